From an optimization exercise on the open Yosys and OpenROAD flow, aimed at small area, a short achievable clock period and few clock cycles; shortcuts taken in it are not production practice. Only simulation tests tie the RTL to the original design; equivalence was not proved. The runs stand in the order in which they began. Some may have run side by side, so a run need not build on the results above it, and the first need not be the original design. The series may have gaps, and a smaller design here may also do less where the tests do not look.

==> design/flow/design.v <==
module sha256_core (
    input  wire         clk,
    input  wire         rst,
    input  wire         in_valid,
    input  wire         in_first,
    input  wire [31:0]  in_data,
    output wire         in_ready,
    output reg          out_valid,
    output wire [255:0] digest
);
    localparam [1:0] S_LOAD  = 2'd0,
                     S_INIT  = 2'd1,
                     S_ROUND = 2'd2,
                     S_FINAL = 2'd3;
    reg [1:0]  state;
    reg [3:0]  wcnt;
    reg [5:0]  t;
    reg [31:0] w [0:15];         
    reg [31:0] h [0:7];          
    reg [31:0] a, b, c, d, e, f, g, hh;
    reg [31:0] k_t;
    always @(*) begin
        begin
            case (t)
                6'd0:  k_t = 32'h428a2f98;  6'd1:  k_t = 32'h71374491;
                6'd2:  k_t = 32'hb5c0fbcf;  6'd3:  k_t = 32'he9b5dba5;
                6'd4:  k_t = 32'h3956c25b;  6'd5:  k_t = 32'h59f111f1;
                6'd6:  k_t = 32'h923f82a4;  6'd7:  k_t = 32'hab1c5ed5;
                6'd8:  k_t = 32'hd807aa98;  6'd9:  k_t = 32'h12835b01;
                6'd10: k_t = 32'h243185be;  6'd11: k_t = 32'h550c7dc3;
                6'd12: k_t = 32'h72be5d74;  6'd13: k_t = 32'h80deb1fe;
                6'd14: k_t = 32'h9bdc06a7;  6'd15: k_t = 32'hc19bf174;
                6'd16: k_t = 32'he49b69c1;  6'd17: k_t = 32'hefbe4786;
                6'd18: k_t = 32'h0fc19dc6;  6'd19: k_t = 32'h240ca1cc;
                6'd20: k_t = 32'h2de92c6f;  6'd21: k_t = 32'h4a7484aa;
                6'd22: k_t = 32'h5cb0a9dc;  6'd23: k_t = 32'h76f988da;
                6'd24: k_t = 32'h983e5152;  6'd25: k_t = 32'ha831c66d;
                6'd26: k_t = 32'hb00327c8;  6'd27: k_t = 32'hbf597fc7;
                6'd28: k_t = 32'hc6e00bf3;  6'd29: k_t = 32'hd5a79147;
                6'd30: k_t = 32'h06ca6351;  6'd31: k_t = 32'h14292967;
                6'd32: k_t = 32'h27b70a85;  6'd33: k_t = 32'h2e1b2138;
                6'd34: k_t = 32'h4d2c6dfc;  6'd35: k_t = 32'h53380d13;
                6'd36: k_t = 32'h650a7354;  6'd37: k_t = 32'h766a0abb;
                6'd38: k_t = 32'h81c2c92e;  6'd39: k_t = 32'h92722c85;
                6'd40: k_t = 32'ha2bfe8a1;  6'd41: k_t = 32'ha81a664b;
                6'd42: k_t = 32'hc24b8b70;  6'd43: k_t = 32'hc76c51a3;
                6'd44: k_t = 32'hd192e819;  6'd45: k_t = 32'hd6990624;
                6'd46: k_t = 32'hf40e3585;  6'd47: k_t = 32'h106aa070;
                6'd48: k_t = 32'h19a4c116;  6'd49: k_t = 32'h1e376c08;
                6'd50: k_t = 32'h2748774c;  6'd51: k_t = 32'h34b0bcb5;
                6'd52: k_t = 32'h391c0cb3;  6'd53: k_t = 32'h4ed8aa4a;
                6'd54: k_t = 32'h5b9cca4f;  6'd55: k_t = 32'h682e6ff3;
                6'd56: k_t = 32'h748f82ee;  6'd57: k_t = 32'h78a5636f;
                6'd58: k_t = 32'h84c87814;  6'd59: k_t = 32'h8cc70208;
                6'd60: k_t = 32'h90befffa;  6'd61: k_t = 32'ha4506ceb;
                6'd62: k_t = 32'hbef9a3f7;  default: k_t = 32'hc67178f2;
            endcase
        end
    end
    function [31:0] rotr;
        input [31:0] x;
        input integer n;
        begin
            rotr = (x >> n) | (x << (32 - n));
        end
    endfunction
    wire [31:0] s1   = rotr(e, 6) ^ rotr(e, 11) ^ rotr(e, 25);
    wire [31:0] ch   = (e & f) ^ (~e & g);
    wire [31:0] t1   = hh + s1 + ch + k_t + w[0];
    wire [31:0] s0   = rotr(a, 2) ^ rotr(a, 13) ^ rotr(a, 22);
    wire [31:0] maj  = (a & b) ^ (a & c) ^ (b & c);
    wire [31:0] t2   = s0 + maj;
    wire [31:0] ss0  = rotr(w[1], 7) ^ rotr(w[1], 18) ^ (w[1] >> 3);
    wire [31:0] ss1  = rotr(w[14], 17) ^ rotr(w[14], 19) ^ (w[14] >> 10);
    wire [31:0] wnew = ss1 + w[9] + ss0 + w[0];
    assign in_ready = (state == S_LOAD);
    assign digest   = {h[0], h[1], h[2], h[3], h[4], h[5], h[6], h[7]};
    integer i;
    always @(posedge clk) begin
        out_valid <= 1'b0;
        if (rst) begin
            state <= S_LOAD;
            wcnt  <= 4'd0;
        end else begin
            case (state)
                S_LOAD: begin
                    if (in_valid) begin
                        w[wcnt] <= in_data;
                        if (wcnt == 4'd0 && in_first) begin
                            h[0] <= 32'h6a09e667; h[1] <= 32'hbb67ae85;
                            h[2] <= 32'h3c6ef372; h[3] <= 32'ha54ff53a;
                            h[4] <= 32'h510e527f; h[5] <= 32'h9b05688c;
                            h[6] <= 32'h1f83d9ab; h[7] <= 32'h5be0cd19;
                        end
                        wcnt <= wcnt + 4'd1;
                        if (wcnt == 4'd15)
                            state <= S_INIT;
                    end
                end
                S_INIT: begin
                    a  <= h[0]; b <= h[1]; c <= h[2]; d  <= h[3];
                    e  <= h[4]; f <= h[5]; g <= h[6]; hh <= h[7];
                    t     <= 6'd0;
                    state <= S_ROUND;
                end
                S_ROUND: begin
                    hh <= g;
                    g  <= f;
                    f  <= e;
                    e  <= d + t1;
                    d  <= c;
                    c  <= b;
                    b  <= a;
                    a  <= t1 + t2;
                    for (i = 0; i < 15; i = i + 1)
                        w[i] <= w[i + 1];
                    w[15] <= wnew;
                    t <= t + 6'd1;
                    if (t == 6'd63)
                        state <= S_FINAL;
                end
                S_FINAL: begin
                    h[0] <= h[0] + a;  h[1] <= h[1] + b;
                    h[2] <= h[2] + c;  h[3] <= h[3] + d;
                    h[4] <= h[4] + e;  h[5] <= h[5] + f;
                    h[6] <= h[6] + g;  h[7] <= h[7] + hh;
                    out_valid <= 1'b1;
                    state     <= S_LOAD;
                end
            endcase
        end
    end
endmodule
==> design/flow/run.sh <==
#!/bin/bash
# synth_recipe.tcl (not shown) runs the flow's synth.tcl, then flattens the netlist and writes it again
# the make line also repeats each setting of config.mk as NAME=value (left out here)
make -C /OpenROAD-flow-scripts/flow DESIGN_CONFIG=/design/flow/config.mk WORK_HOME=/design/flow/orfs CLKGATE_MAP_FILE= SYNTH_SCRIPT=/design/flow/synth_recipe.tcl finish
==> design/flow/config.mk <==
export PLATFORM = sky130hd
export DESIGN_NAME = sha256_core
export DESIGN_NICKNAME = sha256_core
export VERILOG_FILES = /design/flow/design.v
export SDC_FILE = /design/flow/constraint.sdc
export NUM_CORES = 4
export LEC_CHECK = 0
export CAP_MARGIN = 20
export CORE_MARGIN = 2
export CORE_UTILIZATION = 40
export SLEW_MARGIN = 20
==> design/flow/constraint.sdc <==
create_clock -name core_clock -period 10.0 [get_ports {clk}]
set_input_delay 2.0000 -clock core_clock [delete_from_list [all_inputs] [get_ports {clk}]]
set_output_delay 2.0000 -clock core_clock [all_outputs]
set_load 0.01 [all_outputs]
==> results by group, run 1 <==
CTS
  – TritonCTS clock tree: built
  – H-tree levels: 3
  – Clock Path Buffers: 3
  – Clock sinks: between 1000 and 1500
  – CTS Buf Count: between 100 and 150
  – Resized Gates After CTS: 0
  – Clock transition at path regs: 60 ps
  – CTS root buffer: clkbuf_16
  – Skew-Pair Late Insertion Delay: 800 ps
  – Postcts setup bufs: 0
  – Hold-fix buffers, CTS: 0

Finish
  – Share of post-route cells with drive strength above 1: 8.76%
  – Layout Nets: roughly 6900
  – Fillers: around 16000
  – P&R area growth vs syn: 13.4%
  – Reg area: 0.0317 sq mm
  – Area of the multi-input gates: 0.0342 sq mm
  – Final core utilization: between 40% and 50%

Logic synthesis
  – Synth unique cells: 92
  – Top FF cell, synth: edfxtp_1
  – Sequential-to-total area share from yosys stat: 46.3%
  – Synth Warn #: 2
  – Synth Cell Area: 0.0685 sq mm
  – Asr flop ratio synth: 0%
  – Syn_nets: 6763
  – EDFF count, synth: 1030
  – Synth Area per Inst: 11.2 sq um
  – Register bit total from synthesis: 1069
  – Syn Inst Count: 6135

GRT
  – First-pass GRT wire length: around 330 mm
  – Largest net degree at the start of global routing: 228
  – GR Util All Layers: 25.3%
  – Vias in the first global route: 48100
  – Initial antenna violation count: 0
  – Grt total ovfl: 0

Critical path
  – Critical path arrival: 8560 ps
  – WP data required: 10520 ps
  – Critical Path Start Type: register
  – Crit path kind: reg -> reg
  – Crit-path max FO: 6
  – Most common cell type on the critical path: fa_1
  – Peak per-stage delay on the critical path: 620 ps
  – Worst path slowest cell: a2111oi_0
  – CP endpoint kind: register
  – Worst reg2reg path startpoint: e[26]
  – CP Launch Point: e[26]

Job
  – Maxcap violations: 0

Detailed routing
  – Residual DRC: 0
  – Starting DRC count in detailed routing: 4466
  – Routed vias/inst: 5.71
  – Vias: between 40000 and 50000
  – Routed WL: approximately 220 mm
  – Detailed Routing Iterations Pass 1: 8
  – WL/cell: 26.0 um
  – DRT antenna net count: 0

Timing
  – RSZ-0062 raised after global routing: false
  – Setup WS post-layout: 1970 ps
  – Actual slew at the worst max-slew pin: 1220 ps
  – Fin crit period: around 8000 ps
  – Slew HR: 18.7%
  – Fin. max-slew vios: 0
  – Final hold vios: 0
  – Fmax: 0.124 GHz
  – Final Skew: roughly 36 ps
  – Setup violations, final: 0
  – Total Neg Setup Slack: 0 ps
  – Fin crit share: between 80 and 90%

Die
  – Die height: approximately 420 um
  – Io pins: 294
  – Core ar.: 0.170 sq mm
  – Starting density of the core: 40.4%
  – Die X: 418 um
  – Die Area: 0.174 sq mm
  – Rows: roughly 150

Worst hold path
  – Hold Crit Class: reg -> reg
  – Hold Path Origin: w[5][10]

Placed design
  – Detailed Place HPWL: approximately 170 mm
  – Pre-CTS setup slack: between 2000 and 2500 ps
  – Number of buffers added on ports: 293
  – Gpl congestion: 1.03

Status
  – Status: no timing/DRC/antenna violations
==> metal layers <==
layer  global-route usage, %  up-vias  part of all wire, %
li1                        -    22600                    -
met3                    2.92      400                  4.8
met5                       0        -                    0
met2                    42.1     1501                   48
met1                    32.9    24900                   42
met4                    12.2        0                  5.5
==> area by class of cell <==
class / instances / area share, %
antenna: 1 / 0.00322
clock inverter: 80 / 1.07
tap: 2218 / 3.57
multi-input combinational: 4354 / 44.0
inverter: 416 / 2.02
sequential: 1069 / 40.8
clock buffer: 144 / 4.04
timing repair buffer: 355 / 4.46
==> worst paths after layout <==
kind / to / slack [ps] / cells after the start
hold / removal: w[4][10] / 500 / 1
setup / recovery: a[29] / 1970 / 31
hold reg to reg: w[4][10] / 500 / 1
setup reg to reg: a[29] / 1970 / 31
==> Yosys cell counts (all sizes together), types with 7 or more instances <==
cell / count / share of area (%)
edfxtp: 1030 / 45
a21o: 665 / 7.3
inv: 415 / 2.3
ha: 397 / 7.3
nand2: 386 / 2.1
xnor2: 362 / 4.6
a21oi: 345 / 2.5
nor2: 336 / 1.8
o21ai: 336 / 2.5
clkbuf: 276 / 1.5
mux2: 256 / 4.2
xor2: 205 / 2.6
fa: 195 / 5.7
nor3: 81 / 0.60
nand2b: 72 / 0.66
nand3: 59 / 0.43
o21a: 59 / 0.65
a211oi: 55 / 0.62
and2: 53 / 0.48
nor2b: 47 / 0.43
o21bai: 44 / 0.48
a31oi: 43 / 0.40
dfxtp: 39 / 1.1
and3: 28 / 0.26
o211ai: 27 / 0.30
o31ai: 24 / 0.28
nand4: 23 / 0.21
or3: 23 / 0.21
buf: 20 / 0.11
a211o: 18 / 0.23
a31o: 16 / 0.20
a21boi: 13 / 0.14
o31a: 12 / 0.15
a2111oi: 11 / 0.19
o2111ai: 11 / 0.14
o311ai: 11 / 0.17
or2: 11 / 0.10
nor3b: 10 / 0.11
o221ai: 10 / 0.14
a221o: 9 / 0.13
a221oi: 9 / 0.12
o22ai: 8 / 0.073
a311oi: 7 / 0.090
==> registers in the layout, summed over array words and instances (netlist names), 32 cells and up <==
signal  count
w         512
h         256
a          32
b          32
c          32
d          32
e          32
f          32
g          32
hh         32
k_t        32
==> layout by cell type, fill, tap and decap left out, drive strengths merged, types with 13 or more instances in the layout <==
master and instances:
a211o 18, a211oi 55, a21boi 13, a21o 665, a21oi 345, a31o 16, a31oi 43, and2 53
and3 28, buf 62, clkbuf 144, clkdlybuf4s50 293, clkinv 56, dfxtp 39, edfxtp 1030, fa 195
ha 397, inv 419, mux2 256, nand2 386, nand2b 72, nand3 59, nand4 23, nor2 336
nor2b 47, nor3 81, o211ai 27, o21a 59, o21ai 336, o21bai 44, o31ai 24, or3 23
xnor2 362, xor2 205
==> metrics by stage <==
step                      instances  cell area, sq um  hold slack [ps]
after detailed placement       8412             73700              502
final                          8637             77700              497
after floorplan                6135             68500              482
after global placement         8412             73700              496
after global routing           8636             77700              519
after CTS                      8636             77700              509
==> worst max-delay path, delay by kind of cell (launching register included) <==
family | cells | cell delay [ps]
muxes | 1 | 260
xor gates and xnor gates | 3 | 560
adders and majority gates | 7 | 2890
buffers and inverters | 4 | 270
DFF | 1 | 570
AOI/OAI and AO/OA | 8 | 1980
and+or+nand+nor | 8 | 1230
==> kinds of logic after synthesis <==
kind of cell	count (synthesis)	synth area share, %
xor gates and xnor gates	567	7.25
buffers and inverters	712	3.90
AOI/OAI and AO/OA	1779	17.5
adders and majority gates	595	13.0
and+or+nand+nor	1151	7.70
DFF	1069	46.3
muxes	262	4.30
Testbench counts, summed over its fixed seeds: cycles 41,984.
Power of run 1 is not shown: the default activity estimate is doubtful for this run.
==> run 2, diff against run 1 <==
==> design/flow/design.v (replaced) <==
module sha256_core (
    input  wire         clk,
    input  wire         rst,
    input  wire         in_valid,
    input  wire         in_first,
    input  wire [31:0]  in_data,
    output wire         in_ready,
    output reg          out_valid,
    output wire [255:0] digest
);
    localparam [31:0] IV0 = 32'h6a09e667, IV1 = 32'hbb67ae85,
                      IV2 = 32'h3c6ef372, IV3 = 32'ha54ff53a,
                      IV4 = 32'h510e527f, IV5 = 32'h9b05688c,
                      IV6 = 32'h1f83d9ab, IV7 = 32'h5be0cd19;
    function [31:0] rotr;
        input [31:0] x;
        input integer n;
        begin
            rotr = (x >> n) | (x << (32 - n));
        end
    endfunction
    function [31:0] csa_s;
        input [31:0] x, y, z;
        begin
            csa_s = x ^ y ^ z;
        end
    endfunction
    function [31:0] csa_c;
        input [31:0] x, y, z;
        begin
            csa_c = ((x & y) | (x & z) | (y & z)) << 1;
        end
    endfunction
    reg        running;      
    reg [5:0]  t;            
    reg [5:0]  kx;           
    reg        fin;          
    reg [3:0]  q;            
    reg [4:0]  j;            
    reg        nf;           
    reg        cf;           
    reg        init;         
    assign in_ready = (j == 5'd0) ? (!running || t >= 6'd49)
                                  : (j != 5'd16 && q == j[3:0]);
    wire take  = in_valid && in_ready;
    wire start = init && (j[4] || in_valid);
    wire rot   = fin || (running && t >= 6'd61);
    wire       running_n = start || (running && t != 6'd63);
    wire [3:0] q_n       = (take && j == 5'd0) ? 4'd1 : q + 4'd1;
    wire [4:0] j_n       = start ? 5'd0 : take ? j + 5'd1 : j;
    reg [31:0] k_n;
    always @(*) begin
        case (kx)
            6'd0:  k_n = 32'h428a2f98;  6'd1:  k_n = 32'h71374491;
            6'd2:  k_n = 32'hb5c0fbcf;  6'd3:  k_n = 32'he9b5dba5;
            6'd4:  k_n = 32'h3956c25b;  6'd5:  k_n = 32'h59f111f1;
            6'd6:  k_n = 32'h923f82a4;  6'd7:  k_n = 32'hab1c5ed5;
            6'd8:  k_n = 32'hd807aa98;  6'd9:  k_n = 32'h12835b01;
            6'd10: k_n = 32'h243185be;  6'd11: k_n = 32'h550c7dc3;
            6'd12: k_n = 32'h72be5d74;  6'd13: k_n = 32'h80deb1fe;
            6'd14: k_n = 32'h9bdc06a7;  6'd15: k_n = 32'hc19bf174;
            6'd16: k_n = 32'he49b69c1;  6'd17: k_n = 32'hefbe4786;
            6'd18: k_n = 32'h0fc19dc6;  6'd19: k_n = 32'h240ca1cc;
            6'd20: k_n = 32'h2de92c6f;  6'd21: k_n = 32'h4a7484aa;
            6'd22: k_n = 32'h5cb0a9dc;  6'd23: k_n = 32'h76f988da;
            6'd24: k_n = 32'h983e5152;  6'd25: k_n = 32'ha831c66d;
            6'd26: k_n = 32'hb00327c8;  6'd27: k_n = 32'hbf597fc7;
            6'd28: k_n = 32'hc6e00bf3;  6'd29: k_n = 32'hd5a79147;
            6'd30: k_n = 32'h06ca6351;  6'd31: k_n = 32'h14292967;
            6'd32: k_n = 32'h27b70a85;  6'd33: k_n = 32'h2e1b2138;
            6'd34: k_n = 32'h4d2c6dfc;  6'd35: k_n = 32'h53380d13;
            6'd36: k_n = 32'h650a7354;  6'd37: k_n = 32'h766a0abb;
            6'd38: k_n = 32'h81c2c92e;  6'd39: k_n = 32'h92722c85;
            6'd40: k_n = 32'ha2bfe8a1;  6'd41: k_n = 32'ha81a664b;
            6'd42: k_n = 32'hc24b8b70;  6'd43: k_n = 32'hc76c51a3;
            6'd44: k_n = 32'hd192e819;  6'd45: k_n = 32'hd6990624;
            6'd46: k_n = 32'hf40e3585;  6'd47: k_n = 32'h106aa070;
            6'd48: k_n = 32'h19a4c116;  6'd49: k_n = 32'h1e376c08;
            6'd50: k_n = 32'h2748774c;  6'd51: k_n = 32'h34b0bcb5;
            6'd52: k_n = 32'h391c0cb3;  6'd53: k_n = 32'h4ed8aa4a;
            6'd54: k_n = 32'h5b9cca4f;  6'd55: k_n = 32'h682e6ff3;
            6'd56: k_n = 32'h748f82ee;  6'd57: k_n = 32'h78a5636f;
            6'd58: k_n = 32'h84c87814;  6'd59: k_n = 32'h8cc70208;
            6'd60: k_n = 32'h90befffa;  6'd61: k_n = 32'ha4506ceb;
            6'd62: k_n = 32'hbef9a3f7;  default: k_n = 32'hc67178f2;
        endcase
    end
    reg [31:0] w [0:15];                 
    reg [31:0] a, b, c, e, f, g;         
    reg [31:0] pk, pe;                   
    reg [31:0] x0, x1, x2, x3;           
    reg [31:0] y0, y1, y2, y3;           
    wire [31:0] s1 = rotr(e, 6) ^ rotr(e, 11) ^ rotr(e, 25);
    wire [31:0] ch = (e & f) ^ (~e & g);
    wire [31:0] s0 = rotr(a, 2) ^ rotr(a, 13) ^ rotr(a, 22);
    wire [31:0] mj = (a & b) ^ (a & c) ^ (b & c);
    wire [31:0] es1 = csa_s(s1, ch, pe), ec1 = csa_c(s1, ch, pe);
    wire [31:0] e_new = es1 + ec1;
    wire [31:0] as1 = csa_s(s1, ch, pk),    ac1 = csa_c(s1, ch, pk);
    wire [31:0] as2 = csa_s(s0, mj, as1),   ac2 = csa_c(s0, mj, as1);
    wire [31:0] as3 = csa_s(as2, ac2, ac1), ac3 = csa_c(as2, ac2, ac1);
    wire [31:0] a_new = as3 + ac3;
    wire [31:0] ss0 = rotr(w[1], 7) ^ rotr(w[1], 18) ^ (w[1] >> 3);
    wire [31:0] ss1 = rotr(w[14], 17) ^ rotr(w[14], 19) ^ (w[14] >> 10);
    wire [31:0] ws1 = csa_s(ss1, w[9], ss0), wc1 = csa_c(ss1, w[9], ss0);
    wire [31:0] ws2 = csa_s(ws1, wc1, w[0]), wc2 = csa_c(ws1, wc1, w[0]);
    wire [31:0] wnew = ws2 + wc2;
    wire [31:0] add_a = x3 + a;
    wire [31:0] add_e = y3 + e;
    wire [31:0] xa0 = rot ? add_a : x0, xa1 = rot ? x0 : x1,
                xa2 = rot ? x1 : x2,    xa3 = rot ? x2 : x3;
    wire [31:0] ye0 = rot ? add_e : y0, ye1 = rot ? y0 : y1,
                ye2 = rot ? y1 : y2,    ye3 = rot ? y2 : y3;
    wire [31:0] i_a = nf ? IV0 : xa0, i_b = nf ? IV1 : xa1,
                i_c = nf ? IV2 : xa2, i_d = nf ? IV3 : xa3,
                i_e = nf ? IV4 : ye0, i_f = nf ? IV5 : ye1,
                i_g = nf ? IV6 : ye2, i_h = nf ? IV7 : ye3;
    wire [31:0] hsel = init ? i_h : g;
    wire [31:0] dsel = init ? i_d : c;
    wire [31:0] ks1 = csa_s(hsel, k_n, w[1]), kc1 = csa_c(hsel, k_n, w[1]);
    wire [31:0] ks2 = csa_s(ks1, kc1, dsel),  kc2 = csa_c(ks1, kc1, dsel);
    integer i;
    always @(posedge clk) begin
        for (i = 0; i < 15; i = i + 1)
            w[i] <= w[i + 1];
        if (running && t < 6'd48)
            w[15] <= wnew;
        else if (take)
            w[15] <= in_data;
        else
            w[15] <= w[0];
        if (init) begin
            a <= i_a; b <= i_b; c <= i_c;
            e <= i_e; f <= i_f; g <= i_g;
        end else begin
            a <= a_new; b <= a; c <= b;
            e <= e_new; f <= e; g <= f;
        end
        pk <= ks1 + kc1;
        pe <= ks2 + kc2;
        if (rot) begin
            x0 <= add_a; x1 <= x0; x2 <= x1; x3 <= x2;
            y0 <= add_e; y1 <= y0; y2 <= y1; y3 <= y2;
        end else if (running && t == 6'd0 && cf) begin
            x0 <= IV0; x1 <= IV1; x2 <= IV2; x3 <= IV3;
            y0 <= IV4; y1 <= IV5; y2 <= IV6; y3 <= IV7;
        end
        q <= q_n;
        if (take && j == 5'd0)
            nf <= in_first;
        if (start)
            cf <= nf;
        kx <= start ? 6'd1 : (running && t != 6'd63) ? kx + 6'd1 : 6'd0;
        t  <= start ? 6'd0 : t + 6'd1;
        if (rst) begin
            running   <= 1'b0;
            fin       <= 1'b0;
            init      <= 1'b0;
            j         <= 5'd0;
            out_valid <= 1'b0;
        end else begin
            out_valid <= fin;
            fin       <= running && t == 6'd63;
            running   <= running_n;
            j         <= j_n;
            init      <= !running_n && q_n == 4'd15 &&
                         (j_n[4] || j_n == 5'd15);
        end
    end
    assign digest = {x0, x1, x2, x3, y0, y1, y2, y3};
endmodule
--- a/design/flow/config.mk
+++ b/design/flow/config.mk
@@ -10,2 +10,4 @@
 export CORE_UTILIZATION = 40
+export SETUP_SLACK_MARGIN = 5
 export SLEW_MARGIN = 20
+export TNS_END_PERCENT = 100
==> results by group, run 2 <==
Critical path
  – Critical Path Start Type: register
  – CP Depth: 19 (-39%)
  – WP data required: 10620 ps (+100 ps)
  – Crit path kind: reg -> reg
  – CP Launch Point: kx[1]
  – Critical path arrival: 5820 ps (-2740 ps)
  – Crit path max-delay family: compound AO/OA/AOI/OAI gates
  – Worst path slowest cell: fa_1
  – Crit path cell chain: clkinv_8, ha_4, buf_4, nand2_2, a31oi_1, o21ai_0, o31ai_1, o21ai_2, fa_1, fa_1, ha_1, and2_1, o2111ai_4, a21oi_4, o2111ai_2, a21oi_2, or3_1, a21oi_2, xnor2_1
  – Reg-to-reg endpoint: pe[31]
  – CP endpoint kind: register
  – Peak per-stage delay on the critical path: 510 ps (-110 ps)
  – Crit-path max FO: 8 (+2)
  – Worst setup endpoint: pe[31]
  – R2r setup slk: 4800 ps (+2830 ps)
  – WP buf/inv: 2 (-2)
  – Worst reg2reg path startpoint: kx[1]
  – R2R cell count: 19 (-39%)

Detailed routing
  – Starting DRC count in detailed routing: 3987 (-11%)
  – Residual DRC: 0 (unchanged)
  – WL/cell: 25.6 um (-1.5%)
  – Routed vias/inst: 5.58 (-2.3%)
  – Vias: 40300 (-18%)
  – Routed WL: 185 mm (-18%)
  – Detailed Routing Iterations Pass 1: 6 (-2)
  – DRT antenna net count: 0 (unchanged)

Finish
  – Layout Nets: 5915 (-15%)
  – P&R area growth vs syn: 22.8%
  – Most flop-heavy register: w
  – Fillers: 11900 (-25%)
  – Final core utilization: 49.5% (+3.7 points)
  – Largest register FFs: 512 (unchanged)
  – Share of post-route cells with drive strength above 1: 13.8% (+5.1 points)
  – Commonest non-fill, non-tap cells in the layout: dfxtp_1, a21oi_1, xnor2_1
  – Most common cell after layout, fill and taps aside: dfxtp_1

Status
  – Status: no timing/DRC/antenna violations

CTS
  – CTS root buffer: clkbuf_16
  – Clock Path Buffers: 3 (unchanged)
  – TritonCTS clock tree: built
  – H-tree levels: 3 (unchanged)
  – Skew-Pair Late Insertion Delay: 760 ps (-40 ps)
  – Clock sinks: 1051 (-1.7%)
  – Clock transition at path regs: 70 ps (about the same)
  – CTS Buf Count: 109 (-9.9%)

Logic synthesis
  – Syn_nets: 5581 (-17%)
  – Leading area contributor after synthesis: dfxtp_1
  – Top FF cell, synth: dfxtp_1
  – Yosys top cell area share: 30.4% (-15 points)
  – Synth Area per Inst: 10.3 sq um (-7.5%)
  – Synth Cell Area: 0.0522 sq mm (-24%)
  – Area contributors post-synth: dfxtp_1, edfxtp_1, fa_1
  – Register bit total from synthesis: 1051 (-1.7%)
  – Syn Inst Count: 5055 (-18%)
  – Sequential-to-total area share from yosys stat: 45.3% (-1.0 points)
  – EDFF count, synth: 258 (-75%)
  – Asr flop ratio synth: 0% (unchanged)
  – Synth Warn #: 2 (unchanged)
  – Most common cell in the synthesized netlist: dfxtp_1
  – Synth unique cells: 96 (+4.3%)
  – Commonest cells in the netlist: dfxtp_1, a21oi_1, xnor2_1

Timing
  – Fmax: 0.192 GHz (+55%)
  – Final Skew: 54.9 ps (+18.8 ps)
  – Slew HR: 27.2% (+8.5 points)
  – Fin. max-slew vios: 0 (unchanged)
  – Total Neg Setup Slack: 0 ps (unchanged)
  – Actual slew at the worst max-slew pin: 1090 ps (-127 ps)
  – Fin crit share: 52.0% (-28 points)
  – Fin crit period: 5200 ps (-2830 ps)
  – RSZ-0062 raised after global routing: true
  – Final hold vios: 0 (unchanged)
  – Setup violations, final: 0 (unchanged)

Die
  – Die Area: 0.133 sq mm (-24%)
  – Die X: 365 um (-13%)
  – Rows: 132 (-13%)
  – Die height: 365 um (-13%)
  – Io pins: 294 (unchanged)
  – Core ar.: 0.129 sq mm (-24%)
  – Starting density of the core: 40.3% (-0.076 points)

GRT
  – Vias in the first global route: 39300 (-18%)
  – First-pass GRT wire length: 266 mm (-19%)
  – Grt total ovfl: 0 (unchanged)
  – Largest net degree at the start of global routing: 130 (-43%)
  – Initial antenna violation count: 8 (+8)
  – GR Util All Layers: 27.2% (+1.9 points)

Placed design
  – Gpl congestion: 1.01 (-1.7%)
  – Number of buffers added on ports: 293 (unchanged)
  – Detailed Place HPWL: 136 mm (-18%)

Job
  – Maxcap violations: 0 (unchanged)

Worst hold path
  – Hold Crit Class: reg -> reg
## run 2: layout make-up
type                            count  area [sq um]  share of cell area (%)
Multi-Input combinational cell   3466         28400                    44.3
Sequential cell                  1051         23800                    37.1
Timing Repair Buffer              482          4910                    7.66
Clock buffer                      153          3190                    4.98
Tap cell                         1742          2180                    3.40
Inverter                          279          1090                    1.70
Clock inverter                     48           556                   0.867
Antenna cell                        2          5.00                 0.00782
## run 2: cells by family after synthesis
logic type | share of synthesized area, %
and+or+nand+nor | 10.1
buffers and inverters | 3.98
xor gates and xnor gates | 7.61
AOI/OAI and AO/OA | 15.9
DFF | 45.3
adders and majority gates | 16.0
muxes | 1.11
## run 2: worst reg2reg max path: stages (launching register included)
cell	delay [ps]
dfxtp_4	430
clkinv_8	110
ha_4	300
buf_4	170
nand2_2	120
a31oi_1	100
o21ai_0	380
o31ai_1	260
o21ai_2	310
fa_1	520
fa_1	480
ha_1	410
and2_1	260
o2111ai_4	160
a21oi_4	110
o2111ai_2	240
a21oi_2	90
or3_1	400
a21oi_2	150
xnor2_1	80
## run 2: worst min path at each step
stage / startpoint / end / slack (ps) / depth (start not counted)
2_1_floorplan: w[11][0] / w[10][0] / 310 / 0
3_5_place_dp: w[13][0] / w[12][0] / 310 / 0
5_1_grt: w[11][3] / w[10][3] / 310 / 0
6_report: w[11][3] / w[10][3] / 310 / 0
3_3_place_gp: w[4][26] / w[3][26] / 310 / 0
4_1_cts: w[11][3] / w[10][3] / 300 / 0
## run 2: metal layers
metal | GRT usage (%) | part of all wire, % | routed length [um] | vias to the layer above
li1 | - | - | - | 18300
met1 | 34.9 | 41 | 75100 | 19900
met2 | 44.6 | 47 | 86300 | 1770
met3 | 5.01 | 7.7 | 14300 | 409
met4 | 12.2 | 5.1 | 9490 | 6
met5 | 0 | 0.020 | 37 | -
## run 2: per-stage QoR
step / hold slack (ps) / instances / worst slack [ps] / instance area (sq um)
after floorplan: 310 / 5055 / 790 / 52300
after global placement: 310 / 6876 / 3380 / 56800
after detailed placement: 312 / 6876 / 3390 / 56800
after CTS: 296 / 7182 / 4700 / 62900
after global routing: 305 / 7222 / 4670 / 64000
final: 311 / 7223 / 4800 / 64000
## run 2: timing repair
| item | 4_1_cts | 5_1_grt |
|---|---|---|
| gates cloned | 11 | 2 |
| setup buffers | 94 | 37 |
| setup endpoints to repair | 70 | 38 |
| pin swaps | 93 | 84 |
| gates resized for setup | 319 | 175 |
| hold buffers | 0 | 0 |
Testbench counts for the RTL of run 2, summed over its fixed seeds: cycles 33,408.
Power of run 2 is not shown: default switching activity piles up to over one toggle a cycle in this logic, so the estimate is an artifact.
==> run 3, diff against run 2 <==
--- a/design/flow/design.v
+++ b/design/flow/design.v
@@ -37,2 +37,3 @@
     reg        fin;          
+    reg [1:0]  hp;           
     reg [3:0]  q;            
@@ -42,3 +43,5 @@
     reg        init;         
-    assign in_ready = (j == 5'd0) ? (!running || t >= 6'd49)
+    reg        last;         
+    reg        fadd;         
+    assign in_ready = (j == 5'd0) ? (hp == 2'd3 && (!running || t >= 6'd48))
                                   : (j != 5'd16 && q == j[3:0]);
@@ -46,4 +49,4 @@
     wire start = init && (j[4] || in_valid);
-    wire rot   = fin || (running && t >= 6'd61);
-    wire       running_n = start || (running && t != 6'd63);
+    wire idle_init = init && !running;
+    wire       running_n = start || (running && !last);
     wire [3:0] q_n       = (take && j == 5'd0) ? 4'd1 : q + 4'd1;
@@ -88,6 +91,22 @@
     reg [31:0] w [0:15];                 
-    reg [31:0] a, b, c, e, f, g;         
-    reg [31:0] pk, pe;                   
+    reg [31:0] a, b, c, d, e, f, g;      
+    reg [31:0] pk;                       
     reg [31:0] x0, x1, x2, x3;           
     reg [31:0] y0, y1, y2, y3;           
+    wire [31:0] xh0 = cf ? IV0 : x2;
+    wire [31:0] yh0 = cf ? IV4 : y2;
+    reg  [31:0] xiv, yiv;
+    always @(*) begin
+        case (t[1:0])
+            2'd1:    begin xiv = IV3; yiv = IV7; end
+            2'd2:    begin xiv = IV2; yiv = IV6; end
+            default: begin xiv = IV1; yiv = IV5; end
+        endcase
+    end
+    wire [31:0] xadd = fadd ? a : 32'd0;
+    wire [31:0] yadd = fadd ? e : 32'd0;
+    wire [31:0] xhd  = (fadd && cf) ? xiv : x3;
+    wire [31:0] yhd  = (fadd && cf) ? yiv : y3;
+    wire [31:0] xm   = last ? xh0 : 32'd0;
+    wire [31:0] ym   = last ? yh0 : 32'd0;
     wire [31:0] s1 = rotr(e, 6) ^ rotr(e, 11) ^ rotr(e, 25);
@@ -96,6 +115,8 @@
     wire [31:0] mj = (a & b) ^ (a & c) ^ (b & c);
-    wire [31:0] es1 = csa_s(s1, ch, pe), ec1 = csa_c(s1, ch, pe);
-    wire [31:0] e_new = es1 + ec1;
-    wire [31:0] as1 = csa_s(s1, ch, pk),    ac1 = csa_c(s1, ch, pk);
-    wire [31:0] as2 = csa_s(s0, mj, as1),   ac2 = csa_c(s0, mj, as1);
+    wire [31:0] es1 = csa_s(s1, ch, pk),    ec1 = csa_c(s1, ch, pk);
+    wire [31:0] es2 = csa_s(es1, ec1, d),   ec2 = csa_c(es1, ec1, d);
+    wire [31:0] es3 = csa_s(es2, ec2, ym),  ec3 = csa_c(es2, ec2, ym);
+    wire [31:0] e_new = es3 + ec3;
+    wire [31:0] as1 = csa_s(s0, mj, xm),    ac1 = csa_c(s0, mj, xm);
+    wire [31:0] as2 = csa_s(es1, ec1, as1), ac2 = csa_c(es1, ec1, as1);
     wire [31:0] as3 = csa_s(as2, ac2, ac1), ac3 = csa_c(as2, ac2, ac1);
@@ -107,16 +128,6 @@
     wire [31:0] wnew = ws2 + wc2;
-    wire [31:0] add_a = x3 + a;
-    wire [31:0] add_e = y3 + e;
-    wire [31:0] xa0 = rot ? add_a : x0, xa1 = rot ? x0 : x1,
-                xa2 = rot ? x1 : x2,    xa3 = rot ? x2 : x3;
-    wire [31:0] ye0 = rot ? add_e : y0, ye1 = rot ? y0 : y1,
-                ye2 = rot ? y1 : y2,    ye3 = rot ? y2 : y3;
-    wire [31:0] i_a = nf ? IV0 : xa0, i_b = nf ? IV1 : xa1,
-                i_c = nf ? IV2 : xa2, i_d = nf ? IV3 : xa3,
-                i_e = nf ? IV4 : ye0, i_f = nf ? IV5 : ye1,
-                i_g = nf ? IV6 : ye2, i_h = nf ? IV7 : ye3;
-    wire [31:0] hsel = init ? i_h : g;
-    wire [31:0] dsel = init ? i_d : c;
+    wire [31:0] x_in = xhd + xadd;
+    wire [31:0] y_in = yhd + yadd;
+    wire [31:0] hsel = init ? (nf ? IV7 : y1) : g;
     wire [31:0] ks1 = csa_s(hsel, k_n, w[1]), kc1 = csa_c(hsel, k_n, w[1]);
-    wire [31:0] ks2 = csa_s(ks1, kc1, dsel),  kc2 = csa_c(ks1, kc1, dsel);
     integer i;
@@ -131,18 +142,23 @@
             w[15] <= w[0];
+        if (idle_init || (init && nf))
+            a <= nf ? IV0 : x2;
+        else
+            a <= a_new;
+        if (idle_init || (init && nf))
+            e <= nf ? IV4 : y2;
+        else
+            e <= e_new;
         if (init) begin
-            a <= i_a; b <= i_b; c <= i_c;
-            e <= i_e; f <= i_f; g <= i_g;
+            b <= nf ? IV1 : x_in;
+            c <= nf ? IV2 : x0;
+            d <= nf ? IV3 : x1;
+            f <= nf ? IV5 : y_in;
+            g <= nf ? IV6 : y0;
         end else begin
-            a <= a_new; b <= a; c <= b;
-            e <= e_new; f <= e; g <= f;
+            b <= a; c <= b; d <= c;
+            f <= e; g <= f;
         end
         pk <= ks1 + kc1;
-        pe <= ks2 + kc2;
-        if (rot) begin
-            x0 <= add_a; x1 <= x0; x2 <= x1; x3 <= x2;
-            y0 <= add_e; y1 <= y0; y2 <= y1; y3 <= y2;
-        end else if (running && t == 6'd0 && cf) begin
-            x0 <= IV0; x1 <= IV1; x2 <= IV2; x3 <= IV3;
-            y0 <= IV4; y1 <= IV5; y2 <= IV6; y3 <= IV7;
-        end
+        x0 <= x_in; x1 <= x0; x2 <= x1; x3 <= last ? a_new : x2;
+        y0 <= y_in; y1 <= y0; y2 <= y1; y3 <= last ? e_new : y2;
         q <= q_n;
@@ -152,3 +168,3 @@
             cf <= nf;
-        kx <= start ? 6'd1 : (running && t != 6'd63) ? kx + 6'd1 : 6'd0;
+        kx <= start ? 6'd1 : (running && !last) ? kx + 6'd1 : 6'd0;
         t  <= start ? 6'd0 : t + 6'd1;
@@ -158,2 +174,5 @@
             init      <= 1'b0;
+            last      <= 1'b0;
+            fadd      <= 1'b0;
+            hp        <= 2'd3;
             j         <= 5'd0;
@@ -162,7 +181,10 @@
             out_valid <= fin;
-            fin       <= running && t == 6'd63;
+            fin       <= last;
+            last      <= running && t == 6'd62;
+            fadd      <= running && t >= 6'd60 && t != 6'd63;
+            hp        <= hp + 2'd1;
             running   <= running_n;
             j         <= j_n;
-            init      <= !running_n && q_n == 4'd15 &&
-                         (j_n[4] || j_n == 5'd15);
+            init      <= q_n == 4'd15 && (j_n[4] || j_n == 5'd15) &&
+                         (!running_n || (running && t == 6'd62));
         end
==> results by group, run 3 <==
CTS
  – Clock sinks: 1055 (+0.38%)
  – CTS root buffer: clkbuf_16
  – CTS Buf Count: 107 (-1.8%)
  – TritonCTS clock tree: built
  – Clock Path Buffers: 3 (unchanged)
  – Skew-Pair Late Insertion Delay: 750 ps (about the same)
  – H-tree levels: 3 (unchanged)
  – Clock transition at path regs: 60 ps (about the same)
  – Hold-fix buffers, CTS: 0 (unchanged)

Timing
  – Total Neg Setup Slack: 0 ps (unchanged)
  – Fin crit share: 50.2% (-1.8 points)
  – RSZ-0062 raised after global routing: true
  – Final Skew: 76.6 ps (+21.6 ps)
  – Slew HR: 44.1% (+17 points)
  – Fmax: 0.199 GHz (+3.5%)
  – Actual slew at the worst max-slew pin: 839 ps (-254 ps)
  – Setup violations, final: 0 (unchanged)
  – Fin. max-slew vios: 0 (unchanged)
  – Fin crit period: 5020 ps (-178 ps)
  – Final hold vios: 0 (unchanged)

Logic synthesis
  – Most common cell in the synthesized netlist: dfxtp_1
  – EDFF count, synth: 2 (-99%)
  – Syn_nets: 5074 (-9.1%)
  – Synth unique cells: 75 (-22%)
  – Commonest cells in the netlist: dfxtp_1, xnor2_1, inv_1
  – Sequential-to-total area share from yosys stat: 43.9% (-1.4 points)
  – Register bit total from synthesis: 1055 (+0.38%)
  – Area contributors post-synth: dfxtp_1, fa_1, xnor2_1
  – Synth Warn #: 2 (unchanged)
  – Syn Inst Count: 4568 (-9.6%)
  – Yosys top cell area share: 43.8% (+13 points)
  – Synth Cell Area: 0.0482 sq mm (-7.6%)
  – Top FF cell, synth: dfxtp_1
  – Synth Area per Inst: 10.5 sq um (+2.2%)
  – Asr flop ratio synth: 0% (unchanged)
  – Leading area contributor after synthesis: dfxtp_1

Die
  – Die X: 351 um (-3.9%)
  – Rows: 127 (-3.8%)
  – Die height: 351 um (-3.9%)
  – Io pins: 294 (unchanged)
  – Starting density of the core: 40.3% (about the same)
  – Core ar.: 0.120 sq mm (-7.6%)
  – Die Area: 0.123 sq mm (-7.6%)

GRT
  – Vias in the first global route: 34300 (-13%)
  – Largest net degree at the start of global routing: 87 (-33%)
  – Initial antenna violation count: 7 (-1)
  – GR Util All Layers: 26.4% (-0.80 points)
  – First-pass GRT wire length: 236 mm (-11%)
  – Grt total ovfl: 0 (unchanged)

Finish
  – Commonest non-fill, non-tap cells in the layout: dfxtp_1, inv_1, xnor2_1
  – Most flop-heavy register: w
  – Share of post-route cells with drive strength above 1: 14.0% (+0.22 points)
  – Fillers: 11000 (-7.3%)
  – Final Cell Area: 0.0589 sq mm (-8.1%)
  – Largest register FFs: 512 (unchanged)
  – Layout Nets: 5375 (-9.1%)
  – Final core utilization: 49.2% (-0.27 points)
  – P&R area growth vs syn: 22.2%
  – Most common cell after layout, fill and taps aside: dfxtp_1
  – Post-Layout Cell Count: 6577 (-8.9%)

Placed design
  – Number of buffers added on ports: 293 (unchanged)
  – Detailed Place HPWL: 126 mm (-7.2%)
  – Gpl congestion: 0.937 (-7.0%)
  – Placed insts: 6275 (-8.7%)
  – Placed cell areas: 0.0526 sq mm (-7.3%)

Critical path
  – WP data required: 10610 ps (about the same)
  – Critical Path Start Type: register
  – WP buf/inv: 3 (+1)
  – Crit path cell chain: buf_4, xnor2_1, xnor2_1, fa_1, inv_1, fa_1, fa_1, inv_1, ha_2, a21oi_2, o21ai_1, a311oi_2, nand4_1, a221oi_4, o31ai_2, o41ai_2, xnor2_1, mux2_2
  – Critical path arrival: 5630 ps (-190 ps)
  – Peak per-stage delay on the critical path: 510 ps (about the same)
  – Crit-path max FO: 5 (-3)
  – CP endpoint kind: register
  – Worst path slowest cell: fa_1
  – Crit path kind: reg -> reg
  – Crit path max-delay family: adder cells

Detailed routing
  – WL/cell: 25.2 um (-1.8%)
  – Starting DRC count in detailed routing: 3393 (-15%)
  – DRT antenna net count: 0 (unchanged)
  – Routed WL: 166 mm (-11%)
  – Detailed Routing Iterations Pass 1: 6 (unchanged)
  – Residual DRC: 0 (unchanged)
  – Vias: 35600 (-12%)
  – Routed vias/inst: 5.42 (-3.0%)

Status
  – Status: no timing/DRC/antenna violations

Job
  – Maxcap violations: 0 (unchanged)

Worst hold path
  – Hold Crit Class: reg -> reg
[run 3: through the flow]
stage                     hold slack [ps]  worst slack [ps]
after floorplan                       310              5000
after global placement                310              3540
after detailed placement              312              3650
after CTS                             311              4950
after global routing                  311              4870
final                                 309              4980
[run 3: worst paths after layout]
path / cells after the start / startpoint / slack [ps] / to
max: 18 / e[27] / 4980 / y3[31]
min: 0 / w[6][8] / 310 / w[5][8]
max reg2reg: 18 / e[27] / 4980 / y3[31]
min reg2reg: 0 / w[6][8] / 310 / w[5][8]
[run 3: per-layer routing]
layer	share of wire, %	vias to the layer above	global-route usage [%]
met5	0.0048	-	0
met3	7.1	335	4.63
met2	44	1426	41.0
met4	4.3	2	9.74
met1	45	17600	36.7
li1	-	16300	-
[run 3: worst reg2reg max path: stages, from the launching register on]
cell	delay [ps]
dfxtp_4	380
buf_4	140
xnor2_1	220
xnor2_1	190
fa_1	510
inv_1	100
fa_1	420
fa_1	500
inv_1	50
ha_2	320
a21oi_2	180
o21ai_1	130
a311oi_2	310
nand4_1	210
a221oi_4	360
o31ai_2	120
o41ai_2	370
xnor2_1	130
mux2_2	270
[run 3: kinds of logic after synthesis]
kind of cell,Yosys count,share of synthesized area [%]
compound gates,1131,16.1
flops,1055,43.9
simple gates,721,7.16
buf+inv,564,4.41
fa+ha+maj,486,16.5
xor+xnor,473,8.60
mux,138,3.32
[run 3: cell type report]
type	count	area, sq um	area share (%)
Sequential cell	1055	21300	36.2
Multi-Input combinational cell	2949	26100	44.3
Inverter	327	1270	2.16
Tap cell	1612	2020	3.43
Clock inverter	53	841	1.43
Timing Repair Buffer	429	4280	7.27
Antenna cell	6	15.0	0.0255
Clock buffer	146	3080	5.23
[run 3: timing repair]
action                     4_1_cts  5_1_grt
setup buffers                   44       49
pin swaps                       38       70
gates cloned                     3        1
gates resized for setup        196      171
setup endpoints to repair      113       68
Testbench counts for the RTL of run 3, summed over its fixed seeds: cycles 32,904.
Power of run 3 is left out for the same reason.
==> run 4, diff against run 3 <==
--- a/design/flow/design.v
+++ b/design/flow/design.v
@@ -31,2 +31,25 @@
             csa_c = ((x & y) | (x & z) | (y & z)) << 1;
+        end
+    endfunction
+    function [31:0] add32;
+        input [31:0] x, y;
+        reg   [31:0] p, gg, pp, g2, p2;
+        integer k, n, m;
+        begin
+            p  = x ^ y;
+            gg = x & y;
+            pp = p;
+            for (k = 0; k < 5; k = k + 1) begin
+                g2 = gg;
+                p2 = pp;
+                for (n = 0; n < 32; n = n + 1)
+                    if (((n >> k) & 1) == 1) begin
+                        m = ((n >> k) << k) - 1;
+                        g2[n] = gg[n] | (pp[n] & gg[m]);
+                        p2[n] = pp[n] & pp[m];
+                    end
+                gg = g2;
+                pp = p2;
+            end
+            add32 = p ^ {gg[30:0], 1'b0};
         end
@@ -118,3 +141,3 @@
     wire [31:0] es3 = csa_s(es2, ec2, ym),  ec3 = csa_c(es2, ec2, ym);
-    wire [31:0] e_new = es3 + ec3;
+    wire [31:0] e_new = add32(es3, ec3);
     wire [31:0] as1 = csa_s(s0, mj, xm),    ac1 = csa_c(s0, mj, xm);
@@ -122,3 +145,3 @@
     wire [31:0] as3 = csa_s(as2, ac2, ac1), ac3 = csa_c(as2, ac2, ac1);
-    wire [31:0] a_new = as3 + ac3;
+    wire [31:0] a_new = add32(as3, ac3);
     wire [31:0] ss0 = rotr(w[1], 7) ^ rotr(w[1], 18) ^ (w[1] >> 3);
@@ -127,5 +150,5 @@
     wire [31:0] ws2 = csa_s(ws1, wc1, w[0]), wc2 = csa_c(ws1, wc1, w[0]);
-    wire [31:0] wnew = ws2 + wc2;
-    wire [31:0] x_in = xhd + xadd;
-    wire [31:0] y_in = yhd + yadd;
+    wire [31:0] wnew = add32(ws2, wc2);
+    wire [31:0] x_in = add32(xhd, xadd);
+    wire [31:0] y_in = add32(yhd, yadd);
     wire [31:0] hsel = init ? (nf ? IV7 : y1) : g;
@@ -160,3 +183,3 @@
         end
-        pk <= ks1 + kc1;
+        pk <= add32(ks1, kc1);
         x0 <= x_in; x1 <= x0; x2 <= x1; x3 <= last ? a_new : x2;
==> results by group, run 4 <==
GRT
  – Initial antenna violation count: 7 (unchanged)
  – Vias in the first global route: 33200 (-3.2%)
  – Grt total ovfl: 0 (unchanged)
  – Largest net degree at the start of global routing: 78 (-10%)
  – First-pass GRT wire length: 232 mm (-1.8%)
  – GR Util All Layers: 27.1% (+0.70 points)

CTS
  – Clock Path Buffers: 3 (unchanged)
  – CTS Buf Count: 109 (+1.9%)
  – H-tree levels: 3 (unchanged)
  – Hold-fix buffers, CTS: 0 (unchanged)
  – TritonCTS clock tree: built
  – Skew-Pair Late Insertion Delay: 720 ps (-30 ps)
  – CTS root buffer: clkbuf_16
  – Clock sinks: 1055 (unchanged)
  – Clock transition at path regs: 70 ps (about the same)

Critical path
  – Reg-to-reg endpoint: a[28]
  – Critical Path Start Type: register
  – R2r setup slk: 5000 ps (+30 ps)
  – WP buf/inv: 4 (+1)
  – Worst reg2reg path startpoint: cf
  – CP endpoint kind: register
  – WP data required: 10650 ps (+40 ps)
  – R2R cell count: 19 (+1)
  – Worst path slowest cell: fa_2
  – Crit path cell chain: buf_12, nor2b_4, buf_12, and2_4, fa_1, fa_2, fa_2, ha_4, a211o_4, nor3_2, o21a_2, nor3_4, buf_12, nor2_4, o31ai_4, buf_6, a31o_4, or4b_1, nand3_1
  – Crit-path max FO: 7 (+2)
  – Most common cell type on the critical path: buf_12
  – Critical path arrival: 5650 ps (+20 ps)
  – Peak per-stage delay on the critical path: 600 ps (+90 ps)
  – Crit path max-delay family: adder cells
  – Crit path kind: reg -> reg

Timing
  – Fin crit period: 5000 ps (-25.7 ps)
  – Fin crit share: 50.0% (-0.26 points)
  – Setup violations, final: 0 (unchanged)
  – Fin. max-slew vios: 0 (unchanged)
  – Total Neg Setup Slack: 0 ps (unchanged)
  – RSZ-0062 raised after global routing: true
  – Setup WS post-layout: 5000 ps (+25.7 ps)
  – Fmax: 0.200 GHz (+0.52%)
  – Actual slew at the worst max-slew pin: 997 ps (+159 ps)
  – Final Skew: 41.7 ps (-34.8 ps)
  – Final hold vios: 0 (unchanged)
  – Slew HR: 33.5% (-11 points)

Detailed routing
  – Vias: 33700 (-5.5%)
  – Starting DRC count in detailed routing: 3030 (-11%)
  – Routed WL: 166 mm (+0.13%)
  – Detailed Routing Iterations Pass 1: 5 (-1)
  – Residual DRC: 0 (unchanged)
  – DRT antenna net count: 0 (unchanged)
  – WL/cell: 26.7 um (+6.3%)
  – Routed vias/inst: 5.43 (+0.31%)

Worst hold path
  – Hold Crit Endpoint: w[14][22]
  – Hold Crit Class: reg -> reg
  – Hold Path Cell Cnt: 0 (unchanged)
  – Hold Path Origin: w[15][22]

Logic synthesis
  – Top FF cell, synth: dfxtp_1
  – Syn_nets: 4825 (-4.9%)
  – Asr flop ratio synth: 0% (unchanged)
  – Register bit total from synthesis: 1055 (unchanged)
  – EDFF count, synth: 2 (unchanged)
  – Syn Inst Count: 4292 (-6.0%)
  – Commonest cells in the netlist: dfxtp_1, xnor2_1, fa_1
  – Area contributors post-synth: dfxtp_1, fa_1, xnor2_1
  – Sequential-to-total area share from yosys stat: 45.5% (+1.6 points)
  – Leading area contributor after synthesis: dfxtp_1
  – Yosys top cell area share: 45.4% (+1.6 points)
  – Synth Warn #: 2 (unchanged)
  – Synth Cell Area: 0.0465 sq mm (-3.5%)
  – Synth Area per Inst: 10.8 sq um (+2.7%)
  – Most common cell in the synthesized netlist: dfxtp_1
  – Synth unique cells: 74 (-1.3%)

Finish
  – Final core utilization: 48.9% (-0.26 points)
  – Largest register FFs: 512 (unchanged)
  – P&R area growth vs syn: 21.9%
  – Fillers: 10500 (-4.1%)
  – Most flop-heavy register: w
  – Most common cell after layout, fill and taps aside: dfxtp_1
  – Share of post-route cells with drive strength above 1: 13.0% (-1.1 points)
  – Layout Nets: 5114 (-4.9%)
  – Commonest non-fill, non-tap cells in the layout: dfxtp_1, xnor2_1, clkdlybuf4s50_1

Die
  – Rows: 125 (-1.6%)
  – Die height: 345 um (-1.7%)
  – Core ar.: 0.116 sq mm (-3.3%)
  – Die X: 345 um (-1.7%)
  – Starting density of the core: 40.2% (-0.097 points)
  – Io pins: 294 (unchanged)
  – Die Area: 0.119 sq mm (-3.5%)

Status
  – Status: no timing/DRC/antenna violations

Placed design
  – Number of buffers added on ports: 293 (unchanged)
  – Pre-CTS setup slack: 3760 ps (+112 ps)
  – Gpl congestion: 0.991 (+5.7%)
  – Detailed Place HPWL: 123 mm (-2.1%)

Job
  – Maxcap violations: 0 (unchanged)
==> run 4: cell types whose count changed in the layout (fill, tap and decap cells not counted), moves of 19 or more <==
cell / change
inv_1: -90
nor2_1: +64
o21ai_0: -64
a21o_1: -51
fa_1: +41
mux2i_1: -37
a21oi_1: -33
xor2_1: -33
nand2_1: +28
nand2b_1: -19
==> run 4: per-layer routing <==
layer	GRT usage, %	vias to the layer above	wire length (um)
met3	4.31	420	10900
met1	34.6	16600	68200
li1	-	15200	-
met5	0	-	0
met2	44.4	1432	76200
met4	13.9	0	10500
==> run 4: how the worst max path moves through the flow <==
stage | start | to | slack [ps] | cells after the start
6_report | cf | a[28] | 5000 | 19
5_1_grt | cf | a[28] | 4910 | 19
4_1_cts | kx[1] | pk[31] | 4990 | 17
3_5_place_dp | kx[0] | pk[31] | 3760 | 19
3_3_place_gp | kx[0] | pk[31] | 3910 | 19
2_1_floorplan | cf | a[28] | 5020 | 21
==> run 4: cell type report <==
class | count | area (sq um) | area share [%]
Tap cell | 1524 | 1910 | 3.37
Antenna cell | 1 | 2.50 | 0.00442
Sequential cell | 1055 | 21200 | 37.5
Timing Repair Buffer | 417 | 4220 | 7.45
Clock inverter | 53 | 732 | 1.29
Multi-Input combinational cell | 2761 | 24500 | 43.2
Clock buffer | 149 | 3160 | 5.58
Inverter | 237 | 913 | 1.61
==> run 4: logic make-up after synthesis <==
logic type / share of synthesized area [%]
DFF: 45.5
AOI/OAI and AO/OA: 13.9
and+or+nand+nor: 7.96
adders and majority gates: 18.5
buffers and inverters: 3.84
xor gates and xnor gates: 8.08
muxes: 2.21
==> run 4: timing repair <==
action	4_1_cts	5_1_grt
setup buffers	28	32
pin swaps	15	37
gates resized for setup	122	168
setup endpoints to repair	174	67
cloned	3	5
==> run 4: per-stage QoR <==
step	std cells	hold slack, ps	area, sq um
6_report	6197	301	56600
5_1_grt	6196	311	56600
4_1_cts	6159	305	55600
3_5_place_dp	5926	312	50900
3_3_place_gp	5926	310	50900
2_1_floorplan	4292	310	46500
Testbench counts for the RTL of run 4, summed over its fixed seeds: cycles 32,904.
Power of run 4 is left out for the same reason.
==> run 5, diff against run 4 <==
--- a/design/flow/config.mk
+++ b/design/flow/config.mk
@@ -10,2 +10,4 @@
 export CORE_UTILIZATION = 40
+export CTS_BUF_LIST = sky130_fd_sc_hd__clkbuf_8
+export CTS_CLUSTER_SIZE = 30
 export SETUP_SLACK_MARGIN = 5
==> results by group, run 5 <==
Status
  – Status: no timing/DRC/antenna violations

Timing
  – Fmax: 0.195 GHz (-2.5%)
  – Fin crit period: 5120 ps (+126 ps)
  – Final Skew: 55.7 ps (+14.0 ps)
  – RSZ-0062 raised after global routing: true
  – Setup violations, final: 0 (unchanged)
  – Actual slew at the worst max-slew pin: 966 ps (-31.1 ps)
  – Slew HR: 33.9% (+0.40 points)
  – Total Neg Setup Slack: 0 ps (unchanged)
  – Final hold vios: 0 (unchanged)
  – Fin. max-slew vios: 0 (unchanged)
  – Fin crit share: 51.2% (+1.3 points)

Placed design
  – Number of buffers added on ports: 293 (unchanged)
  – Detailed Place HPWL: 123 mm (unchanged)
  – Gpl congestion: 0.991 (unchanged)
  – Placed cell areas: 0.0509 sq mm (unchanged)

GRT
  – Met1 Track Usage GR: 34.4% (-0.21 points)
  – Global routing usage on met2: 44.6% (+0.17 points)
  – First-pass GRT wire length: 234 mm (+0.62%)
  – Grt total ovfl: 0 (unchanged)
  – Vias in the first global route: 33700 (+1.5%)
  – Largest net degree at the start of global routing: 78 (unchanged)
  – GR Util All Layers: 27.3% (+0.22 points)
  – Global route hottest layer: met2
  – GR Util met3: 5.11% (+0.80 points)
  – Initial antenna violation count: 8 (+1)

Detailed routing
  – Detailed Routing Iterations Pass 1: 6 (+1)
  – WL/cell: 26.5 um (-1.0%)
  – Starting DRC count in detailed routing: 2994 (-1.2%)
  – Routed vias/inst: 5.41 (-0.40%)
  – Vias: 34100 (+1.3%)
  – Routed WL: 167 mm (+0.72%)
  – DRT antenna net count: 0 (unchanged)
  – Residual DRC: 0 (unchanged)

Finish
  – Most common cell after layout, fill and taps aside: dfxtp_1
  – Commonest non-fill, non-tap cells in the layout: dfxtp_1, xnor2_1, clkdlybuf4s50_1
  – Layout Nets: 5175 (+1.2%)
  – P&R area growth vs syn: 21.4%
  – Final Cell Area: 0.0564 sq mm (-0.41%)
  – Share of post-route cells with drive strength above 1: 13.7% (+0.76 points)
  – Fillers: 10600 (+0.65%)
  – Most flop-heavy register: w
  – Largest register FFs: 512 (unchanged)
  – Final core utilization: 48.7% (-0.20 points)

CTS
  – CTS root buffer: clkbuf_8
  – CTS Buf Count: 168 (+54%)
  – H-tree levels: 4 (+1)
  – Clock sinks: 1055 (unchanged)
  – Skew-Pair Late Insertion Delay: 900 ps (+180 ps)
  – TritonCTS clock tree: built
  – Hold-fix buffers, CTS: 0 (unchanged)
  – Clock Path Buffers: 3 (unchanged)
  – Clock transition at path regs: 80 ps (about the same)

Logic synthesis
  – Leading area contributor after synthesis: dfxtp_1
  – Yosys top cell area share: 45.4% (unchanged)
  – Sequential-to-total area share from yosys stat: 45.5% (unchanged)
  – Top FF cell, synth: dfxtp_1
  – Register bit total from synthesis: 1055 (unchanged)
  – Mux cell area share after synthesis: 2.21% (unchanged)
  – Synth unique cells: 74 (unchanged)
  – Synth Cell Area: 0.0465 sq mm (unchanged)
  – Compound-Gate Fraction of Synth Area: 13.9% (unchanged)
  – EDFF count, synth: 2 (unchanged)
  – Post-synthesis simple-gate area fraction: 7.96% (unchanged)
  – Area contributors post-synth: dfxtp_1, fa_1, xnor2_1
  – Synth Area per Inst: 10.8 sq um (unchanged)
  – Asr flop ratio synth: 0% (unchanged)
  – XOR/XNOR Fraction of Synth Area: 8.08% (unchanged)
  – Synth Warn #: 2 (unchanged)
  – Largest family of logic cells by synthesized area: adder cells
  – Most common cell in the synthesized netlist: dfxtp_1
  – Commonest cells in the netlist: dfxtp_1, xnor2_1, fa_1
  – Post-synthesis adder-cell area fraction: 18.5% (unchanged)
  – Syn Inst Count: 4292 (unchanged)
  – Syn_nets: 4825 (unchanged)

Die
  – Rows: 125 (unchanged)
  – Die Area: 0.119 sq mm (unchanged)
  – Die X: 345 um (unchanged)
  – Core ar.: 0.116 sq mm (unchanged)
  – Io pins: 294 (unchanged)
  – Starting density of the core: 40.2% (unchanged)
  – Die height: 345 um (unchanged)

Critical path
  – R2R cell count: 18 (-1)
  – Worst reg2reg path startpoint: cf
  – WP data required: 10800 ps (+150 ps)
  – Crit path kind: reg -> reg
  – R2r setup slk: 4880 ps (-130 ps)
  – CP endpoint kind: register
  – Worst setup endpoint: x3[29]
  – CP Launch Point: cf
  – Critical path arrival: 5920 ps (+270 ps)
  – Reg-to-reg endpoint: x3[29]
  – Critical Path Start Type: register
  – Crit-path max FO: 7 (unchanged)

Job
  – Maxcap violations: 0 (unchanged)

Worst hold path
  – Hold Crit Class: reg -> reg
==> run 5: cell counts after synthesis <==
No cell type changed its count.
==> run 5: worst max-delay path: stages, from the launching register on <==
cell and delay [ps]:
edfxtp_1 480, buf_12 200, nor2b_4 200, buf_12 170, and2_4 150, fa_1 430
fa_1 490, fa_1 530, ha_4 300, o21a_1 130, o21a_1 170, o32ai_4 120
nor3_4 420, nor2_4 90, o31ai_4 380, buf_4 180, a41oi_2 120, xnor2_1 170
mux2_2 260
==> run 5: repair_timing <==
item	CTS	global route
pin swaps	14	43
setup buffers	28	31
resized for setup	125	141
cloned	3	8
endpoints found under the setup margin	181	61
==> run 5: cell families (layout without fill, tap and decap cells) <==
kind of cell,count (synthesis),in the layout
adders and majority gates,521,521
buffers and inverters,476,962
muxes,88,88
xor gates and xnor gates,429,429
DFF,1055,1055
and+or+nand+nor,792,793
other,0,3
AOI/OAI and AO/OA,931,931
==> run 5: worst min-delay path by stage <==
stage	start	endpoint	slack, ps	cells past startpoint
after global placement	w[4][5]	w[3][5]	310	0
after global routing	w[7][26]	w[6][26]	310	0
after detailed placement	w[11][17]	w[10][17]	310	0
after floorplan	w[11][0]	w[10][0]	310	0
final	w[15][22]	w[14][22]	310	0
after CTS	w[6][28]	w[5][28]	310	0
==> run 5: area by class of cell <==
class | count | area, sq um | share of cell area [%]
Clock buffer | 210 | 2890 | 5.12
Timing Repair Buffer | 418 | 4270 | 7.57
Clock inverter | 97 | 771 | 1.37
Inverter | 237 | 913 | 1.62
Sequential cell | 1055 | 21200 | 37.7
Tap cell | 1524 | 1910 | 3.38
Multi-Input combinational cell | 2762 | 24400 | 43.3
Antenna cell | 3 | 7.51 | 0.0133
==> run 5: metal layers <==
metal	up-vias	share of wire (%)
li1	15300	-
met5	-	0
met2	1573	46
met1	16800	40
met3	401	7.4
met4	0	6.0
==> run 5: metrics by stage <==
stage	setup slack, ps	hold slack (ps)	instances
final	4880	313	6306
after global routing	4770	307	6305
after CTS	4980	306	6264
after detailed placement	3760	312	5926
after global placement	3910	310	5926
after floorplan	5020	310	4292
Power of run 5 is left out for the same reason.
==> run 6, diff against run 5 <==
--- a/design/flow/config.mk
+++ b/design/flow/config.mk
@@ -9,5 +9,3 @@
 export CORE_MARGIN = 2
-export CORE_UTILIZATION = 40
-export CTS_BUF_LIST = sky130_fd_sc_hd__clkbuf_8
-export CTS_CLUSTER_SIZE = 30
+export CORE_UTILIZATION = 60
 export SETUP_SLACK_MARGIN = 5
==> results by group, run 6 <==
Logic synthesis
  – Synth Area per Inst: 10.8 sq um (unchanged)
  – EDFF count, synth: 2 (unchanged)
  – Sequential-to-total area share from yosys stat: 45.5% (unchanged)
  – Syn_nets: 4825 (unchanged)
  – Leading area contributor after synthesis: dfxtp_1
  – Asr flop ratio synth: 0% (unchanged)
  – Synth Warn #: 2 (unchanged)
  – Synth Cell Area: 0.0465 sq mm (unchanged)
  – Top FF cell, synth: dfxtp_1
  – Most common cell in the synthesized netlist: dfxtp_1
  – Yosys top cell area share: 45.4% (unchanged)
  – Synth unique cells: 74 (unchanged)
  – Area contributors post-synth: dfxtp_1, fa_1, xnor2_1
  – Register bit total from synthesis: 1055 (unchanged)
  – Commonest cells in the netlist: dfxtp_1, xnor2_1, fa_1
  – Syn Inst Count: 4292 (unchanged)

Detailed routing
  – Routed WL: 154 mm (-7.7%)
  – Residual DRC: 0 (unchanged)
  – Routed vias/inst: 6.02 (+11%)
  – Starting DRC count in detailed routing: 3076 (+2.7%)
  – WL/cell: 27.1 um (+2.4%)
  – DRT antenna net count: 0 (unchanged)
  – Vias: 34200 (+0.24%)
  – Detailed Routing Iterations Pass 1: 6 (unchanged)

Worst hold path
  – Hold Crit Class: reg -> reg

GRT
  – First-pass GRT wire length: 220 mm (-5.7%)
  – Met1 Track Usage GR: 47.9% (+13 points)
  – GR Util met3: 6.37% (+1.3 points)
  – GR Util All Layers: 38.3% (+11 points)
  – Global routing usage on met2: 62.4% (+18 points)
  – Initial antenna violation count: 4 (-4)
  – Largest net degree at the start of global routing: 79 (+1.3%)
  – Vias in the first global route: 33200 (-1.5%)
  – Global route hottest layer: met2
  – Grt total ovfl: 0 (unchanged)

Finish
  – Most common cell after layout, fill and taps aside: dfxtp_1
  – Share of post-route cells with drive strength above 1: 11.9% (-1.8 points)
  – Reg area: 0.0212 sq mm (about the same)
  – Commonest non-fill, non-tap cells in the layout: dfxtp_1, xnor2_1, clkdlybuf4s50_1
  – Final core utilization: 71.9% (+23 points)
  – Layout Nets: 5090 (-1.6%)
  – Largest register FFs: 512 (unchanged)
  – Most flop-heavy register: w
  – Area of the multi-input gates: 0.0243 sq mm (-0.22%)
  – Fillers: 5669 (-47%)
  – P&R area growth vs syn: 19.3%

Timing
  – RSZ-0062 raised after global routing: true
  – Fin crit period: 4970 ps (-153 ps)
  – Fmax: 0.201 GHz (+3.1%)
  – Actual slew at the worst max-slew pin: 1210 ps (+245 ps)
  – Fin. max-slew vios: 0 (unchanged)
  – Fin Hold WS: 316 ps (+3.17 ps)
  – Setup violations, final: 0 (unchanged)
  – Slew HR: 19.1% (-15 points)
  – Fin crit share: 49.7% (-1.5 points)
  – Final hold vios: 0 (unchanged)
  – Setup WS post-layout: 5030 ps (+153 ps)
  – Total Neg Setup Slack: 0 ps (unchanged)
  – Final Skew: 69.2 ps (+13.5 ps)

Die
  – Die height: 282 um (-18%)
  – Die Area: 0.0797 sq mm (-33%)
  – Io pins: 294 (unchanged)
  – Core ar.: 0.0771 sq mm (-33%)
  – Rows: 102 (-18%)
  – Starting density of the core: 60.3% (+20 points)
  – Die X: 282 um (-18%)

CTS
  – Clock transition at path regs: 70 ps (about the same)
  – Clock sinks: 1055 (unchanged)
  – CTS root buffer: clkbuf_16
  – Skew-Pair Late Insertion Delay: 700 ps (-200 ps)
  – H-tree levels: 3 (-1)
  – Hold-fix buffers, CTS: 0 (unchanged)
  – Clock Path Buffers: 3 (unchanged)
  – CTS Buf Count: 102 (-39%)
  – TritonCTS clock tree: built

Placed design
  – Pre-CTS setup slack: 3640 ps (-118 ps)
  – Gpl congestion: 1.00 (+1.1%)
  – Detailed Place HPWL: 111 mm (-9.6%)
  – Number of buffers added on ports: 293 (unchanged)

Critical path
  – Crit path cell chain: mux2_2, fa_2, buf_4, fa_1, fa_1, ha_4, a21o_1, a21o_1, a21oi_4, nor3b_1, o31ai_2, o31ai_4, buf_4, a221oi_4, xnor2_2, mux2_2
  – Worst path slowest cell: fa_1
  – Crit path kind: reg -> reg
  – CP endpoint kind: register
  – Peak per-stage delay on the critical path: 560 ps (+30 ps)
  – Crit-path max FO: 6 (-1)
  – Crit path max-delay family: adder cells
  – Critical path arrival: 5550 ps (-370 ps)
  – WP data required: 10580 ps (-220 ps)
  – WP buf/inv: 2 (-1)
  – Critical Path Start Type: register

Status
  – Status: no timing/DRC/antenna violations

Job
  – Maxcap violations: 0 (unchanged)
[run 6: cell counts after synthesis]
Identical to the previous run, type by type.
[run 6: cell type report]
class	count	share of cell area, %
multi-input cells	2761	43.9
flip-flops and latches	1055	38.3
repair buffers	398	7.29
clock buffers	145	5.26
well taps	1040	2.35
inverters	237	1.68
clock inverters	43	1.18
repair inverters	2	0.0248
diodes	1	0.00451
[run 6: cells by family (layout without fill, tap and decap cells)]
| kind of cell | count (synthesis) | in the layout | synth area share, % |
|---|---|---|---|
| simple gates | 792 | 792 | 7.96 |
| mux | 88 | 88 | 2.21 |
| xor+xnor | 429 | 429 | 8.08 |
| flops | 1055 | 1055 | 45.5 |
| buf+inv | 476 | 825 | 3.84 |
| fa+ha+maj | 521 | 521 | 18.5 |
| other cells | 0 | 1 | 0 |
| compound gates | 931 | 931 | 13.9 |
[run 6: layer usage]
| layer | up-vias | part of all wire, % |
|---|---|---|
| met2 | 1814 | 46 |
| li1 | 15100 | - |
| met3 | 545 | 8.3 |
| met4 | 2 | 7.4 |
| met1 | 16700 | 38 |
| met5 | - | 0.0084 |
[run 6: worst register-to-register path, stage by stage (launching register included)]
cell and delay, ps:
dfxtp_4 420, mux2_2 430, fa_2 530, buf_4 190, fa_1 500, fa_1 560, ha_4 230, a21o_1 160
a21o_1 200, a21oi_4 170, nor3b_1 90, o31ai_2 370, o31ai_4 180, buf_4 180, a221oi_4 280, xnor2_2 110
mux2_2 260
[run 6: final timing paths]
check	from	endpoint	slack, ps	depth (start not counted)
setup / recovery	e[17]	x3[30]	5030	16
hold / removal	w[13][30]	w[12][30]	320	0
setup reg to reg	e[17]	x3[30]	5030	16
hold reg to reg	w[13][30]	w[12][30]	320	0
[run 6: what timing repair did]
action,in CTS,in global routing
gates resized for setup,134,149
setup buffers,22,38
gates cloned,7,1
endpoints found under the setup margin,172,81
endpoints found under the hold margin,0,0
pin swaps,17,51
[run 6: stage by stage]
stage               area, sq um  instances
floorplan                 46500       4292
global placement          50200       5425
detailed placement        50200       5425
CTS                       54600       5642
global route              55500       5681
finish                    55500       5682
Power of run 6 is left out for the same reason.
==> run 7, diff against run 6 <==
--- a/design/flow/config.mk
+++ b/design/flow/config.mk
@@ -9,3 +9,4 @@
 export CORE_MARGIN = 2
-export CORE_UTILIZATION = 60
+export CORE_UTILIZATION = 70
+export PLACE_DENSITY = 0.8
 export SETUP_SLACK_MARGIN = 5
==> results by group, run 7 <==
Status
  – Status: no timing/DRC/antenna violations

Detailed routing
  – Vias: 38700 (+13%)
  – Residual DRC: 0 (unchanged)
  – DRT antenna net count: 0 (unchanged)
  – Routed vias/inst: 7.01 (+16%)
  – WL/cell: 33.2 um (+22%)
  – Detailed Routing Iterations Pass 1: 18 (+12)
  – Routed WL: 183 mm (+19%)
  – Starting DRC count in detailed routing: 5776 (+88%)

Timing
  – Fin crit period: 5370 ps (+402 ps)
  – Actual slew at the worst max-slew pin: 1200 ps (-15.4 ps)
  – Fin crit share: 53.7% (+4.0 points)
  – RSZ-0062 raised after global routing: true
  – Fmax: 0.186 GHz (-7.5%)
  – Final hold vios: 0 (unchanged)
  – Slew HR: 19.7% (+0.56 points)
  – Setup violations, final: 0 (unchanged)
  – Total Neg Setup Slack: 0 ps (unchanged)
  – Fin. max-slew vios: 0 (unchanged)
  – Fin Hold WS: 282 ps (-34.6 ps)
  – Final Skew: 76.7 ps (+7.43 ps)

CTS
  – Clock transition at path regs: 70 ps (about the same)
  – Clock Path Buffers: 3 (unchanged)
  – CTS Buf Count: 97 (-4.9%)
  – H-tree levels: 3 (unchanged)
  – Clock sinks: 1055 (unchanged)
  – CTS root buffer: clkbuf_16
  – Skew-Pair Late Insertion Delay: 730 ps (+30 ps)
  – TritonCTS clock tree: built

Critical path
  – Worst path slowest cell: dfxtp_1
  – Crit path kind: reg -> reg
  – WP buf/inv: 2 (unchanged)
  – Crit-path max FO: 5 (-1)
  – Crit path max-delay family: adder cells
  – Critical Path Start Type: register
  – R2r setup slk: 4630 ps (-400 ps)
  – Crit path cell chain: xnor2_1, fa_1, fa_1, ha_1, o21ai_0, o21bai_1, a31oi_4, o21a_4, clkinvlp_4, buf_4, fa_1, xor2_1, nor2_1, a31oi_2
  – Peak per-stage delay on the critical path: 1000 ps (+440 ps)
  – WP data required: 10540 ps (-40 ps)
  – Most common cell type on the critical path: fa_1
  – Worst reg2reg path startpoint: w[1][13]
  – CP endpoint kind: register
  – R2R cell count: 14 (-2)
  – Worst setup endpoint: w[15][17]
  – CP Depth: 14 (-2)
  – CP Launch Point: w[1][13]
  – Critical path arrival: 5910 ps (+360 ps)
  – Reg-to-reg endpoint: w[15][17]

Logic synthesis
  – Synth Cell Area: 0.0465 sq mm (unchanged)
  – Top FF cell, synth: dfxtp_1
  – Asr flop ratio synth: 0% (unchanged)
  – Sequential-to-total area share from yosys stat: 45.5% (unchanged)
  – Leading area contributor after synthesis: dfxtp_1
  – Most common cell in the synthesized netlist: dfxtp_1
  – Synth unique cells: 74 (unchanged)
  – Yosys top cell area share: 45.4% (unchanged)
  – Register bit total from synthesis: 1055 (unchanged)
  – Synth Area per Inst: 10.8 sq um (unchanged)
  – Syn Inst Count: 4292 (unchanged)
  – Commonest cells in the netlist: dfxtp_1, xnor2_1, fa_1
  – Area contributors post-synth: dfxtp_1, fa_1, xnor2_1
  – Synth Warn #: 2 (unchanged)
  – EDFF count, synth: 2 (unchanged)
  – Syn_nets: 4825 (unchanged)

Die
  – Die Area: 0.0685 sq mm (-14%)
  – Die height: 262 um (-7.3%)
  – Io pins: 294 (unchanged)
  – Starting density of the core: 70.7% (+10 points)
  – Core ar.: 0.0657 sq mm (-15%)
  – Rows: 94 (-7.8%)
  – Die X: 262 um (-7.3%)

GRT
  – Largest net degree at the start of global routing: 77 (-2.5%)
  – Initial antenna violation count: 9 (+5)
  – Vias in the first global route: 38000 (+15%)
  – First-pass GRT wire length: 246 mm (+12%)
  – Grt total ovfl: 0 (unchanged)
  – GR Util All Layers: 49.7% (+11 points)

Worst hold path
  – Hold Crit Class: reg -> reg

Finish
  – Reg area: 0.0213 sq mm (+0.12%)
  – Commonest non-fill, non-tap cells in the layout: dfxtp_1, xnor2_1, clkdlybuf4s50_1
  – Most flop-heavy register: w
  – Layout Nets: 5102 (+0.24%)
  – Share of post-route cells with drive strength above 1: 12.7% (+0.74 points)
  – Most common cell after layout, fill and taps aside: dfxtp_1
  – Area of the multi-input gates: 0.0245 sq mm (+0.61%)
  – Fillers: 3186 (-44%)
  – P&R area growth vs syn: 19.1%
  – Largest register FFs: 512 (unchanged)

Job
  – Maxcap violations: 0 (unchanged)

Placed design
  – Detailed Place HPWL: 113 mm (+1.5%)
  – Gpl congestion: 0.992 (-0.97%)
  – Number of buffers added on ports: 293 (unchanged)
run 7: cell counts after synthesis:
Identical to the previous run, type by type.
run 7: metrics by stage:
| step | cell area (sq um) | std cells | utilization, % | worst slack [ps] |
|---|---|---|---|---|
| detailed placement | 49900 | 5246 | 76.0 | 3950 |
| floorplan | 46500 | 4292 | - | 5020 |
| CTS | 54100 | 5454 | 82.3 | 4910 |
| global route | 55300 | 5511 | 84.2 | 4670 |
| global placement | 49900 | 5246 | 76.0 | 4200 |
| finish | 55400 | 5517 | 84.2 | 4630 |
run 7: final cells by class:
class | count | share of cell area, %
antenna | 6 | 0.0271
clock buffer | 127 | 4.88
clock inverter | 50 | 1.28
inverter | 237 | 1.67
multi-input combinational | 2762 | 44.2
sequential | 1055 | 38.4
tap | 864 | 1.95
timing repair buffer | 414 | 7.50
timing repair inverter | 2 | 0.0181
run 7: worst min-delay path by stage:
stage,from,to,slack (ps),cells after the start
6_report,w[12][26],w[11][26],280,0
5_1_grt,w[12][26],w[11][26],290,0
4_1_cts,w[12][26],w[11][26],280,0
3_5_place_dp,w[4][25],w[3][25],310,0
3_3_place_gp,w[2][7],w[1][7],310,0
2_1_floorplan,w[11][0],w[10][0],310,0
run 7: what timing repair did:
action                                  4_1_cts  5_1_grt
endpoints found under the setup margin      155       92
pin swaps                                    11       64
resized for setup                           133      165
hold buffers                                  0        0
setup buffers                                28       51
cloned                                        3        5
run 7: metal layers:
| layer | up-vias | track usage (%) | part of all wire, % |
|---|---|---|---|
| li1 | 15100 | - | - |
| met1 | 18200 | 55.7 | 31 |
| met2 | 3769 | 76.3 | 43 |
| met3 | 1562 | 15.5 | 14 |
| met4 | 4 | 44.9 | 12 |
| met5 | - | 0.347 | 0.012 |
run 7: worst register-to-register path, cell delays in order (launching register included):
cell and delay, ps:
dfxtp_1 1000, xnor2_1 250, fa_1 680, fa_1 460, ha_1 390, o21ai_0 280
o21bai_1 180, a31oi_4 390, o21a_4 270, clkinvlp_4 130, buf_4 180, fa_1 480
xor2_1 170, nor2_1 240, a31oi_2 90
run 7: cell families (layout without fill, tap and decap cells):
| group | count (synthesis) | after routing | synth area share [%] |
|---|---|---|---|
| XOR/XNOR | 429 | 429 | 8.08 |
| AND/OR/NAND/NOR | 792 | 793 | 7.96 |
| multiplexers | 88 | 88 | 2.21 |
| flip-flops | 1055 | 1055 | 45.5 |
| buffers and inverters | 476 | 830 | 3.84 |
| other | 0 | 6 | 0 |
| AO/OA/AOI/OAI | 931 | 931 | 13.9 |
| adder cells (fa/ha/maj) | 521 | 521 | 18.5 |
Power of run 7 is left out for the same reason.
==> run 8, diff against run 7 <==
--- a/design/flow/config.mk
+++ b/design/flow/config.mk
@@ -7,8 +7,7 @@
 export LEC_CHECK = 0
-export CAP_MARGIN = 20
+export CAP_MARGIN = 5
 export CORE_MARGIN = 2
-export CORE_UTILIZATION = 70
-export PLACE_DENSITY = 0.8
+export CORE_UTILIZATION = 60
 export SETUP_SLACK_MARGIN = 5
-export SLEW_MARGIN = 20
+export SLEW_MARGIN = 5
 export TNS_END_PERCENT = 100
==> results by group, run 8 <==
CTS
  – TritonCTS clock tree: built
  – Clock sinks: 1055 (unchanged)
  – Hold-fix buffers, CTS: 0 (unchanged)
  – Skew-Pair Late Insertion Delay: 700 ps (-30 ps)
  – H-tree levels: 3 (unchanged)
  – CTS root buffer: clkbuf_16
  – CTS Buf Count: 102 (+5.2%)
  – Clock Path Buffers: 3 (unchanged)
  – Clock transition at path regs: 70 ps (about the same)

Worst hold path
  – Hold Crit Class: reg -> reg
  – Hold Path Origin: w[13][30]
  – Hold Crit Endpoint: w[12][30]
  – Hold Path Cell Cnt: 0 (unchanged)

Logic synthesis
  – Synth Cell Area: 0.0465 sq mm (unchanged)
  – Syn Inst Count: 4292 (unchanged)
  – Yosys top cell area share: 45.4% (unchanged)
  – Top FF cell, synth: dfxtp_1
  – Synth Area per Inst: 10.8 sq um (unchanged)
  – Area contributors post-synth: dfxtp_1, fa_1, xnor2_1
  – Asr flop ratio synth: 0% (unchanged)
  – Synth Warn #: 2 (unchanged)
  – EDFF count, synth: 2 (unchanged)
  – Sequential-to-total area share from yosys stat: 45.5% (unchanged)
  – Leading area contributor after synthesis: dfxtp_1
  – Synth unique cells: 74 (unchanged)
  – Most common cell in the synthesized netlist: dfxtp_1
  – Commonest cells in the netlist: dfxtp_1, xnor2_1, fa_1
  – Syn_nets: 4825 (unchanged)
  – Register bit total from synthesis: 1055 (unchanged)

Critical path
  – CP endpoint kind: register
  – Crit path cell chain: mux2_2, fa_2, buf_4, fa_1, fa_1, ha_4, a21o_1, a21o_1, a21oi_4, nor3b_1, o31ai_2, o31ai_4, buf_4, a221oi_4, xnor2_2, mux2_2
  – Critical path arrival: 5550 ps (-360 ps)
  – Worst path slowest cell: fa_1
  – Peak per-stage delay on the critical path: 560 ps (-440 ps)
  – Critical Path Start Type: register
  – Crit path max-delay family: adder cells
  – Worst reg2reg path startpoint: e[17]
  – Crit path kind: reg -> reg
  – R2R cell count: 16 (+2)
  – WP buf/inv: 2 (unchanged)
  – Reg-to-reg endpoint: x3[30]
  – WP data required: 10580 ps (+40 ps)
  – R2r setup slk: 5030 ps (+400 ps)
  – Crit-path max FO: 6 (+1)

Die
  – Die height: 282 um (+7.9%)
  – Starting density of the core: 60.3% (-10 points)
  – Io pins: 294 (unchanged)
  – Core ar.: 0.0771 sq mm (+17%)
  – Die X: 282 um (+7.9%)
  – Rows: 102 (+8.5%)
  – Die Area: 0.0797 sq mm (+16%)

Timing
  – Fin. max-slew vios: 0 (unchanged)
  – Total Neg Setup Slack: 0 ps (unchanged)
  – Setup violations, final: 0 (unchanged)
  – Final hold vios: 0 (unchanged)
  – Fmax: 0.201 GHz (+8.1%)
  – Slew HR: 19.1% (-0.56 points)
  – Fin crit period: 4970 ps (-402 ps)
  – Final Skew: 69.2 ps (-7.43 ps)
  – RSZ-0062 raised after global routing: true
  – Fin crit share: 49.7% (-4.0 points)
  – Actual slew at the worst max-slew pin: 1210 ps (+15.4 ps)

Detailed routing
  – Detailed Routing Iterations Pass 1: 6 (-12)
  – Residual DRC: 0 (unchanged)
  – Vias: 34200 (-11%)
  – Routed WL: 154 mm (-16%)
  – WL/cell: 27.1 um (-18%)
  – Starting DRC count in detailed routing: 3076 (-47%)
  – Routed vias/inst: 6.02 (-14%)
  – DRT antenna net count: 0 (unchanged)

GRT
  – Vias in the first global route: 33200 (-13%)
  – Largest net degree at the start of global routing: 79 (+2.6%)
  – First-pass GRT wire length: 220 mm (-10%)
  – GR Util All Layers: 38.3% (-11 points)
  – Initial antenna violation count: 4 (-5)
  – Grt total ovfl: 0 (unchanged)

Finish
  – Layout Nets: 5090 (-0.24%)
  – Most common cell after layout, fill and taps aside: dfxtp_1
  – Largest register FFs: 512 (unchanged)
  – Most flop-heavy register: w
  – Share of post-route cells with drive strength above 1: 11.9% (-0.74 points)
  – Fillers: 5669 (+78%)
  – P&R area growth vs syn: 19.3%
  – Commonest non-fill, non-tap cells in the layout: dfxtp_1, xnor2_1, clkdlybuf4s50_1

Placed design
  – Detailed Place HPWL: 111 mm (-1.5%)
  – Gpl congestion: 1.00 (+0.98%)
  – Number of buffers added on ports: 293 (unchanged)

Status
  – Status: no timing/DRC/antenna violations

Job
  – Maxcap violations: 0 (unchanged)
-- run 8: layout make-up --
| cell class | count | area, sq um | area share (%) |
|---|---|---|---|
| antenna | 1 | 2.50 | 0.00451 |
| tap | 1040 | 1300 | 2.35 |
| clock inverter | 43 | 656 | 1.18 |
| sequential | 1055 | 21200 | 38.3 |
| clock buffer | 145 | 2920 | 5.26 |
| timing repair inverter | 2 | 13.8 | 0.0248 |
| inverter | 237 | 931 | 1.68 |
| multi-input combinational | 2761 | 24300 | 43.9 |
| timing repair buffer | 398 | 4040 | 7.29 |
-- run 8: repair_timing --
action | 4_1_cts | 5_1_grt
setup buffers | 22 | 38
cloned | 7 | 1
setup endpoints to repair | 172 | 81
resized for setup | 134 | 149
pin swaps | 17 | 51
endpoints found under the hold margin | 0 | 0
-- run 8: how the worst max path moves through the flow --
| stage | startpoint | endpoint | slack, ps | cells past startpoint |
|---|---|---|---|---|
| after floorplan | cf | a[28] | 5020 | 21 |
| after global placement | last | x3[27] | 3740 | 19 |
| after detailed placement | last | x3[27] | 3640 | 19 |
| after CTS | e[17] | y3[29] | 5000 | 17 |
| after global routing | cf | x3[30] | 4920 | 18 |
| final | e[17] | x3[30] | 5030 | 16 |
-- run 8: worst reg2reg max path: stages (launching register included) --
cell and delay [ps]:
dfxtp_4 420, mux2_2 430, fa_2 530, buf_4 190, fa_1 500, fa_1 560
ha_4 230, a21o_1 160, a21o_1 200, a21oi_4 170, nor3b_1 90, o31ai_2 370
o31ai_4 180, buf_4 180, a221oi_4 280, xnor2_2 110, mux2_2 260
-- run 8: through the flow --
stage          hold WS (ps)  setup WS [ps]  util, %  area (sq um)  cells
2_1_floorplan           310           5020        -         46500   4292
3_3_place_gp            310           3740     65.1         50200   5425
3_5_place_dp            312           3640     65.1         50200   5425
4_1_cts                 315           5000     70.8         54600   5642
5_1_grt                 322           4920     71.9         55500   5681
6_report                316           5030     71.9         55500   5682
-- run 8: kinds of logic (layout without fill, tap and decap cells) --
logic type | Yosys count | count (layout) | synth area share [%]
DFF | 1055 | 1055 | 45.5
xor gates and xnor gates | 429 | 429 | 8.08
other | 0 | 1 | 0
buffers and inverters | 476 | 825 | 3.84
adders and majority gates | 521 | 521 | 18.5
AOI/OAI and AO/OA | 931 | 931 | 13.9
and+or+nand+nor | 792 | 792 | 7.96
muxes | 88 | 88 | 2.21
-- run 8: metal layers --
metal  GRT usage, %  part of all wire (%)  vias to the layer above
li1               -                     -                    15100
met1           47.9                    38                    16700
met2           62.4                    46                     1814
met3           6.37                   8.3                      545
met4           23.1                   7.4                        2
met5              0                0.0084                        -
Power of run 8 is left out for the same reason.
==> run 9, diff against run 8 <==
==> design/flow/flow/run.sh (new file) <==
#!/bin/bash
# The standard layout (standard.sh, unchanged synthesis and steps), with
# the timing repair of floorplan, CTS and global routing aiming for a setup
# slack of 5.7 ns at the design's 10 ns clock instead of 5 ns. The clock,
# the SDC and all other settings are the standard flow's.
set -euo pipefail
bash standard.sh SETUP_SLACK_MARGIN=5.7 finish > standard_flow.log 2>&1
==> design/flow/standard.sh (new file) <==
#!/bin/bash
# synth_recipe.tcl (not shown) runs the flow's synth.tcl, then flattens the netlist and writes it again
# the make line also repeats each setting of config.mk as NAME=value (left out here)
make -C /OpenROAD-flow-scripts/flow DESIGN_CONFIG=/design/flow/config.mk WORK_HOME=/design/flow/orfs CLKGATE_MAP_FILE= SYNTH_SCRIPT=/design/flow/synth_recipe.tcl "${@:-finish}"
--- a/design/flow/config.mk
+++ b/design/flow/config.mk
@@ -7,3 +7,3 @@
 export LEC_CHECK = 0
-export CAP_MARGIN = 5
+export CAP_MARGIN = 20
 export CORE_MARGIN = 2
@@ -11,3 +11,3 @@
 export SETUP_SLACK_MARGIN = 5
-export SLEW_MARGIN = 5
+export SLEW_MARGIN = 20
 export TNS_END_PERCENT = 100
removed: design/flow/run.sh
==> results by group, run 9 <==
Status
  – Status: no timing/DRC/antenna violations

Finish
  – Most flop-heavy register: w
  – P&R area growth vs syn: 26.8%
  – Most common cell after layout, fill and taps aside: dfxtp_1
  – Share of post-route cells with drive strength above 1: 20.8% (+8.9 points)
  – Largest register FFs: 512 (unchanged)
  – Final Cell Area: 0.0590 sq mm (+6.3%)
  – Layout Nets: 5231 (+2.8%)
  – Commonest non-fill, non-tap cells in the layout: dfxtp_1, clkdlybuf4s50_1, xnor2_1
  – Final core utilization: 76.5% (+4.5 points)
  – Fillers: 5149 (-9.2%)

GRT
  – Initial antenna violation count: 4 (unchanged)
  – GR Util All Layers: 40.4% (+2.1 points)
  – Met1 Track Usage GR: 49.4% (+1.5 points)
  – Grt total ovfl: 0 (unchanged)
  – Largest net degree at the start of global routing: 77 (-2.5%)
  – Global routing usage on met2: 63.6% (+1.2 points)
  – Global route hottest layer: met2
  – Vias in the first global route: 35500 (+7.0%)
  – GR Util met3: 9.38% (+3.0 points)
  – First-pass GRT wire length: 233 mm (+6.0%)

Die
  – Io pins: 294 (unchanged)
  – Die Area: 0.0797 sq mm (unchanged)
  – Die height: 282 um (unchanged)
  – Rows: 102 (unchanged)
  – Die X: 282 um (unchanged)
  – Starting density of the core: 60.3% (unchanged)
  – Core ar.: 0.0771 sq mm (unchanged)

Logic synthesis
  – Largest family of logic cells by synthesized area: adder cells
  – Post-synthesis adder-cell area fraction: 18.5% (unchanged)
  – Asr flop ratio synth: 0% (unchanged)
  – Register bit total from synthesis: 1055 (unchanged)
  – Synth Cell Area: 0.0465 sq mm (unchanged)
  – Area contributors post-synth: dfxtp_1, fa_1, xnor2_1
  – Synth unique cells: 74 (unchanged)
  – Yosys top cell area share: 45.4% (unchanged)
  – XOR/XNOR Fraction of Synth Area: 8.08% (unchanged)
  – Commonest cells in the netlist: dfxtp_1, xnor2_1, fa_1
  – Mux cell area share after synthesis: 2.21% (unchanged)
  – Post-synthesis simple-gate area fraction: 7.96% (unchanged)
  – Syn_nets: 4825 (unchanged)
  – Synth Area per Inst: 10.8 sq um (unchanged)
  – Top FF cell, synth: dfxtp_1
  – Leading area contributor after synthesis: dfxtp_1
  – EDFF count, synth: 2 (unchanged)
  – Compound-Gate Fraction of Synth Area: 13.9% (unchanged)
  – Sequential-to-total area share from yosys stat: 45.5% (unchanged)
  – Syn Inst Count: 4292 (unchanged)
  – Synth Warn #: 2 (unchanged)
  – Most common cell in the synthesized netlist: dfxtp_1

CTS
  – Skew-Pair Late Insertion Delay: 700 ps (about the same)
  – Clock sinks: 1055 (unchanged)
  – CTS root buffer: clkbuf_16
  – Clock transition at path regs: 70 ps (about the same)
  – H-tree levels: 3 (unchanged)
  – CTS Buf Count: 100 (-2.0%)
  – Clock Path Buffers: 3 (unchanged)
  – TritonCTS clock tree: built

Timing
  – Fin. max-slew vios: 0 (unchanged)
  – Total Neg Setup Slack: 0 ps (unchanged)
  – Final hold vios: 0 (unchanged)
  – Setup violations, final: 0 (unchanged)
  – RSZ-0062 raised after global routing: true
  – Fin crit share: 48.5% (-1.2 points)
  – Slew HR: 33.5% (+14 points)
  – Fin crit period: 4850 ps (-117 ps)
  – Fin Hold WS: 318 ps (+2.09 ps)
  – Actual slew at the worst max-slew pin: 997 ps (-214 ps)
  – Fmax: 0.206 GHz (+2.4%)
  – Final Skew: 51.6 ps (-17.6 ps)

Placed design
  – Placed cell areas: 0.0506 sq mm (+0.80%)
  – Gpl congestion: 1.02 (+1.6%)
  – Detailed Place HPWL: 114 mm (+2.4%)
  – Number of buffers added on ports: 293 (unchanged)

Critical path
  – WP data required: 10630 ps (+50 ps)
  – Peak per-stage delay on the critical path: 560 ps (about the same)
  – Crit-path max FO: 7 (+1)
  – Crit path cell chain: xnor2_1, xnor2_1, fa_1, fa_1, fa_1, ha_1, a21o_1, a21oi_4, o21a_4, nor3_4, nor2_4, o31ai_4, buf_6, a31o_4, or4b_1, nand3_1
  – Worst path slowest cell: fa_1
  – Critical path arrival: 5480 ps (-70 ps)
  – Most common cell type on the critical path: fa_1
  – Crit path max-delay family: adder cells
  – CP endpoint kind: register
  – Crit path kind: reg -> reg
  – WP buf/inv: 1 (-1)
  – Critical Path Start Type: register

Detailed routing
  – DRT antenna net count: 0 (unchanged)
  – Vias: 35800 (+4.5%)
  – Residual DRC: 0 (unchanged)
  – Routed WL: 163 mm (+5.9%)
  – Routed vias/inst: 6.14 (+1.9%)
  – Detailed Routing Iterations Pass 1: 8 (+2)
  – WL/cell: 28.0 um (+3.3%)
  – Starting DRC count in detailed routing: 3981 (+29%)

Job
  – Maxcap violations: 0 (unchanged)

Worst hold path
  – Hold Crit Class: reg -> reg
[run 9: cell counts after synthesis]
No cell type changed its count.
[run 9: repair_timing]
| action | 4_1_cts | 5_1_grt |
|---|---|---|
| gates cloned | 11 | 1 |
| gates resized for setup | 497 | 189 |
| pin swaps | 148 | 156 |
| setup buffers | 136 | 61 |
| endpoints found under the setup margin | 239 | 128 |
| hold buffers | 0 | 0 |
[run 9: area by class of cell]
class | count | area, sq um | share of cell area [%]
well taps | 1040 | 1300 | 2.21
inverters | 237 | 942 | 1.60
clock inverters | 55 | 803 | 1.36
diodes | 2 | 5.00 | 0.00849
repair buffers | 539 | 5410 | 9.17
flip-flops and latches | 1055 | 21400 | 36.2
multi-input cells | 2765 | 26300 | 44.6
clock buffers | 133 | 2840 | 4.82
[run 9: worst reg2reg max path, stage by stage (launching register included)]
cell and delay (ps):
dfxtp_2 490, xnor2_1 130, xnor2_1 430, fa_1 550, fa_1 560, fa_1 430, ha_1 330, a21o_1 200
a21oi_4 180, o21a_4 170, nor3_4 60, nor2_4 180, o31ai_4 90, buf_6 150, a31o_4 240, or4b_1 560
nand3_1 90
[run 9: logic make-up (layout without fill, tap and decap cells)]
logic type | Yosys count | after routing
mux | 88 | 88
other cells | 0 | 2
simple gates | 792 | 796
xor+xnor | 429 | 429
compound gates | 931 | 931
fa+ha+maj | 521 | 521
buf+inv | 476 | 964
flops | 1055 | 1055
[run 9: final timing paths]
check | start | to | slack, ps | depth (start not counted)
setup / recovery | a[26] | a[28] | 5150 | 16
hold / removal | w[2][23] | w[1][23] | 320 | 0
setup reg to reg | a[26] | a[28] | 5150 | 16
hold reg to reg | w[2][23] | w[1][23] | 320 | 0
[run 9: per-layer routing]
metal  wire (um)  vias to the layer above
met5          12                        -
met4       14400                        2
met3       16400                      698
met2       73100                     2194
met1       59300                    17500
li1            -                    15400
[run 9: stage by stage]
step           worst slack (ps)  instances
2_1_floorplan              5510       4292
3_3_place_gp               4460       5426
3_5_place_dp               4290       5427
4_1_cts                    5310       5762
5_1_grt                    5080       5824
6_report                   5150       5826
Power of run 9 is left out for the same reason.
==> run 10, diff against run 9 <==
==> design/flow/run.sh (new file) <==
#!/bin/bash
# synth_recipe.tcl (not shown) runs the flow's synth.tcl, then flattens the netlist and writes it again
# the make line also repeats each setting of config.mk as NAME=value (left out here)
make -C /OpenROAD-flow-scripts/flow DESIGN_CONFIG=/design/flow/config.mk WORK_HOME=/design/flow/orfs CLKGATE_MAP_FILE= SYNTH_SCRIPT=/design/flow/synth_recipe.tcl finish
--- a/design/flow/config.mk
+++ b/design/flow/config.mk
@@ -10,2 +10,4 @@
 export CORE_UTILIZATION = 60
+export CTS_CLUSTER_DIAMETER = 130
+export CTS_CLUSTER_SIZE = 24
 export SETUP_SLACK_MARGIN = 5
removed: design/flow/flow/run.sh
removed: design/flow/standard.sh
==> results by group, run 10 <==
Placed design
  – Pre-CTS setup slack: 3640 ps (-650 ps)
  – Gpl congestion: 1.00 (-1.6%)
  – Detailed Place HPWL: 111 mm (-2.3%)
  – Number of buffers added on ports: 293 (unchanged)

Timing
  – Slew HR: 19.9% (-14 points)
  – RSZ-0062 raised after global routing: true
  – Final hold vios: 0 (unchanged)
  – Setup violations, final: 0 (unchanged)
  – Fin crit share: 49.7% (+1.1 points)
  – Fmax: 0.201 GHz (-2.3%)
  – Final Skew: 23.1 ps (-28.5 ps)
  – Fin crit period: 4970 ps (+115 ps)
  – Fin. max-slew vios: 0 (unchanged)
  – Actual slew at the worst max-slew pin: 1200 ps (+201 ps)
  – Setup WS post-layout: 5030 ps (-115 ps)
  – Total Neg Setup Slack: 0 ps (unchanged)

GRT
  – Largest net degree at the start of global routing: 79 (+2.6%)
  – First-pass GRT wire length: 215 mm (-8.1%)
  – Grt total ovfl: 0 (unchanged)
  – Initial antenna violation count: 3 (-1)
  – GR Util All Layers: 37.2% (-3.2 points)
  – Vias in the first global route: 32200 (-9.3%)

Finish
  – Share of post-route cells with drive strength above 1: 9.07% (-12 points)
  – Commonest non-fill, non-tap cells in the layout: dfxtp_1, xnor2_1, clkdlybuf4s50_1
  – Area of the multi-input gates: 0.0243 sq mm (-7.7%)
  – Largest register FFs: 512 (unchanged)
  – P&R area growth vs syn: 14.1%
  – Layout Nets: 5021 (-4.0%)
  – Fillers: 6007 (+17%)
  – Most flop-heavy register: w
  – Ant. Diodes: 0 (-2)
  – Reg area: 0.0212 sq mm (-0.56%)
  – Most common cell after layout, fill and taps aside: dfxtp_1

Logic synthesis
  – Syn_nets: 4825 (unchanged)
  – Leading area contributor after synthesis: dfxtp_1
  – Sequential-to-total area share from yosys stat: 45.5% (unchanged)
  – Asr flop ratio synth: 0% (unchanged)
  – Syn Inst Count: 4292 (unchanged)
  – Yosys top cell area share: 45.4% (unchanged)
  – Commonest cells in the netlist: dfxtp_1, xnor2_1, fa_1
  – Register bit total from synthesis: 1055 (unchanged)
  – Synth Area per Inst: 10.8 sq um (unchanged)
  – Most common cell in the synthesized netlist: dfxtp_1
  – Synth unique cells: 74 (unchanged)
  – Top FF cell, synth: dfxtp_1
  – EDFF count, synth: 2 (unchanged)
  – Synth Cell Area: 0.0465 sq mm (unchanged)
  – Synth Warn #: 2 (unchanged)
  – Area contributors post-synth: dfxtp_1, fa_1, xnor2_1

Job
  – Maxcap violations: 0 (unchanged)

Die
  – Io pins: 294 (unchanged)
  – Die Area: 0.0797 sq mm (unchanged)
  – Die height: 282 um (unchanged)
  – Starting density of the core: 60.3% (unchanged)
  – Core ar.: 0.0771 sq mm (unchanged)
  – Die X: 282 um (unchanged)
  – Rows: 102 (unchanged)

Critical path
  – Critical path arrival: 5510 ps (+30 ps)
  – WP data required: 10540 ps (-90 ps)
  – Crit-path max FO: 6 (-1)
  – CP endpoint kind: register
  – Crit path kind: reg -> reg
  – R2r setup slk: 5030 ps (-110 ps)
  – Critical Path Start Type: register

CTS
  – Clock transition at path regs: 100 ps (+30 ps)
  – TritonCTS clock tree: built
  – CTS Buf Count: 50 (-50%)
  – Clock sinks: 1055 (unchanged)
  – Skew-Pair Late Insertion Delay: 670 ps (-30 ps)
  – CTS root buffer: clkbuf_16
  – Clock Path Buffers: 3 (unchanged)
  – H-tree levels: 2 (-1)

Detailed routing
  – Routed WL: 150 mm (-8.0%)
  – DRT antenna net count: 0 (unchanged)
  – Residual DRC: 0 (unchanged)
  – WL/cell: 27.1 um (-3.3%)
  – Routed vias/inst: 6.05 (-1.4%)
  – Starting DRC count in detailed routing: 3232 (-19%)
  – Vias: 33500 (-6.3%)
  – Detailed Routing Iterations Pass 1: 6 (-2)

Status
  – Status: no timing/DRC/antenna violations

Worst hold path
  – Hold Crit Class: reg -> reg
run 10: cell type report:
| cell class | instances | share of cell area [%] |
|---|---|---|
| Multi-Input combinational cell | 2761 | 45.7 |
| Sequential cell | 1055 | 40.0 |
| Timing Repair Buffer | 381 | 7.33 |
| Tap cell | 1040 | 2.45 |
| Clock buffer | 54 | 2.39 |
| Inverter | 237 | 1.75 |
| Clock inverter | 7 | 0.281 |
| Timing Repair inverter | 2 | 0.0307 |
run 10: per-stage QoR:
step           area [sq um]  hold WS (ps)  utilization (%)  std cells
3_5_place_dp          50200           312             65.1       5425
5_1_grt               53000           317             68.8       5537
4_1_cts               52300           315             67.9       5506
6_report              53000           316             68.8       5537
2_1_floorplan         46500           310                -       4292
3_3_place_gp          50200           310             65.1       5425
run 10: routing by layer:
| layer | GRT usage [%] | share of wire, % | vias up |
|---|---|---|---|
| met2 | 60.4 | 46 | 1619 |
| met4 | 21.8 | 7.1 | 0 |
| met1 | 47.3 | 39 | 16600 |
| li1 | - | - | 14900 |
| met3 | 5.78 | 8.1 | 437 |
| met5 | 0 | 0 | - |
run 10: logic make-up (layout without fill, tap and decap cells):
| group | after synthesis | after routing | share of synthesized area [%] |
|---|---|---|---|
| simple gates | 792 | 792 | 7.96 |
| fa+ha+maj | 521 | 521 | 18.5 |
| xor+xnor | 429 | 429 | 8.08 |
| compound gates | 931 | 931 | 13.9 |
| mux | 88 | 88 | 2.21 |
| flops | 1055 | 1055 | 45.5 |
| buf+inv | 476 | 681 | 3.84 |
run 10: worst max-delay path: stages (launching register included):
cell and delay, ps:
dfxtp_2 500, mux2_2 450, fa_1 620, fa_1 550, inv_1 50, fa_1 480
inv_1 50, ha_1 330, a21o_1 180, a21o_1 200, a221o_1 330, a21oi_4 220
nor2b_1 110, o21a_1 180, or3_1 320, a32o_1 270
run 10: path summary, 6_finish.rpt:
check | to | from | cells past startpoint
max | e[26] | e[18] | 15
min | w[12][19] | w[13][19] | 0
max reg2reg | e[26] | e[18] | 15
min reg2reg | w[12][19] | w[13][19] | 0
run 10: what timing repair did:
action	in CTS	in global routing
gates resized for setup	135	119
hold buffers	0	0
setup buffers	14	29
gates cloned	6	2
pin swaps	18	36
endpoints found under the setup margin	172	84
Power of run 10 is left out for the same reason.
==> run 11, diff against run 10 <==
--- a/design/flow/config.mk
+++ b/design/flow/config.mk
@@ -9,3 +9,3 @@
 export CORE_MARGIN = 2
-export CORE_UTILIZATION = 60
+export CORE_UTILIZATION = 50
 export CTS_CLUSTER_DIAMETER = 130
==> results by group, run 11 <==
Status
  – Status: no timing/DRC/antenna violations

Critical path
  – Peak per-stage delay on the critical path: 570 ps (-50 ps)
  – Critical Path Start Type: register
  – Reg-to-reg endpoint: f[30]
  – R2R cell count: 15 (unchanged)
  – CP endpoint kind: register
  – Crit path cell chain: buf_6, nand2_4, buf_4, a21o_1, ha_1, fa_1, a211oi_1, o211ai_1, nand2_1, o21ai_1, a31oi_2, o2bb2ai_2, o41ai_4, xnor2_1, a22o_1
  – Critical path arrival: 5450 ps (-60 ps)
  – Worst path slowest cell: a31oi_2
  – Crit-path max FO: 40 (+34)
  – Worst reg2reg path startpoint: fadd
  – Worst setup endpoint: f[30]
  – WP data required: 10570 ps (+30 ps)
  – CP Launch Point: fadd
  – R2r setup slk: 5120 ps (+80 ps)
  – Crit path kind: reg -> reg

Timing
  – Fin. max-slew vios: 0 (unchanged)
  – Total Neg Setup Slack: 0 ps (unchanged)
  – Slew HR: 33.4% (+14 points)
  – Final Skew: 40.0 ps (+16.8 ps)
  – Fin crit share: 48.8% (-0.84 points)
  – Fmax: 0.205 GHz (+1.7%)
  – Actual slew at the worst max-slew pin: 992 ps (-207 ps)
  – Fin crit period: 4880 ps (-84.0 ps)
  – Final hold vios: 0 (unchanged)
  – RSZ-0062 raised after global routing: true
  – Setup violations, final: 0 (unchanged)

CTS
  – Clock sinks: 1055 (unchanged)
  – Skew-Pair Late Insertion Delay: 700 ps (+30 ps)
  – CTS Buf Count: 50 (unchanged)
  – Hold-fix buffers, CTS: 0 (unchanged)
  – Clock Path Buffers: 3 (unchanged)
  – TritonCTS clock tree: built
  – CTS root buffer: clkbuf_16
  – Clock transition at path regs: 100 ps (about the same)
  – H-tree levels: 2 (unchanged)

Placed design
  – Detailed Place HPWL: 121 mm (+8.5%)
  – Number of buffers added on ports: 293 (unchanged)
  – Gpl congestion: 0.985 (-1.7%)

Logic synthesis
  – Syn_nets: 4825 (unchanged)
  – Asr flop ratio synth: 0% (unchanged)
  – Yosys top cell area share: 45.4% (unchanged)
  – Synth Warn #: 2 (unchanged)
  – Syn Inst Count: 4292 (unchanged)
  – Synth Area per Inst: 10.8 sq um (unchanged)
  – Register bit total from synthesis: 1055 (unchanged)
  – Area contributors post-synth: dfxtp_1, fa_1, xnor2_1
  – EDFF count, synth: 2 (unchanged)
  – Leading area contributor after synthesis: dfxtp_1
  – Synth unique cells: 74 (unchanged)
  – Commonest cells in the netlist: dfxtp_1, xnor2_1, fa_1
  – Synth Cell Area: 0.0465 sq mm (unchanged)
  – Most common cell in the synthesized netlist: dfxtp_1
  – Top FF cell, synth: dfxtp_1
  – Sequential-to-total area share from yosys stat: 45.5% (unchanged)

Die
  – Die Area: 0.0954 sq mm (+20%)
  – Core ar.: 0.0919 sq mm (+19%)
  – Die X: 309 um (+9.4%)
  – Die height: 309 um (+9.4%)
  – Io pins: 294 (unchanged)
  – Starting density of the core: 50.5% (-9.7 points)
  – Rows: 111 (+8.8%)

Job
  – Maxcap violations: 0 (unchanged)

Worst hold path
  – Hold Crit Class: reg -> reg

Detailed routing
  – Vias: 33200 (-0.97%)
  – WL/cell: 27.6 um (+1.9%)
  – DRT antenna net count: 0 (unchanged)
  – Starting DRC count in detailed routing: 3383 (+4.7%)
  – Routed vias/inst: 5.76 (-4.8%)
  – Residual DRC: 0 (unchanged)
  – Routed WL: 159 mm (+6.1%)
  – Detailed Routing Iterations Pass 1: 6 (unchanged)

Finish
  – Fillers: 8058 (+34%)
  – P&R area growth vs syn: 14.8%
  – Share of post-route cells with drive strength above 1: 9.42% (+0.35 points)
  – Layout Nets: 5036 (+0.30%)
  – Commonest non-fill, non-tap cells in the layout: dfxtp_1, xnor2_1, clkdlybuf4s50_1
  – Most flop-heavy register: w
  – Largest register FFs: 512 (unchanged)
  – Most common cell after layout, fill and taps aside: dfxtp_1

GRT
  – First-pass GRT wire length: 227 mm (+5.7%)
  – Vias in the first global route: 32400 (+0.52%)
  – GR Util All Layers: 33.1% (-4.1 points)
  – Largest net degree at the start of global routing: 77 (-2.5%)
  – Initial antenna violation count: 2 (-1)
  – Grt total ovfl: 0 (unchanged)
run 11: changes by cell type in the layout (fill, tap and decap cells not counted), sizes merged:
cell,before,now
buf,81,97
bufinv,2,0
clkinv,3,7
clkinvlp,5,2
diode,0,7
inv,236,235
nor2,228,229
run 11: logic make-up after synthesis:
kind of cell / after synthesis / share of synthesized area [%]
flip-flops: 1055 / 45.5
AO/OA/AOI/OAI: 931 / 13.9
AND/OR/NAND/NOR: 792 / 7.96
adder cells (fa/ha/maj): 521 / 18.5
buffers and inverters: 476 / 3.84
XOR/XNOR: 429 / 8.08
multiplexers: 88 / 2.21
run 11: cell type report:
class | instances | area (sq um) | area share [%]
diodes | 7 | 17.5 | 0.0328
repair buffers | 396 | 3990 | 7.48
well taps | 1243 | 1560 | 2.91
clock buffers | 55 | 1290 | 2.42
flip-flops and latches | 1055 | 21300 | 39.8
repair inverters | 1 | 5.00 | 0.00938
multi-input cells | 2762 | 24200 | 45.4
inverters | 237 | 926 | 1.74
clock inverters | 6 | 91.3 | 0.171
run 11: how the worst min path moves through the flow:
stage | from | cells past startpoint | end | slack (ps)
finish | w[11][25] | 0 | w[10][25] | 320
global route | w[2][22] | 0 | w[1][22] | 330
CTS | w[5][20] | 0 | w[4][20] | 320
detailed placement | w[8][31] | 0 | w[7][31] | 310
global placement | w[3][21] | 0 | w[2][21] | 310
floorplan | w[11][0] | 0 | w[10][0] | 310
run 11: through the flow:
step | std cells | util [%] | setup slack, ps | hold slack, ps | cell area, sq um
5_1_grt | 5755 | 58.0 | 4960 | 327 | 53300
3_3_place_gp | 5639 | 55.0 | 4020 | 310 | 50500
3_5_place_dp | 5639 | 55.0 | 3940 | 312 | 50500
4_1_cts | 5725 | 57.3 | 5000 | 323 | 52700
2_1_floorplan | 4292 | - | 5020 | 310 | 46500
6_report | 5762 | 58.0 | 5120 | 320 | 53400
run 11: worst max-delay path, delay by kind of cell, from the launching register on:
kind            cells  cell delay (ps)
flops               1              340
compound gates      8             2360
simple gates        2              380
buf+inv             2              690
xor+xnor            1              240
fa+ha+maj           2              710
run 11: timing repair:
item / 4_1_cts / 5_1_grt
endpoints found under the hold margin: 0 / 0
setup buffers: 20 / 28
setup endpoints to repair: 132 / 61
cloned: 5 / 2
pin swaps: 11 / 26
gates resized for setup: 146 / 108
run 11: routing by layer:
layer	routed length, um	track usage [%]	vias to the layer above	share of wire [%]
met1	63400	42.0	16500	40
met3	11400	4.97	353	7.2
met2	75400	55.7	1460	47
met4	8950	15.4	0	5.6
li1	-	-	14900	-
met5	0	0	-	0
Power of run 11 is left out for the same reason.
==> run 12, diff against run 11 <==
--- a/design/flow/design.v
+++ b/design/flow/design.v
@@ -57,3 +57,2 @@
     reg        running;      
-    reg [5:0]  t;            
     reg [5:0]  kx;           
@@ -68,3 +67,3 @@
     reg        fadd;         
-    assign in_ready = (j == 5'd0) ? (hp == 2'd3 && (!running || t >= 6'd48))
+    assign in_ready = (j == 5'd0) ? (hp == 2'd3 && (!running || kx == 6'd0 || kx >= 6'd49))
                                   : (j != 5'd16 && q == j[3:0]);
@@ -122,5 +121,5 @@
     always @(*) begin
-        case (t[1:0])
-            2'd1:    begin xiv = IV3; yiv = IV7; end
-            2'd2:    begin xiv = IV2; yiv = IV6; end
+        case (kx[1:0])
+            2'd2:    begin xiv = IV3; yiv = IV7; end
+            2'd3:    begin xiv = IV2; yiv = IV6; end
             default: begin xiv = IV1; yiv = IV5; end
@@ -159,3 +158,3 @@
             w[i] <= w[i + 1];
-        if (running && t < 6'd48)
+        if (running && kx != 6'd0 && kx <= 6'd48)
             w[15] <= wnew;
@@ -192,3 +191,2 @@
         kx <= start ? 6'd1 : (running && !last) ? kx + 6'd1 : 6'd0;
-        t  <= start ? 6'd0 : t + 6'd1;
         if (rst) begin
@@ -205,4 +203,4 @@
             fin       <= last;
-            last      <= running && t == 6'd62;
-            fadd      <= running && t >= 6'd60 && t != 6'd63;
+            last      <= running && kx == 6'd63;
+            fadd      <= running && kx >= 6'd61;
             hp        <= hp + 2'd1;
@@ -211,3 +209,3 @@
             init      <= q_n == 4'd15 && (j_n[4] || j_n == 5'd15) &&
-                         (!running_n || (running && t == 6'd62));
+                         (!running_n || (running && kx == 6'd63));
         end
--- a/design/flow/config.mk
+++ b/design/flow/config.mk
@@ -9,3 +9,3 @@
 export CORE_MARGIN = 2
-export CORE_UTILIZATION = 50
+export CORE_UTILIZATION = 60
 export CTS_CLUSTER_DIAMETER = 130
==> results by group, run 12 <==
Status
  – Status: no timing/DRC/antenna violations

Finish
  – Most flop-heavy register: w
  – Most common cell after layout, fill and taps aside: dfxtp_1
  – Commonest non-fill, non-tap cells in the layout: dfxtp_1, xnor2_1, clkdlybuf4s50_1
  – P&R area growth vs syn: 14.0%
  – Share of post-route cells with drive strength above 1: 9.14% (-0.27 points)
  – Largest register FFs: 512 (unchanged)
  – Final core utilization: 69.1% (+11 points)
  – Layout Nets: 4901 (-2.7%)
  – Area of the multi-input gates: 0.0240 sq mm (-1.0%)
  – Reg area: 0.0211 sq mm (-0.65%)
  – Fillers: 5730 (-29%)

Critical path
  – CP endpoint kind: register
  – Reg-to-reg endpoint: x3[15]
  – WP data required: 10570 ps (about the same)
  – Crit path kind: reg -> reg
  – R2R cell count: 21 (+6)
  – Crit-path max FO: 4 (-90%)
  – Critical path arrival: 5560 ps (+110 ps)
  – CP Launch Point: cf
  – Worst reg2reg path startpoint: cf
  – R2r setup slk: 5010 ps (-110 ps)
  – Worst setup endpoint: x3[15]
  – Critical Path Start Type: register

Detailed routing
  – Routed vias/inst: 6.03 (+4.6%)
  – WL/cell: 27.7 um (+0.44%)
  – Vias: 32600 (-1.8%)
  – Routed WL: 150 mm (-5.7%)
  – Detailed Routing Iterations Pass 1: 8 (+2)
  – DRT antenna net count: 0 (unchanged)
  – Starting DRC count in detailed routing: 2829 (-16%)
  – Residual DRC: 0 (unchanged)

CTS
  – Clock sinks: 1049 (-0.57%)
  – Skew-Pair Late Insertion Delay: 670 ps (-30 ps)
  – CTS Buf Count: 49 (-2.0%)
  – H-tree levels: 2 (unchanged)
  – Clock transition at path regs: 110 ps (about the same)
  – Clock Path Buffers: 3 (unchanged)
  – TritonCTS clock tree: built
  – Hold-fix buffers, CTS: 0 (unchanged)
  – CTS root buffer: clkbuf_16

Die
  – Core ar.: 0.0759 sq mm (-17%)
  – Io pins: 294 (unchanged)
  – Rows: 101 (-9.0%)
  – Die Area: 0.0790 sq mm (-17%)
  – Die X: 281 um (-9.0%)
  – Die height: 281 um (-9.0%)
  – Starting density of the core: 60.6% (+10 points)

Logic synthesis
  – Leading area contributor after synthesis: dfxtp_1
  – Synth Cell Area: 0.0461 sq mm (-0.90%)
  – Commonest cells in the netlist: dfxtp_1, xnor2_1, fa_1
  – Yosys top cell area share: 45.5% (+0.15 points)
  – Sequential-to-total area share from yosys stat: 45.6% (+0.15 points)
  – Syn Inst Count: 4161 (-3.1%)
  – Register bit total from synthesis: 1049 (-0.57%)
  – Syn_nets: 4693 (-2.7%)
  – Synth Area per Inst: 11.1 sq um (+2.2%)
  – Area contributors post-synth: dfxtp_1, fa_1, xnor2_1
  – Synth Warn #: 2 (unchanged)
  – Asr flop ratio synth: 0% (unchanged)
  – Most common cell in the synthesized netlist: dfxtp_1
  – Top FF cell, synth: dfxtp_1
  – Synth unique cells: 86 (+16%)
  – EDFF count, synth: 2 (unchanged)

Timing
  – Fin Hold WS: 322 ps (+2.47 ps)
  – Total Neg Setup Slack: 0 ps (unchanged)
  – Fin. max-slew vios: 0 (unchanged)
  – Setup violations, final: 0 (unchanged)
  – Final Skew: 27.1 ps (-12.8 ps)
  – Fmax: 0.200 GHz (-2.2%)
  – Final hold vios: 0 (unchanged)
  – Actual slew at the worst max-slew pin: 887 ps (-105 ps)
  – RSZ-0062 raised after global routing: true
  – Fin crit share: 49.9% (+1.1 points)
  – Fin crit period: 4990 ps (+111 ps)
  – Slew HR: 40.9% (+7.4 points)

Job
  – Maxcap violations: 0 (unchanged)

Worst hold path
  – Hold Crit Class: reg -> reg
  – Hold Path Cell Cnt: 0 (unchanged)

Placed design
  – Gpl congestion: 1.03 (+4.7%)
  – Detailed Place HPWL: 111 mm (-8.4%)
  – Number of buffers added on ports: 293 (unchanged)

GRT
  – Largest net degree at the start of global routing: 75 (-2.6%)
  – Grt total ovfl: 0 (unchanged)
  – First-pass GRT wire length: 214 mm (-5.6%)
  – GR Util All Layers: 37.6% (+4.5 points)
  – Vias in the first global route: 32000 (-1.1%)
  – Initial antenna violation count: 4 (+2)
## run 12: cell count changes after synthesis, sizes merged, moves of 11 or more
cell,delta
a21o,-26
nand2,-52
o21a,+12
a31oi,-17
nor2,-61
o21bai,+11
a21oi,+23
mux2i,+30
clkbuf,-23
xor2,+11
o211ai,-13
## run 12: what timing repair did
action / in CTS / in global routing
endpoints found under the hold margin: 0 / 0
gates cloned: 3 / 4
setup buffers: 20 / 11
setup endpoints to repair: 88 / 60
pin swaps: 16 / 29
resized for setup: 90 / 135
## run 12: layout make-up
type / instances / area share (%)
Antenna cell: 3 / 0.0143
Tap cell: 1030 / 2.46
Timing Repair Buffer: 376 / 7.34
Sequential cell: 1049 / 40.2
Inverter: 241 / 1.76
Multi-Input combinational cell: 2652 / 45.7
Clock buffer: 52 / 2.36
Clock inverter: 4 / 0.169
## run 12: through the flow
step                      worst slack, ps  area, sq um  instances
after global routing                 4850        52500       5404
after floorplan                      4990        46100       4161
after global placement               3980        49900       5310
after detailed placement             3760        49900       5310
final                                5010        52500       5407
after CTS                            4910        51800       5389
## run 12: cells by family after synthesis
logic type,count (synthesis),synth area share (%)
flip-flops,1049,45.6
AND/OR/NAND/NOR,654,6.79
XOR/XNOR,439,8.35
AO/OA/AOI/OAI,918,13.8
multiplexers,120,2.90
buffers and inverters,461,3.78
adder cells (fa/ha/maj),520,18.7
## run 12: critical path: stages, from the launching register on
cell and delay (ps):
edfxtp_1 440, buf_12 180, buf_12 140, o21a_1 180
fa_1 560, inv_2 50, fa_2 330, inv_2 60
fa_1 410, ha_2 190, fa_2 370, a21oi_2 160
and4b_1 220, nand4b_1 240, buf_4 190, buf_4 130
a31oi_4 170, o21bai_4 90, a21o_1 200, a21oi_2 190
xnor2_2 120, mux2_2 270
## run 12: worst min path at each step
stage	start	end	slack [ps]
after CTS	w[2][21]	w[1][21]	320
after global placement	w[4][13]	w[3][13]	310
final	w[4][7]	w[3][7]	320
after detailed placement	w[12][12]	w[11][12]	310
after floorplan	w[11][0]	w[10][0]	310
after global routing	w[2][21]	w[1][21]	330
## run 12: per-layer routing
metal / track usage [%] / vias to the layer above / share of wire (%)
met5: 0 / - / 0
met2: 62.0 / 1594 / 47
met4: 23.5 / 0 / 7.5
li1: - / 14500 / -
met1: 46.6 / 16100 / 38
met3: 5.45 / 443 / 7.3
Testbench counts for the RTL of run 12, summed over its fixed seeds: cycles 32,904.
Power of run 12 is left out for the same reason.
==> run 13, diff against run 12 <==
==> design/flow/flow/run.sh (new file) <==
#!/bin/bash
set -euo pipefail
bash standard.sh "BUFFER_PORTS_ARGS=-buffer_cell sky130_fd_sc_hd__buf_1" finish > standard_flow.log 2>&1
==> design/flow/standard.sh (new file) <==
#!/bin/bash
# synth_recipe.tcl (not shown) runs the flow's synth.tcl, then flattens the netlist and writes it again
# the make line also repeats each setting of config.mk as NAME=value (left out here)
make -C /OpenROAD-flow-scripts/flow DESIGN_CONFIG=/design/flow/config.mk WORK_HOME=/design/flow/orfs CLKGATE_MAP_FILE= SYNTH_SCRIPT=/design/flow/synth_recipe.tcl "${@:-finish}"
removed: design/flow/run.sh
==> results by group, run 13 <==
Status
  – Status: no timing/DRC/antenna violations

Critical path
  – WP data required: 10560 ps (about the same)
  – WP buf/inv: 3 (-3)
  – Crit path max-delay family: adder cells
  – Crit-path max FO: 6 (+2)
  – Crit path kind: reg -> reg
  – Critical path arrival: 5560 ps (about the same)
  – Peak per-stage delay on the critical path: 730 ps (+170 ps)
  – Crit path cell chain: xnor2_1, fa_1, inv_1, fa_1, inv_1, fa_1, ha_1, a211oi_2, o211ai_1, nor4b_4, buf_4, nor3_4, o21bai_2, a21o_1, a21oi_2, xnor2_1, mux2_2
  – Critical Path Start Type: register
  – CP endpoint kind: register
  – Most common cell type on the critical path: fa_1
  – Worst path slowest cell: dfxtp_1

CTS
  – CTS Buf Count: 49 (unchanged)
  – H-tree levels: 2 (unchanged)
  – Hold-fix buffers, CTS: 0 (unchanged)
  – Clock sinks: 1049 (unchanged)
  – TritonCTS clock tree: built
  – Skew-Pair Late Insertion Delay: 670 ps (about the same)
  – Clock Path Buffers: 3 (unchanged)
  – Clock transition at path regs: 110 ps (about the same)
  – CTS root buffer: clkbuf_16

GRT
  – First-pass GRT wire length: 215 mm (+0.63%)
  – Grt total ovfl: 0 (unchanged)
  – Largest net degree at the start of global routing: 74 (-1.3%)
  – Vias in the first global route: 31800 (-0.62%)
  – Initial antenna violation count: 6 (+2)
  – GR Util All Layers: 38.0% (+0.38 points)

Timing
  – Slew HR: 39.2% (-1.7 points)
  – Fin Hold WS: 321 ps (-0.965 ps)
  – RSZ-0062 raised after global routing: true
  – Total Neg Setup Slack: 0 ps (unchanged)
  – Fin. max-slew vios: 0 (unchanged)
  – Final hold vios: 0 (unchanged)
  – Fin crit share: 50.0% (+0.092 points)
  – Fin crit period: 5000 ps (+9.18 ps)
  – Setup violations, final: 0 (unchanged)
  – Fmax: 0.200 GHz (-0.18%)
  – Final Skew: 19.0 ps (-8.10 ps)
  – Actual slew at the worst max-slew pin: 912 ps (+25.3 ps)

Finish
  – P&R area growth vs syn: 10.8%
  – Most flop-heavy register: w
  – Fillers: 5845 (+2.0%)
  – Layout Nets: 4912 (+0.22%)
  – Commonest non-fill, non-tap cells in the layout: dfxtp_1, xnor2_1, buf_1
  – Most common cell after layout, fill and taps aside: dfxtp_1
  – Largest register FFs: 512 (unchanged)
  – Share of post-route cells with drive strength above 1: 10.2% (+1.1 points)

Placed design
  – Detailed Place HPWL: 113 mm (+1.9%)
  – Gpl congestion: 0.987 (-4.2%)
  – Number of buffers added on ports: 293 (unchanged)

Detailed routing
  – Routed WL: 153 mm (+2.1%)
  – Starting DRC count in detailed routing: 2858 (+1.0%)
  – Detailed Routing Iterations Pass 1: 7 (-1)
  – Vias: 32700 (+0.26%)
  – DRT antenna net count: 0 (unchanged)
  – WL/cell: 28.3 um (+1.9%)
  – Residual DRC: 0 (unchanged)
  – Routed vias/inst: 6.03 (about the same)

Worst hold path
  – Hold Crit Class: reg -> reg

Logic synthesis
  – Yosys top cell area share: 45.5% (unchanged)
  – Most common cell in the synthesized netlist: dfxtp_1
  – Register bit total from synthesis: 1049 (unchanged)
  – Synth unique cells: 86 (unchanged)
  – Leading area contributor after synthesis: dfxtp_1
  – Synth Warn #: 2 (unchanged)
  – Syn_nets: 4693 (unchanged)
  – Top FF cell, synth: dfxtp_1
  – Commonest cells in the netlist: dfxtp_1, xnor2_1, fa_1
  – Synth Area per Inst: 11.1 sq um (unchanged)
  – Area contributors post-synth: dfxtp_1, fa_1, xnor2_1
  – Sequential-to-total area share from yosys stat: 45.6% (unchanged)
  – Synth Cell Area: 0.0461 sq mm (unchanged)
  – EDFF count, synth: 2 (unchanged)
  – Asr flop ratio synth: 0% (unchanged)
  – Syn Inst Count: 4161 (unchanged)

Die
  – Core ar.: 0.0759 sq mm (unchanged)
  – Rows: 101 (unchanged)
  – Starting density of the core: 60.6% (unchanged)
  – Io pins: 294 (unchanged)
  – Die height: 281 um (unchanged)
  – Die Area: 0.0790 sq mm (unchanged)
  – Die X: 281 um (unchanged)

Job
  – Maxcap violations: 0 (unchanged)
==> run 13: cell count changes in the layout (fill, tap and decap cells not counted), sizes merged <==
cell / previous run / this run
buf: 76 / 379
clkdlybuf4s50: 293 / 0
clkbuf: 56 / 57
diode: 3 / 2
==> run 13: logic make-up (layout without fill, tap and decap cells) <==
family	after synthesis	count (layout)	share of synthesized area [%]
DFF	1049	1049	45.6
AOI/OAI and AO/OA	918	918	13.8
and+or+nand+nor	654	655	6.79
adders and majority gates	520	520	18.7
buffers and inverters	461	684	3.78
xor gates and xnor gates	439	439	8.35
muxes	120	120	2.90
other	0	2	0
==> run 13: per-stage QoR <==
stage	std cells	area (sq um)	setup slack (ps)	util (%)
floorplan	4161	46100	4990	-
global placement	5304	48000	3620	63.2
detailed placement	5304	48000	3580	63.2
CTS	5389	50100	4890	66.0
global route	5416	51000	4860	67.2
finish	5417	51000	5000	67.2
==> run 13: timing repair <==
action	CTS	global route
setup buffers	26	23
pin swaps	23	49
gates resized for setup	120	158
setup endpoints to repair	163	92
cloned	3	3
==> run 13: layer usage <==
| metal | vias up | share of wire, % | global-route usage [%] | wire, um |
|---|---|---|---|---|
| met4 | 0 | 9.0 | 27.3 | 13800 |
| li1 | 14500 | - | - | - |
| met5 | - | 0 | 0 | 0 |
| met2 | 1546 | 46 | 61.4 | 70100 |
| met3 | 517 | 7.0 | 5.08 | 10800 |
| met1 | 16100 | 38 | 47.0 | 58600 |
==> run 13: area by class of cell <==
cell class / instances / area (sq um) / area share [%]
multi-input cells: 2652 / 24200 / 47.4
inverters: 241 / 923 / 1.81
diodes: 2 / 5.00 / 0.00981
repair buffers: 387 / 2160 / 4.23
well taps: 1030 / 1290 / 2.53
clock buffers: 52 / 1240 / 2.42
clock inverters: 4 / 88.8 / 0.174
flip-flops and latches: 1049 / 21100 / 41.4
==> run 13: worst paths after layout <==
path	cells after the start	startpoint	to	slack [ps]
worst max-delay path	17	e[25]	y3[22]	5000
worst min-delay path	0	w[7][6]	w[6][6]	320
worst max register to register	17	e[25]	y3[22]	5000
worst min register to register	0	w[7][6]	w[6][6]	320
Power of run 13 is left out for the same reason.
==> run 14, diff against run 13 <==
==> design/flow/flow/run.sh (replaced) <==
#!/bin/bash
set -euo pipefail
bash standard.sh "BUFFER_PORTS_ARGS=-buffer_cell sky130_fd_sc_hd__buf_1" \
    MATCH_CELL_FOOTPRINT=0 finish > standard_flow.log 2>&1
==> results by group, run 14 <==
Die
  – Io pins: 294 (unchanged)
  – Starting density of the core: 60.6% (unchanged)
  – Rows: 101 (unchanged)
  – Die X: 281 um (unchanged)
  – Core ar.: 0.0759 sq mm (unchanged)
  – Die height: 281 um (unchanged)
  – Die Area: 0.0790 sq mm (unchanged)

Logic synthesis
  – Commonest cells in the netlist: dfxtp_1, xnor2_1, fa_1
  – Synth Warn #: 2 (unchanged)
  – Yosys top cell area share: 45.5% (unchanged)
  – Asr flop ratio synth: 0% (unchanged)
  – Register bit total from synthesis: 1049 (unchanged)
  – Top FF cell, synth: dfxtp_1
  – Syn_nets: 4693 (unchanged)
  – Area contributors post-synth: dfxtp_1, fa_1, xnor2_1
  – EDFF count, synth: 2 (unchanged)
  – Synth Cell Area: 0.0461 sq mm (unchanged)
  – Synth Area per Inst: 11.1 sq um (unchanged)
  – Syn Inst Count: 4161 (unchanged)
  – Leading area contributor after synthesis: dfxtp_1
  – Sequential-to-total area share from yosys stat: 45.6% (unchanged)
  – Synth unique cells: 86 (unchanged)
  – Most common cell in the synthesized netlist: dfxtp_1

Timing
  – Final hold vios: 0 (unchanged)
  – Fin crit period: 5040 ps (+40.3 ps)
  – Total Neg Setup Slack: 0 ps (unchanged)
  – Fin. max-slew vios: 0 (unchanged)
  – Fin crit share: 50.4% (+0.40 points)
  – Final Skew: 22.2 ps (+3.19 ps)
  – Actual slew at the worst max-slew pin: 1050 ps (+141 ps)
  – Slew HR: 29.7% (-9.5 points)
  – Fmax: 0.198 GHz (-0.80%)
  – Fin Hold WS: 325 ps (+3.24 ps)
  – Setup violations, final: 0 (unchanged)
  – RSZ-0062 raised after global routing: true

Finish
  – Fillers: 5965 (+2.1%)
  – Commonest non-fill, non-tap cells in the layout: dfxtp_1, xnor2_1, buf_1
  – Share of post-route cells with drive strength above 1: 9.62% (-0.59 points)
  – Final Cell Area: 0.0508 sq mm (-0.54%)
  – Layout Nets: 4921 (+0.18%)
  – Most flop-heavy register: w
  – P&R area growth vs syn: 10.2%
  – Most common cell after layout, fill and taps aside: dfxtp_1
  – Largest register FFs: 512 (unchanged)

Detailed routing
  – Residual DRC: 0 (unchanged)
  – Routed vias/inst: 6.00 (-0.49%)
  – Starting DRC count in detailed routing: 3227 (+13%)
  – Vias: 32600 (-0.29%)
  – Routed WL: 151 mm (-1.2%)
  – WL/cell: 27.9 um (-1.4%)
  – Detailed Routing Iterations Pass 1: 6 (-1)
  – DRT antenna net count: 0 (unchanged)

Critical path
  – Critical path arrival: 5580 ps (+20 ps)
  – Crit-path max FO: 5 (-1)
  – WP data required: 10540 ps (-20 ps)
  – Critical Path Start Type: register
  – R2r setup slk: 4960 ps (-40 ps)
  – Peak per-stage delay on the critical path: 550 ps (-180 ps)
  – Reg-to-reg endpoint: x3[31]
  – R2R cell count: 20 (+3)
  – Worst path slowest cell: fa_1
  – Worst reg2reg path startpoint: cf
  – CP endpoint kind: register
  – Crit path kind: reg -> reg
  – Crit path cell chain: buf_6, buf_12, buf_4, buf_4, o21a_1, fa_1, fa_1, inv_1, fa_1, inv_1, ha_1, a21oi_1, o21ai_2, a221oi_2, o21ai_1, a21o_4, a211o_1, a21oi_2, xnor2_2, a21oi_1
  – Most common cell type on the critical path: fa_1

GRT
  – Grt total ovfl: 0 (unchanged)
  – Initial antenna violation count: 7 (+1)
  – First-pass GRT wire length: 214 mm (-0.45%)
  – Largest net degree at the start of global routing: 115 (+55%)
  – GR Util All Layers: 37.8% (-0.17 points)
  – Vias in the first global route: 31600 (-0.78%)

CTS
  – Clock sinks: 1049 (unchanged)
  – Hold-fix buffers, CTS: 0 (unchanged)
  – Skew-Pair Late Insertion Delay: 670 ps (about the same)
  – H-tree levels: 2 (unchanged)
  – CTS Buf Count: 49 (unchanged)
  – CTS root buffer: clkbuf_16
  – Clock Path Buffers: 3 (unchanged)
  – Clock transition at path regs: 100 ps (about the same)
  – TritonCTS clock tree: built

Worst hold path
  – Hold Crit Class: reg -> reg
  – Hold Crit Endpoint: w[1][26]
  – Hold Path Origin: w[2][26]
  – Hold Path Cell Cnt: 0 (unchanged)

Placed design
  – Number of buffers added on ports: 293 (unchanged)
  – Gpl congestion: 1.02 (+2.9%)
  – Detailed Place HPWL: 112 mm (-0.84%)
  – Placed cell areas: 0.0480 sq mm (about the same)

Status
  – Status: no timing/DRC/antenna violations

Job
  – Maxcap violations: 0 (unchanged)
run 14: cell counts after synthesis:
No cell type changed its count.
run 14: cell families (layout without fill, tap and decap cells):
family,count (synthesis),after routing,synth area share (%)
buffers and inverters,461,694,3.78
xor gates and xnor gates,439,439,8.35
and+or+nand+nor,654,655,6.79
muxes,120,120,2.90
adders and majority gates,520,520,18.7
other,0,3,0
AOI/OAI and AO/OA,918,918,13.8
DFF,1049,1049,45.6
run 14: cell type report:
cell class	instances	area, sq um	share of cell area (%)
Clock buffer	53	1240	2.45
Clock inverter	4	88.8	0.175
Tap cell	1030	1290	2.54
Inverter	241	917	1.81
Multi-Input combinational cell	2652	24000	47.3
Timing Repair Buffer	396	2100	4.13
Antenna cell	3	7.51	0.0148
Sequential cell	1049	21100	41.6
run 14: stage by stage:
step	cells	setup WS, ps	utilization [%]
4_1_cts	5395	4910	65.9
3_5_place_dp	5306	3690	63.2
2_1_floorplan	4161	4990	-
6_report	5428	4960	66.8
3_3_place_gp	5306	3680	63.2
5_1_grt	5425	4830	66.8
run 14: worst max-delay path by stage:
stage / depth (start not counted) / endpoint / from / slack [ps]
global placement: 17 / pk[31] / kx[1] / 3680
detailed placement: 16 / pk[31] / kx[1] / 3690
global route: 20 / a[31] / cf / 4830
CTS: 17 / x3[31] / cf / 4910
finish: 20 / x3[31] / cf / 4960
floorplan: 17 / x3[30] / last / 4990
run 14: routing by layer:
layer,vias to the layer above,GRT usage (%),share of wire (%)
met5,-,0,0.0040
met2,1551,62.4,47
met4,2,24.8,7.7
met3,443,5.45,7.1
met1,16100,46.4,38
li1,14500,-,-
run 14: repair_timing:
| action | in CTS | in global routing |
|---|---|---|
| cloned | 4 | 2 |
| gates resized for setup | 110 | 110 |
| hold endpoints to repair | 0 | 0 |
| setup endpoints to repair | 118 | 64 |
| setup buffers | 28 | 28 |
| pin swaps | 15 | 42 |
run 14: worst max-delay path: cells and delay by family (launching register included):
family,cells,cell delay [ps]
AOI/OAI and AO/OA,9,1920
buffers and inverters,6,710
adders and majority gates,4,1750
xor gates and xnor gates,1,150
DFF,1,400
Power of run 14 is left out for the same reason.
==> run 15, diff against run 14 <==
==> design/flow/flow/run.sh (replaced) <==
#!/bin/bash
set -euo pipefail
bash standard.sh "BUFFER_PORTS_ARGS=-buffer_cell sky130_fd_sc_hd__buf_1" finish > standard_flow.log 2>&1
--- a/design/flow/config.mk
+++ b/design/flow/config.mk
@@ -14,2 +14,2 @@
 export SLEW_MARGIN = 20
-export TNS_END_PERCENT = 100
+export TNS_END_PERCENT = 20
==> results by group, run 15 <==
Critical path
  – Crit-path max FO: 6 (+1)
  – Most common cell type on the critical path: fa_1
  – Critical path arrival: 5570 ps (about the same)
  – Worst path slowest cell: dfxtp_1
  – Crit path cell chain: xnor2_1, xnor2_1, fa_1, fa_1, ha_1, a2111o_1, a21oi_2, o2bb2ai_2, a41oi_1, inv_1, fa_1, xor2_1, nand2_1, o21ai_0
  – CP endpoint kind: register
  – WP data required: 10520 ps (-20 ps)
  – Worst reg2reg path startpoint: w[1][10]
  – Critical Path Start Type: register
  – CP Launch Point: w[1][10]
  – Crit path kind: reg -> reg
  – Peak per-stage delay on the critical path: 760 ps (+210 ps)

Finish
  – Share of post-route cells with drive strength above 1: 9.72% (+0.099 points)
  – Most flop-heavy register: w
  – P&R area growth vs syn: 10.5%
  – Largest register FFs: 512 (unchanged)
  – Reg area: 0.0211 sq mm (about the same)
  – Fillers: 5855 (-1.8%)
  – Most common cell after layout, fill and taps aside: dfxtp_1
  – Commonest non-fill, non-tap cells in the layout: dfxtp_1, xnor2_1, buf_1
  – Area of the multi-input gates: 0.0241 sq mm (+0.49%)
  – Layout Nets: 4908 (-0.26%)

GRT
  – GR Util All Layers: 38.0% (+0.14 points)
  – Grt total ovfl: 0 (unchanged)
  – Largest net degree at the start of global routing: 74 (-36%)
  – First-pass GRT wire length: 215 mm (+0.30%)
  – Initial antenna violation count: 6 (-1)
  – Vias in the first global route: 31800 (+0.82%)

CTS
  – TritonCTS clock tree: built
  – Clock Path Buffers: 3 (unchanged)
  – CTS root buffer: clkbuf_16
  – H-tree levels: 2 (unchanged)
  – Clock transition at path regs: 100 ps (about the same)
  – Skew-Pair Late Insertion Delay: 660 ps (about the same)
  – CTS Buf Count: 49 (unchanged)
  – Clock sinks: 1049 (unchanged)

Logic synthesis
  – Area contributors post-synth: dfxtp_1, fa_1, xnor2_1
  – Register bit total from synthesis: 1049 (unchanged)
  – Syn_nets: 4693 (unchanged)
  – EDFF count, synth: 2 (unchanged)
  – Leading area contributor after synthesis: dfxtp_1
  – Synth Warn #: 2 (unchanged)
  – Yosys top cell area share: 45.5% (unchanged)
  – Most common cell in the synthesized netlist: dfxtp_1
  – Synth Cell Area: 0.0461 sq mm (unchanged)
  – Commonest cells in the netlist: dfxtp_1, xnor2_1, fa_1
  – Syn Inst Count: 4161 (unchanged)
  – Synth Area per Inst: 11.1 sq um (unchanged)
  – Top FF cell, synth: dfxtp_1
  – Sequential-to-total area share from yosys stat: 45.6% (unchanged)
  – Synth unique cells: 86 (unchanged)
  – Asr flop ratio synth: 0% (unchanged)

Detailed routing
  – Detailed Routing Iterations Pass 1: 6 (unchanged)
  – DRT antenna net count: 0 (unchanged)
  – Highest metal layer with signal wires: met4
  – WL/cell: 28.2 um (+1.2%)
  – Routed WL: 153 mm (+0.90%)
  – Residual DRC: 0 (unchanged)
  – Vias: 32600 (+0.11%)
  – WL met3: 10.9 mm (+2.1%)
  – Routed vias/inst: 6.03 (+0.39%)
  – Starting DRC count in detailed routing: 2893 (-10%)
  – Met2 WL: 70.3 mm (-1.2%)
  – Wl on met1: 58.1 mm (+0.33%)

Placed design
  – Gpl congestion: 0.987 (-2.8%)
  – Number of buffers added on ports: 293 (unchanged)
  – Detailed Place HPWL: 113 mm (+0.85%)
  – Pre-CTS setup slack: 3580 ps (-106 ps)

Timing
  – Fmax: 0.198 GHz (about the same)
  – Final Skew: 20.5 ps (-1.71 ps)
  – Fin crit share: 50.4% (about the same)
  – Fin. max-slew vios: 0 (unchanged)
  – Actual slew at the worst max-slew pin: 910 ps (-144 ps)
  – Final hold vios: 0 (unchanged)
  – Fin crit period: 5040 ps (+0.920 ps)
  – Setup violations, final: 0 (unchanged)
  – RSZ-0062 raised after global routing: true
  – Total Neg Setup Slack: 0 ps (unchanged)
  – Slew HR: 39.4% (+9.7 points)
  – Setup WS post-layout: 4960 ps (-0.920 ps)

Worst hold path
  – Hold Path Origin: w[13][13]
  – Hold Crit Class: reg -> reg

Job
  – Maxcap violations: 0 (unchanged)

Die
  – Core ar.: 0.0759 sq mm (unchanged)
  – Die height: 281 um (unchanged)
  – Io pins: 294 (unchanged)
  – Die X: 281 um (unchanged)
  – Rows: 101 (unchanged)
  – Starting density of the core: 60.6% (unchanged)
  – Die Area: 0.0790 sq mm (unchanged)

Status
  – Status: no timing/DRC/antenna violations
## run 15: changes by cell type in the layout (fill, tap and decap cells not counted), sizes merged
cell / previous run / this run
bufbuf: 0 / 3
buf: 391 / 378
clkinv: 3 / 6
clkbuf: 58 / 55
nor2: 168 / 167
diode: 3 / 2
inv: 240 / 237
## run 15: worst paths after layout
check | to | slack [ps] | cells after the start
worst max-delay path | w[15][17] | 4960 | 14
worst min-delay path | w[12][13] | 320 | 0
worst max register to register | w[15][17] | 4960 | 14
worst min register to register | w[12][13] | 320 | 0
## run 15: critical path: cells and delay by family, from the launching register on
kind	cells	cell delay [ps]
XOR/XNOR	3	520
adder cells (fa/ha/maj)	4	1830
AND/OR/NAND/NOR	1	70
AO/OA/AOI/OAI	5	1520
buffers and inverters	1	200
flip-flops	1	760
## run 15: repair_timing
action                                  in CTS  in global routing
gates cloned                                 3                  2
pin swaps                                   22                 41
endpoints found under the setup margin     163                 95
gates resized for setup                    106                149
hold buffers                                 0                  0
setup buffers                               25                 21
## run 15: final cells by class
class,count,share of cell area [%]
Multi-Input combinational cell,2651,47.4
Clock buffer,52,2.43
Timing Repair Buffer,384,4.18
Antenna cell,2,0.00983
Sequential cell,1049,41.5
Inverter,241,1.81
Tap cell,1030,2.53
Clock inverter,4,0.175
## run 15: cells by family (layout without fill, tap and decap cells)
family / Yosys count / in the layout / synth area share [%]
DFF: 1049 / 1049 / 45.6
AOI/OAI and AO/OA: 918 / 918 / 13.8
and+or+nand+nor: 654 / 654 / 6.79
adders and majority gates: 520 / 520 / 18.7
buffers and inverters: 461 / 681 / 3.78
xor gates and xnor gates: 439 / 439 / 8.35
muxes: 120 / 120 / 2.90
other: 0 / 2 / 0
## run 15: stage by stage
step	hold slack (ps)	cell area, sq um	cells	util (%)
floorplan	310	46100	4161	-
global placement	310	48000	5304	63.2
detailed placement	312	48000	5304	63.2
CTS	322	50100	5388	65.9
global route	329	50900	5412	67.0
finish	325	50900	5413	67.0
## run 15: metal layers
metal / vias up / GRT usage [%]
li1: 14500 / -
met1: 16000 / 46.9
met2: 1577 / 61.3
met3: 512 / 5.02
met4: 0 / 27.6
met5: - / 0
Power of run 15 is left out for the same reason.
==> run 16, diff against run 15 <==
--- a/design/flow/config.mk
+++ b/design/flow/config.mk
@@ -12,4 +12,5 @@
 export CTS_CLUSTER_SIZE = 24
+export GPL_TIMING_DRIVEN = 0
 export SETUP_SLACK_MARGIN = 5
 export SLEW_MARGIN = 20
-export TNS_END_PERCENT = 20
+export TNS_END_PERCENT = 100
==> results by group, run 16 <==
Critical path
  – Crit path max-delay family: compound AO/OA/AOI/OAI gates
  – WP data required: 10570 ps (+50 ps)
  – CP endpoint kind: register
  – Worst path slowest cell: mux4_2
  – Critical path arrival: 5620 ps (+50 ps)
  – R2R cell count: 18 (+4)
  – WP buf/inv: 4 (+3)
  – R2r setup slk: 4940 ps (about the same)
  – Critical Path Start Type: register
  – Crit-path max FO: 12 (+6)
  – Crit path kind: reg -> reg
  – Peak per-stage delay on the critical path: 590 ps (-170 ps)
  – Crit path cell chain: buf_12, clkinv_8, ha_4, or2_2, buf_4, a21oi_4, a31oi_1, mux4_2, fa_1, ha_1, a21oi_2, o21ai_2, a2111oi_2, buf_4, a311o_1, nand2_1, o41ai_2, xnor2_1
  – Worst reg2reg path startpoint: kx[0]
  – Most common cell type on the critical path: buf_4
  – Reg-to-reg endpoint: pk[31]

Timing
  – Final hold vios: 0 (unchanged)
  – Total Neg Setup Slack: 0 ps (unchanged)
  – Fin Hold WS: 301 ps (-23.6 ps)
  – Final Skew: 52.9 ps (+32.4 ps)
  – Fmax: 0.198 GHz (-0.24%)
  – Slew HR: 9.56% (-30 points)
  – Fin crit period: 5060 ps (+11.9 ps)
  – Fin. max-slew vios: 0 (unchanged)
  – Setup violations, final: 0 (unchanged)
  – Actual slew at the worst max-slew pin: 1360 ps (+447 ps)
  – Fin crit share: 50.6% (+0.12 points)
  – RSZ-0062 raised after global routing: true

GRT
  – Largest net degree at the start of global routing: 26 (-65%)
  – GR Util All Layers: 43.1% (+5.1 points)
  – Grt total ovfl: 0 (unchanged)
  – Initial antenna violation count: 7 (+1)
  – Vias in the first global route: 34200 (+7.4%)
  – First-pass GRT wire length: 240 mm (+12%)

Die
  – Die X: 281 um (unchanged)
  – Rows: 101 (unchanged)
  – Io pins: 294 (unchanged)
  – Die Area: 0.0790 sq mm (unchanged)
  – Die height: 281 um (unchanged)
  – Starting density of the core: 60.6% (unchanged)
  – Core ar.: 0.0759 sq mm (unchanged)

Logic synthesis
  – Area contributors post-synth: dfxtp_1, fa_1, xnor2_1
  – Commonest cells in the netlist: dfxtp_1, xnor2_1, fa_1
  – Most common cell in the synthesized netlist: dfxtp_1
  – Asr flop ratio synth: 0% (unchanged)
  – Synth Area per Inst: 11.1 sq um (unchanged)
  – Syn_nets: 4693 (unchanged)
  – Syn Inst Count: 4161 (unchanged)
  – Leading area contributor after synthesis: dfxtp_1
  – EDFF count, synth: 2 (unchanged)
  – Register bit total from synthesis: 1049 (unchanged)
  – Synth Cell Area: 0.0461 sq mm (unchanged)
  – Top FF cell, synth: dfxtp_1
  – Yosys top cell area share: 45.5% (unchanged)
  – Synth Warn #: 2 (unchanged)
  – Synth unique cells: 86 (unchanged)
  – Sequential-to-total area share from yosys stat: 45.6% (unchanged)

Finish
  – Largest register FFs: 512 (unchanged)
  – P&R area growth vs syn: 13.2%
  – Layout Nets: 5104 (+4.0%)
  – Most common cell after layout, fill and taps aside: dfxtp_1
  – Fillers: 5702 (-2.6%)
  – Commonest non-fill, non-tap cells in the layout: dfxtp_1, xnor2_1, buf_1
  – Most flop-heavy register: w
  – Final Cell Area: 0.0521 sq mm (+2.4%)
  – Share of post-route cells with drive strength above 1: 12.1% (+2.4 points)

CTS
  – CTS root buffer: clkbuf_16
  – CTS Buf Count: 49 (unchanged)
  – TritonCTS clock tree: built
  – Clock Path Buffers: 3 (unchanged)
  – Skew-Pair Late Insertion Delay: 710 ps (+50 ps)
  – Clock sinks: 1049 (unchanged)
  – H-tree levels: 2 (unchanged)
  – Clock transition at path regs: 100 ps (about the same)

Worst hold path
  – Hold Crit Endpoint: w[1][15]
  – Hold Path Cell Cnt: 0 (unchanged)
  – Hold Crit Class: reg -> reg
  – Hold Path Origin: w[2][15]

Detailed routing
  – WL/cell: 30.8 um (+9.2%)
  – Routed WL: 173 mm (+13%)
  – Detailed Routing Iterations Pass 1: 6 (unchanged)
  – DRT antenna net count: 0 (unchanged)
  – Vias: 34900 (+7.0%)
  – Starting DRC count in detailed routing: 3942 (+36%)
  – Routed vias/inst: 6.23 (+3.3%)
  – Residual DRC: 0 (unchanged)

Status
  – Status: no timing/DRC/antenna violations

Placed design
  – Gpl congestion: 1.05 (+6.1%)
  – Number of buffers added on ports: 292 (-0.34%)
  – Detailed Place HPWL: 130 mm (+15%)
  – Placed cell areas: 0.0485 sq mm (+1.0%)

Job
  – Maxcap violations: 0 (unchanged)
-- run 16: kinds of logic (layout without fill, tap and decap cells) --
family                     count (synthesis)  count (layout)  share of synthesized area (%)
and+or+nand+nor                          654             654                           6.79
buffers and inverters                    461             875                           3.78
muxes                                    120             120                           2.90
adders and majority gates                520             520                           18.7
other                                      0               2                              0
AOI/OAI and AO/OA                        918             918                           13.8
xor gates and xnor gates                 439             439                           8.35
DFF                                     1049            1049                           45.6
-- run 16: area by class of cell --
cell class / count / area (sq um) / share of cell area [%]
inverters: 241 / 930 / 1.78
diodes: 2 / 5.00 / 0.00960
repair buffers: 360 / 1630 / 3.13
plain buffers: 220 / 1370 / 2.63
multi-input cells: 2651 / 24500 / 47.1
clock inverters: 4 / 88.8 / 0.170
well taps: 1030 / 1290 / 2.47
clock buffers: 50 / 1230 / 2.36
flip-flops and latches: 1049 / 21000 / 40.4
-- run 16: how the worst max path moves through the flow --
stage / cells after the start / start / endpoint
3_3_place_gp: 18 / kx[1] / pk[31]
2_1_floorplan: 17 / last / x3[30]
4_1_cts: 21 / kx[2] / pk[17]
6_report: 18 / kx[0] / pk[31]
3_5_place_dp: 18 / kx[1] / pk[31]
5_1_grt: 18 / kx[0] / pk[31]
-- run 16: metal layers --
metal / wire, um / share of wire (%) / global-route usage [%]
met2: 76800 / 44 / 67.2
met1: 63100 / 36 / 52.6
met4: 16100 / 9.3 / 32.6
met3: 16800 / 9.7 / 8.91
met5: 40 / 0.023 / 0
-- run 16: repair_timing --
action	in CTS	in global routing
endpoints found under the setup margin	229	88
endpoints found under the hold margin	0	0
hold buffers	0	0
setup buffers	32	35
gates resized for setup	323	209
pin swaps	37	60
-- run 16: per-stage QoR --
stage / worst slack (ps) / util, % / std cells
6_report: 4940 / 68.6 / 5607
4_1_cts: 4920 / 67.3 / 5570
3_3_place_gp: 2380 / 63.8 / 5483
3_5_place_dp: 2660 / 63.8 / 5484
2_1_floorplan: 4990 / - / 4161
5_1_grt: 4840 / 68.6 / 5605
Power of run 16 is left out for the same reason.

-- separate check: timing with driven ports --
In the flow no input, the clock included, has a driving cell. The finished layouts below were timed again as built, in two steps.
Step 1 (the two cells are an assumption about what drives the block):
set clk [get_ports {clk}]
set_driving_cell -lib_cell sky130_fd_sc_hd__clkbuf_16 $clk
set_driving_cell -lib_cell sky130_fd_sc_hd__buf_2 [delete_from_list [all_inputs] $clk]
Step 2 adds t to the input delays and takes it off the output delays; t is the mean of the earliest and latest rising clock arrival at the registers after step 1. Input paths then give back, and output paths get back, about the clock's delay inside the block.
Three values: no drivers, after step 1, after step 2; two values: the first two.
run | t (ns) | setup slack, ns | worst data-port slew with drivers (ns)
run 1 | 0.861 | 1.966 / 1.966 / 1.966 | 0.07
run 2 | 0.801 | 4.800 / 4.800 / 4.800 | 0.04
run 3 | 0.788 | 4.978 / 4.978 / 4.978 | 0.04
run 4 | 0.772 | 5.004 / 5.004 / 5.004 | 0.05
run 5 | 0.934 | 4.878 / 4.878 / 4.878 | 0.06
run 6 | 0.744 | 5.031 / 5.031 / 5.031 | 0.05
run 7 | 0.756 | 4.630 / 4.630 / 4.630 | 0.06
run 8 | 0.744 | 5.031 / 5.031 / 5.031 | 0.05
run 9 | 0.752 | 5.148 / 5.148 / 5.148 | 0.04
run 10 | 0.724 | 5.033 / 5.033 / 5.033 | 0.05
run 11 | 0.747 | 5.117 / 5.117 / 5.117 | 0.05
run 12 | 0.732 | 5.006 / 4.941 / 5.006 | 0.07
run 13 | 0.722 | 4.997 / 4.997 / 4.997 | 0.10
run 14 | 0.723 | 4.957 / 4.957 / 4.957 | 0.07
run 15 | 0.722 | 4.956 / 4.956 / 4.956 | 0.10
run 16 | 0.749 | 4.944 / 4.944 / 4.944 | 0.04
After both steps setup and hold are still met in every run listed.
